What follows belongs to an exercise in optimizing a design on an open flow for small area, a short achievable clock period and few clock cycles; a production flow would make more cautious choices. RTL that was checked went through simulation tests only; none was proved equivalent to the original. Runs are listed by start time; runs that overlapped did not see each other's results, and the first one shown may already differ from the original design. The series may have gaps, and a smaller design here may also do less where the tests do not look. Function not checked in runs 1 and 2: the RTL went through the layout flow alone.

**flow/run.sh**
```bash
#!/bin/bash
# synth_recipe.tcl (not shown) runs the flow's synth.tcl, then flattens the netlist and writes it again
# the make line also repeats each setting of config.mk as NAME=value (left out here)
make -C /OpenROAD-flow-scripts/flow DESIGN_CONFIG=/design/flow/config.mk WORK_HOME=/design/flow/orfs CLKGATE_MAP_FILE= SYNTH_SCRIPT=/design/flow/synth_recipe.tcl finish
```
**flow/config.mk**
```make
export PLATFORM = sky130hd
export DESIGN_NAME = sha256_block
export DESIGN_NICKNAME = sha256_block
export VERILOG_FILES = /design/flow/design.v
export SDC_FILE = /design/flow/constraint.sdc
export NUM_CORES = 4
export LEC_CHECK = 0
export CAP_MARGIN = 20
export CORE_MARGIN = 2
export CORE_UTILIZATION = 40
export PLACE_DENSITY = 0.6
export SLEW_MARGIN = 20
```
**flow/constraint.sdc**
```tcl
create_clock -name core_clock -period 11.0 [get_ports {clk}]
set_input_delay 2.2000 -clock core_clock [delete_from_list [all_inputs] [get_ports {clk}]]
set_output_delay 2.2000 -clock core_clock [all_outputs]
set_load 0.01 [all_outputs]
```
**flow/design.v**
```verilog
module sha256_block (
    input  wire         clk,
    input  wire         rst_n,
    input  wire         in_valid,
    output wire         in_ready,
    input  wire         in_first,    
    input  wire [511:0] in_block,    
    output reg          out_valid,
    output wire [255:0] out_digest   
);
    localparam [255:0] IV = {
        32'h6a09e667, 32'hbb67ae85, 32'h3c6ef372, 32'ha54ff53a,
        32'h510e527f, 32'h9b05688c, 32'h1f83d9ab, 32'h5be0cd19};
    localparam S_IDLE = 2'd0, S_ROUND = 2'd1, S_DONE = 2'd2;
    reg [1:0]   state;
    reg [5:0]   t;
    reg [255:0] h;           
    reg [31:0]  a, b, c, d, e, f, g, hh;
    reg [31:0]  w [0:15];    
    reg [31:0] k_t;
    always @* begin
        case (t)
            6'd0:  k_t = 32'h428a2f98; 6'd1:  k_t = 32'h71374491;
            6'd2:  k_t = 32'hb5c0fbcf; 6'd3:  k_t = 32'he9b5dba5;
            6'd4:  k_t = 32'h3956c25b; 6'd5:  k_t = 32'h59f111f1;
            6'd6:  k_t = 32'h923f82a4; 6'd7:  k_t = 32'hab1c5ed5;
            6'd8:  k_t = 32'hd807aa98; 6'd9:  k_t = 32'h12835b01;
            6'd10: k_t = 32'h243185be; 6'd11: k_t = 32'h550c7dc3;
            6'd12: k_t = 32'h72be5d74; 6'd13: k_t = 32'h80deb1fe;
            6'd14: k_t = 32'h9bdc06a7; 6'd15: k_t = 32'hc19bf174;
            6'd16: k_t = 32'he49b69c1; 6'd17: k_t = 32'hefbe4786;
            6'd18: k_t = 32'h0fc19dc6; 6'd19: k_t = 32'h240ca1cc;
            6'd20: k_t = 32'h2de92c6f; 6'd21: k_t = 32'h4a7484aa;
            6'd22: k_t = 32'h5cb0a9dc; 6'd23: k_t = 32'h76f988da;
            6'd24: k_t = 32'h983e5152; 6'd25: k_t = 32'ha831c66d;
            6'd26: k_t = 32'hb00327c8; 6'd27: k_t = 32'hbf597fc7;
            6'd28: k_t = 32'hc6e00bf3; 6'd29: k_t = 32'hd5a79147;
            6'd30: k_t = 32'h06ca6351; 6'd31: k_t = 32'h14292967;
            6'd32: k_t = 32'h27b70a85; 6'd33: k_t = 32'h2e1b2138;
            6'd34: k_t = 32'h4d2c6dfc; 6'd35: k_t = 32'h53380d13;
            6'd36: k_t = 32'h650a7354; 6'd37: k_t = 32'h766a0abb;
            6'd38: k_t = 32'h81c2c92e; 6'd39: k_t = 32'h92722c85;
            6'd40: k_t = 32'ha2bfe8a1; 6'd41: k_t = 32'ha81a664b;
            6'd42: k_t = 32'hc24b8b70; 6'd43: k_t = 32'hc76c51a3;
            6'd44: k_t = 32'hd192e819; 6'd45: k_t = 32'hd6990624;
            6'd46: k_t = 32'hf40e3585; 6'd47: k_t = 32'h106aa070;
            6'd48: k_t = 32'h19a4c116; 6'd49: k_t = 32'h1e376c08;
            6'd50: k_t = 32'h2748774c; 6'd51: k_t = 32'h34b0bcb5;
            6'd52: k_t = 32'h391c0cb3; 6'd53: k_t = 32'h4ed8aa4a;
            6'd54: k_t = 32'h5b9cca4f; 6'd55: k_t = 32'h682e6ff3;
            6'd56: k_t = 32'h748f82ee; 6'd57: k_t = 32'h78a5636f;
            6'd58: k_t = 32'h84c87814; 6'd59: k_t = 32'h8cc70208;
            6'd60: k_t = 32'h90befffa; 6'd61: k_t = 32'ha4506ceb;
            6'd62: k_t = 32'hbef9a3f7; default: k_t = 32'hc67178f2;
        endcase
    end
    assign in_ready   = rst_n && (state == S_IDLE);
    assign out_digest = h;
    wire [31:0] s1  = {e[5:0], e[31:6]} ^ {e[10:0], e[31:11]} ^ {e[24:0], e[31:25]};
    wire [31:0] ch  = (e & f) ^ (~e & g);
    wire [31:0] t1  = hh + s1 + ch + k_t + w[0];
    wire [31:0] s0  = {a[1:0], a[31:2]} ^ {a[12:0], a[31:13]} ^ {a[21:0], a[31:22]};
    wire [31:0] maj = (a & b) ^ (a & c) ^ (b & c);
    wire [31:0] t2  = s0 + maj;
    wire [31:0] ws0   = {w[1][6:0], w[1][31:7]} ^ {w[1][17:0], w[1][31:18]} ^ (w[1] >> 3);
    wire [31:0] ws1   = {w[14][16:0], w[14][31:17]} ^ {w[14][18:0], w[14][31:19]} ^ (w[14] >> 10);
    wire [31:0] w_new = ws1 + w[9] + ws0 + w[0];
    wire [255:0] start = in_first ? IV : h;
    integer i;
    always @(posedge clk) begin
        if (!rst_n) begin
            state     <= S_IDLE;
            out_valid <= 1'b0;
        end else begin
            out_valid <= 1'b0;
            case (state)
                S_IDLE: begin
                    if (in_valid) begin
                        {a, b, c, d, e, f, g, hh} <= start;
                        h <= start;
                        for (i = 0; i < 16; i = i + 1)
                            w[i] <= in_block[511 - 32*i -: 32];
                        t <= 6'd0;
                        state <= S_ROUND;
                    end
                end
                S_ROUND: begin
                    hh <= g;
                    g  <= f;
                    f  <= e;
                    e  <= d + t1;
                    d  <= c;
                    c  <= b;
                    b  <= a;
                    a  <= t1 + t2;
                    for (i = 0; i < 15; i = i + 1)
                        w[i] <= w[i + 1];
                    w[15] <= w_new;
                    t <= t + 6'd1;
                    if (t == 6'd63) state <= S_DONE;
                end
                default: begin
                    h <= {h[255:224] + a, h[223:192] + b, h[191:160] + c, h[159:128] + d,
                          h[127:96] + e, h[95:64] + f, h[63:32] + g, h[31:0] + hh};
                    out_valid <= 1'b1;
                    state <= S_IDLE;
                end
            endcase
        end
    end
endmodule
```
==> results.tsv, run 1 <==
stage	metric	value	unit
placed_design	dp.final_hpwl	229000	um
cts	numCtsBuffers	136	
drt	vias_per_cell	5.70	
logic_synthesis	yosysTopAreaCell	edfxtp_1	
logic_synthesis	synth_edf_count	1030	
worst_setup_path	path_common_cell	fa_1	
placed_design	dpl_cell_area	82100	um2
global_route	grt_overflow_total	0	
worst_setup_path	slowest_delay	0.61	ns
cts	clock_latency	0.82	ns
drt	drtIter0Drc	6893	
floorplan	io_pins	774	
placed_design	gp_congestion	1.01	
cts	ctsHtreeMaxLevel	4	
cts	hold_buffers	0	
worst_setup_path	arrival	8.89	ns
global_route	grt_max_degree	183	
logic_synthesis	ys_seq_area_share	43.8	%
global_route	grt_pass1_vias	59500	
cts	cts_setup_buffers	0	
global_route	grt_pass1_wl	423000	um
global_route	antenna_found_initial	38	
floorplan	core-area	179000	um2
drt	wl_met3	21300	um
worst_setup_path	cp_top_family	adder cells	
timing	worst_pin_slew	1.14	ns
placed_design	portBuffers	773	
cts	cts.sinks	1065	
timing	finClkSkew	0.0307	ns
final_layout	final_cell_mix	nand2_1, edfxtp_1, clkdlybuf4s50_1, a21oi_1, o21ai_0	
cts	cts_tree	done	
timing	timing.fmax	119	MHz
floorplan	start_util	40.3	%
timing	finalCriticalPeriod	8.37	ns
worst_setup_path	setup.worst_path.end_class	flip-flop	
logic_synthesis	ys_types	95	
floorplan	std_cell_rows	155	
drt	wl_met1	120000	um
cts	post_cts_resized	0	
cts	cts-root-buf	clkbuf_16	
timing	relSlewSlack	24.0	%
run_status	status	no timing/DRC/antenna violations	
worst_setup_path	worstSetupStartpointType	flip-flop	
logic_synthesis	synth_top_area_share	42.8	%
logic_synthesis	async_flop_share	0	%
logic_synthesis	synthCells	7878	
timing	rsz0062_at_grt	false	
worst_setup_path	cp.required	11.52	ns
drt	drt-pass1-iter-count	7	
cts	clockBufferDepth	3	
timing	finalSetupViolCount	0	
drt	drt_wl_total	299000	um
final_layout	post-route-util	48.3	%
timing	fin_ws	2.63	ns
worst_setup_path	worstSetupPathType	flip-flop to flip-flop	
flow_run	cap_viol_max_count	0	
final_layout	final_common_cell	nand2_1	
worst_setup_path	cp_slowest_cell	o41ai_1	
floorplan	die_x	429	um
floorplan	dieArea	184000	um2
cts	clkTransAtPathRegs	0.06	ns
drt	met2WireLength	143000	um
drt	top_layer_used	met5	
drt	vias	62200	
timing	final_hold_viol_count	0	
worst_setup_path	cp_max_fo	8	
drt	drc_errors	0	
timing	maxSlewViolCount	0	
timing	fin_crit_sh	76.1	%
logic_synthesis	synth.cell_area	72200	um2
final_layout	drive_gt1_share	3.96	%
worst_setup_path	path_buf_inv	4	
drt	drtAntennaViolNets	0	
global_route	grt_usage	31.5	%
drt	routedWlPerCell	27.4	um
logic_synthesis	synth_top_flop_cell	edfxtp_1	
final_layout	postLayoutCellArea	86400	um2
logic_synthesis	syn_area_per_cell	9.17	um2
placed_design	dpl_worst_slack	2.72	ns
logic_synthesis	synthTopCellsByArea	edfxtp_1, nand2_1, ha_1	
final_layout	syn_to_final_growth	19.7	%
min_path	hp-class	flip-flop to flip-flop	
floorplan	die_h	429	um
final_layout	fin_nets	9537	
final_layout	fillCellCount	17100	
logic_synthesis	synth_nets	8978	
logic_synthesis	ys_warn_count	2	
logic_synthesis	synth_seq_cells	1065	
-- synth_stat cells (all sizes together) (26+ instances only) --
| cell | n |
|---|---|
| nor2b | 50 |
| inv | 439 |
| ha | 389 |
| o21ai | 573 |
| o31ai | 35 |
| a31oi | 49 |
| xor2 | 185 |
| dfxtp | 35 |
| clkbuf | 369 |
| fa | 195 |
| nor3 | 166 |
| nor2 | 482 |
| mux2 | 29 |
| nand2 | 1942 |
| a21oi | 596 |
| xnor2 | 362 |
| buf | 38 |
| and3 | 30 |
| nand3 | 85 |
| a21o | 194 |
| nand2b | 62 |
| a211oi | 46 |
| or3 | 35 |
| edfxtp | 1030 |
| o21a | 63 |
| o21bai | 54 |
| o211ai | 26 |
-- flip-flops by register name (all words and copies together), names as in the netlist --
| register | flops |
|---|---|
| g | 32 |
| a | 32 |
| state | 2 |
| k_t | 32 |
| d | 32 |
| e | 32 |
| t | 6 |
| f | 32 |
| b | 32 |
| h | 256 |
| out_valid | 1 |
| c | 32 |
| hh | 32 |
| w | 512 |
-- cells by family after synthesis --
family          Yosys count  share of synthesized area, %
flops                  1065                          43.8
simple gates           2956                          16.9
mux                      47                         0.702
fa+ha+maj               587                          12.2
buf+inv                 847                          4.42
xor+xnor                548                          6.66
compound gates         1828                          15.3
-- tightest hold or removal path: stages, from the launching register on --
cell and delay, ns:
edfxtp_1 0.32, nand2_1 0.05, nand2_1 0.05
-- path summary, 6_finish.rpt --
check | cells after the start | startpoint | to | slack, ns
min | 2 | w[4][4] | w[3][4] | 0.51
min reg2reg | 2 | w[4][4] | w[3][4] | 0.51
max | 33 | e[26] | a[28] | 2.63
max reg2reg | 33 | e[26] | a[28] | 2.63
-- metrics by stage --
step	TNS (ns)	cells	hold WS [ns]
2_1_floorplan	-2854.13	7878	0.484
3_3_place_gp	0	10700	0.489
3_5_place_dp	0	10700	0.492
4_1_cts	0	10900	0.507
5_1_grt	0	10900	0.517
6_report	0	10900	0.505
-- area by class of cell --
class | count | area [um2] | area share (%)
multi-input cells | 5966 | 37600 | 43.5
repair buffers | 828 | 8250 | 9.55
well taps | 2355 | 2950 | 3.41
inverters | 440 | 1660 | 1.92
flip-flops and latches | 1065 | 31600 | 36.6
clock buffers | 165 | 3620 | 4.18
diodes | 16 | 40.0 | 0.0463
clock inverters | 76 | 709 | 0.821
-- metal layers --
layer | up-vias | track usage [%]
li1 | 28500 | -
met1 | 30500 | 40.2
met3 | 447 | 5.50
met5 | - | 0
met2 | 2672 | 52.1
met4 | 18 | 14.5
Power of run 1 is left out: the tool's default activity adds up to more than one toggle a clock period on the data nets, which glitch-free logic cannot reach.
==> run 2, diff against run 1 <==
==> flow/design.v (replaced) <==
module sha256_block (
    input  wire         clk,
    input  wire         rst_n,
    input  wire         in_valid,
    output wire         in_ready,
    input  wire         in_first,    
    input  wire [511:0] in_block,    
    output reg          out_valid,
    output wire [255:0] out_digest   
);
    localparam [31:0] IV_A = 32'h6a09e667, IV_B = 32'hbb67ae85,
                      IV_C = 32'h3c6ef372, IV_D = 32'ha54ff53a,
                      IV_E = 32'h510e527f, IV_F = 32'h9b05688c,
                      IV_G = 32'h1f83d9ab, IV_H = 32'h5be0cd19;
    localparam [31:0] K_0 = 32'h428a2f98;
    function [31:0] kconst;
        input [5:0] i;
        begin
            case (i)
                6'd0:  kconst = 32'h428a2f98; 6'd1:  kconst = 32'h71374491;
                6'd2:  kconst = 32'hb5c0fbcf; 6'd3:  kconst = 32'he9b5dba5;
                6'd4:  kconst = 32'h3956c25b; 6'd5:  kconst = 32'h59f111f1;
                6'd6:  kconst = 32'h923f82a4; 6'd7:  kconst = 32'hab1c5ed5;
                6'd8:  kconst = 32'hd807aa98; 6'd9:  kconst = 32'h12835b01;
                6'd10: kconst = 32'h243185be; 6'd11: kconst = 32'h550c7dc3;
                6'd12: kconst = 32'h72be5d74; 6'd13: kconst = 32'h80deb1fe;
                6'd14: kconst = 32'h9bdc06a7; 6'd15: kconst = 32'hc19bf174;
                6'd16: kconst = 32'he49b69c1; 6'd17: kconst = 32'hefbe4786;
                6'd18: kconst = 32'h0fc19dc6; 6'd19: kconst = 32'h240ca1cc;
                6'd20: kconst = 32'h2de92c6f; 6'd21: kconst = 32'h4a7484aa;
                6'd22: kconst = 32'h5cb0a9dc; 6'd23: kconst = 32'h76f988da;
                6'd24: kconst = 32'h983e5152; 6'd25: kconst = 32'ha831c66d;
                6'd26: kconst = 32'hb00327c8; 6'd27: kconst = 32'hbf597fc7;
                6'd28: kconst = 32'hc6e00bf3; 6'd29: kconst = 32'hd5a79147;
                6'd30: kconst = 32'h06ca6351; 6'd31: kconst = 32'h14292967;
                6'd32: kconst = 32'h27b70a85; 6'd33: kconst = 32'h2e1b2138;
                6'd34: kconst = 32'h4d2c6dfc; 6'd35: kconst = 32'h53380d13;
                6'd36: kconst = 32'h650a7354; 6'd37: kconst = 32'h766a0abb;
                6'd38: kconst = 32'h81c2c92e; 6'd39: kconst = 32'h92722c85;
                6'd40: kconst = 32'ha2bfe8a1; 6'd41: kconst = 32'ha81a664b;
                6'd42: kconst = 32'hc24b8b70; 6'd43: kconst = 32'hc76c51a3;
                6'd44: kconst = 32'hd192e819; 6'd45: kconst = 32'hd6990624;
                6'd46: kconst = 32'hf40e3585; 6'd47: kconst = 32'h106aa070;
                6'd48: kconst = 32'h19a4c116; 6'd49: kconst = 32'h1e376c08;
                6'd50: kconst = 32'h2748774c; 6'd51: kconst = 32'h34b0bcb5;
                6'd52: kconst = 32'h391c0cb3; 6'd53: kconst = 32'h4ed8aa4a;
                6'd54: kconst = 32'h5b9cca4f; 6'd55: kconst = 32'h682e6ff3;
                6'd56: kconst = 32'h748f82ee; 6'd57: kconst = 32'h78a5636f;
                6'd58: kconst = 32'h84c87814; 6'd59: kconst = 32'h8cc70208;
                6'd60: kconst = 32'h90befffa; 6'd61: kconst = 32'ha4506ceb;
                6'd62: kconst = 32'hbef9a3f7; default: kconst = 32'hc67178f2;
            endcase
        end
    endfunction
    function [63:0] csa;
        input [31:0] x, y, z;
        begin
            csa = {x ^ y ^ z, ((x & y) | (x & z) | (y & z)) << 1};
        end
    endfunction
    reg         busy;        
    reg  [6:0]  t;           
    reg         first_q;     
    wire        fin   = busy && (t == 7'd64);
    wire        ready = !busy || fin;
    wire        round = busy && !t[6];
    assign in_ready = ready;
    reg [31:0] a, b, c, d, e, f, g, hh;
    reg [31:0] w [0:15];           
    reg [31:0] ps, pc;             
    reg [31:0] qa0, qa1, qa2, qa3;  
    reg [31:0] qe0, qe1, qe2, qe3;  
    assign out_digest = {qa0, qa3, qa2, qa1, qe0, qe3, qe2, qe1};
    wire        add_en = busy && (t >= 7'd61);
    wire [31:0] sum_a  = qa0 + (add_en ? a : 32'd0);
    wire [31:0] sum_e  = qe0 + (add_en ? e : 32'd0);
    wire [31:0] st_a = in_first ? IV_A : sum_a;
    wire [31:0] st_b = in_first ? IV_B : qa3;
    wire [31:0] st_c = in_first ? IV_C : qa2;
    wire [31:0] st_d = in_first ? IV_D : qa1;
    wire [31:0] st_e = in_first ? IV_E : sum_e;
    wire [31:0] st_f = in_first ? IV_F : qe3;
    wire [31:0] st_g = in_first ? IV_G : qe2;
    wire [31:0] st_h = in_first ? IV_H : qe1;
    wire [31:0] s1  = {e[5:0], e[31:6]} ^ {e[10:0], e[31:11]} ^ {e[24:0], e[31:25]};
    wire [31:0] ch  = (e & f) ^ (~e & g);
    wire [31:0] s0  = {a[1:0], a[31:2]} ^ {a[12:0], a[31:13]} ^ {a[21:0], a[31:22]};
    wire [31:0] maj = (a & b) | (a & c) | (b & c);
    wire [63:0] ca1 = csa(ps, pc, ch);
    wire [63:0] ca2 = csa(s1, s0, maj);
    wire [63:0] ca3 = csa(ca1[63:32], ca1[31:0], ca2[63:32]);
    wire [63:0] ca4 = csa(ca3[63:32], ca3[31:0], ca2[31:0]);
    wire [31:0] a_new = ca4[63:32] + ca4[31:0];
    wire [63:0] ce1 = csa(ps, pc, d);
    wire [63:0] ce2 = csa(ce1[63:32], ce1[31:0], ch);
    wire [63:0] ce3 = csa(ce2[63:32], ce2[31:0], s1);
    wire [31:0] e_new = ce3[63:32] + ce3[31:0];
    wire [31:0] ws0 = {w[1][6:0], w[1][31:7]} ^ {w[1][17:0], w[1][31:18]} ^ (w[1] >> 3);
    wire [31:0] ws1 = {w[14][16:0], w[14][31:17]} ^ {w[14][18:0], w[14][31:19]} ^ (w[14] >> 10);
    wire [63:0] cw1 = csa(ws1, w[9], ws0);
    wire [63:0] cw2 = csa(cw1[63:32], cw1[31:0], w[0]);
    wire [31:0] w_new = cw2[63:32] + cw2[31:0];
    wire [63:0] p_ld  = csa(st_h, K_0, in_block[511:480]);
    wire [63:0] p_run = csa(g, kconst(t[5:0] + 6'd1), w[1]);
    integer i;
    always @(posedge clk) begin
        if (!rst_n) begin
            busy      <= 1'b0;
            out_valid <= 1'b0;
        end else begin
            out_valid <= fin;
            if (ready) begin
                busy    <= in_valid;
                t       <= 7'd0;
                first_q <= in_first;
            end else begin
                t <= t + 7'd1;
            end
        end
    end
    always @(posedge clk) begin
        if (ready) begin
            {a, b, c, d, e, f, g, hh} <= {st_a, st_b, st_c, st_d, st_e, st_f, st_g, st_h};
            for (i = 0; i < 16; i = i + 1)
                w[i] <= in_block[511 - 32*i -: 32];
            {ps, pc} <= p_ld;
        end else begin
            hh <= g;
            g  <= f;
            f  <= e;
            e  <= e_new;
            d  <= c;
            c  <= b;
            b  <= a;
            a  <= a_new;
            for (i = 0; i < 15; i = i + 1)
                w[i] <= w[i + 1];
            w[15] <= w_new;
            {ps, pc} <= p_run;
        end
    end
    always @(posedge clk) begin
        if (busy && t == 7'd0 && first_q) begin
            {qa0, qa1, qa2, qa3} <= {IV_A, IV_D, IV_C, IV_B};
            {qe0, qe1, qe2, qe3} <= {IV_E, IV_H, IV_G, IV_F};
        end else if (busy && t >= 7'd60 && t <= 7'd63) begin
            {qa0, qa1, qa2, qa3} <= {qa1, qa2, qa3, sum_a};
            {qe0, qe1, qe2, qe3} <= {qe1, qe2, qe3, sum_e};
        end else if (fin) begin
            qa0 <= sum_a;
            qe0 <= sum_e;
        end
    end
endmodule
--- a/flow/config.mk
+++ b/flow/config.mk
@@ -6,4 +6,5 @@
 export NUM_CORES = 4
 export LEC_CHECK = 0
+export ABC_CLOCK_PERIOD_IN_PS = 3500
 export CAP_MARGIN = 20
 export CORE_MARGIN = 2
==> run 2 against run 1 <==
Against the previous run: cell area is 18% lower; count of clock-buffer cells in the layout shrank 3; sequential share of layout area decreased by 6.6 points; critical path depth down 23; setup slack improved by 1.7 ns; global-route usage up 3.1 points; clock skew is 0.080 ns higher; hold slack lost 0.14 ns; routed wire length fell by 11%.
==> results.tsv, run 2 <==
stage	metric	value	unit	change
worst_setup_path	r2r_start	t[0]		
global_route	grt_overflow_total	0		unchanged
global_route	antenna_found_initial	39		+2.6%
floorplan	start_util	40.2	%	-0.16 points
logic_synthesis	synthTopCellsByArea	dfxtp_1, nand2_1, fa_1		
global_route	grt_max_degree	211		+15%
worst_setup_path	crit_end	in_ready		
worst_setup_path	worstSetupPathType	flip-flop to output port		
final_layout	syn_to_final_growth	22.0	%	
logic_synthesis	async_flop_share	0	%	unchanged
drt	wl_met3	25600	um	+20%
drt	routedWlPerCell	27.3	um	-0.42%
worst_setup_path	reg2reg_slack	5.17	ns	+2.54 ns
floorplan	core-area	145000	um2	-19%
timing	worst_pin_slew	1.21	ns	+0.0657 ns
global_route	grt_pass1_vias	51400		-14%
logic_synthesis	ys_types	97		+2.1%
final_layout	postLayoutCellArea	71300	um2	-18%
global_route	grt_usage	34.6	%	+3.1 points
logic_synthesis	synthCells	7286		-7.5%
logic_synthesis	netlist_top_cells_count	nand2_1, dfxtp_1, o21ai_0		
logic_synthesis	synth_edf_count	8		-99%
cts	hold_buffers	0		unchanged
drt	top_layer_used	met5		
cts	post_cts_resized	0		unchanged
logic_synthesis	synth_top_flop_cell	dfxtp_1		
min_path	hp-class	flip-flop to flip-flop		
final_layout	final_common_cell	nand2_1		
drt	vias_per_cell	5.51		-3.3%
logic_synthesis	synthMostInstantiatedCell	nand2_1		
cts	clock_latency	0.80	ns	-0.02 ns
final_layout	largest-register	w		
worst_setup_path	crit_start	t[0]		
logic_synthesis	synth_nets	8317		-7.4%
timing	finClkSkew	0.111	ns	+0.0804 ns
final_layout	final_cell_mix	nand2_1, dfxtp_1, clkdlybuf4s50_1, o21ai_0, inv_1		
worst_setup_path	arrival	4.47	ns	-4.42 ns
timing	relSlewSlack	19.6	%	-4.4 points
logic_synthesis	ys_seq_area_share	36.6	%	-7.2 points
worst_setup_path	slowest_delay	0.67	ns	+0.06 ns
worst_setup_path	reg2reg_depth	14		-58%
worst_setup_path	crit_chain	buf_4, clkinv_1, ha_1, buf_4, inv_1, nor4b_2, nand2_1, and2_4, inv_8, clkdlybuf4s50_1		
drt	drt_wl_total	267000	um	-11%
logic_synthesis	synth_seq_cells	1065		unchanged
logic_synthesis	synth.cell_area	58400	um2	-19%
global_route	grt_pass1_wl	371000	um	-12%
cts	cts.sinks	1065		unchanged
drt	drc_errors	0		unchanged
worst_setup_path	cp_slowest_cell	clkdlybuf4s50_1		
flow_run	cap_viol_max_count	0		unchanged
drt	met2WireLength	123000	um	-13%
logic_synthesis	syn_area_per_cell	8.02	um2	-13%
timing	finalSetupViolCount	0		unchanged
cts	ctsHtreeMaxLevel	3		-1
drt	drtIter0Drc	5499		-20%
timing	timing.fmax	150	MHz	+26%
timing	setup_tns	0	ns	unchanged
floorplan	die_h	386	um	-10%
drt	wl_met1	108000	um	-10%
drt	drt-pass1-iter-count	8		+1
worst_setup_path	r2r_end	w[2][2]		
floorplan	io_pins	774		unchanged
timing	fin_crit_sh	60.6	%	-16 points
worst_setup_path	cp.required	8.80	ns	-2.72 ns
placed_design	portBuffers	773		unchanged
drt	drtAntennaViolNets	0		unchanged
worst_setup_path	crit_cells	10		-70%
cts	numCtsBuffers	115		-15%
worst_setup_path	path_buf_inv	6		+2
logic_synthesis	synth_top_area_share	36.2	%	-6.6 points
worst_setup_path	cp_max_fo	107		+99
worst_setup_path	cp_top_family	buffers and inverters		
floorplan	std_cell_rows	140		-9.7%
cts	cts-root-buf	clkbuf_16		
placed_design	gp_congestion	1.00		-0.94%
worst_setup_path	setup.worst_path.end_class	output port		
floorplan	dieArea	149000	um2	-19%
worst_setup_path	path_common_cell	buf_4		
final_layout	largest_reg_flops	512		unchanged
placed_design	dpl_cell_area	67200	um2	-18%
run_status	status	no timing/DRC/antenna violations		
placed_design	dp.final_hpwl	209000	um	-8.7%
worst_setup_path	worstSetupStartpointType	flip-flop		
cts	clkTransAtPathRegs	0.06	ns	about the same
floorplan	die_x	386	um	-10%
final_layout	post-route-util	49.0	%	+0.73 points
final_layout	drive_gt1_share	4.09	%	+0.13 points
timing	final_hold_viol_count	0		unchanged
timing	maxSlewViolCount	0		unchanged
logic_synthesis	yosysTopAreaCell	dfxtp_1		
drt	vias	54000		-13%
timing	rsz0062_at_grt	false		
cts	cts_tree	done		
timing	finalCriticalPeriod	6.67	ns	-1.71 ns
cts	cts_setup_buffers	0		unchanged
logic_synthesis	ys_warn_count	2		unchanged
cts	clockBufferDepth	3		unchanged
final_layout	fin_nets	8803		-7.7%
run 2: layout make-up:
cell class	count	area, um2
clock buffers	162	3320
clock inverters	52	733
inverters	475	1790
flip-flops and latches	1065	21400
diodes	17	42.5
multi-input cells	5284	33400
repair buffers	831	8210
fillers	14200	74100
well taps	1917	2400
run 2: how the worst min path moves through the flow:
| stage | start | endpoint | cells after the start |
|---|---|---|---|
| 2_1_floorplan | w[11][0] | w[10][0] | 2 |
| 3_3_place_gp | w[4][31] | w[3][31] | 2 |
| 3_5_place_dp | w[8][17] | w[7][17] | 2 |
| 4_1_cts | w[4][6] | w[3][6] | 2 |
| 5_1_grt | w[15][21] | w[14][21] | 2 |
| 6_report | w[4][6] | w[3][6] | 2 |
run 2: through the flow:
| step | worst slack [ns] | hold slack [ns] | cells |
|---|---|---|---|
| finish | 4.33 | 0.366 | 9803 |
| floorplan | 6.20 | 0.392 | 7286 |
| global route | 4.04 | 0.408 | 9799 |
| global placement | 5.16 | 0.395 | 9572 |
| detailed placement | 5.08 | 0.398 | 9572 |
| CTS | 4.31 | 0.361 | 9786 |
run 2: logic make-up after synthesis:
| family | after synthesis | synth area share (%) |
|---|---|---|
| mux | 38 | 0.698 |
| fa+ha+maj | 516 | 15.0 |
| buf+inv | 937 | 6.50 |
| compound gates | 1396 | 14.9 |
| simple gates | 2952 | 20.5 |
| flops | 1065 | 36.6 |
| xor+xnor | 382 | 5.74 |
run 2: worst min-delay path: stages, from the launching register on:
cell and delay (ns):
dfxtp_1 0.31, nand2_1 0.04, nand2_1 0.04
run 2: metal layers:
metal	vias to the layer above	global-route usage (%)
met1	26300	44.5
met3	468	8.47
li1	24700	-
met4	22	13.2
met2	2555	55.9
met5	-	0
Power of run 2 is not shown: the default activity estimate is doubtful for this run.
==> run 3, diff against run 2 <==
--- a/flow/design.v
+++ b/flow/design.v
@@ -59,10 +59,10 @@
         end
     endfunction
-    reg         busy;        
     reg  [6:0]  t;           
-    reg         first_q;     
-    wire        fin   = busy && (t == 7'd64);
-    wire        ready = !busy || fin;
-    wire        round = busy && !t[6];
+    reg         ready;       
+    reg         fin;         
+    reg         rot;         
+    reg         add_en;      
+    reg         ld_iv;       
     assign in_ready = ready;
     reg [31:0] a, b, c, d, e, f, g, hh;
@@ -72,5 +72,4 @@
     reg [31:0] qe0, qe1, qe2, qe3;  
     assign out_digest = {qa0, qa3, qa2, qa1, qe0, qe3, qe2, qe1};
-    wire        add_en = busy && (t >= 7'd61);
     wire [31:0] sum_a  = qa0 + (add_en ? a : 32'd0);
     wire [31:0] sum_e  = qe0 + (add_en ? e : 32'd0);
@@ -106,16 +105,30 @@
     always @(posedge clk) begin
         if (!rst_n) begin
-            busy      <= 1'b0;
+            ready     <= 1'b1;
+            fin       <= 1'b0;
+            rot       <= 1'b0;
+            add_en    <= 1'b0;
+            ld_iv     <= 1'b0;
             out_valid <= 1'b0;
         end else begin
             out_valid <= fin;
             if (ready) begin
-                busy    <= in_valid;
-                t       <= 7'd0;
-                first_q <= in_first;
+                ready  <= !in_valid;
+                fin    <= 1'b0;
+                rot    <= 1'b0;
+                add_en <= 1'b0;
+                ld_iv  <= in_valid && in_first;
             end else begin
-                t <= t + 7'd1;
+                ready  <= (t == 7'd63);
+                fin    <= (t == 7'd63);
+                rot    <= (t >= 7'd59) && (t <= 7'd62);
+                add_en <= (t >= 7'd60);
+                ld_iv  <= 1'b0;
             end
         end
+    end
+    always @(posedge clk) begin
+        if (ready) t <= 7'd0;
+        else       t <= t + 7'd1;
     end
     always @(posedge clk) begin
@@ -141,8 +154,8 @@
     end
     always @(posedge clk) begin
-        if (busy && t == 7'd0 && first_q) begin
+        if (ld_iv) begin
             {qa0, qa1, qa2, qa3} <= {IV_A, IV_D, IV_C, IV_B};
             {qe0, qe1, qe2, qe3} <= {IV_E, IV_H, IV_G, IV_F};
-        end else if (busy && t >= 7'd60 && t <= 7'd63) begin
+        end else if (rot) begin
             {qa0, qa1, qa2, qa3} <= {qa1, qa2, qa3, sum_a};
             {qe0, qe1, qe2, qe3} <= {qe1, qe2, qe3, sum_e};
==> run 3 against run 2 <==
Against the previous run: utilization rose by 0.47 points; routed wire length shrank 4.5%; fmax up 13%.
==> results.tsv, run 3 <==
stage	metric	value	unit	change
logic_synthesis	syn_area_per_cell	9.41	um2	+17%
worst_setup_path	setup.worst_path.end_class	flip-flop		
timing	relSlewSlack	21.5	%	+1.9 points
drt	drt-pass1-iter-count	9		+1
logic_synthesis	synth_edf_count	0		-8
floorplan	core-area	145000	um2	unchanged
worst_setup_path	path_buf_inv	2		-4
timing	fin_crit_sh	53.7	%	-6.9 points
logic_synthesis	synthMostInstantiatedCell	dfxtp_1		
final_layout	final_cell_mix	dfxtp_1, clkdlybuf4s50_1, inv_1, nor2_1, nand2_1		
final_layout	largest-register	w		
floorplan	start_util	40.2	%	about the same
logic_synthesis	synth_nets	7241		-13%
worst_setup_path	cp.required	11.62	ns	+2.82 ns
timing	maxSlewViolCount	0		unchanged
timing	setup_tns	0	ns	unchanged
cts	cts_tree	done		
global_route	grt_overflow_total	0		unchanged
cts	clkTransAtPathRegs	0.07	ns	about the same
placed_design	dpl_cell_area	67800	um2	+0.86%
flow_run	cap_viol_max_count	0		unchanged
logic_synthesis	synth_seq_cells	1068		+0.28%
worst_setup_path	worstSetupStartpointType	flip-flop		
worst_setup_path	cp_max_fo	7		-93%
cts	ctsHtreeMaxLevel	3		unchanged
logic_synthesis	synthCells	6208		-15%
placed_design	portBuffers	773		unchanged
logic_synthesis	synth_top_area_share	36.6	%	+0.37 points
drt	drt_wl_total	255000	um	-4.5%
final_layout	syn_to_final_growth	23.1	%	
logic_synthesis	synthTopCellsByArea	dfxtp_1, fa_1, mux2_2		
cts	post_cts_resized	0		unchanged
worst_setup_path	path_common_cell	fa_1		
floorplan	die_x	386	um	about the same
drt	drtAntennaViolNets	0		unchanged
drt	drc_errors	0		unchanged
timing	timing.fmax	169	MHz	+13%
cts	clock_latency	0.78	ns	-0.02 ns
final_layout	fin_nets	7827		-11%
logic_synthesis	ys_types	100		+3.1%
worst_setup_path	arrival	6.53	ns	+2.06 ns
global_route	grt_pass1_vias	46500		-9.5%
global_route	antenna_found_initial	34		-13%
timing	rsz0062_at_grt	false		
timing	worst_pin_slew	1.17	ns	-0.0327 ns
cts	clockBufferDepth	3		unchanged
final_layout	drive_gt1_share	11.1	%	+7.0 points
timing	finClkSkew	0.0785	ns	-0.0326 ns
timing	final_hold_viol_count	0		unchanged
final_layout	postLayoutCellArea	72000	um2	+0.96%
logic_synthesis	async_flop_share	0	%	unchanged
cts	cts_setup_buffers	0		unchanged
drt	vias_per_cell	5.53		+0.39%
cts	cts.sinks	1068		+0.28%
drt	drtIter0Drc	5466		-0.60%
drt	vias	48800		-9.6%
placed_design	gp_congestion	1.03		+2.5%
logic_synthesis	ys_warn_count	2		unchanged
timing	finalSetupViolCount	0		unchanged
logic_synthesis	synth.cell_area	58400	um2	about the same
final_layout	largest_reg_flops	512		unchanged
global_route	met1_usage	46.6	%	+2.2 points
placed_design	dp.final_hpwl	204000	um	-2.3%
worst_setup_path	cp_top_family	adder cells		
worst_setup_path	worstSetupPathType	flip-flop to flip-flop		
cts	hold_buffers	0		unchanged
floorplan	std_cell_rows	140		unchanged
final_layout	post-route-util	49.5	%	+0.47 points
logic_synthesis	synth_top_flop_cell	dfxtp_1		
global_route	grt_most_used_layer	met2		
worst_setup_path	slowest_delay	0.70	ns	+0.03 ns
floorplan	die_h	386	um	about the same
global_route	globalRouteMet3Util	7.27	%	-1.2 points
logic_synthesis	yosysTopAreaCell	dfxtp_1		
global_route	grt_usage	33.1	%	-1.5 points
cts	numCtsBuffers	118		+2.6%
floorplan	dieArea	149000	um2	about the same
global_route	grt_max_degree	200		-5.2%
final_layout	final_common_cell	dfxtp_1		
worst_setup_path	cp_slowest_cell	xnor2_1		
global_route	gr-usage-met2	49.6	%	-6.3 points
global_route	grt_pass1_wl	350000	um	-5.7%
logic_synthesis	ys_seq_area_share	36.6	%	about the same
floorplan	io_pins	774		unchanged
cts	cts-root-buf	clkbuf_16		
timing	finalCriticalPeriod	5.91	ns	-0.756 ns
worst_setup_path	reg2reg_slack	5.09	ns	-0.08 ns
run_status	status	no timing/DRC/antenna violations		
drt	routedWlPerCell	28.9	um	+6.1%
worst_setup_path	crit_chain	xnor2_1, xnor2_1, inv_1, fa_1, fa_1, inv_1, fa_1, ha_1, fa_1, a21o_1, a21oi_1, o21ai_0, a21oi_1, o21bai_1, a41oi_1, nor2b_1, xor2_1, o21ai_0		
logic_synthesis	netlist_top_cells_count	dfxtp_1, inv_1, nor2_1		
min_path	hp-class	flip-flop to flip-flop		
run 3: cell type report:
class / instances / area [um2]
fillers: 13600 / 73400
multi-input cells: 4215 / 33700
flip-flops and latches: 1068 / 21400
repair buffers: 829 / 8200
clock buffers: 170 / 3430
well taps: 1917 / 2400
inverters: 562 / 2110
clock inverters: 46 / 706
diodes: 17 / 42.5
run 3: kinds of logic (layout without fill, tap and decap cells):
logic type,Yosys count,in the layout,synth area share (%)
compound gates,1226,1226,13.3
xor+xnor,393,393,5.89
fa+ha+maj,521,521,15.1
buf+inv,925,1607,5.98
flops,1068,1068,36.6
mux,647,647,12.0
other cells,0,17,0
simple gates,1428,1428,11.1
run 3: worst paths after layout:
check,to,cells after the start,startpoint
setup / recovery,a[26],18,e[13]
setup reg to reg,a[26],18,e[13]
hold reg to reg,g[10],2,f[10]
hold / removal,g[10],2,f[10]
run 3: metal layers:
metal | share of wire (%) | routed length, um
met1 | 44 | 112000
met5 | 0.018 | 46
met3 | 9.3 | 23600
met4 | 3.6 | 9220
met2 | 43 | 110000
run 3: worst register-to-register path, cell delays in order (launching register included):
cell	delay, ns
dfxtp_1	0.49
xnor2_1	0.14
xnor2_1	0.70
inv_1	0.15
fa_1	0.49
fa_1	0.55
inv_1	0.05
fa_1	0.44
ha_1	0.27
fa_1	0.47
a21o_1	0.19
a21oi_1	0.24
o21ai_0	0.20
a21oi_1	0.44
o21bai_1	0.21
a41oi_1	0.27
nor2b_1	0.20
xor2_1	0.17
o21ai_0	0.08
run 3: stage by stage:
stage | setup WS [ns] | hold WS, ns | std cells
2_1_floorplan | 6.21 | 0.430 | 6208
3_3_place_gp | 5.20 | 0.435 | 8591
3_5_place_dp | 5.18 | 0.441 | 8591
4_1_cts | 5.23 | 0.416 | 8807
5_1_grt | 4.88 | 0.451 | 8816
6_report | 5.09 | 0.419 | 8824
Testbench counts for the RTL of run 3, summed over its fixed seeds: cycles 208,016.
Power of run 3 is not shown: the default activity estimate is doubtful for this run.
==> run 4, diff against run 3 <==
==> flow/flow/run.sh (new file) <==
#!/bin/bash
# The standard layout (standard.sh: standard synthesis, floorplan,
# placement, CTS, routing), with two changes to how it is made:
#  * the port buffers are sky130_fd_sc_hd__buf_1 rather than the default
#    clkdlybuf4s50_1 (every port still gets its own buffer);
#  * repair_timing aims for 7 ns of setup slack at the fixed 11 ns clock, so
#    the critical paths are sized for a shorter achieved period.
# make's full output goes to flow_make.log here; each ORFS step keeps its own
# log under orfs/logs/.
set -euo pipefail
bash standard.sh SETUP_SLACK_MARGIN=7 \
    "BUFFER_PORTS_ARGS=-buffer_cell sky130_fd_sc_hd__buf_1" finish > flow_make.log 2>&1
==> flow/standard.sh (new file) <==
#!/bin/bash
# synth_recipe.tcl (not shown) runs the flow's synth.tcl, then flattens the netlist and writes it again
# the make line also repeats each setting of config.mk as NAME=value (left out here)
make -C /OpenROAD-flow-scripts/flow DESIGN_CONFIG=/design/flow/config.mk WORK_HOME=/design/flow/orfs CLKGATE_MAP_FILE= SYNTH_SCRIPT=/design/flow/synth_recipe.tcl "${@:-finish}"
--- a/flow/config.mk
+++ b/flow/config.mk
@@ -6,4 +6,5 @@
 export NUM_CORES = 4
 export LEC_CHECK = 0
+export ABC_AREA = 1
 export ABC_CLOCK_PERIOD_IN_PS = 3500
 export CAP_MARGIN = 20
removed: flow/run.sh
==> run 4 against run 3 <==
Against the previous run: area after synthesis is 3.7% higher; sequential cell count stayed put; still clean on timing, DRC and antenna; highest routed layer unchanged; critical path depth shrank 1; via count grew 24%.
==> results.tsv, run 4 <==
stage	metric	value	unit	change
placed_design	dp.final_hpwl	243000	um	+19%
timing	relSlewSlack	27.2	%	+5.6 points
final_layout	final_cell_mix	nand2_1, inv_1, dfxtp_1, buf_1, nor2_1		
timing	timing.fmax	239	MHz	+41%
cts	cts_tree	done		
logic_synthesis	synth_edf_count	0		unchanged
worst_setup_path	slowest_delay	0.55	ns	-0.15 ns
placed_design	gp_congestion	1.07		+4.7%
timing	worst_pin_slew	1.09	ns	-0.0804 ns
timing	finalCriticalPeriod	4.19	ns	-1.72 ns
drt	vias	60600		+24%
drt	drtIter0Drc	7497		+37%
cts	clock_latency	0.79	ns	about the same
timing	final_hold_viol_count	0		unchanged
worst_setup_path	arrival	4.84	ns	-1.69 ns
min_path	hp-class	flip-flop to flip-flop		
timing	setup_tns	0	ns	unchanged
logic_synthesis	netlist_top_cells_count	nand2_1, inv_1, dfxtp_1		
logic_synthesis	ys_warn_count	2		unchanged
floorplan	die_h	393	um	+1.8%
final_layout	postLayoutCellArea	73800	um2	+2.5%
cts	clkTransAtPathRegs	0.07	ns	about the same
global_route	grt_pass1_vias	54900		+18%
final_layout	fin_nets	10200		+30%
logic_synthesis	synth_top_area_share	35.3	%	-1.3 points
floorplan	io_pins	774		unchanged
drt	drt-pass1-iter-count	8		-1
floorplan	dieArea	155000	um2	+3.7%
drt	drtAntennaViolNets	0		unchanged
final_layout	syn_to_final_growth	21.7	%	
final_layout	final_common_cell	nand2_1		
cts	numCtsBuffers	119		+0.85%
logic_synthesis	synthMostInstantiatedCell	nand2_1		
worst_setup_path	worstSetupStartpointType	flip-flop		
global_route	grt_pass1_wl	408000	um	+17%
drt	wl_met1	132000	um	+18%
final_layout	fillCellCount	15200		+11%
final_layout	seqCellArea	21700	um2	+1.3%
final_layout	drive_gt1_share	10.6	%	-0.55 points
logic_synthesis	synth.cell_area	60600	um2	+3.7%
worst_setup_path	cp.required	11.65	ns	+0.03 ns
logic_synthesis	yosysTopAreaCell	dfxtp_1		
logic_synthesis	synthCells	8486		+37%
final_layout	largest_reg_flops	512		unchanged
logic_synthesis	ys_types	54		-46%
worst_setup_path	crit_chain	xnor2_4, xor2_2, buf_6, fa_1, fa_1, inv_2, fa_1, ha_4, clkinvlp_4, o21bai_4, buf_4, a21oi_4, nor2_1, o21bai_1, nand4_1, nand3_4, nand2_1		
logic_synthesis	async_flop_share	0	%	unchanged
worst_setup_path	worstSetupPathType	flip-flop to flip-flop		
worst_setup_path	setup.worst_path.end_class	flip-flop		
drt	top_layer_used	met5		
drt	met2WireLength	123000	um	+11%
cts	clockBufferDepth	3		unchanged
logic_synthesis	ys_seq_area_share	35.3	%	-1.3 points
final_layout	largest-register	w		
logic_synthesis	synth_top_flop_cell	dfxtp_1		
floorplan	core-area	150000	um2	+3.3%
cts	cts.sinks	1068		unchanged
floorplan	start_util	40.4	%	+0.18 points
drt	drt_wl_total	303000	um	+19%
worst_setup_path	cp_max_fo	5		-2
worst_setup_path	path_common_cell	fa_1		
timing	rsz0062_at_grt	true		
cts	hold_buffers	0		unchanged
global_route	grt_usage	37.5	%	+4.4 points
logic_synthesis	synth_seq_cells	1068		unchanged
placed_design	dpl_cell_area	64900	um2	-4.2%
placed_design	portBuffers	773		unchanged
timing	finalSetupViolCount	0		unchanged
run_status	status	no timing/DRC/antenna violations		
drt	routedWlPerCell	26.8	um	-7.5%
timing	fin_crit_sh	38.1	%	-16 points
global_route	antenna_found_initial	30		-12%
timing	finClkSkew	0.0840	ns	+0.00552 ns
cts	ctsHtreeMaxLevel	3		unchanged
logic_synthesis	synth_nets	9519		+31%
timing	maxSlewViolCount	0		unchanged
global_route	grt_max_degree	211		+5.5%
worst_setup_path	cp_slowest_cell	fa_1		
drt	drc_errors	0		unchanged
global_route	grt_overflow_total	0		unchanged
floorplan	std_cell_rows	142		+1.4%
cts	cts-root-buf	clkbuf_16		
logic_synthesis	synthTopCellsByArea	dfxtp_1, nand2_1, fa_1		
final_layout	multiInputGateArea	36600	um2	+8.6%
logic_synthesis	syn_area_per_cell	7.14	um2	-24%
drt	wl_met3	36500	um	+54%
floorplan	die_x	393	um	+1.8%
drt	vias_per_cell	5.36		-3.1%
flow_run	cap_viol_max_count	0		unchanged
==> run 4: cell count changes in the layout (fill, tap and decap cells not counted), moves of 178 or more <==
cell	previous run	this run
buf_1	0	772
nand3_1	67	351
clkdlybuf4s50_1	772	0
mux2i_1	204	26
xnor2_1	300	73
nand2_1	451	2891
mux2_2	442	0
inv_1	557	1162
==> run 4: per-layer routing <==
layer	vias up	track usage, %
met2	3352	51.6
li1	27600	-
met3	471	10.1
met4	22	12.6
met1	29200	55.6
met5	-	0.670
==> run 4: layout make-up <==
| cell class | count | share of cell area, % |
|---|---|---|
| Antenna cell | 29 | 0.0984 |
| Timing Repair Buffer | 932 | 5.81 |
| Sequential cell | 1068 | 29.4 |
| Clock inverter | 53 | 0.958 |
| Multi-Input combinational cell | 5858 | 49.6 |
| Inverter | 1194 | 6.13 |
| Clock buffer | 168 | 4.64 |
| Tap cell | 2016 | 3.42 |
==> run 4: worst paths after layout <==
kind            from      end  slack, ns  cells past startpoint
min          w[7][3]  w[6][3]       0.40                      2
max            e[19]    a[26]       6.81                     17
max reg2reg    e[19]    a[26]       6.81                     17
min reg2reg  w[7][3]  w[6][3]       0.40                      2
==> run 4: timing repair <==
action                                  4_1_cts  5_1_grt
endpoints found under the setup margin      113      157
pin swaps                                    40      202
gates resized for setup                     400      496
setup buffers                                47       72
==> run 4: cell families after synthesis <==
logic type | after synthesis | share of synthesized area, %
and+or+nand+nor | 3941 | 25.8
buffers and inverters | 1560 | 9.97
AOI/OAI and AO/OA | 1086 | 9.81
DFF | 1068 | 35.3
adders and majority gates | 517 | 14.5
xor gates and xnor gates | 288 | 4.17
muxes | 26 | 0.429
==> run 4: critical path: cells and delay by family, from the launching register on <==
kind	cells	cell delay, ns
adder cells (fa/ha/maj)	4	1.73
AO/OA/AOI/OAI	3	0.54
buffers and inverters	4	0.45
flip-flops	1	0.46
XOR/XNOR	2	0.37
AND/OR/NAND/NOR	4	0.48
==> run 4: metrics by stage <==
| stage | std cells | hold WS, ns | utilization, % | worst slack [ns] |
|---|---|---|---|---|
| 3_5_place_dp | 10900 | 0.401 | 43.2 | 5.83 |
| 6_report | 11300 | 0.400 | 49.1 | 6.81 |
| 2_1_floorplan | 8486 | 0.396 | - | 7.02 |
| 3_3_place_gp | 10900 | 0.399 | 43.2 | 5.82 |
| 5_1_grt | 11300 | 0.424 | 49.1 | 6.72 |
| 4_1_cts | 11200 | 0.411 | 47.3 | 6.82 |
Power of run 4 is left out: the tool's default activity adds up to more than one toggle a clock period on the data nets, which glitch-free logic cannot reach.
==> run 5, diff against run 4 <==
--- a/flow/design.v
+++ b/flow/design.v
@@ -60,26 +60,35 @@
     endfunction
     reg  [6:0]  t;           
+    reg         idle;        
     reg         ready;       
-    reg         fin;         
-    reg         rot;         
     reg         add_en;      
     reg         ld_iv;       
+    reg         first_q;     
     assign in_ready = ready;
     reg [31:0] a, b, c, d, e, f, g, hh;
     reg [31:0] w [0:15];           
     reg [31:0] ps, pc;             
-    reg [31:0] qa0, qa1, qa2, qa3;  
-    reg [31:0] qe0, qe1, qe2, qe3;  
-    assign out_digest = {qa0, qa3, qa2, qa1, qe0, qe3, qe2, qe1};
-    wire [31:0] sum_a  = qa0 + (add_en ? a : 32'd0);
-    wire [31:0] sum_e  = qe0 + (add_en ? e : 32'd0);
+    reg [31:0] qa [0:4];
+    reg [31:0] qe [0:4];
+    assign out_digest = {qa[4], qa[3], qa[2], qa[1], qe[4], qe[3], qe[2], qe[1]};
+    wire [31:0] sum_a = qa[0] + (add_en ? a : 32'd0);
+    wire [31:0] sum_e = qe[0] + (add_en ? e : 32'd0);
+    reg  [31:0] iv_a, iv_e;
+    always @* begin
+        case (t[1:0])
+            2'd1:    begin iv_a = IV_D; iv_e = IV_H; end
+            2'd2:    begin iv_a = IV_C; iv_e = IV_G; end
+            2'd3:    begin iv_a = IV_B; iv_e = IV_F; end
+            default: begin iv_a = IV_A; iv_e = IV_E; end
+        endcase
+    end
     wire [31:0] st_a = in_first ? IV_A : sum_a;
-    wire [31:0] st_b = in_first ? IV_B : qa3;
-    wire [31:0] st_c = in_first ? IV_C : qa2;
-    wire [31:0] st_d = in_first ? IV_D : qa1;
+    wire [31:0] st_b = in_first ? IV_B : qa[4];
+    wire [31:0] st_c = in_first ? IV_C : qa[3];
+    wire [31:0] st_d = in_first ? IV_D : qa[2];
     wire [31:0] st_e = in_first ? IV_E : sum_e;
-    wire [31:0] st_f = in_first ? IV_F : qe3;
-    wire [31:0] st_g = in_first ? IV_G : qe2;
-    wire [31:0] st_h = in_first ? IV_H : qe1;
+    wire [31:0] st_f = in_first ? IV_F : qe[4];
+    wire [31:0] st_g = in_first ? IV_G : qe[3];
+    wire [31:0] st_h = in_first ? IV_H : qe[2];
     wire [31:0] s1  = {e[5:0], e[31:6]} ^ {e[10:0], e[31:11]} ^ {e[24:0], e[31:25]};
     wire [31:0] ch  = (e & f) ^ (~e & g);
@@ -105,30 +114,26 @@
     always @(posedge clk) begin
         if (!rst_n) begin
+            t         <= 7'd64;
+            idle      <= 1'b1;
             ready     <= 1'b1;
-            fin       <= 1'b0;
-            rot       <= 1'b0;
             add_en    <= 1'b0;
             ld_iv     <= 1'b0;
             out_valid <= 1'b0;
         end else begin
-            out_valid <= fin;
+            out_valid <= ready && !idle;
             if (ready) begin
-                ready  <= !in_valid;
-                fin    <= 1'b0;
-                rot    <= 1'b0;
-                add_en <= 1'b0;
-                ld_iv  <= in_valid && in_first;
+                t       <= in_valid ? 7'd0 : 7'd60;
+                idle    <= !in_valid;
+                ready   <= 1'b0;
+                add_en  <= 1'b0;
+                ld_iv   <= 1'b0;
+                first_q <= in_first;
             end else begin
-                ready  <= (t == 7'd63);
-                fin    <= (t == 7'd63);
-                rot    <= (t >= 7'd59) && (t <= 7'd62);
-                add_en <= (t >= 7'd60);
-                ld_iv  <= 1'b0;
+                t       <= t + 7'd1;
+                ready   <= (t == 7'd63);
+                add_en  <= !idle && (t >= 7'd60);
+                ld_iv   <= !idle && first_q && (t <= 7'd3);
             end
         end
-    end
-    always @(posedge clk) begin
-        if (ready) t <= 7'd0;
-        else       t <= t + 7'd1;
     end
     always @(posedge clk) begin
@@ -154,14 +159,10 @@
     end
     always @(posedge clk) begin
-        if (ld_iv) begin
-            {qa0, qa1, qa2, qa3} <= {IV_A, IV_D, IV_C, IV_B};
-            {qe0, qe1, qe2, qe3} <= {IV_E, IV_H, IV_G, IV_F};
-        end else if (rot) begin
-            {qa0, qa1, qa2, qa3} <= {qa1, qa2, qa3, sum_a};
-            {qe0, qe1, qe2, qe3} <= {qe1, qe2, qe3, sum_e};
-        end else if (fin) begin
-            qa0 <= sum_a;
-            qe0 <= sum_e;
+        for (i = 0; i < 4; i = i + 1) begin
+            qa[i] <= qa[i + 1];
+            qe[i] <= qe[i + 1];
         end
+        qa[4] <= ld_iv ? iv_a : sum_a;
+        qe[4] <= ld_iv ? iv_e : sum_e;
     end
 endmodule
==> run 5 against run 4 <==
Against the previous run: still clean; count of clock-buffer cells in the layout shrank 8; area after synthesis shrank 3.8%; die area decreased by 3.8%; cell area shrank 4.1%; cell count shrank 7.1%; global-route usage down 2.1 points; utilization down 0.44 points; clock skew rose by 0.0037 ns; critical endpoint is now a[31]; largest cell class unchanged.
==> results.tsv, run 5 <==
stage	metric	value	unit	change
run_status	status	no timing/DRC/antenna violations		
worst_setup_path	cp.required	11.68	ns	+0.03 ns
cts	ctsHtreeMaxLevel	3		unchanged
logic_synthesis	ys_types	53		-1.9%
final_layout	fillCellCount	14600		-3.7%
worst_setup_path	path_common_cell	nand2_1		
cts	cts_tree	done		
timing	maxSlewViolCount	0		unchanged
worst_setup_path	slowest_delay	0.54	ns	about the same
final_layout	seqCellArea	23000	um2	+5.9%
global_route	grt_pass1_vias	51200		-6.7%
logic_synthesis	synth.cell_area	58300	um2	-3.8%
worst_setup_path	arrival	4.77	ns	-0.07 ns
cts	cts.sinks	1132		+6.0%
drt	vias	54000		-11%
worst_setup_path	cp_slowest_cell	fa_1		
flow_run	cap_viol_max_count	0		unchanged
logic_synthesis	yosysTopAreaCell	dfxtp_1		
floorplan	start_util	40.2	%	-0.21 points
worst_setup_path	cp_top_family	adder cells		
global_route	grt_usage	35.4	%	-2.1 points
global_route	grt_max_degree	177		-16%
final_layout	final_common_cell	nand2_1		
drt	vias_per_cell	5.14		-4.2%
worst_setup_path	crit_chain	xor2_1, xor2_1, buf_4, fa_1, fa_1, inv_1, fa_1, ha_2, inv_1, nor3_2, nand2_1, nor2_1, nand2_1, nand3_1, nand2_1, nand3_1, nand2_1		
timing	finClkSkew	0.0877	ns	+0.00366 ns
logic_synthesis	synth_top_flop_cell	dfxtp_1		
drt	drt_wl_total	273000	um	-9.8%
timing	final_hold_viol_count	0		unchanged
floorplan	dieArea	149000	um2	-3.8%
worst_setup_path	worstSetupPathType	flip-flop to flip-flop		
timing	relSlewSlack	20.9	%	-6.3 points
drt	drtIter0Drc	5493		-27%
timing	fin_crit_sh	37.2	%	-0.85 points
floorplan	core-area	145000	um2	-3.3%
cts	clockBufferDepth	3		unchanged
logic_synthesis	netlist_top_cells_count	nand2_1, dfxtp_1, inv_1		
drt	drc_errors	0		unchanged
final_layout	reg.largest.list	w (512), qa (160), qe (160)		
floorplan	std_cell_rows	140		-1.4%
logic_synthesis	synth_seq_cells	1132		+6.0%
global_route	grt_pass1_wl	372000	um	-8.9%
timing	worst_pin_slew	1.18	ns	+0.0864 ns
worst_setup_path	setup.worst_path.end_class	flip-flop		
placed_design	gp_congestion	1.04		-3.5%
timing	fin_hold_ws	0.339	ns	-0.0609 ns
cts	numCtsBuffers	119		unchanged
global_route	grt_overflow_total	0		unchanged
cts	clkTransAtPathRegs	0.06	ns	about the same
cts	cts-root-buf	clkbuf_16		
timing	setup_tns	0	ns	unchanged
drt	drt-pass1-iter-count	7		-1
timing	rsz0062_at_grt	true		
final_layout	multiInputGateArea	32600	um2	-11%
logic_synthesis	synth_top_area_share	38.8	%	+3.6 points
final_layout	final_cell_mix	nand2_1, inv_1, dfxtp_1, buf_1, o21ai_0		
logic_synthesis	synth_nets	8770		-7.9%
logic_synthesis	ys_warn_count	4		+2
logic_synthesis	synthCells	7735		-8.8%
final_layout	drive_gt1_share	9.98	%	-0.60 points
timing	finalSetupViolCount	0		unchanged
global_route	antenna_found_initial	32		+6.7%
worst_setup_path	path_buf_inv	3		-1
final_layout	largest-register	w		
final_layout	largest_reg_flops	512		unchanged
worst_setup_path	cp_max_fo	6		+1
min_path	hp-class	flip-flop to flip-flop		
drt	routedWlPerCell	26.0	um	-2.9%
drt	drtAntennaViolNets	0		unchanged
logic_synthesis	synthMostInstantiatedCell	nand2_1		
logic_synthesis	synthTopCellsByArea	dfxtp_1, nand2_1, fa_1		
final_layout	fin_nets	9517		-6.8%
worst_setup_path	worstSetupStartpointType	flip-flop		
placed_design	dp.final_hpwl	223000	um	-8.4%
placed_design	portBuffers	773		unchanged
timing	timing.fmax	244	MHz	+2.3%
floorplan	die_x	386	um	-1.9%
logic_synthesis	syn_area_per_cell	7.54	um2	+5.6%
floorplan	io_pins	774		unchanged
cts	clock_latency	0.80	ns	about the same
final_layout	syn_to_final_growth	21.3	%	
floorplan	die_h	386	um	-1.9%
logic_synthesis	ys_seq_area_share	38.9	%	+3.6 points
logic_synthesis	async_flop_share	0	%	unchanged
timing	finalCriticalPeriod	4.09	ns	-0.0933 ns
logic_synthesis	synth_edf_count	1		+1
## run 5: changes by cell type after synthesis, moves of 10 or more
cell / before / now
nand2_1: 2970 / 2694
a21oi_1: 394 / 275
clkbuf_1: 263 / 148
nand3_1: 389 / 312
inv_1: 1186 / 1113
dfxtp_1: 1068 / 1131
nor2_1: 429 / 369
o21ai_0: 464 / 422
buf_2: 69 / 102
a22oi_1: 30 / 2
o22ai_1: 28 / 1
o211ai_1: 46 / 21
a221oi_1: 21 / 0
a22o_1: 1 / 11
## run 5: path summary, 6_finish.rpt
| kind | from | end | slack (ns) | cells after the start |
|---|---|---|---|---|
| setup / recovery | e[8] | a[31] | 6.91 | 17 |
| setup reg to reg | e[8] | a[31] | 6.91 | 17 |
| hold reg to reg | qa[1][29] | qa[0][29] | 0.34 | 0 |
| hold / removal | qa[1][29] | qa[0][29] | 0.34 | 0 |
## run 5: worst reg2reg max path, delay by kind of cell (launching register included)
| family | cells | cell delay [ns] |
|---|---|---|
| fa+ha+maj | 4 | 1.86 |
| buf+inv | 3 | 0.33 |
| simple gates | 8 | 0.82 |
| flops | 1 | 0.45 |
| xor+xnor | 2 | 0.54 |
## run 5: final cells by class
type / count / area share (%)
inverter: 1123 / 5.99
clock inverter: 65 / 1.52
sequential: 1132 / 32.5
multi-input combinational: 5193 / 46.1
clock buffer: 160 / 4.77
tap: 1917 / 3.39
timing repair buffer: 913 / 5.74
antenna: 13 / 0.0460
## run 5: logic make-up after synthesis
family / synth area share (%)
buf+inv: 9.51
simple gates: 24.0
xor+xnor: 4.31
mux: 0.446
flops: 38.9
compound gates: 7.74
fa+ha+maj: 15.1
## run 5: stage by stage
step | util [%] | instances | worst slack, ns | cell area (um2)
floorplan | - | 7735 | 7.04 | 58300
global placement | 43.1 | 10200 | 6.08 | 62600
detailed placement | 43.1 | 10200 | 6.04 | 62600
CTS | 47.4 | 10500 | 6.93 | 68900
global route | 48.7 | 10500 | 6.80 | 70700
finish | 48.7 | 10500 | 6.91 | 70700
## run 5: repair_timing
action,in CTS,in global routing
setup buffers,54,46
gates resized for setup,356,328
hold buffers,0,0
pin swaps,31,76
setup endpoints to repair,171,90
## run 5: metal layers
layer  global-route usage, %  part of all wire [%]  up-vias
met5                       0                 0.072        -
met4                    14.8                   4.8       28
met3                    7.57                   8.6      504
met2                    55.9                    45     2402
met1                    46.8                    41    25900
li1                        -                     -    25200
Testbench counts for the RTL of run 5, summed over its fixed seeds: cycles 208,016.
Power of run 5 is left out for the same reason.
==> run 6, diff against run 5 <==
--- a/flow/config.mk
+++ b/flow/config.mk
@@ -11,4 +11,6 @@
 export CORE_MARGIN = 2
 export CORE_UTILIZATION = 40
+export CTS_CLUSTER_DIAMETER = 100
+export CTS_CLUSTER_SIZE = 25
 export PLACE_DENSITY = 0.6
 export SLEW_MARGIN = 20
==> run 6 against run 5 <==
Against the previous run: still clean on timing, DRC and antenna; utilization is 1.5 points lower; clock skew is 0.052 ns lower; fmax is 1.5% higher; sequential cell count stayed put; count of clock-buffer cells in the layout is 100 lower; sequential share of layout area is 1.0 points higher.
==> results.tsv, run 6 <==
stage	metric	value	unit	change
run_status	status	no timing/DRC/antenna violations		
final_layout	post-route-util	47.2	%	-1.5 points
worst_setup_path	r2r_end	a[22]		
timing	fin_hold_ws	0.345	ns	+0.00639 ns
cts	numCtsBuffers	57		-52%
logic_synthesis	synthCells	7735		unchanged
final_layout	drive_gt1_share	9.45	%	-0.54 points
timing	relSlewSlack	17.2	%	-3.7 points
min_path	min_from	qe[1][8]		
min_path	min_to	qe[0][8]		
global_route	gr-usage-met2	55.7	%	-0.22 points
final_layout	reg.largest.list	w (512), qa (160), qe (160)		
logic_synthesis	ys_types	53		unchanged
drt	vias	53300		-1.2%
worst_setup_path	cp_max_fo	4		-2
placed_design	portBuffers	773		unchanged
drt	routedWlPerCell	26.1	um	+0.49%
global_route	grt_usage	35.1	%	-0.31 points
placed_design	gp_congestion	1.04		unchanged
floorplan	die_x	386	um	unchanged
cts	cts.sinks	1132		unchanged
drt	drtAntennaViolNets	0		unchanged
worst_setup_path	arrival	4.71	ns	-0.06 ns
global_route	grt_pass1_vias	50400		-1.7%
timing	finalCriticalPeriod	4.03	ns	-0.0611 ns
worst_setup_path	worstSetupPathType	flip-flop to flip-flop		
drt	drt-pass1-iter-count	6		-1
timing	final_hold_viol_count	0		unchanged
timing	rsz0062_at_grt	true		
logic_synthesis	synthTopCellsByArea	dfxtp_1, nand2_1, fa_1		
timing	finClkSkew	0.0359	ns	-0.0518 ns
logic_synthesis	syn_area_per_cell	7.54	um2	unchanged
timing	timing.fmax	248	MHz	+1.5%
placed_design	dpl_cell_area	62600	um2	unchanged
timing	setup_tns	0	ns	unchanged
cts	ctsHtreeMaxLevel	2		-1
min_path	holdPathStages	0		unchanged
placed_design	dp.final_hpwl	223000	um	unchanged
final_layout	fillCellCount	14800		+1.5%
final_layout	largest-register	w		
final_layout	postLayoutCellArea	68600	um2	-3.0%
logic_synthesis	synth_nets	8770		unchanged
cts	clkTransAtPathRegs	0.10	ns	+0.04 ns
worst_setup_path	reg2reg_depth	19		+2
worst_setup_path	setup.worst_path.end_class	flip-flop		
global_route	grt_overflow_total	0		unchanged
cts	cts_tree	done		
worst_setup_path	worstSetupStartpointType	flip-flop		
worst_setup_path	r2r_start	e[27]		
drt	drc_errors	0		unchanged
timing	finalSetupViolCount	0		unchanged
final_layout	multiInputGateArea	32900	um2	+1.0%
logic_synthesis	synth_seq_cells	1132		unchanged
global_route	met1_usage	46.6	%	-0.21 points
floorplan	start_util	40.2	%	unchanged
floorplan	dieArea	149000	um2	unchanged
timing	fin_crit_sh	36.6	%	-0.56 points
logic_synthesis	async_flop_share	0	%	unchanged
worst_setup_path	cp.required	11.68	ns	about the same
final_layout	final_common_cell	nand2_1		
global_route	grt_max_degree	177		unchanged
timing	maxSlewViolCount	0		unchanged
drt	drtIter0Drc	5306		-3.4%
final_layout	seqCellArea	23000	um2	about the same
final_layout	syn_to_final_growth	17.7	%	
logic_synthesis	synth_edf_count	1		unchanged
worst_setup_path	reg2reg_slack	6.97	ns	+0.06 ns
min_path	hp-class	flip-flop to flip-flop		
floorplan	std_cell_rows	140		unchanged
drt	drt_wl_total	271000	um	-0.72%
cts	cts-root-buf	clkbuf_16		
logic_synthesis	ys_warn_count	4		unchanged
global_route	globalRouteMet3Util	7.31	%	-0.26 points
floorplan	core-area	145000	um2	unchanged
logic_synthesis	synthMostInstantiatedCell	nand2_1		
logic_synthesis	netlist_top_cells_count	nand2_1, dfxtp_1, inv_1		
timing	worst_pin_slew	1.23	ns	+0.0551 ns
logic_synthesis	synth_top_area_share	38.8	%	unchanged
final_layout	final_cell_mix	nand2_1, inv_1, dfxtp_1, buf_1, o21ai_0		
floorplan	die_h	386	um	unchanged
floorplan	io_pins	774		unchanged
final_layout	fin_nets	9475		-0.44%
logic_synthesis	synth_top_flop_cell	dfxtp_1		
logic_synthesis	synth.cell_area	58300	um2	unchanged
flow_run	cap_viol_max_count	0		unchanged
drt	vias_per_cell	5.13		about the same
global_route	grt_pass1_wl	370000	um	-0.67%
global_route	grt_most_used_layer	met2		
logic_synthesis	ys_seq_area_share	38.9	%	unchanged
cts	clockBufferDepth	3		unchanged
cts	clock_latency	0.75	ns	-0.05 ns
global_route	antenna_found_initial	36		+13%
logic_synthesis	yosysTopAreaCell	dfxtp_1		
final_layout	largest_reg_flops	512		unchanged
[run 6: changes by cell type in the layout (fill, tap and decap cells not counted), sizes merged]
cell / delta
bufinv: -21
clkbuf: -101
clkinv: -20
buf: +21
clkinvlp: -2
inv: -4
[run 6: per-stage QoR]
stage / std cells / setup WS, ns
finish: 10400 / 6.97
global route: 10400 / 6.86
CTS: 10300 / 6.95
detailed placement: 10200 / 6.04
global placement: 10200 / 6.08
floorplan: 7735 / 7.04
[run 6: cell families after synthesis]
family                     Yosys count  synth area share, %
AOI/OAI and AO/OA                  839                 7.74
xor gates and xnor gates           287                 4.31
adders and majority gates          519                 15.1
buffers and inverters             1410                 9.51
DFF                               1132                 38.9
muxes                               26                0.446
and+or+nand+nor                   3522                 24.0
[run 6: critical path: stages, from the launching register on]
cell     delay [ns]
dfxtp_4        0.46
xor2_4         0.23
xor2_4         0.23
fa_1           0.47
fa_1           0.54
inv_2          0.04
fa_1           0.51
ha_4           0.19
fa_2           0.41
inv_2          0.08
o21ai_4        0.07
nand2_1        0.08
nand2_2        0.11
nand2_1        0.10
nand2_2        0.08
nand2_2        0.10
nand2_1        0.05
nand2_1        0.06
nand3_2        0.07
nand2_1        0.09
[run 6: worst max path at each step]
| stage | slack, ns | endpoint | startpoint |
|---|---|---|---|
| after global routing | 6.86 | a[22] | e[27] |
| final | 6.97 | a[22] | e[27] |
| after CTS | 6.95 | a[29] | a[17] |
| after global placement | 6.08 | a[5] | in_first |
| after floorplan | 7.04 | a[22] | e[13] |
| after detailed placement | 6.04 | d[24] | in_first |
[run 6: routing by layer]
layer,share of wire [%],vias up
met1,41,25600
met5,0.16,-
met3,8.7,451
li1,-,25000
met2,45,2206
met4,4.8,40
[run 6: layout make-up]
cell class                      instances  share of cell area, %
Multi-Input combinational cell       5193                   48.0
Inverter                             1123                   6.19
Antenna cell                           13                 0.0474
Timing Repair Buffer                  933                   6.21
Clock buffer                           60                   2.11
Tap cell                             1917                   3.50
Sequential cell                      1132                   33.5
Clock inverter                         18                  0.467
[run 6: what timing repair did]
action                                  CTS  global route
hold buffers                              0             0
resized for setup                       374           378
endpoints found under the setup margin  173            89
setup buffers                            63            57
pin swaps                                41           117
Power of run 6 is left out for the same reason.
==> run 7, diff against run 6 <==
--- a/flow/design.v
+++ b/flow/design.v
@@ -13,5 +13,4 @@
                       IV_E = 32'h510e527f, IV_F = 32'h9b05688c,
                       IV_G = 32'h1f83d9ab, IV_H = 32'h5be0cd19;
-    localparam [31:0] K_0 = 32'h428a2f98;
     function [31:0] kconst;
         input [5:0] i;
@@ -68,5 +67,5 @@
     reg [31:0] a, b, c, d, e, f, g, hh;
     reg [31:0] w [0:15];           
-    reg [31:0] ps, pc;             
+    reg [31:0] kq;                 
     reg [31:0] qa [0:4];
     reg [31:0] qe [0:4];
@@ -95,10 +94,11 @@
     wire [31:0] s0  = {a[1:0], a[31:2]} ^ {a[12:0], a[31:13]} ^ {a[21:0], a[31:22]};
     wire [31:0] maj = (a & b) | (a & c) | (b & c);
-    wire [63:0] ca1 = csa(ps, pc, ch);
-    wire [63:0] ca2 = csa(s1, s0, maj);
-    wire [63:0] ca3 = csa(ca1[63:32], ca1[31:0], ca2[63:32]);
-    wire [63:0] ca4 = csa(ca3[63:32], ca3[31:0], ca2[31:0]);
-    wire [31:0] a_new = ca4[63:32] + ca4[31:0];
-    wire [63:0] ce1 = csa(ps, pc, d);
+    wire [63:0] cx  = csa(hh, kq, w[0]);
+    wire [63:0] cy  = csa(cx[63:32], cx[31:0], ch);
+    wire [63:0] cz  = csa(s1, s0, maj);
+    wire [63:0] ca1 = csa(cy[63:32], cy[31:0], cz[63:32]);
+    wire [63:0] ca2 = csa(ca1[63:32], ca1[31:0], cz[31:0]);
+    wire [31:0] a_new = ca2[63:32] + ca2[31:0];
+    wire [63:0] ce1 = csa(cx[63:32], cx[31:0], d);
     wire [63:0] ce2 = csa(ce1[63:32], ce1[31:0], ch);
     wire [63:0] ce3 = csa(ce2[63:32], ce2[31:0], s1);
@@ -109,6 +109,4 @@
     wire [63:0] cw2 = csa(cw1[63:32], cw1[31:0], w[0]);
     wire [31:0] w_new = cw2[63:32] + cw2[31:0];
-    wire [63:0] p_ld  = csa(st_h, K_0, in_block[511:480]);
-    wire [63:0] p_run = csa(g, kconst(t[5:0] + 6'd1), w[1]);
     integer i;
     always @(posedge clk) begin
@@ -142,5 +140,5 @@
             for (i = 0; i < 16; i = i + 1)
                 w[i] <= in_block[511 - 32*i -: 32];
-            {ps, pc} <= p_ld;
+            kq <= kconst(6'd0);
         end else begin
             hh <= g;
@@ -155,5 +153,5 @@
                 w[i] <= w[i + 1];
             w[15] <= w_new;
-            {ps, pc} <= p_run;
+            kq    <= kconst(t[5:0] + 6'd1);
         end
     end
==> run 7 against run 6 <==
Against the previous run: first-iteration DRC count up 17%; via count increased by 0.41%; routed wire length down 1.7%; critical endpoint is now a[30]; largest cell class unchanged; fmax down 3.6%; still clean on timing, DRC and antenna; highest routed layer unchanged; synthesized cell count decreased by 3.3%; clock skew up 0.0090 ns; count of clock-buffer cells in the layout down 2; critical path type unchanged.
==> results.tsv, run 7 <==
stage	metric	value	unit	change
floorplan	std_cell_rows	138		-1.4%
logic_synthesis	netlist_top_cells_count	nand2_1, dfxtp_1, inv_1		
global_route	grt_usage	35.3	%	+0.25 points
placed_design	portBuffers	773		unchanged
timing	final_hold_viol_count	0		unchanged
placed_design	dp.final_hpwl	217000	um	-2.6%
worst_setup_path	arrival	4.84	ns	+0.13 ns
logic_synthesis	ys_warn_count	4		unchanged
timing	fin_crit_sh	38.0	%	+1.4 points
drt	top_layer_used	met5		
logic_synthesis	synth_top_area_share	39.9	%	+1.1 points
drt	drt_wl_total	267000	um	-1.7%
floorplan	dieArea	145000	um2	-2.6%
drt	wl_met1	116000	um	+4.0%
final_layout	fillCellCount	14400		-3.0%
timing	maxSlewViolCount	0		unchanged
final_layout	final_common_cell	nand2_1		
cts	clkTransAtPathRegs	0.12	ns	+0.02 ns
worst_setup_path	r2r_end	a[30]		
logic_synthesis	ys_types	58		+9.4%
global_route	grt_overflow_total	0		unchanged
floorplan	core-area	141000	um2	-2.7%
timing	rsz0062_at_grt	true		
drt	wl_met3	26400	um	+12%
final_layout	multiInputGateArea	32600	um2	-1.1%
logic_synthesis	yosys.area_share.simple	24.1	%	+0.088 points
timing	setup_tns	0	ns	unchanged
cts	cts-root-buf	clkbuf_16		
logic_synthesis	synth_seq_cells	1133		+0.088%
worst_setup_path	cp_slowest_cell	fa_1		
logic_synthesis	synth_comb_area_leader	simple AND/OR/NAND/NOR gates		
logic_synthesis	synthMostInstantiatedCell	nand2_1		
drt	drc_errors	0		unchanged
worst_setup_path	r2r_start	e[8]		
final_layout	seqCellArea	23100	um2	+0.69%
global_route	grt_max_degree	237		+34%
worst_setup_path	setup.worst_path.end_class	flip-flop		
placed_design	dp_cells	9908		-2.7%
final_layout	largest-register	w		
logic_synthesis	synth_fa_ha_area_share	13.9	%	-1.2 points
min_path	hp-class	flip-flop to flip-flop		
logic_synthesis	yosysTopAreaCell	dfxtp_1		
final_layout	fin_nets	9205		-2.8%
logic_synthesis	synth_edf_count	1		unchanged
final_layout	drive_gt1_share	12.2	%	+2.7 points
logic_synthesis	synth_nets	8453		-3.6%
worst_setup_path	worstSetupPathType	flip-flop to flip-flop		
logic_synthesis	synth_mux_area_share	0.141	%	-0.31 points
final_layout	final_cell_mix	nand2_1, dfxtp_1, inv_1, buf_1, nor2_1		
drt	drt-pass1-iter-count	9		+3
timing	fin_hold_ws	0.343	ns	-0.00251 ns
logic_synthesis	synth_top_flop_cell	dfxtp_1		
logic_synthesis	async_flop_share	0	%	unchanged
min_path	min_to	qa[0][14]		
flow_run	cap_viol_max_count	0		unchanged
cts	hold_buffers	0		unchanged
final_layout	syn_to_final_growth	19.8	%	
drt	routedWlPerCell	26.3	um	+0.64%
logic_synthesis	synth.cell_area	56800	um2	-2.7%
cts	clockBufferDepth	3		unchanged
worst_setup_path	crit_chain	buf_4, xnor2_1, xor2_1, buf_4, fa_1, fa_1, inv_1, fa_1, ha_1, a21oi_1, nand3_1, a21oi_4, nand2_2, nand2_2, nand3_2, nand2_2, inv_2		
drt	drtIter0Drc	6229		+17%
drt	met2WireLength	114000	um	-6.9%
cts	cts_tree	done		
run_status	status	no timing/DRC/antenna violations		
logic_synthesis	synthTopCellsByArea	dfxtp_1, nand2_1, fa_1		
global_route	antenna_found_initial	24		-33%
worst_setup_path	cp.required	11.66	ns	-0.02 ns
min_path	min_from	qa[1][14]		
worst_setup_path	slowest_delay	0.57	ns	+0.03 ns
timing	finClkSkew	0.0449	ns	+0.00902 ns
final_layout	largest_reg_flops	512		unchanged
cts	clock_latency	0.75	ns	about the same
logic_synthesis	synth_xor_area_share	4.96	%	+0.65 points
timing	relSlewSlack	27.3	%	+10 points
floorplan	io_pins	774		unchanged
floorplan	start_util	40.2	%	about the same
final_layout	postLayoutCellArea	68000	um2	-0.89%
cts	cts.sinks	1133		+0.088%
drt	vias	53600		+0.41%
floorplan	die_x	381	um	-1.3%
timing	worst_pin_slew	1.09	ns	-0.144 ns
global_route	grt_pass1_wl	368000	um	-0.50%
global_route	grt_pass1_vias	50100		-0.46%
timing	finalSetupViolCount	0		unchanged
timing	timing.fmax	239	MHz	-3.6%
final_layout	reg.largest.list	w (512), qa (160), qe (160)		
worst_setup_path	reg2reg_depth	17		-2
logic_synthesis	synth-compound-area-share	8.42	%	+0.67 points
logic_synthesis	synthCells	7477		-3.3%
timing	finalCriticalPeriod	4.18	ns	+0.149 ns
cts	ctsHtreeMaxLevel	2		unchanged
placed_design	gp_congestion	1.04		+0.29%
final_layout	fin_cells	10200		-2.3%
placed_design	dpl_cell_area	61200	um2	-2.3%
drt	drtAntennaViolNets	0		unchanged
cts	numCtsBuffers	57		unchanged
drt	vias_per_cell	5.28		+2.8%
floorplan	die_h	381	um	-1.3%
worst_setup_path	cp_max_fo	5		+1
min_path	holdPathStages	0		unchanged
logic_synthesis	ys_seq_area_share	40.0	%	+1.1 points
worst_setup_path	worstSetupStartpointType	flip-flop		
worst_setup_path	reg2reg_slack	6.82	ns	-0.15 ns
logic_synthesis	syn_area_per_cell	7.59	um2	+0.70%
## run 7: changes by cell type after synthesis, sizes merged, moves of 38 or more
cell,previous run,this run
inv,1123,976
nand2,2699,2569
nor2,372,452
o21ai,455,403
a21oi,277,322
nand3,313,275
## run 7: logic make-up after synthesis
logic type / after synthesis
AOI/OAI and AO/OA: 872
xor gates and xnor gates: 320
adders and majority gates: 460
buffers and inverters: 1244
DFF: 1133
muxes: 8
and+or+nand+nor: 3440
## run 7: layout make-up
| type | instances | area share, % |
|---|---|---|
| antenna | 12 | 0.0442 |
| clock buffer | 58 | 2.13 |
| clock inverter | 20 | 0.407 |
| inverter | 976 | 5.42 |
| multi-input combinational | 5100 | 47.9 |
| sequential | 1133 | 34.0 |
| tap | 1890 | 3.48 |
| timing repair buffer | 961 | 6.60 |
## run 7: repair_timing
action	CTS	global route
cloned	0	0
pin swaps	144	119
setup buffers	98	54
setup endpoints to repair	356	108
gates resized for setup	705	345
## run 7: how the worst max path moves through the flow
stage,endpoint,slack (ns),from
floorplan,a[28],7.01,a[4]
global placement,d[10],5.96,in_first
detailed placement,d[3],5.89,in_first
CTS,e[19],6.91,w[0][1]
global route,a[26],6.71,w[0][1]
finish,a[30],6.82,e[8]
## run 7: critical path: cells and delay by family, from the launching register on
family / cells / cell delay [ns]
buffers and inverters: 4 / 0.46
and+or+nand+nor: 5 / 0.58
DFF: 1 / 0.39
xor gates and xnor gates: 2 / 0.37
adders and majority gates: 4 / 1.82
AOI/OAI and AO/OA: 2 / 0.52
## run 7: layer usage
| layer | vias up | track usage (%) |
|---|---|---|
| met5 | - | 0 |
| met2 | 2629 | 52.8 |
| met4 | 12 | 11.7 |
| met3 | 436 | 7.38 |
| li1 | 24400 | - |
| met1 | 26000 | 50.7 |
## run 7: per-stage QoR
stage	utilization (%)	setup WS, ns
3_3_place_gp	43.3	5.96
5_1_grt	48.1	6.71
4_1_cts	46.9	6.91
3_5_place_dp	43.3	5.89
2_1_floorplan	-	7.01
6_report	48.1	6.82
Testbench counts for the RTL of run 7, summed over its fixed seeds: cycles 208,016.
Power of run 7 is left out for the same reason.
==> run 8, diff against run 7 <==
--- a/flow/design.v
+++ b/flow/design.v
@@ -13,4 +13,5 @@
                       IV_E = 32'h510e527f, IV_F = 32'h9b05688c,
                       IV_G = 32'h1f83d9ab, IV_H = 32'h5be0cd19;
+    localparam [31:0] K_0 = 32'h428a2f98;
     function [31:0] kconst;
         input [5:0] i;
@@ -67,5 +68,5 @@
     reg [31:0] a, b, c, d, e, f, g, hh;
     reg [31:0] w [0:15];           
-    reg [31:0] kq;                 
+    reg [31:0] hk;                 
     reg [31:0] qa [0:4];
     reg [31:0] qe [0:4];
@@ -94,11 +95,10 @@
     wire [31:0] s0  = {a[1:0], a[31:2]} ^ {a[12:0], a[31:13]} ^ {a[21:0], a[31:22]};
     wire [31:0] maj = (a & b) | (a & c) | (b & c);
-    wire [63:0] cx  = csa(hh, kq, w[0]);
-    wire [63:0] cy  = csa(cx[63:32], cx[31:0], ch);
-    wire [63:0] cz  = csa(s1, s0, maj);
-    wire [63:0] ca1 = csa(cy[63:32], cy[31:0], cz[63:32]);
-    wire [63:0] ca2 = csa(ca1[63:32], ca1[31:0], cz[31:0]);
-    wire [31:0] a_new = ca2[63:32] + ca2[31:0];
-    wire [63:0] ce1 = csa(cx[63:32], cx[31:0], d);
+    wire [63:0] ca1 = csa(hk, w[0], ch);
+    wire [63:0] ca2 = csa(s1, s0, maj);
+    wire [63:0] ca3 = csa(ca1[63:32], ca1[31:0], ca2[63:32]);
+    wire [63:0] ca4 = csa(ca3[63:32], ca3[31:0], ca2[31:0]);
+    wire [31:0] a_new = ca4[63:32] + ca4[31:0];
+    wire [63:0] ce1 = csa(hk, w[0], d);
     wire [63:0] ce2 = csa(ce1[63:32], ce1[31:0], ch);
     wire [63:0] ce3 = csa(ce2[63:32], ce2[31:0], s1);
@@ -109,4 +109,6 @@
     wire [63:0] cw2 = csa(cw1[63:32], cw1[31:0], w[0]);
     wire [31:0] w_new = cw2[63:32] + cw2[31:0];
+    wire [31:0] hk_sum = (ready ? qe[2] : g) + kconst(ready ? 6'd0 : t[5:0] + 6'd1);
+    wire [31:0] hk_ld  = in_first ? IV_H + K_0 : hk_sum;
     integer i;
     always @(posedge clk) begin
@@ -140,5 +142,5 @@
             for (i = 0; i < 16; i = i + 1)
                 w[i] <= in_block[511 - 32*i -: 32];
-            kq <= kconst(6'd0);
+            hk <= hk_ld;
         end else begin
             hh <= g;
@@ -153,5 +155,5 @@
                 w[i] <= w[i + 1];
             w[15] <= w_new;
-            kq    <= kconst(t[5:0] + 6'd1);
+            hk <= hk_sum;
         end
     end
==> run 8 against run 7 <==
Against the previous run: count of clock-buffer cells in the layout increased by 1; clock skew fell by 0.0021 ns; sequential share of layout area down 1.8 points; die area grew 0.82%; first-iteration DRC count down 7.7%; utilization up 0.96 points; still clean; synthesized cell count increased by 2.2%; area after synthesis rose by 0.83%; hold slack better by 0.0048 ns; fmax down 0.26%; global-route usage down 1.2 points; critical path type unchanged; critical endpoint is now a[27]; register-to-register slack barely moved.
==> results.tsv, run 8 <==
stage	metric	value	unit	change
run_status	status	no timing/DRC/antenna violations		
logic_synthesis	netlist_top_cells_count	nand2_1, dfxtp_1, inv_1		
final_layout	reg.largest.list	w (512), qa (160), qe (160)		
logic_synthesis	synth_top_area_share	38.5	%	-1.4 points
floorplan	die_h	382	um	+0.41%
timing	finalCriticalPeriod	4.19	ns	+0.0110 ns
logic_synthesis	synth_seq_cells	1101		-2.8%
placed_design	dp.final_hpwl	212000	um	-2.4%
final_layout	final_common_cell	nand2_1		
timing	finClkSkew	0.0428	ns	-0.00209 ns
cts	cts_tree	done		
worst_setup_path	arrival	4.75	ns	-0.09 ns
cts	clockBufferDepth	3		unchanged
cts	clkTransAtPathRegs	0.12	ns	about the same
drt	drt-pass1-iter-count	7		-2
floorplan	dieArea	146000	um2	+0.82%
final_layout	post-route-util	49.1	%	+0.96 points
cts	cts.sinks	1101		-2.8%
global_route	grt_overflow_total	0		unchanged
logic_synthesis	ys_types	61		+5.2%
cts	cts-root-buf	clkbuf_16		
final_layout	syn_to_final_growth	21.6	%	
drt	drtAntennaViolNets	0		unchanged
logic_synthesis	synth_top_flop_cell	dfxtp_1		
timing	fin_ws	6.81	ns	-0.0110 ns
timing	setup_tns	0	ns	unchanged
timing	fin_crit_sh	38.1	%	+0.10 points
worst_setup_path	worstSetupPathType	flip-flop to flip-flop		
logic_synthesis	synthMostInstantiatedCell	nand2_1		
drt	vias	54600		+2.0%
cts	numCtsBuffers	54		-5.3%
global_route	grt_max_degree	215		-9.3%
global_route	grt_pass1_wl	364000	um	-1.2%
floorplan	start_util	40.4	%	+0.19 points
floorplan	std_cell_rows	138		unchanged
logic_synthesis	yosysTopAreaCell	dfxtp_1		
floorplan	core-area	142000	um2	+0.37%
placed_design	dpl_cell_area	61600	um2	+0.73%
final_layout	postLayoutCellArea	69600	um2	+2.4%
worst_setup_path	cp_max_fo	5		unchanged
final_layout	final_cell_mix	nand2_1, dfxtp_1, inv_1, buf_1, nor2_1		
placed_design	gp_congestion	1.03		-1.1%
global_route	antenna_found_initial	18		-25%
timing	relSlewSlack	15.4	%	-12 points
timing	timing.fmax	239	MHz	-0.26%
final_layout	largest_reg_flops	512		unchanged
logic_synthesis	ys_warn_count	4		unchanged
cts	hold_buffers	0		unchanged
drt	routedWlPerCell	25.2	um	-4.2%
timing	final_hold_viol_count	0		unchanged
logic_synthesis	synth_edf_count	1		unchanged
timing	finalSetupViolCount	0		unchanged
drt	drc_errors	0		unchanged
worst_setup_path	setup.worst_path.end_class	flip-flop		
logic_synthesis	synthCells	7641		+2.2%
placed_design	dpl_worst_slack	5.73	ns	-0.157 ns
min_path	hp-class	flip-flop to flip-flop		
logic_synthesis	syn_area_per_cell	7.49	um2	-1.3%
logic_synthesis	synth_nets	8649		+2.3%
final_layout	largest-register	w		
cts	clock_latency	0.72	ns	-0.03 ns
timing	rsz0062_at_grt	true		
worst_setup_path	cp.required	11.56	ns	-0.10 ns
drt	drt_wl_total	261000	um	-2.1%
timing	worst_pin_slew	1.26	ns	+0.165 ns
drt	drtIter0Drc	5752		-7.7%
final_layout	fin_nets	9468		+2.9%
placed_design	portBuffers	773		unchanged
logic_synthesis	ys_seq_area_share	38.5	%	-1.4 points
logic_synthesis	synth.cell_area	57200	um2	+0.83%
cts	ctsHtreeMaxLevel	2		unchanged
timing	maxSlewViolCount	0		unchanged
global_route	grt_usage	34.2	%	-1.2 points
worst_setup_path	worstSetupStartpointType	flip-flop		
final_layout	drive_gt1_share	13.3	%	+1.1 points
drt	vias_per_cell	5.26		-0.22%
flow_run	cap_viol_max_count	0		unchanged
floorplan	io_pins	774		unchanged
logic_synthesis	synthTopCellsByArea	dfxtp_1, nand2_1, fa_1		
logic_synthesis	async_flop_share	0	%	unchanged
floorplan	die_x	382	um	+0.41%
global_route	grt_pass1_vias	52000		+3.7%
==> run 8: timing repair <==
action,4_1_cts,5_1_grt
cloned,4,5
setup buffers,102,116
gates resized for setup,598,494
pin swaps,101,176
endpoints found under the setup margin,190,143
==> run 8: worst max-delay path, cell delays in order (launching register included) <==
cell	delay (ns)
dfxtp_4	0.42
xnor2_2	0.35
xor2_2	0.22
fa_1	0.47
fa_1	0.55
inv_1	0.05
fa_1	0.48
ha_4	0.28
a21oi_1	0.17
nand2_2	0.12
nand2_2	0.10
nand2_4	0.09
nand2_1	0.11
nand2_2	0.13
nand2_1	0.12
nand4_1	0.13
nand3_2	0.15
nand3_1	0.08
==> run 8: area by class of cell <==
class                   instances  area (um2)
diodes                         14        35.0
clock buffers                  59        1400
clock inverters                12         166
fillers                     14200       72200
inverters                     980        3800
multi-input cells            5296       34400
flip-flops and latches       1101       22400
well taps                    1890        2360
repair buffers               1024        5030
repair inverters                3        28.8
==> run 8: routing by layer <==
| layer | share of wire [%] | vias up | track usage [%] |
|---|---|---|---|
| li1 | - | 25200 | - |
| met1 | 43 | 26500 | 47.5 |
| met2 | 44 | 2384 | 53.0 |
| met3 | 7.9 | 480 | 5.46 |
| met4 | 4.5 | 8 | 13.3 |
| met5 | 0.020 | - | 0 |
==> run 8: worst paths after layout <==
path                            startpoint         to  cells past startpoint  slack [ns]
worst max-delay path                 a[26]      a[27]                     17        6.81
worst min-delay path             qe[1][21]  qe[0][21]                      0        0.35
worst min register to register   qe[1][21]  qe[0][21]                      0        0.35
worst max register to register       a[26]      a[27]                     17        6.81
==> run 8: metrics by stage <==
step                hold WS [ns]  cells
CTS                        0.348  10200
detailed placement         0.337  10100
global placement           0.332  10100
global route               0.354  10400
floorplan                  0.382   7641
finish                     0.348  10400
==> run 8: cell families (layout without fill, tap and decap cells) <==
group / after synthesis / after routing / synth area share (%)
AO/OA/AOI/OAI: 945 / 945 / 9.10
flip-flops: 1101 / 1101 / 38.5
adder cells (fa/ha/maj): 493 / 493 / 14.4
AND/OR/NAND/NOR: 3563 / 3569 / 25.0
other: 0 / 14 / 0
XOR/XNOR: 289 / 289 / 4.42
buffers and inverters: 1250 / 2078 / 8.48
Testbench counts for the RTL of run 8, summed over its fixed seeds: cycles 208,016.
Power of run 8 is left out for the same reason.
==> run 9, diff against run 8 <==
--- a/flow/design.v
+++ b/flow/design.v
@@ -69,4 +69,6 @@
     reg [31:0] w [0:15];           
     reg [31:0] hk;                 
+    reg  [5:0] kidx;               
+    reg [31:0] k_n;                
     reg [31:0] qa [0:4];
     reg [31:0] qe [0:4];
@@ -109,5 +111,6 @@
     wire [63:0] cw2 = csa(cw1[63:32], cw1[31:0], w[0]);
     wire [31:0] w_new = cw2[63:32] + cw2[31:0];
-    wire [31:0] hk_sum = (ready ? qe[2] : g) + kconst(ready ? 6'd0 : t[5:0] + 6'd1);
+    always @* k_n = kconst(kidx);
+    wire [31:0] hk_sum = (ready ? qe[2] : g) + k_n;
     wire [31:0] hk_ld  = in_first ? IV_H + K_0 : hk_sum;
     integer i;
@@ -119,4 +122,5 @@
             add_en    <= 1'b0;
             ld_iv     <= 1'b0;
+            kidx      <= 6'd0;
             out_valid <= 1'b0;
         end else begin
@@ -129,4 +133,5 @@
                 ld_iv   <= 1'b0;
                 first_q <= in_first;
+                kidx    <= in_valid ? 6'd1 : 6'd0;
             end else begin
                 t       <= t + 7'd1;
@@ -134,4 +139,5 @@
                 add_en  <= !idle && (t >= 7'd60);
                 ld_iv   <= !idle && first_q && (t <= 7'd3);
+                kidx    <= (t >= 7'd63) ? 6'd0 : t[5:0] + 6'd2;
             end
         end
==> run 9 against run 8 <==
Against the previous run: highest routed layer unchanged; setup slack improved by 0.041 ns; utilization fell by 1.3 points; sequential cell count rose by 6; synthesized cell count is 1.4% higher; via count is 0.64% lower; global-route usage rose by 2.0 points; die area increased by 0.76%; area after synthesis grew 0.77%; largest cell class unchanged; clock skew increased by 0.015 ns; still clean; sequential share of layout area increased by 0.66 points; first-iteration DRC count shrank 14%.
==> results.tsv, run 9 <==
stage	metric	value	unit	change
worst_setup_path	cp_slowest_cell	fa_1		
drt	drt_wl_total	276000	um	+5.5%
flow_run	cap_viol_max_count	0		unchanged
cts	cts_tree	done		
placed_design	gp_congestion	1.01		-1.5%
logic_synthesis	synth_top_area_share	38.4	%	-0.085 points
global_route	antenna_found_initial	28		+10
final_layout	post-route-util	47.8	%	-1.3 points
final_layout	seqCellArea	22500	um2	+0.46%
logic_synthesis	async_flop_share	0	%	unchanged
final_layout	largest-register	w		
worst_setup_path	cp_top_family	adder cells		
floorplan	dieArea	147000	um2	+0.76%
timing	relSlewSlack	21.5	%	+6.0 points
logic_synthesis	syn_area_per_cell	7.44	um2	-0.64%
drt	vias	54300		-0.64%
logic_synthesis	ys_seq_area_share	38.4	%	-0.085 points
min_path	min_to	qe[0][17]		
logic_synthesis	synthTopCellsByArea	dfxtp_1, nand2_1, fa_1		
logic_synthesis	synthMostInstantiatedCell	nand2_1		
worst_setup_path	cp_max_fo	6		+1
final_layout	final_common_cell	nand2_1		
floorplan	die_h	384	um	+0.38%
timing	rsz0062_at_grt	true		
timing	setup_tns	0	ns	unchanged
worst_setup_path	worstSetupStartpointType	flip-flop		
worst_setup_path	arrival	4.77	ns	+0.02 ns
logic_synthesis	synth_edf_count	1		unchanged
worst_setup_path	r2r_end	a[24]		
worst_setup_path	reg2reg_depth	14		-3
placed_design	portBuffers	773		unchanged
final_layout	fillCellCount	14600		+2.4%
logic_synthesis	synth_fa_ha_area_share	14.4	%	-0.088 points
drt	routedWlPerCell	26.5	um	+5.2%
cts	ctsHtreeMaxLevel	2		unchanged
worst_setup_path	reg2reg_slack	6.85	ns	+0.04 ns
logic_synthesis	synth_xor_area_share	4.33	%	-0.097 points
worst_setup_path	slowest_delay	0.56	ns	about the same
timing	maxSlewViolCount	0		unchanged
drt	vias_per_cell	5.22		-0.90%
final_layout	multiInputGateArea	33700	um2	-1.9%
worst_setup_path	setup.worst_path.end_class	flip-flop		
floorplan	std_cell_rows	139		+0.72%
min_path	min_from	qe[1][17]		
logic_synthesis	synth_comb_area_leader	simple AND/OR/NAND/NOR gates		
worst_setup_path	cp.required	11.62	ns	+0.06 ns
cts	clkTransAtPathRegs	0.10	ns	-0.02 ns
final_layout	reg.largest.list	w (512), qa (160), qe (160)		
final_layout	final_cell_mix	nand2_1, dfxtp_1, inv_1, buf_1, nor2_1		
run_status	status	no timing/DRC/antenna violations		
timing	finClkSkew	0.0577	ns	+0.0149 ns
logic_synthesis	yosys.area_share.simple	25.3	%	+0.24 points
final_layout	fin_nets	9473		+0.053%
global_route	grt_usage	36.2	%	+2.0 points
worst_setup_path	path_common_cell	fa_1		
floorplan	core-area	143000	um2	+1.1%
global_route	grt_overflow_total	0		unchanged
cts	clock_latency	0.73	ns	about the same
global_route	grt_pass1_vias	52200		+0.46%
cts	cts.sinks	1107		+0.54%
timing	fin_crit_sh	37.7	%	-0.37 points
drt	drc_errors	0		unchanged
floorplan	die_x	384	um	+0.38%
cts	clockBufferDepth	3		unchanged
logic_synthesis	synth.cell_area	57700	um2	+0.77%
timing	finalCriticalPeriod	4.15	ns	-0.0412 ns
global_route	grt_pass1_wl	380000	um	+4.5%
final_layout	largest_reg_flops	512		unchanged
logic_synthesis	netlist_top_cells_count	nand2_1, dfxtp_1, inv_1		
timing	timing.fmax	241	MHz	+0.99%
cts	cts-root-buf	clkbuf_16		
floorplan	io_pins	774		unchanged
global_route	grt_max_degree	231		+7.4%
logic_synthesis	ys_types	69		+13%
logic_synthesis	synth_nets	8758		+1.3%
logic_synthesis	synth_mux_area_share	0.0174	%	+0.017 points
min_path	holdPathStages	0		unchanged
floorplan	start_util	40.2	%	-0.13 points
logic_synthesis	synth_top_flop_cell	dfxtp_1		
cts	numCtsBuffers	55		+1.9%
placed_design	dp.final_hpwl	228000	um	+7.8%
timing	finalSetupViolCount	0		unchanged
worst_setup_path	worstSetupPathType	flip-flop to flip-flop		
logic_synthesis	yosysTopAreaCell	dfxtp_1		
drt	drtAntennaViolNets	0		unchanged
logic_synthesis	synthCells	7749		+1.4%
worst_setup_path	path_buf_inv	1		unchanged
final_layout	drive_gt1_share	10.4	%	-2.9 points
min_path	hp-class	flip-flop to flip-flop		
timing	worst_pin_slew	1.17	ns	-0.0851 ns
drt	drt-pass1-iter-count	7		unchanged
drt	drtIter0Drc	4973		-14%
timing	final_hold_viol_count	0		unchanged
logic_synthesis	synth-compound-area-share	8.91	%	-0.19 points
worst_setup_path	r2r_start	e[28]		
final_layout	syn_to_final_growth	18.8	%	
logic_synthesis	ys_warn_count	4		unchanged
worst_setup_path	crit_chain	xor2_2, xor2_4, fa_1, fa_1, inv_1, fa_1, ha_4, nand2_2, nor3_4, nand4_1, nand3_1, nand2_1, nand3_1, nand2_1		
logic_synthesis	synth_seq_cells	1107		+0.54%
## run 9: cell families (layout without fill, tap and decap cells)
group | Yosys count | in the layout
and+or+nand+nor | 3667 | 3667
buffers and inverters | 1279 | 2012
DFF | 1107 | 1107
AOI/OAI and AO/OA | 917 | 917
adders and majority gates | 494 | 494
xor gates and xnor gates | 284 | 284
muxes | 1 | 1
other | 0 | 22
## run 9: worst register-to-register path: stages, from the launching register on
cell and delay, ns:
dfxtp_2 0.47, xor2_2 0.30, xor2_4 0.34, fa_1 0.51, fa_1 0.56, inv_1 0.07, fa_1 0.48, ha_4 0.34
nand2_2 0.15, nor3_4 0.26, nand4_1 0.25, nand3_1 0.15, nand2_1 0.06, nand3_1 0.10, nand2_1 0.07
## run 9: what timing repair did
action                     4_1_cts  5_1_grt
setup endpoints to repair      154       88
pin swaps                      104      112
hold buffers                     0        0
setup buffers                   68       56
resized for setup              583      324
## run 9: stage by stage
stage / worst slack [ns] / instance area (um2) / hold WS, ns / std cells
2_1_floorplan: 7.03 / 57700 / 0.382 / 7749
3_3_place_gp: 5.85 / 62000 / 0.333 / 10200
3_5_place_dp: 5.86 / 62000 / 0.334 / 10200
4_1_cts: 6.90 / 66800 / 0.330 / 10300
5_1_grt: 6.76 / 68500 / 0.325 / 10400
6_report: 6.85 / 68500 / 0.328 / 10400
## run 9: worst max path at each step
stage | to | depth (start not counted) | startpoint
finish | a[24] | 14 | e[28]
global route | a[24] | 15 | e[16]
CTS | w[15][27] | 18 | w[1][7]
floorplan | a[16] | 21 | e[12]
detailed placement | a[19] | 17 | e[21]
global placement | a[19] | 17 | e[21]
## run 9: cell type report
class / count / share of cell area, %
multi-input combinational: 5363 / 49.2
sequential: 1107 / 32.8
timing repair buffer: 929 / 6.31
inverter: 1008 / 5.64
tap: 1903 / 3.47
clock buffer: 59 / 2.06
clock inverter: 16 / 0.402
antenna: 22 / 0.0803
## run 9: per-layer routing
| metal | GRT usage (%) | vias to the layer above | part of all wire [%] |
|---|---|---|---|
| met2 | 59.4 | 2244 | 46 |
| met4 | 16.4 | 16 | 5.6 |
| li1 | - | 25300 | - |
| met1 | 47.6 | 26200 | 42 |
| met3 | 4.48 | 473 | 6.6 |
| met5 | 0 | - | 0.036 |
Testbench counts for the RTL of run 9, summed over its fixed seeds: cycles 208,016.
Power of run 9 is left out for the same reason.
==> run 10, diff against run 9 <==
--- a/flow/design.v
+++ b/flow/design.v
@@ -59,4 +59,44 @@
         end
     endfunction
+    function [31:0] kadd;
+        input [31:0] x, y;
+        reg   [31:0] gg, pp, gn, pn;
+        integer j, k;
+        begin
+            gg = x & y;
+            pp = x | y;
+            for (k = 1; k < 32; k = k * 2) begin
+                gn = gg;
+                pn = pp;
+                for (j = k; j < 32; j = j + 1) begin
+                    gn[j] = gg[j] | (pp[j] & gg[j - k]);
+                    pn[j] = pp[j] & pp[j - k];
+                end
+                gg = gn;
+                pp = pn;
+            end
+            kadd = x ^ (y ^ {gg[30:0], 1'b0});
+        end
+    endfunction
+    function [31:0] badd;
+        input [31:0] x, y;
+        reg   [31:0] gg, pp;
+        integer j, k;
+        begin
+            gg = x & y;
+            pp = x | y;
+            for (k = 1; k < 32; k = k * 2)
+                for (j = 2 * k - 1; j < 32; j = j + 2 * k) begin
+                    gg[j] = gg[j] | (pp[j] & gg[j - k]);
+                    pp[j] = pp[j] & pp[j - k];
+                end
+            for (k = 8; k >= 1; k = k / 2)
+                for (j = 3 * k - 1; j < 32; j = j + 2 * k) begin
+                    gg[j] = gg[j] | (pp[j] & gg[j - k]);
+                    pp[j] = pp[j] & pp[j - k];
+                end
+            badd = x ^ (y ^ {gg[30:0], 1'b0});
+        end
+    endfunction
     reg  [6:0]  t;           
     reg         idle;        
@@ -68,12 +108,10 @@
     reg [31:0] a, b, c, d, e, f, g, hh;
     reg [31:0] w [0:15];           
-    reg [31:0] hk;                 
-    reg  [5:0] kidx;               
-    reg [31:0] k_n;                
+    reg [31:0] ps, pc;             
     reg [31:0] qa [0:4];
     reg [31:0] qe [0:4];
     assign out_digest = {qa[4], qa[3], qa[2], qa[1], qe[4], qe[3], qe[2], qe[1]};
-    wire [31:0] sum_a = qa[0] + (add_en ? a : 32'd0);
-    wire [31:0] sum_e = qe[0] + (add_en ? e : 32'd0);
+    wire [31:0] sum_a = badd(qa[0], add_en ? a : 32'd0);
+    wire [31:0] sum_e = badd(qe[0], add_en ? e : 32'd0);
     reg  [31:0] iv_a, iv_e;
     always @* begin
@@ -97,21 +135,20 @@
     wire [31:0] s0  = {a[1:0], a[31:2]} ^ {a[12:0], a[31:13]} ^ {a[21:0], a[31:22]};
     wire [31:0] maj = (a & b) | (a & c) | (b & c);
-    wire [63:0] ca1 = csa(hk, w[0], ch);
+    wire [63:0] ca1 = csa(ps, pc, ch);
     wire [63:0] ca2 = csa(s1, s0, maj);
     wire [63:0] ca3 = csa(ca1[63:32], ca1[31:0], ca2[63:32]);
     wire [63:0] ca4 = csa(ca3[63:32], ca3[31:0], ca2[31:0]);
-    wire [31:0] a_new = ca4[63:32] + ca4[31:0];
-    wire [63:0] ce1 = csa(hk, w[0], d);
+    wire [31:0] a_new = kadd(ca4[63:32], ca4[31:0]);
+    wire [63:0] ce1 = csa(ps, pc, d);
     wire [63:0] ce2 = csa(ce1[63:32], ce1[31:0], ch);
     wire [63:0] ce3 = csa(ce2[63:32], ce2[31:0], s1);
-    wire [31:0] e_new = ce3[63:32] + ce3[31:0];
+    wire [31:0] e_new = kadd(ce3[63:32], ce3[31:0]);
     wire [31:0] ws0 = {w[1][6:0], w[1][31:7]} ^ {w[1][17:0], w[1][31:18]} ^ (w[1] >> 3);
     wire [31:0] ws1 = {w[14][16:0], w[14][31:17]} ^ {w[14][18:0], w[14][31:19]} ^ (w[14] >> 10);
     wire [63:0] cw1 = csa(ws1, w[9], ws0);
     wire [63:0] cw2 = csa(cw1[63:32], cw1[31:0], w[0]);
-    wire [31:0] w_new = cw2[63:32] + cw2[31:0];
-    always @* k_n = kconst(kidx);
-    wire [31:0] hk_sum = (ready ? qe[2] : g) + k_n;
-    wire [31:0] hk_ld  = in_first ? IV_H + K_0 : hk_sum;
+    wire [31:0] w_new = kadd(cw2[63:32], cw2[31:0]);
+    wire [63:0] p_ld  = csa(st_h, K_0, in_block[511:480]);
+    wire [63:0] p_run = csa(g, kconst(t[5:0] + 6'd1), w[1]);
     integer i;
     always @(posedge clk) begin
@@ -122,5 +159,4 @@
             add_en    <= 1'b0;
             ld_iv     <= 1'b0;
-            kidx      <= 6'd0;
             out_valid <= 1'b0;
         end else begin
@@ -133,5 +169,4 @@
                 ld_iv   <= 1'b0;
                 first_q <= in_first;
-                kidx    <= in_valid ? 6'd1 : 6'd0;
             end else begin
                 t       <= t + 7'd1;
@@ -139,5 +174,4 @@
                 add_en  <= !idle && (t >= 7'd60);
                 ld_iv   <= !idle && first_q && (t <= 7'd3);
-                kidx    <= (t >= 7'd63) ? 6'd0 : t[5:0] + 6'd2;
             end
         end
@@ -148,5 +182,5 @@
             for (i = 0; i < 16; i = i + 1)
                 w[i] <= in_block[511 - 32*i -: 32];
-            hk <= hk_ld;
+            {ps, pc} <= p_ld;
         end else begin
             hh <= g;
@@ -161,5 +195,5 @@
                 w[i] <= w[i + 1];
             w[15] <= w_new;
-            hk <= hk_sum;
+            {ps, pc} <= p_run;
         end
     end
==> run 10 against run 9 <==
Against the previous run: cell count shrank 5.6%; area after synthesis decreased by 3.1%; first-iteration DRC count is 7.2% lower; critical path type unchanged; routed wire length fell by 9.4%; setup slack gained 0.077 ns; still clean on timing, DRC and antenna; non-clock buffer count down 50.
==> results.tsv, run 10 <==
stage	metric	value	unit	change
logic_synthesis	synthTopCellsByArea	dfxtp_1, nand2_1, fa_1		
worst_setup_path	crit_start	e[23]		
logic_synthesis	synth_seq_cells	1132		+2.3%
drt	wl_met1	105000	um	-8.3%
min_path	min_from	qa[1][13]		
worst_setup_path	cp.required	11.57	ns	-0.05 ns
cts	cts.sinks	1132		+2.3%
global_route	grt_max_degree	208		-10%
timing	timing.fmax	246	MHz	+1.9%
floorplan	core-area	139000	um2	-3.0%
timing	relSlewSlack	33.7	%	+12 points
drt	top_layer_used	met5		
worst_setup_path	reg2reg_slack	6.93	ns	+0.08 ns
final_layout	largest-register	w		
placed_design	gp_congestion	1.01		+0.11%
worst_setup_path	crit_chain	xnor2_2, xor2_2, fa_1, fa_1, fa_1, nand2_2, nand2_1, inv_1, nand2_2, nor2_4, nand4_1, nand3_1, nand3_1, nand3_1, o21ai_0		
logic_synthesis	synth_nets	8217		-6.2%
drt	drtAntennaViolNets	0		unchanged
final_layout	fin_nets	8853		-6.5%
drt	drt_wl_total	250000	um	-9.4%
worst_setup_path	r2r_end	a[22]		
flow_run	cap_viol_max_count	0		unchanged
cts	hold_buffers	0		unchanged
timing	finalSetupViolCount	0		unchanged
drt	drtIter0Drc	4616		-7.2%
drt	vias	49800		-8.3%
floorplan	std_cell_rows	137		-1.4%
final_layout	reg.largest.list	w (512), qa (160), qe (160)		
logic_synthesis	async_flop_share	0	%	unchanged
drt	vias_per_cell	5.07		-2.9%
timing	finClkSkew	0.0540	ns	-0.00376 ns
drt	drc_errors	0		unchanged
global_route	grt_usage	33.9	%	-2.3 points
timing	fin_hold_ws	0.345	ns	+0.0168 ns
floorplan	die_h	378	um	-1.6%
logic_synthesis	synthMostInstantiatedCell	nand2_1		
logic_synthesis	netlist_top_cells_count	nand2_1, dfxtp_1, inv_1		
logic_synthesis	synth_top_flop_cell	dfxtp_1		
drt	drt-pass1-iter-count	6		-1
cts	ctsHtreeMaxLevel	2		unchanged
cts	cts_tree	done		
timing	finalCriticalPeriod	4.07	ns	-0.0767 ns
worst_setup_path	cp_max_fo	7		+1
global_route	grt_pass1_vias	47400		-9.3%
drt	routedWlPerCell	25.4	um	-4.1%
min_path	holdPathStages	0		unchanged
logic_synthesis	ys_warn_count	4		unchanged
final_layout	syn_to_final_growth	15.0	%	
final_layout	largest_reg_flops	512		unchanged
timing	worst_pin_slew	0.995	ns	-0.176 ns
timing	final_hold_viol_count	0		unchanged
worst_setup_path	arrival	4.64	ns	-0.13 ns
worst_setup_path	worstSetupStartpointType	flip-flop		
worst_setup_path	path_buf_inv	1		unchanged
min_path	hp-class	flip-flop to flip-flop		
final_layout	fillCellCount	14200		-2.9%
logic_synthesis	synthCells	7298		-5.8%
logic_synthesis	syn_area_per_cell	7.66	um2	+2.9%
cts	clkTransAtPathRegs	0.10	ns	about the same
drt	met2WireLength	115000	um	-9.8%
worst_setup_path	reg2reg_depth	15		+1
logic_synthesis	synth_top_area_share	40.5	%	+2.1 points
final_layout	final_common_cell	nand2_1		
worst_setup_path	setup.worst_path.end_class	flip-flop		
cts	cts-root-buf	clkbuf_16		
worst_setup_path	slowest_delay	0.57	ns	about the same
drt	wl_met3	17200	um	-4.8%
final_layout	drive_gt1_share	7.47	%	-2.9 points
global_route	grt_pass1_wl	342000	um	-9.9%
logic_synthesis	yosysTopAreaCell	dfxtp_1		
floorplan	dieArea	143000	um2	-3.1%
placed_design	portBuffers	773		unchanged
worst_setup_path	cp_slowest_cell	fa_1		
cts	clockBufferDepth	3		unchanged
global_route	antenna_found_initial	28		unchanged
logic_synthesis	synth.cell_area	55900	um2	-3.1%
timing	rsz0062_at_grt	true		
floorplan	start_util	40.2	%	-0.048 points
timing	setup_tns	0	ns	unchanged
worst_setup_path	worstSetupPathType	flip-flop to flip-flop		
cts	numCtsBuffers	57		+3.6%
run_status	status	no timing/DRC/antenna violations		
logic_synthesis	ys_seq_area_share	40.6	%	+2.1 points
floorplan	io_pins	774		unchanged
cts	clock_latency	0.75	ns	+0.02 ns
logic_synthesis	synth_edf_count	1		unchanged
logic_synthesis	ys_types	62		-10%
floorplan	die_x	378	um	-1.6%
timing	maxSlewViolCount	0		unchanged
worst_setup_path	cp_top_family	adder cells		
min_path	min_to	qa[0][13]		
worst_setup_path	r2r_start	e[23]		
timing	fin_crit_sh	37.0	%	-0.70 points
final_layout	final_cell_mix	nand2_1, dfxtp_1, inv_1, buf_1, nor2_1		
global_route	grt_overflow_total	0		unchanged
placed_design	dp.final_hpwl	205000	um	-10%
## run 10: cell types whose count changed after synthesis, moves of 22 or more
cell and change:
fa_1 +60, ha_1 -150, dfxtp_1 +25, mux2i_1 +25, inv_1 -52, xnor2_1 +22
buf_2 -40, nand2_1 -349, o21ai_0 +132, a21oi_1 -135, or2_2 +24, nand3_1 -66
clkbuf_1 +63, nor2_1 +64
## run 10: worst max-delay path by stage
stage,endpoint,cells after the start
final,a[22],15
after global routing,a[22],15
after CTS,e[30],17
after detailed placement,ps[24],14
after global placement,ps[23],14
after floorplan,a[30],19
## run 10: cell families after synthesis
kind of cell	synth area share, %
flops	40.6
buf+inv	8.74
compound gates	8.27
mux	0.466
xor+xnor	4.85
fa+ha+maj	13.6
simple gates	23.5
## run 10: repair_timing
action                     CTS  global route
setup buffers               36            38
setup endpoints to repair  239           169
pin swaps                   26            52
resized for setup          265           266
## run 10: layer usage
metal  global-route usage, %  vias up
met5                       0        -
met4                    14.3       31
met3                    4.73      393
met2                    54.6     1831
met1                    45.6    24100
li1                        -    23500
## run 10: area by class of cell
cell class / count / area (um2) / share of cell area, %
diodes: 5 / 12.5 / 0.0195
clock buffers: 58 / 1430 / 2.23
clock inverters: 14 / 302 / 0.469
inverters: 957 / 3600 / 5.61
multi-input cells: 4907 / 29800 / 46.4
flip-flops and latches: 1132 / 22900 / 35.7
well taps: 1876 / 2350 / 3.65
repair buffers: 879 / 3840 / 5.97
## run 10: metrics by stage
step	area (um2)	std cells	utilization, %	setup slack (ns)
4_1_cts	63000	9785	45.3	6.97
2_1_floorplan	55900	7298	-	7.07
5_1_grt	64200	9827	46.2	6.84
3_3_place_gp	60100	9677	43.3	6.07
3_5_place_dp	60100	9677	43.3	5.95
6_report	64200	9828	46.2	6.93
Testbench counts for the RTL of run 10, summed over its fixed seeds: cycles 208,016.
Power of run 10 is left out for the same reason.
==> run 11, diff against run 10 <==
--- a/flow/design.v
+++ b/flow/design.v
@@ -99,4 +99,25 @@
         end
     endfunction
+    function [31:0] sadd;
+        input [31:0] x, y;
+        reg   [31:0] gg, pp, gn, pn;
+        integer j, k;
+        begin
+            gg = x & y;
+            pp = x | y;
+            for (k = 1; k < 32; k = k * 2) begin
+                gn = gg;
+                pn = pp;
+                for (j = 0; j < 32; j = j + 1)
+                    if (j % (2 * k) >= k) begin
+                        gn[j] = gg[j] | (pp[j] & gg[j - j % k - 1]);
+                        pn[j] = pp[j] & pp[j - j % k - 1];
+                    end
+                gg = gn;
+                pp = pn;
+            end
+            sadd = x ^ (y ^ {gg[30:0], 1'b0});
+        end
+    endfunction
     reg  [6:0]  t;           
     reg         idle;        
@@ -139,9 +160,9 @@
     wire [63:0] ca3 = csa(ca1[63:32], ca1[31:0], ca2[63:32]);
     wire [63:0] ca4 = csa(ca3[63:32], ca3[31:0], ca2[31:0]);
-    wire [31:0] a_new = kadd(ca4[63:32], ca4[31:0]);
+    wire [31:0] a_new = sadd(ca4[63:32], ca4[31:0]);
     wire [63:0] ce1 = csa(ps, pc, d);
     wire [63:0] ce2 = csa(ce1[63:32], ce1[31:0], ch);
     wire [63:0] ce3 = csa(ce2[63:32], ce2[31:0], s1);
-    wire [31:0] e_new = kadd(ce3[63:32], ce3[31:0]);
+    wire [31:0] e_new = sadd(ce3[63:32], ce3[31:0]);
     wire [31:0] ws0 = {w[1][6:0], w[1][31:7]} ^ {w[1][17:0], w[1][31:18]} ^ (w[1] >> 3);
     wire [31:0] ws1 = {w[14][16:0], w[14][31:17]} ^ {w[14][18:0], w[14][31:19]} ^ (w[14] >> 10);
==> run 11 against run 10 <==
Against the previous run: utilization shrank 0.53 points; hold slack lost 0.014 ns; register-to-register slack lost 0.12 ns; sequential cell count is the same; cell count shrank 3.5%; first-iteration DRC count shrank 1.4%; fmax shrank 2.8%; sequential share of layout area grew 1.2 points; synthesized cell count shrank 3.1%; clock skew shrank 0.0054 ns; critical path type unchanged; critical endpoint is now a[16]; largest cell class unchanged; highest routed layer unchanged.
==> results.tsv, run 11 <==
stage	metric	value	unit	change
timing	finalSetupViolCount	0		unchanged
logic_synthesis	synthMostInstantiatedCell	nand2_1		
timing	fin_crit_sh	38.1	%	+1.1 points
final_layout	largest-register	w		
global_route	grt_usage	31.5	%	-2.4 points
floorplan	core-area	136000	um2	-2.3%
logic_synthesis	synth_edf_count	1		unchanged
logic_synthesis	synth_seq_cells	1132		unchanged
logic_synthesis	ys_warn_count	4		unchanged
flow_run	cap_viol_max_count	0		unchanged
drt	vias_per_cell	5.03		-0.78%
final_layout	syn_to_final_growth	13.0	%	
floorplan	std_cell_rows	135		-1.5%
drt	wl_met3	16100	um	-6.5%
logic_synthesis	netlist_top_cells_count	nand2_1, dfxtp_1, inv_1		
min_path	hp-class	flip-flop to flip-flop		
final_layout	post-route-util	45.7	%	-0.53 points
placed_design	portBuffers	773		unchanged
logic_synthesis	ys_types	56		-9.7%
floorplan	io_pins	774		unchanged
drt	drc_errors	0		unchanged
timing	rsz0062_at_grt	true		
placed_design	gp_congestion	0.991		-2.3%
floorplan	die_x	375	um	-0.85%
worst_setup_path	crit_end	a[16]		
final_layout	postLayoutCellArea	62000	um2	-3.4%
worst_setup_path	setup.worst_path.end_class	flip-flop		
cts	cts.sinks	1132		unchanged
worst_setup_path	r2r_start	a[16]		
drt	wl_met1	94100	um	-11%
worst_setup_path	cp_max_fo	6		-1
cts	cts_tree	done		
run_status	status	no timing/DRC/antenna violations		
final_layout	fin_nets	8598		-2.9%
drt	drtAntennaViolNets	0		unchanged
timing	final_hold_viol_count	0		unchanged
logic_synthesis	syn_area_per_cell	7.76	um2	+1.4%
logic_synthesis	synthCells	7073		-3.1%
final_layout	drive_gt1_share	5.53	%	-1.9 points
cts	clockBufferDepth	3		unchanged
drt	drt-pass1-iter-count	8		+2
drt	top_layer_used	met5		
cts	hold_buffers	0		unchanged
logic_synthesis	async_flop_share	0	%	unchanged
timing	setup_tns	0	ns	unchanged
worst_setup_path	reg2reg_depth	16		+1
cts	ctsHtreeMaxLevel	2		unchanged
cts	clock_latency	0.73	ns	-0.02 ns
logic_synthesis	synth_top_area_share	41.2	%	+0.71 points
timing	finalCriticalPeriod	4.19	ns	+0.117 ns
timing	finClkSkew	0.0485	ns	-0.00544 ns
global_route	grt_pass1_vias	45800		-3.4%
drt	vias	47700		-4.3%
logic_synthesis	yosysTopAreaCell	dfxtp_1		
drt	routedWlPerCell	24.1	um	-5.3%
worst_setup_path	reg2reg_slack	6.81	ns	-0.12 ns
drt	drt_wl_total	228000	um	-8.6%
worst_setup_path	crit_start	a[16]		
final_layout	final_cell_mix	nand2_1, dfxtp_1, inv_1, buf_1, nor2_1		
worst_setup_path	worstSetupPathType	flip-flop to flip-flop		
worst_setup_path	arrival	4.83	ns	+0.19 ns
timing	relSlewSlack	32.4	%	-1.3 points
cts	clkTransAtPathRegs	0.10	ns	about the same
final_layout	reg.largest.list	w (512), qa (160), qe (160)		
global_route	grt_max_degree	182		-13%
logic_synthesis	synthTopCellsByArea	dfxtp_1, nand2_1, fa_1		
global_route	antenna_found_initial	25		-11%
placed_design	dp.final_hpwl	185000	um	-9.8%
placed_design	dpl_cell_area	59200	um2	-1.6%
final_layout	largest_reg_flops	512		unchanged
drt	drtIter0Drc	4550		-1.4%
timing	maxSlewViolCount	0		unchanged
timing	timing.fmax	239	MHz	-2.8%
logic_synthesis	synth_top_flop_cell	dfxtp_1		
drt	met2WireLength	106000	um	-7.2%
cts	cts-root-buf	clkbuf_16		
global_route	grt_pass1_wl	319000	um	-6.8%
global_route	grt_overflow_total	0		unchanged
worst_setup_path	r2r_end	a[16]		
timing	worst_pin_slew	1.01	ns	+0.0193 ns
logic_synthesis	ys_seq_area_share	41.3	%	+0.71 points
final_layout	final_common_cell	nand2_1		
cts	numCtsBuffers	54		-5.3%
floorplan	dieArea	140000	um2	-1.7%
floorplan	die_h	375	um	-0.85%
logic_synthesis	synth_nets	7998		-2.7%
worst_setup_path	cp.required	11.64	ns	+0.07 ns
logic_synthesis	synth.cell_area	54900	um2	-1.7%
worst_setup_path	worstSetupStartpointType	flip-flop		
floorplan	start_util	40.4	%	+0.24 points
==> run 11: cell families after synthesis <==
kind of cell               synth area share, %
AOI/OAI and AO/OA                         8.02
xor gates and xnor gates                  4.93
DFF                                       41.3
buffers and inverters                     8.72
and+or+nand+nor                           22.5
muxes                                    0.474
adders and majority gates                 14.0
==> run 11: cell type report <==
type,count,area [um2]
fill,13900,73800
antenna,13,32.5
tap,1781,2230
clock inverter,13,234
timing repair buffer,845,3540
inverter,939,3550
multi-input combinational,4701,28200
clock buffer,58,1380
sequential,1132,22900
==> run 11: worst min path at each step <==
stage                     startpoint         to  cells after the start
after floorplan             qa[1][0]   qa[0][0]                      0
after global placement     qa[1][12]  qa[0][12]                      0
after detailed placement   qa[1][16]  qa[0][16]                      0
after CTS                  qe[1][18]  qe[0][18]                      0
after global routing       qe[1][18]  qe[0][18]                      0
final                      qe[1][18]  qe[0][18]                      0
==> run 11: per-stage QoR <==
| stage | worst slack (ns) | instances | hold WS [ns] |
|---|---|---|---|
| after detailed placement | 6.12 | 9360 | 0.333 |
| after floorplan | 6.92 | 7073 | 0.382 |
| after global placement | 6.14 | 9360 | 0.331 |
| final | 6.81 | 9482 | 0.331 |
| after global routing | 6.67 | 9476 | 0.345 |
| after CTS | 6.86 | 9448 | 0.329 |
==> run 11: what timing repair did <==
action / 4_1_cts / 5_1_grt
setup endpoints to repair: 193 / 150
resized for setup: 181 / 112
setup buffers: 17 / 21
pin swaps: 9 / 14
==> run 11: worst max-delay path: stages, from the launching register on <==
cell and delay [ns]:
dfxtp_2 0.46, xnor2_2 0.16, xor2_2 0.28, fa_1 0.49, fa_1 0.51, fa_1 0.49, inv_1 0.06, fa_2 0.39
nand2_2 0.08, nand3_4 0.08, nand3_4 0.09, nand2_4 0.08, nand3_4 0.09, nand3_4 0.12, fa_2 0.54, nor2_1 0.04
a21oi_1 0.16
==> run 11: metal layers <==
layer / vias to the layer above / global-route usage [%]
li1: 22600 / -
met2: 1959 / 51.8
met4: 22 / 13.8
met5: - / 0
met1: 22700 / 41.2
met3: 385 / 4.45
Testbench counts for the RTL of run 11, summed over its fixed seeds: cycles 208,016.
Power of run 11 is left out for the same reason.
==> run 12, diff against run 11 <==
--- a/flow/design.v
+++ b/flow/design.v
@@ -99,25 +99,4 @@
         end
     endfunction
-    function [31:0] sadd;
-        input [31:0] x, y;
-        reg   [31:0] gg, pp, gn, pn;
-        integer j, k;
-        begin
-            gg = x & y;
-            pp = x | y;
-            for (k = 1; k < 32; k = k * 2) begin
-                gn = gg;
-                pn = pp;
-                for (j = 0; j < 32; j = j + 1)
-                    if (j % (2 * k) >= k) begin
-                        gn[j] = gg[j] | (pp[j] & gg[j - j % k - 1]);
-                        pn[j] = pp[j] & pp[j - j % k - 1];
-                    end
-                gg = gn;
-                pp = pn;
-            end
-            sadd = x ^ (y ^ {gg[30:0], 1'b0});
-        end
-    endfunction
     reg  [6:0]  t;           
     reg         idle;        
@@ -160,9 +139,8 @@
     wire [63:0] ca3 = csa(ca1[63:32], ca1[31:0], ca2[63:32]);
     wire [63:0] ca4 = csa(ca3[63:32], ca3[31:0], ca2[31:0]);
-    wire [31:0] a_new = sadd(ca4[63:32], ca4[31:0]);
-    wire [63:0] ce1 = csa(ps, pc, d);
-    wire [63:0] ce2 = csa(ce1[63:32], ce1[31:0], ch);
+    wire [31:0] a_new = kadd(ca4[63:32], ca4[31:0]);
+    wire [63:0] ce2 = csa(ca1[63:32], ca1[31:0], d);
     wire [63:0] ce3 = csa(ce2[63:32], ce2[31:0], s1);
-    wire [31:0] e_new = sadd(ce3[63:32], ce3[31:0]);
+    wire [31:0] e_new = kadd(ce3[63:32], ce3[31:0]);
     wire [31:0] ws0 = {w[1][6:0], w[1][31:7]} ^ {w[1][17:0], w[1][31:18]} ^ (w[1] >> 3);
     wire [31:0] ws1 = {w[14][16:0], w[14][31:17]} ^ {w[14][18:0], w[14][31:19]} ^ (w[14] >> 10);
==> run 12 against run 11 <==
Against the previous run: area after synthesis is 0.11% higher; global-route usage is 2.4 points higher; utilization up 1.8 points; via count up 5.0%; setup slack improved by 0.083 ns; sequential cell count stayed put; count of clock-buffer cells in the layout grew 1; sequential share of layout area shrank 1.6 points; clock skew increased by 0.0075 ns; register-to-register slack gained 0.08 ns.
==> results.tsv, run 12 <==
stage	metric	value	unit	change
final_layout	multiInputGateArea	30400	um2	+7.9%
cts	clock_latency	0.74	ns	about the same
cts	numCtsBuffers	56		+3.7%
worst_setup_path	reg2reg_slack	6.89	ns	+0.08 ns
floorplan	io_pins	774		unchanged
logic_synthesis	ys_warn_count	4		unchanged
logic_synthesis	async_flop_share	0	%	unchanged
cts	clkTransAtPathRegs	0.10	ns	about the same
logic_synthesis	synth_nets	8051		+0.66%
worst_setup_path	worstSetupPathType	flip-flop to flip-flop		
drt	vias	50100		+5.0%
placed_design	gp_congestion	0.992		about the same
final_layout	fin_nets	8742		+1.7%
logic_synthesis	netlist_top_cells_count	nand2_1, dfxtp_1, inv_1		
logic_synthesis	synth_top_area_share	41.2	%	-0.045 points
floorplan	die_h	375	um	about the same
drt	drtAntennaViolNets	0		unchanged
final_layout	fillCellCount	14000		+0.71%
final_layout	syn_to_final_growth	18.4	%	
global_route	grt_max_degree	256		+41%
global_route	grt_overflow_total	0		unchanged
timing	finalSetupViolCount	0		unchanged
global_route	grt_pass1_vias	46400		+1.4%
placed_design	dp_cells	9475		+1.2%
timing	maxSlewViolCount	0		unchanged
global_route	globalRouteMet3Util	7.42	%	+3.0 points
floorplan	core-area	137000	um2	+0.87%
drt	drtIter0Drc	5354		+18%
logic_synthesis	synth_seq_cells	1132		unchanged
floorplan	die_x	375	um	about the same
placed_design	dp.final_hpwl	199000	um	+7.6%
logic_synthesis	synth_edf_count	1		unchanged
cts	cts.sinks	1132		unchanged
drt	drc_errors	0		unchanged
drt	drt_wl_total	247000	um	+8.4%
placed_design	portBuffers	773		unchanged
timing	relSlewSlack	23.3	%	-9.1 points
global_route	grt_most_used_layer	met1		
cts	clockBufferDepth	3		unchanged
final_layout	largest_reg_flops	512		unchanged
cts	cts_tree	done		
logic_synthesis	synth.cell_area	55000	um2	+0.11%
logic_synthesis	synthMostInstantiatedCell	nand2_1		
logic_synthesis	synthCells	7163		+1.3%
global_route	met1_usage	51.7	%	+10 points
global_route	grt_pass1_wl	342000	um	+7.2%
final_layout	post-route-util	47.5	%	+1.8 points
min_path	hp-class	flip-flop to flip-flop		
global_route	grt_usage	33.9	%	+2.4 points
timing	finClkSkew	0.0560	ns	+0.00748 ns
worst_setup_path	worstSetupStartpointType	flip-flop		
logic_synthesis	yosysTopAreaCell	dfxtp_1		
final_layout	largest-register	w		
worst_setup_path	setup.worst_path.end_class	flip-flop		
drt	vias_per_cell	5.17		+2.9%
global_route	antenna_found_initial	23		-8.0%
logic_synthesis	ys_types	59		+5.4%
run_status	status	no timing/DRC/antenna violations		
final_layout	final_cell_mix	nand2_1, dfxtp_1, inv_1, buf_1, nor2_1		
worst_setup_path	cp_max_fo	4		-2
timing	finalCriticalPeriod	4.11	ns	-0.0834 ns
logic_synthesis	synthTopCellsByArea	dfxtp_1, nand2_1, fa_1		
cts	cts-root-buf	clkbuf_16		
drt	routedWlPerCell	25.6	um	+6.2%
timing	fin_crit_sh	37.3	%	-0.76 points
logic_synthesis	syn_area_per_cell	7.68	um2	-1.1%
cts	ctsHtreeMaxLevel	2		unchanged
final_layout	final_common_cell	nand2_1		
final_layout	drive_gt1_share	11.2	%	+5.7 points
logic_synthesis	synth_top_flop_cell	dfxtp_1		
flow_run	cap_viol_max_count	0		unchanged
final_layout	fin_cells	9676		+2.0%
timing	setup_tns	0	ns	unchanged
worst_setup_path	cp.required	11.62	ns	-0.02 ns
floorplan	start_util	40.1	%	-0.30 points
timing	rsz0062_at_grt	true		
global_route	gr-usage-met2	48.6	%	-3.2 points
worst_setup_path	arrival	4.73	ns	-0.10 ns
timing	worst_pin_slew	1.15	ns	+0.136 ns
final_layout	reg.largest.list	w (512), qa (160), qe (160)		
drt	drt-pass1-iter-count	8		unchanged
timing	timing.fmax	244	MHz	+2.0%
logic_synthesis	ys_seq_area_share	41.2	%	-0.045 points
timing	final_hold_viol_count	0		unchanged
final_layout	seqCellArea	22900	um2	+0.30%
floorplan	dieArea	140000	um2	+0.11%
floorplan	std_cell_rows	136		+0.74%
[run 12: cell types whose count changed after synthesis, sizes merged, moves of 23 or more]
cell,before,now
fa,346,310
inv,938,877
a21oi,226,203
o21ai,461,506
nor2,443,489
nand2,2382,2442
[run 12: through the flow]
| step | hold slack (ns) | cell area (um2) | setup WS [ns] |
|---|---|---|---|
| floorplan | 0.382 | 55000 | 7.03 |
| global placement | 0.331 | 59200 | 5.23 |
| detailed placement | 0.336 | 59200 | 5.28 |
| CTS | 0.356 | 62600 | 6.89 |
| global route | 0.359 | 65100 | 6.73 |
| finish | 0.354 | 65100 | 6.89 |
[run 12: final timing paths]
check / end / cells past startpoint / start
setup / recovery: a[31] / 19 / e[4]
setup reg to reg: a[31] / 19 / e[4]
hold reg to reg: qe[0][29] / 0 / qe[1][29]
hold / removal: qe[0][29] / 0 / qe[1][29]
[run 12: routing by layer]
| metal | vias up | share of wire, % |
|---|---|---|
| li1 | 23300 | - |
| met1 | 24400 | 46 |
| met2 | 2188 | 42 |
| met3 | 238 | 9.9 |
| met4 | 6 | 2.2 |
| met5 | - | 0.015 |
[run 12: kinds of logic after synthesis]
kind of cell	Yosys count	synth area share [%]
AO/OA/AOI/OAI	865	8.73
AND/OR/NAND/NOR	3288	23.6
buffers and inverters	1178	8.36
flip-flops	1132	41.2
adder cells (fa/ha/maj)	372	12.7
XOR/XNOR	302	4.88
multiplexers	26	0.473
[run 12: critical path, stage by stage, from the launching register on]
cell	delay, ns
dfxtp_4	0.42
buf_4	0.16
xnor2_2	0.29
xor2_2	0.19
fa_1	0.50
inv_1	0.05
fa_1	0.53
inv_1	0.05
fa_1	0.51
nand2_1	0.11
nand2_1	0.18
inv_1	0.06
nand2_1	0.09
nand2_1	0.11
a21oi_4	0.22
nand2_1	0.08
a21oi_1	0.13
nand3_1	0.10
nand3_2	0.11
nand2_1	0.07
[run 12: area by class of cell]
class | instances | share of cell area (%)
timing repair buffer | 932 | 6.75
sequential | 1132 | 35.2
clock inverter | 15 | 0.375
clock buffer | 59 | 2.24
inverter | 879 | 5.12
antenna | 12 | 0.0461
tap | 1794 | 3.45
multi-input combinational | 4853 | 46.8
[run 12: timing repair]
action / CTS / global route
setup buffers: 36 / 78
pin swaps: 20 / 113
cloned: 0 / 1
setup endpoints to repair: 204 / 147
hold buffers: 0 / 0
resized for setup: 396 / 486
Testbench counts for the RTL of run 12, summed over its fixed seeds: cycles 208,016.
Power of run 12 is left out for the same reason.
==> run 13, diff against run 12 <==
--- a/flow/design.v
+++ b/flow/design.v
@@ -99,4 +99,25 @@
         end
     endfunction
+    function [31:0] sadd;
+        input [31:0] x, y;
+        reg   [31:0] gg, pp, gn, pn;
+        integer j, k;
+        begin
+            gg = x & y;
+            pp = x | y;
+            for (k = 1; k < 32; k = k * 2) begin
+                gn = gg;
+                pn = pp;
+                for (j = 0; j < 32; j = j + 1)
+                    if (j % (2 * k) >= k) begin
+                        gn[j] = gg[j] | (pp[j] & gg[j - j % k - 1]);
+                        pn[j] = pp[j] & pp[j - j % k - 1];
+                    end
+                gg = gn;
+                pp = pn;
+            end
+            sadd = x ^ (y ^ {gg[30:0], 1'b0});
+        end
+    endfunction
     reg  [6:0]  t;           
     reg         idle;        
@@ -139,8 +160,8 @@
     wire [63:0] ca3 = csa(ca1[63:32], ca1[31:0], ca2[63:32]);
     wire [63:0] ca4 = csa(ca3[63:32], ca3[31:0], ca2[31:0]);
-    wire [31:0] a_new = kadd(ca4[63:32], ca4[31:0]);
+    wire [31:0] a_new = sadd(ca4[63:32], ca4[31:0]);
     wire [63:0] ce2 = csa(ca1[63:32], ca1[31:0], d);
     wire [63:0] ce3 = csa(ce2[63:32], ce2[31:0], s1);
-    wire [31:0] e_new = kadd(ce3[63:32], ce3[31:0]);
+    wire [31:0] e_new = sadd(ce3[63:32], ce3[31:0]);
     wire [31:0] ws0 = {w[1][6:0], w[1][31:7]} ^ {w[1][17:0], w[1][31:18]} ^ (w[1] >> 3);
     wire [31:0] ws1 = {w[14][16:0], w[14][31:17]} ^ {w[14][18:0], w[14][31:19]} ^ (w[14] >> 10);
==> run 13 against run 12 <==
Against the previous run: sequential share of layout area increased by 1.7 points; synthesized cell count decreased by 3.8%; via count decreased by 6.0%; setup slack got worse by 0.11 ns; fmax decreased by 2.6%; critical path type unchanged; critical endpoint is now a[17]; largest cell class unchanged; highest routed layer unchanged.
==> results.tsv, run 13 <==
stage	metric	value	unit	change
run_status	status	no timing/DRC/antenna violations		
logic_synthesis	synthCells	6891		-3.8%
logic_synthesis	synth_seq_cells	1132		unchanged
drt	wl_met1	101000	um	-12%
logic_synthesis	yosysTopAreaCell	dfxtp_1		
timing	finClkSkew	0.0455	ns	-0.0105 ns
cts	hold_buffers	0		unchanged
placed_design	portBuffers	773		unchanged
final_layout	reg.largest.list	w (512), qa (160), qe (160)		
final_layout	fin_nets	8420		-3.7%
logic_synthesis	synthMostInstantiatedCell	nand2_1		
logic_synthesis	ys_seq_area_share	41.9	%	+0.68 points
timing	setup_tns	0	ns	unchanged
floorplan	std_cell_rows	134		-1.5%
floorplan	start_util	40.4	%	+0.29 points
placed_design	dpl_cell_area	58200	um2	-1.7%
cts	ctsHtreeMaxLevel	2		unchanged
final_layout	post-route-util	46.3	%	-1.2 points
timing	finalSetupViolCount	0		unchanged
drt	vias_per_cell	5.05		-2.4%
drt	met2WireLength	97000	um	-5.8%
placed_design	gp_congestion	0.971		-2.1%
global_route	grt_max_degree	223		-13%
logic_synthesis	synth.cell_area	54100	um2	-1.6%
cts	cts-root-buf	clkbuf_16		
final_layout	postLayoutCellArea	62000	um2	-4.8%
placed_design	dp_cells	9163		-3.3%
flow_run	cap_viol_max_count	0		unchanged
global_route	grt_overflow_total	0		unchanged
placed_design	dp.final_hpwl	178000	um	-11%
drt	wl_met3	18800	um	-24%
timing	worst_pin_slew	1.20	ns	+0.0477 ns
logic_synthesis	netlist_top_cells_count	nand2_1, dfxtp_1, inv_1		
cts	numCtsBuffers	56		unchanged
worst_setup_path	cp_max_fo	4		unchanged
global_route	grt_pass1_wl	306000	um	-10%
logic_synthesis	async_flop_share	0	%	unchanged
cts	clockBufferDepth	3		unchanged
floorplan	dieArea	138000	um2	-1.6%
drt	top_layer_used	met5		
global_route	grt_pass1_vias	43800		-5.6%
floorplan	die_h	372	um	-0.81%
drt	drt-pass1-iter-count	6		-2
logic_synthesis	synth_edf_count	1		unchanged
cts	clock_latency	0.72	ns	-0.02 ns
final_layout	largest-register	w		
floorplan	die_x	372	um	-0.81%
logic_synthesis	ys_types	59		unchanged
timing	rsz0062_at_grt	true		
logic_synthesis	syn_area_per_cell	7.85	um2	+2.3%
final_layout	final_common_cell	nand2_1		
worst_setup_path	worstSetupStartpointType	flip-flop		
worst_setup_path	worstSetupPathType	flip-flop to flip-flop		
final_layout	syn_to_final_growth	14.6	%	
drt	drtIter0Drc	4910		-8.3%
min_path	hp-class	flip-flop to flip-flop		
global_route	antenna_found_initial	23		unchanged
timing	finalCriticalPeriod	4.21	ns	+0.108 ns
timing	maxSlewViolCount	0		unchanged
timing	relSlewSlack	20.1	%	-3.2 points
cts	cts_tree	done		
timing	final_hold_viol_count	0		unchanged
logic_synthesis	synthTopCellsByArea	dfxtp_1, nand2_1, fa_1		
drt	drc_errors	0		unchanged
logic_synthesis	synth_top_area_share	41.9	%	+0.68 points
floorplan	core-area	134000	um2	-2.3%
logic_synthesis	ys_warn_count	4		unchanged
worst_setup_path	cp.required	11.55	ns	-0.07 ns
timing	fin_crit_sh	38.3	%	+0.98 points
logic_synthesis	synth_nets	7785		-3.3%
worst_setup_path	setup.worst_path.end_class	flip-flop		
cts	cts.sinks	1132		unchanged
timing	timing.fmax	237	MHz	-2.6%
drt	drt_wl_total	222000	um	-10%
final_layout	drive_gt1_share	7.06	%	-4.2 points
final_layout	final_cell_mix	nand2_1, dfxtp_1, inv_1, buf_1, nor2_1		
worst_setup_path	arrival	4.77	ns	+0.04 ns
final_layout	largest_reg_flops	512		unchanged
floorplan	io_pins	774		unchanged
final_layout	fin_cells	9320		-3.7%
cts	clkTransAtPathRegs	0.10	ns	about the same
drt	vias	47100		-6.0%
global_route	grt_usage	30.8	%	-3.1 points
drt	drtAntennaViolNets	0		unchanged
logic_synthesis	synth_top_flop_cell	dfxtp_1		
drt	routedWlPerCell	23.8	um	-6.8%
run 13: cell types whose count changed after synthesis, moves of 7 or more:
| cell | change |
|---|---|
| nor2_1 | -84 |
| or2_2 | +15 |
| nand2_1 | -110 |
| o21ai_0 | -56 |
| clkbuf_1 | -22 |
| nand3_1 | +7 |
| inv_2 | -11 |
| buf_2 | +23 |
| nand4_1 | -14 |
| o21ai_1 | -30 |
| nor3_1 | -19 |
run 13: path summary, 6_finish.rpt:
| path | slack, ns | depth (start not counted) | start | end |
|---|---|---|---|---|
| max | 6.79 | 16 | a[4] | a[17] |
| min | 0.34 | 0 | qa[1][15] | qa[0][15] |
| max reg2reg | 6.79 | 16 | a[4] | a[17] |
| min reg2reg | 0.34 | 0 | qa[1][15] | qa[0][15] |
run 13: cell type report:
cell class                      instances  area, um2
Fill cell                           13700      71800
Multi-Input combinational cell       4597      28100
Sequential cell                      1132      22900
Timing Repair Buffer                  875       3880
Inverter                              863       3260
Tap cell                             1768       2210
Clock buffer                           61       1450
Clock inverter                         16        200
Antenna cell                            7       17.5
Timing Repair inverter                  1       7.51
run 13: timing repair:
action	4_1_cts	5_1_grt
cloned	2	2
hold endpoints to repair	0	0
pin swaps	15	45
endpoints found under the setup margin	160	92
setup buffers	27	41
gates resized for setup	188	206
run 13: cell families (layout without fill, tap and decap cells):
group | Yosys count | after routing | synth area share, %
AOI/OAI and AO/OA | 805 | 805 | 8.40
xor gates and xnor gates | 307 | 307 | 5.02
adders and majority gates | 378 | 378 | 13.1
buffers and inverters | 1162 | 1816 | 8.48
DFF | 1132 | 1132 | 41.9
muxes | 26 | 26 | 0.481
other | 0 | 7 | 0
and+or+nand+nor | 3081 | 3081 | 22.6
run 13: per-layer routing:
layer,track usage (%),vias up
met5,0,-
met2,46.6,1751
met1,45.3,22800
li1,-,22300
met3,6.01,232
met4,6.93,30
run 13: metrics by stage:
stage / hold slack (ns) / worst slack [ns]
floorplan: 0.382 / 6.91
global placement: 0.335 / 6.10
detailed placement: 0.338 / 6.11
CTS: 0.331 / 6.75
global route: 0.348 / 6.63
finish: 0.337 / 6.79
run 13: worst max-delay path: stages, from the launching register on:
cell and delay (ns):
dfxtp_4 0.41, xnor2_4 0.16, xor2_4 0.18, fa_1 0.56, inv_2 0.04, fa_1 0.52, fa_1 0.44, ha_2 0.20
fa_2 0.41, nand3_2 0.09, nand3_4 0.12, nand2_4 0.12, nand2_8 0.05, fa_2 0.33, xor2_1 0.16, xor2_1 0.16
o22ai_1 0.08
Testbench counts for the RTL of run 13, summed over its fixed seeds: cycles 208,016.
Power of run 13 is left out for the same reason.
==> run 14, diff against run 13 <==
--- a/flow/design.v
+++ b/flow/design.v
@@ -160,6 +160,7 @@
     wire [63:0] ca3 = csa(ca1[63:32], ca1[31:0], ca2[63:32]);
     wire [63:0] ca4 = csa(ca3[63:32], ca3[31:0], ca2[31:0]);
-    wire [31:0] a_new = sadd(ca4[63:32], ca4[31:0]);
-    wire [63:0] ce2 = csa(ca1[63:32], ca1[31:0], d);
+    wire [31:0] a_new = kadd(ca4[63:32], ca4[31:0]);
+    wire [63:0] ce1 = csa(ps, pc, d);
+    wire [63:0] ce2 = csa(ce1[63:32], ce1[31:0], ch);
     wire [63:0] ce3 = csa(ce2[63:32], ce2[31:0], s1);
     wire [31:0] e_new = sadd(ce3[63:32], ce3[31:0]);
==> run 14 against run 13 <==
Against the previous run: non-clock buffer count shrank 19; routed wire length up 6.9%; synthesized cell count up 4.3%; die area grew 2.6%; register-to-register slack better by 0.16 ns; cell count rose by 3.3%; critical path depth is 3 higher; clock skew rose by 0.013 ns; via count up 4.4%; count of clock-buffer cells in the layout decreased by 3; critical path type unchanged; first-iteration DRC count is 5.0% lower; fmax grew 3.9%.
==> results.tsv, run 14 <==
stage	metric	value	unit	change
run_status	status	no timing/DRC/antenna violations		
cts	ctsHtreeMaxLevel	2		unchanged
timing	relSlewSlack	22.9	%	+2.7 points
timing	finClkSkew	0.0580	ns	+0.0125 ns
worst_setup_path	worstSetupPathType	flip-flop to flip-flop		
worst_setup_path	arrival	4.68	ns	-0.09 ns
drt	drtIter0Drc	4666		-5.0%
cts	clock_latency	0.76	ns	+0.04 ns
final_layout	seqCellArea	22900	um2	+0.24%
floorplan	io_pins	774		unchanged
logic_synthesis	synth_edf_count	1		unchanged
logic_synthesis	synth.cell_area	55500	um2	+2.6%
final_layout	postLayoutCellArea	63400	um2	+2.3%
global_route	grt_usage	32.5	%	+1.7 points
floorplan	std_cell_rows	136		+1.5%
floorplan	core-area	137000	um2	+2.8%
worst_setup_path	setup.worst_path.end_class	flip-flop		
worst_setup_path	cp_max_fo	7		+3
min_path	min_to	qe[0][22]		
logic_synthesis	synth_top_flop_cell	dfxtp_1		
logic_synthesis	synth_nets	8106		+4.1%
worst_setup_path	cp.required	11.63	ns	+0.08 ns
final_layout	syn_to_final_growth	14.3	%	
timing	setup_tns	0	ns	unchanged
worst_setup_path	r2r_start	a[4]		
timing	fin_crit_sh	36.9	%	-1.4 points
final_layout	multiInputGateArea	29200	um2	+4.1%
floorplan	dieArea	142000	um2	+2.6%
global_route	grt_overflow_total	0		unchanged
final_layout	final_common_cell	nand2_1		
placed_design	portBuffers	773		unchanged
timing	finalSetupViolCount	0		unchanged
timing	finalCriticalPeriod	4.06	ns	-0.157 ns
flow_run	cap_viol_max_count	0		unchanged
min_path	holdPathStages	0		unchanged
logic_synthesis	ys_warn_count	4		unchanged
logic_synthesis	synthCells	7184		+4.3%
cts	cts_tree	done		
worst_setup_path	r2r_end	a[24]		
drt	drtAntennaViolNets	0		unchanged
logic_synthesis	yosysTopAreaCell	dfxtp_1		
placed_design	dpl_cell_area	59700	um2	+2.5%
logic_synthesis	synthTopCellsByArea	dfxtp_1, nand2_1, fa_1		
drt	vias_per_cell	5.11		+1.1%
global_route	antenna_found_initial	29		+26%
logic_synthesis	synth_top_area_share	40.8	%	-1.1 points
logic_synthesis	synth_seq_cells	1132		unchanged
drt	routedWlPerCell	24.7	um	+3.5%
floorplan	die_h	376	um	+1.3%
logic_synthesis	ys_types	59		unchanged
final_layout	drive_gt1_share	7.33	%	+0.26 points
timing	timing.fmax	246	MHz	+3.9%
global_route	grt_pass1_vias	46800		+6.8%
global_route	grt_max_degree	231		+3.6%
cts	cts.sinks	1132		unchanged
logic_synthesis	syn_area_per_cell	7.72	um2	-1.6%
drt	vias	49200		+4.4%
timing	worst_pin_slew	1.16	ns	-0.0410 ns
logic_synthesis	ys_seq_area_share	40.9	%	-1.1 points
min_path	min_from	qe[1][22]		
floorplan	start_util	40.3	%	-0.072 points
worst_setup_path	cp_slowest_cell	fa_1		
cts	clkTransAtPathRegs	0.10	ns	about the same
worst_setup_path	worstSetupStartpointType	flip-flop		
timing	rsz0062_at_grt	true		
min_path	hp-class	flip-flop to flip-flop		
final_layout	reg.largest.list	w (512), qa (160), qe (160)		
final_layout	fin_nets	8726		+3.6%
worst_setup_path	slowest_delay	0.55	ns	about the same
timing	final_hold_viol_count	0		unchanged
timing	maxSlewViolCount	0		unchanged
placed_design	dp.final_hpwl	193000	um	+8.4%
logic_synthesis	synthMostInstantiatedCell	nand2_1		
cts	clockBufferDepth	3		unchanged
cts	cts-root-buf	clkbuf_16		
placed_design	gp_congestion	1.05		+8.1%
floorplan	die_x	376	um	+1.3%
cts	numCtsBuffers	56		unchanged
final_layout	final_cell_mix	nand2_1, dfxtp_1, inv_1, buf_1, nor2_1		
drt	drc_errors	0		unchanged
global_route	grt_pass1_wl	330000	um	+7.6%
worst_setup_path	reg2reg_slack	6.94	ns	+0.16 ns
logic_synthesis	netlist_top_cells_count	nand2_1, dfxtp_1, inv_1		
final_layout	largest_reg_flops	512		unchanged
drt	drt-pass1-iter-count	6		unchanged
worst_setup_path	crit_chain	xnor2_4, xor2_2, fa_1, fa_1, inv_1, fa_1, ha_2, fa_2, buf_6, nand2_2, nand3_2, nand2_2, a21oi_2, buf_6, nand4_1, nand3_1, nand3_1, nand3_1, nand2_1		
logic_synthesis	async_flop_share	0	%	unchanged
drt	drt_wl_total	237000	um	+6.9%
worst_setup_path	reg2reg_depth	19		+3
final_layout	fillCellCount	14000		+2.2%
final_layout	largest-register	w		
cts	hold_buffers	0		unchanged
-- run 14: cell families after synthesis --
| kind of cell | share of synthesized area [%] |
|---|---|
| adder cells (fa/ha/maj) | 13.8 |
| XOR/XNOR | 4.88 |
| AO/OA/AOI/OAI | 8.35 |
| multiplexers | 0.469 |
| buffers and inverters | 8.82 |
| AND/OR/NAND/NOR | 22.8 |
| flip-flops | 40.9 |
-- run 14: cell type report --
class	count	share of cell area, %
clock buffers	58	2.22
diodes	13	0.0513
inverters	963	5.72
multi-input cells	4794	46.1
repair buffers	856	5.77
well taps	1794	3.54
repair inverters	1	0.0118
flip-flops and latches	1132	36.2
clock inverters	14	0.414
-- run 14: metal layers --
layer	vias up	global-route usage [%]	share of wire [%]
li1	23100	-	-
met1	23700	44.7	43
met2	1993	51.0	45
met3	390	5.16	7.5
met4	22	12.7	4.5
met5	-	0	0.058
-- run 14: metrics by stage --
step / utilization [%] / instances / hold WS [ns] / setup slack [ns]
finish: 46.1 / 9625 / 0.352 / 6.94
global route: 46.1 / 9620 / 0.356 / 6.79
CTS: 45.3 / 9590 / 0.350 / 6.90
detailed placement: 43.4 / 9489 / 0.334 / 5.70
global placement: 43.4 / 9489 / 0.333 / 5.75
floorplan: - / 7184 / 0.382 / 7.04
-- run 14: worst max path at each step --
| stage | start | to | slack (ns) | depth (start not counted) |
|---|---|---|---|---|
| after floorplan | e[13] | a[30] | 7.04 | 21 |
| after global placement | e[13] | a[30] | 5.75 | 20 |
| after detailed placement | e[13] | a[30] | 5.70 | 20 |
| after CTS | e[8] | a[30] | 6.90 | 20 |
| after global routing | e[12] | a[23] | 6.79 | 17 |
| final | a[4] | a[24] | 6.94 | 19 |
-- run 14: worst max-delay path: cells and delay by family (launching register included) --
| kind | cells | cell delay (ns) |
|---|---|---|
| adder cells (fa/ha/maj) | 5 | 1.94 |
| AND/OR/NAND/NOR | 8 | 0.68 |
| flip-flops | 1 | 0.46 |
| XOR/XNOR | 2 | 0.42 |
| buffers and inverters | 3 | 0.30 |
| AO/OA/AOI/OAI | 1 | 0.14 |
-- run 14: timing repair --
item | 4_1_cts | 5_1_grt
pin swaps | 15 | 28
setup buffers | 27 | 22
gates cloned | 2 | 0
gates resized for setup | 219 | 271
setup endpoints to repair | 142 | 63
Testbench counts for the RTL of run 14, summed over its fixed seeds: cycles 208,016.
Power of run 14 is left out for the same reason.
==> run 15, diff against run 14 <==
--- a/flow/config.mk
+++ b/flow/config.mk
@@ -10,7 +10,7 @@
 export CAP_MARGIN = 20
 export CORE_MARGIN = 2
-export CORE_UTILIZATION = 40
+export CORE_UTILIZATION = 50
 export CTS_CLUSTER_DIAMETER = 100
 export CTS_CLUSTER_SIZE = 25
-export PLACE_DENSITY = 0.6
+export PLACE_DENSITY = 0.65
 export SLEW_MARGIN = 20
==> run 15 against run 14 <==
Against the previous run: via count rose by 0.29%; clock skew decreased by 0.017 ns; cell area down 0.57%; synthesized cell count stayed put; routed wire length shrank 4.6%; count of clock-buffer cells in the layout fell by 2; area after synthesis unchanged; die area down 20%; fmax rose by 3.2%; global-route usage rose by 6.0 points; cell count fell by 3.4%; first-iteration DRC count rose by 7.9%; largest cell class unchanged.
==> results.tsv, run 15 <==
stage	metric	value	unit	change
drt	drt-pass1-iter-count	7		+1
logic_synthesis	ys_types	59		unchanged
min_path	holdPathStages	0		unchanged
final_layout	largest_reg_flops	512		unchanged
floorplan	dieArea	114000	um2	-20%
worst_setup_path	reg2reg_depth	16		-3
timing	finalSetupViolCount	0		unchanged
timing	finalCriticalPeriod	3.93	ns	-0.124 ns
timing	worst_pin_slew	1.12	ns	-0.0411 ns
drt	drtIter0Drc	5033		+7.9%
floorplan	std_cell_rows	122		-10%
timing	finClkSkew	0.0408	ns	-0.0172 ns
placed_design	gp_congestion	1.04		-1.2%
timing	setup_tns	0	ns	unchanged
logic_synthesis	async_flop_share	0	%	unchanged
logic_synthesis	netlist_top_cells_count	nand2_1, dfxtp_1, inv_1		
flow_run	cap_viol_max_count	0		unchanged
logic_synthesis	ys_seq_area_share	40.9	%	unchanged
worst_setup_path	cp_max_fo	4		-3
logic_synthesis	yosysTopAreaCell	dfxtp_1		
worst_setup_path	arrival	4.53	ns	-0.15 ns
cts	clock_latency	0.72	ns	-0.04 ns
final_layout	drive_gt1_share	7.19	%	-0.14 points
drt	routedWlPerCell	24.4	um	-1.3%
cts	cts-root-buf	clkbuf_16		
floorplan	start_util	50.3	%	+9.9 points
worst_setup_path	cp.required	11.60	ns	-0.03 ns
global_route	grt_pass1_vias	45600		-2.6%
cts	cts_tree	done		
worst_setup_path	worstSetupPathType	flip-flop to flip-flop		
global_route	grt_overflow_total	0		unchanged
logic_synthesis	synth_top_area_share	40.8	%	unchanged
timing	rsz0062_at_grt	true		
final_layout	fillCellCount	10600		-24%
final_layout	final_common_cell	nand2_1		
floorplan	die_x	337	um	-10%
logic_synthesis	synth_seq_cells	1132		unchanged
timing	fin_crit_sh	35.8	%	-1.1 points
logic_synthesis	synth_edf_count	1		unchanged
final_layout	syn_to_final_growth	13.6	%	
placed_design	dp.final_hpwl	183000	um	-5.0%
timing	relSlewSlack	25.1	%	+2.2 points
final_layout	post-route-util	57.1	%	+11 points
drt	drtAntennaViolNets	0		unchanged
cts	cts.sinks	1132		unchanged
min_path	hp-class	flip-flop to flip-flop		
drt	drt_wl_total	227000	um	-4.6%
final_layout	reg.largest.list	w (512), qa (160), qe (160)		
logic_synthesis	ys_warn_count	4		unchanged
floorplan	io_pins	774		unchanged
logic_synthesis	synthCells	7184		unchanged
logic_synthesis	synth_nets	8106		unchanged
worst_setup_path	worstSetupStartpointType	flip-flop		
logic_synthesis	synth.cell_area	55500	um2	unchanged
cts	clockBufferDepth	3		unchanged
cts	clkTransAtPathRegs	0.11	ns	about the same
global_route	antenna_found_initial	22		-24%
final_layout	final_cell_mix	nand2_1, dfxtp_1, inv_1, buf_1, nor2_1		
timing	fin_hold_ws	0.334	ns	-0.0185 ns
cts	numCtsBuffers	53		-5.4%
global_route	grt_usage	38.5	%	+6.0 points
timing	maxSlewViolCount	0		unchanged
logic_synthesis	synthMostInstantiatedCell	nand2_1		
drt	drc_errors	0		unchanged
placed_design	portBuffers	773		unchanged
global_route	grt_max_degree	179		-23%
floorplan	core-area	110000	um2	-20%
logic_synthesis	synthTopCellsByArea	dfxtp_1, nand2_1, fa_1		
drt	vias	49300		+0.29%
logic_synthesis	synth_top_flop_cell	dfxtp_1		
timing	final_hold_viol_count	0		unchanged
global_route	grt_pass1_wl	312000	um	-5.2%
timing	timing.fmax	254	MHz	+3.2%
cts	ctsHtreeMaxLevel	2		unchanged
run_status	status	no timing/DRC/antenna violations		
floorplan	die_h	337	um	-10%
worst_setup_path	setup.worst_path.end_class	flip-flop		
final_layout	fin_nets	8717		-0.10%
final_layout	largest-register	w		
drt	vias_per_cell	5.30		+3.8%
logic_synthesis	syn_area_per_cell	7.72	um2	unchanged
-- run 15: final cells by class --
| cell class | count | area (um2) | area share (%) |
|---|---|---|---|
| diodes | 9 | 22.5 | 0.0357 |
| clock buffers | 56 | 1340 | 2.12 |
| clock inverters | 9 | 173 | 0.274 |
| inverters | 963 | 3620 | 5.75 |
| multi-input cells | 4793 | 29400 | 46.6 |
| flip-flops and latches | 1132 | 23000 | 36.4 |
| well taps | 1488 | 1860 | 2.95 |
| repair buffers | 852 | 3700 | 5.87 |
-- run 15: worst max-delay path, cell delays in order, from the launching register on --
cell	delay, ns
dfxtp_4	0.39
buf_4	0.16
xnor2_4	0.26
xor2_2	0.25
fa_1	0.48
fa_1	0.56
fa_1	0.44
nand2_2	0.12
nand2_1	0.11
nor2_2	0.16
inv_1	0.11
nor3_2	0.31
o211ai_1	0.18
nand3_1	0.10
nand2_1	0.05
nand3_1	0.09
nand2_1	0.05
-- run 15: kinds of logic (layout without fill, tap and decap cells) --
group                    count (synthesis)  count (layout)  share of synthesized area [%]
buffers and inverters                 1259            1880                           8.82
AO/OA/AOI/OAI                          850             850                           8.35
XOR/XNOR                               308             308                           4.88
other                                    0               9                              0
adder cells (fa/ha/maj)                406             406                           13.8
multiplexers                            26              26                          0.469
AND/OR/NAND/NOR                       3203            3203                           22.8
flip-flops                            1132            1132                           40.9
-- run 15: through the flow --
stage          area (um2)  setup slack (ns)  instances
3_5_place_dp        59300              6.05       9184
4_1_cts             61600              6.98       9259
6_report            63000              7.07       9302
2_1_floorplan       55500              7.04       7184
3_3_place_gp        59300              6.09       9184
5_1_grt             63000              6.84       9297
-- run 15: repair_timing --
action	4_1_cts	5_1_grt
setup endpoints to repair	168	132
cloned	1	2
resized for setup	200	300
pin swaps	7	42
hold buffers	0	0
setup buffers	9	32
hold endpoints to repair	0	0
-- run 15: worst paths after layout --
kind                            slack (ns)  startpoint   endpoint
worst min register to register        0.33   qa[1][19]  qa[0][19]
worst max-delay path                  7.07       e[13]      a[25]
worst max register to register        7.07       e[13]      a[25]
worst min-delay path                  0.33   qa[1][19]  qa[0][19]
-- run 15: metal layers --
layer | wire length [um] | vias up | GRT usage [%]
met2 | 101000 | 2358 | 59.4
met4 | 10900 | 24 | 15.2
li1 | - | 23000 | -
met1 | 94500 | 23500 | 53.8
met3 | 20400 | 437 | 6.74
met5 | 154 | - | 0
Power of run 15 is left out for the same reason.
==> run 16, diff against run 15 <==
--- a/flow/design.v
+++ b/flow/design.v
@@ -160,5 +160,5 @@
     wire [63:0] ca3 = csa(ca1[63:32], ca1[31:0], ca2[63:32]);
     wire [63:0] ca4 = csa(ca3[63:32], ca3[31:0], ca2[31:0]);
-    wire [31:0] a_new = kadd(ca4[63:32], ca4[31:0]);
+    wire [31:0] a_new = sadd(ca4[63:32], ca4[31:0]);
     wire [63:0] ce1 = csa(ps, pc, d);
     wire [63:0] ce2 = csa(ce1[63:32], ce1[31:0], ch);
==> run 16 against run 15 <==
Against the previous run: register-to-register slack worse by 0.16 ns; clock skew is 0.023 ns higher; count of clock-buffer cells in the layout is 2 lower; hold slack hardly changed; cell count is 2.2% lower; cell area is 2.2% lower; fmax is 3.9% lower; synthesized cell count is 1.5% lower; first-iteration DRC count is 1.2% lower; sequential share of layout area is 0.70 points higher; non-clock buffer count is 11 lower; still clean; highest routed layer unchanged.
==> results.tsv, run 16 <==
stage	metric	value	unit	change
placed_design	gp_congestion	1.03		-0.38%
timing	finalSetupViolCount	0		unchanged
cts	clockBufferDepth	3		unchanged
worst_setup_path	worstSetupStartpointType	flip-flop		
floorplan	std_cell_rows	121		-0.82%
worst_setup_path	reg2reg_slack	6.91	ns	-0.16 ns
cts	numCtsBuffers	53		unchanged
worst_setup_path	cp_max_fo	4		unchanged
logic_synthesis	synthCells	7073		-1.5%
worst_setup_path	setup.worst_path.end_class	flip-flop		
worst_setup_path	r2r_end	a[16]		
logic_synthesis	synth_edf_count	1		unchanged
floorplan	dieArea	113000	um2	-0.99%
final_layout	reg.largest.list	w (512), qa (160), qe (160)		
timing	relSlewSlack	24.7	%	-0.41 points
placed_design	dp.final_hpwl	183000	um	about the same
min_path	min_from	qe[1][25]		
timing	rsz0062_at_grt	true		
logic_synthesis	synthMostInstantiatedCell	nand2_1		
cts	cts.sinks	1132		unchanged
logic_synthesis	synth_seq_cells	1132		unchanged
floorplan	io_pins	774		unchanged
logic_synthesis	netlist_top_cells_count	nand2_1, dfxtp_1, inv_1		
placed_design	dp_cells	8993		-2.1%
logic_synthesis	synthTopCellsByArea	dfxtp_1, nand2_1, fa_1		
timing	worst_pin_slew	1.13	ns	+0.0136 ns
worst_setup_path	cp.required	11.64	ns	+0.04 ns
timing	final_hold_viol_count	0		unchanged
min_path	holdPathStages	0		unchanged
floorplan	die_x	335	um	-0.50%
drt	drt_wl_total	227000	um	about the same
logic_synthesis	ys_types	56		-5.1%
global_route	grt_overflow_total	0		unchanged
floorplan	core-area	109000	um2	-1.4%
drt	drtIter0Drc	4973		-1.2%
final_layout	largest_reg_flops	512		unchanged
logic_synthesis	async_flop_share	0	%	unchanged
final_layout	largest-register	w		
global_route	grt_usage	39.1	%	+0.62 points
logic_synthesis	synth_top_flop_cell	dfxtp_1		
cts	clock_latency	0.75	ns	+0.03 ns
timing	finClkSkew	0.0640	ns	+0.0232 ns
worst_setup_path	reg2reg_depth	17		+1
drt	drt-pass1-iter-count	6		-1
worst_setup_path	worstSetupPathType	flip-flop to flip-flop		
timing	finalCriticalPeriod	4.09	ns	+0.158 ns
global_route	antenna_found_initial	23		+4.5%
drt	routedWlPerCell	24.9	um	+2.2%
drt	vias	48400		-1.9%
timing	setup_tns	0	ns	unchanged
global_route	grt_pass1_vias	45300		-0.58%
global_route	grt_pass1_wl	315000	um	+0.70%
timing	timing.fmax	244	MHz	-3.9%
logic_synthesis	synth.cell_area	54900	um2	-1.0%
final_layout	final_common_cell	nand2_1		
logic_synthesis	ys_warn_count	4		unchanged
timing	fin_crit_sh	37.2	%	+1.4 points
logic_synthesis	yosysTopAreaCell	dfxtp_1		
cts	ctsHtreeMaxLevel	2		unchanged
cts	clkTransAtPathRegs	0.11	ns	about the same
final_layout	fin_cells	9102		-2.2%
floorplan	die_h	335	um	-0.50%
final_layout	final_cell_mix	nand2_1, dfxtp_1, inv_1, buf_1, nor2_1		
logic_synthesis	syn_area_per_cell	7.76	um2	+0.55%
worst_setup_path	r2r_start	a[15]		
floorplan	start_util	50.5	%	+0.18 points
placed_design	portBuffers	773		unchanged
global_route	grt_max_degree	203		+13%
logic_synthesis	synth_top_area_share	41.2	%	+0.42 points
final_layout	syn_to_final_growth	12.3	%	
drt	drtAntennaViolNets	0		unchanged
flow_run	cap_viol_max_count	0		unchanged
worst_setup_path	arrival	4.73	ns	+0.20 ns
final_layout	fin_nets	8593		-1.4%
logic_synthesis	ys_seq_area_share	41.3	%	+0.42 points
min_path	min_to	qe[0][25]		
cts	cts-root-buf	clkbuf_16		
timing	maxSlewViolCount	0		unchanged
final_layout	drive_gt1_share	5.64	%	-1.5 points
drt	drc_errors	0		unchanged
cts	hold_buffers	0		unchanged
drt	vias_per_cell	5.32		+0.28%
logic_synthesis	synth_nets	7998		-1.3%
run_status	status	no timing/DRC/antenna violations		
min_path	hp-class	flip-flop to flip-flop		
cts	cts_tree	done		
## run 16: per-layer routing
layer,vias to the layer above,global-route usage [%],part of all wire [%]
met5,-,0,0.020
met4,8,20.8,6.6
met3,453,6.91,8.6
met2,2222,62.2,45
met1,23100,50.9,40
li1,22600,-,-
## run 16: how the worst max path moves through the flow
stage	slack, ns	start	to	cells after the start
detailed placement	6.11	a[4]	a[16]	17
floorplan	6.92	e[8]	a[16]	19
CTS	6.80	a[4]	a[16]	17
finish	6.91	a[15]	a[16]	17
global placement	6.11	a[4]	a[16]	17
global route	6.78	a[5]	a[9]	17
## run 16: logic make-up (layout without fill, tap and decap cells)
kind of cell | count (synthesis) | in the layout | share of synthesized area [%]
other cells | 0 | 10 | 0
mux | 26 | 26 | 0.474
flops | 1132 | 1132 | 41.3
compound gates | 812 | 812 | 8.02
simple gates | 3146 | 3146 | 22.5
xor+xnor | 308 | 308 | 4.93
fa+ha+maj | 409 | 409 | 14.0
buf+inv | 1240 | 1845 | 8.72
## run 16: critical path: stages, from the launching register on
cell,delay (ns)
dfxtp_4,0.39
xnor2_4,0.21
xor2_4,0.25
fa_1,0.47
fa_1,0.49
inv_1,0.05
fa_1,0.44
ha_2,0.19
fa_2,0.36
nand2_2,0.07
nand3_2,0.07
nand3_2,0.09
nand2_4,0.08
nand3_4,0.08
nand3_4,0.08
fa_2,0.54
nor2_2,0.03
a21oi_1,0.13
## run 16: area by class of cell
type / count / area [um2]
fillers: 10400 / 47200
multi-input cells: 4701 / 28400
flip-flops and latches: 1132 / 22900
repair buffers: 841 / 3560
inverters: 939 / 3540
well taps: 1414 / 1770
clock buffers: 54 / 1330
clock inverters: 11 / 159
diodes: 10 / 25.0
## run 16: repair_timing
item,4_1_cts,5_1_grt
resized for setup,157,176
pin swaps,15,30
setup buffers,12,19
endpoints found under the setup margin,168,76
cloned,0,3
## run 16: through the flow
step	setup slack, ns	utilization [%]	hold WS (ns)	instance area [um2]
floorplan	6.92	-	0.382	55000
global placement	6.11	53.9	0.333	58700
detailed placement	6.11	53.9	0.334	58700
CTS	6.80	55.9	0.334	60800
global route	6.78	56.6	0.340	61700
finish	6.91	56.7	0.334	61700
Testbench counts for the RTL of run 16, summed over its fixed seeds: cycles 208,016.
Power of run 16 is left out for the same reason.
==> run 17, diff against run 16 <==
--- a/flow/design.v
+++ b/flow/design.v
@@ -161,6 +161,5 @@
     wire [63:0] ca4 = csa(ca3[63:32], ca3[31:0], ca2[31:0]);
     wire [31:0] a_new = sadd(ca4[63:32], ca4[31:0]);
-    wire [63:0] ce1 = csa(ps, pc, d);
-    wire [63:0] ce2 = csa(ce1[63:32], ce1[31:0], ch);
+    wire [63:0] ce2 = csa(ca1[63:32], ca1[31:0], d);
     wire [63:0] ce3 = csa(ce2[63:32], ce2[31:0], s1);
     wire [31:0] e_new = sadd(ce3[63:32], ce3[31:0]);
==> run 17 against run 16 <==
Against the previous run: fmax is 4.6% lower; count of clock-buffer cells in the layout is 7 higher; cell area is 0.65% higher; first-iteration DRC count is 1.9% higher; die area is 1.5% lower; area after synthesis is 1.5% lower; non-clock buffer count is 57 higher; cell count is 1.3% lower; utilization is 1.2 points higher; critical endpoint is now a[17]; highest routed layer unchanged.
==> results.tsv, run 17 <==
stage	metric	value	unit	change
timing	finalCriticalPeriod	4.29	ns	+0.199 ns
logic_synthesis	async_flop_share	0	%	unchanged
timing	finalSetupViolCount	0		unchanged
flow_run	cap_viol_max_count	0		unchanged
floorplan	core-area	107000	um2	-1.5%
worst_setup_path	worstSetupStartpointType	flip-flop		
logic_synthesis	synth_seq_cells	1132		unchanged
cts	cts_tree	done		
timing	setup_tns	0	ns	unchanged
logic_synthesis	ys_types	59		+5.4%
drt	drt_wl_total	214000	um	-5.4%
final_layout	fin_nets	8443		-1.7%
logic_synthesis	synthTopCellsByArea	dfxtp_1, nand2_1, fa_1		
logic_synthesis	synth_top_flop_cell	dfxtp_1		
placed_design	gp_congestion	1.02		-0.99%
min_path	min_from	qa[1][21]		
min_path	holdPathStages	0		unchanged
logic_synthesis	syn_area_per_cell	7.85	um2	+1.1%
timing	rsz0062_at_grt	true		
timing	worst_pin_slew	1.20	ns	+0.0697 ns
worst_setup_path	setup.worst_path.end_class	flip-flop		
cts	clkTransAtPathRegs	0.10	ns	about the same
logic_synthesis	synth_nets	7785		-2.7%
final_layout	postLayoutCellArea	62100	um2	+0.65%
logic_synthesis	synth.cell_area	54100	um2	-1.5%
placed_design	dp.final_hpwl	170000	um	-7.2%
cts	clockBufferDepth	3		unchanged
logic_synthesis	synth_edf_count	1		unchanged
global_route	grt_overflow_total	0		unchanged
logic_synthesis	synthCells	6891		-2.6%
drt	drtIter0Drc	5068		+1.9%
drt	drtAntennaViolNets	0		unchanged
placed_design	dp_cells	8801		-2.1%
cts	cts.sinks	1132		unchanged
global_route	grt_pass1_wl	299000	um	-5.0%
drt	routedWlPerCell	23.9	um	-4.1%
worst_setup_path	r2r_start	a[15]		
final_layout	fillCellCount	10000		-4.0%
cts	numCtsBuffers	56		+5.7%
min_path	hp-class	flip-flop to flip-flop		
logic_synthesis	ys_warn_count	4		unchanged
drt	drc_errors	0		unchanged
drt	drt-pass1-iter-count	8		+2
cts	ctsHtreeMaxLevel	2		unchanged
logic_synthesis	netlist_top_cells_count	nand2_1, dfxtp_1, inv_1		
cts	cts-root-buf	clkbuf_16		
global_route	grt_usage	37.0	%	-2.2 points
worst_setup_path	arrival	4.86	ns	+0.13 ns
logic_synthesis	ys_seq_area_share	41.9	%	+0.64 points
final_layout	largest-register	w		
floorplan	die_x	333	um	-0.76%
drt	vias_per_cell	5.33		+0.28%
logic_synthesis	synth_top_area_share	41.9	%	+0.64 points
floorplan	dieArea	111000	um2	-1.5%
worst_setup_path	cp_max_fo	6		+2
final_layout	final_common_cell	nand2_1		
floorplan	io_pins	774		unchanged
placed_design	portBuffers	773		unchanged
timing	finClkSkew	0.0407	ns	-0.0234 ns
placed_design	dpl_worst_slack	6.10	ns	-0.00479 ns
final_layout	fin_cells	8980		-1.3%
floorplan	std_cell_rows	120		-0.83%
floorplan	start_util	50.4	%	about the same
timing	fin_crit_sh	39.0	%	+1.8 points
global_route	grt_pass1_vias	43900		-3.1%
logic_synthesis	synthMostInstantiatedCell	nand2_1		
timing	maxSlewViolCount	0		unchanged
final_layout	drive_gt1_share	8.08	%	+2.4 points
worst_setup_path	reg2reg_depth	16		-1
cts	clock_latency	0.74	ns	about the same
timing	fin_ws	6.71	ns	-0.199 ns
final_layout	largest_reg_flops	512		unchanged
global_route	grt_max_degree	237		+17%
timing	final_hold_viol_count	0		unchanged
placed_design	dpl_cell_area	57800	um2	-1.6%
worst_setup_path	cp.required	11.57	ns	-0.07 ns
timing	relSlewSlack	19.8	%	-4.9 points
drt	vias	47900		-1.1%
global_route	antenna_found_initial	26		+13%
timing	timing.fmax	233	MHz	-4.6%
final_layout	syn_to_final_growth	14.8	%	
worst_setup_path	crit_start	a[15]		
final_layout	reg.largest.list	w (512), qa (160), qe (160)		
worst_setup_path	worstSetupPathType	flip-flop to flip-flop		
logic_synthesis	yosysTopAreaCell	dfxtp_1		
final_layout	final_cell_mix	nand2_1, dfxtp_1, inv_1, buf_1, nor2_1		
floorplan	die_h	333	um	-0.76%
run_status	status	no timing/DRC/antenna violations		
==> run 17: logic make-up after synthesis <==
group,after synthesis,share of synthesized area [%]
flip-flops,1132,41.9
AND/OR/NAND/NOR,3081,22.6
adder cells (fa/ha/maj),378,13.1
XOR/XNOR,307,5.02
buffers and inverters,1162,8.48
multiplexers,26,0.481
AO/OA/AOI/OAI,805,8.40
==> run 17: layout make-up <==
type / instances / area [um2] / share of cell area, %
Clock inverter: 11 / 210 / 0.339
Multi-Input combinational cell: 4597 / 28400 / 45.7
Clock buffer: 61 / 1460 / 2.35
Sequential cell: 1132 / 22900 / 36.9
Tap cell: 1403 / 1760 / 2.83
Antenna cell: 14 / 35.0 / 0.0564
Timing Repair inverter: 1 / 7.51 / 0.0121
Timing Repair Buffer: 898 / 4080 / 6.57
Inverter: 863 / 3270 / 5.26
==> run 17: through the flow <==
step           util (%)  hold slack [ns]
2_1_floorplan         -            0.382
3_3_place_gp       53.9            0.336
3_5_place_dp       53.9            0.336
4_1_cts            56.4            0.342
5_1_grt            57.9            0.353
6_report           57.9            0.348
==> run 17: final timing paths <==
kind | end | slack, ns
worst max register to register | a[17] | 6.71
worst min register to register | qa[0][21] | 0.35
worst max-delay path | a[17] | 6.71
worst min-delay path | qa[0][21] | 0.35
==> run 17: metal layers <==
layer  wire length (um)  track usage, %  vias to the layer above
li1                   -               -                    22300
met1              94300            55.3                    23000
met2              89300            52.8                     2263
met3              24400            9.16                      284
met4               6180            9.92                       20
met5                123               0                        -
==> run 17: worst max-delay path, stage by stage (launching register included) <==
cell and delay (ns):
dfxtp_4 0.39, xnor2_2 0.20, xor2_2 0.32, fa_1 0.50
inv_2 0.08, fa_1 0.40, fa_1 0.47, ha_2 0.20
fa_2 0.35, nand3_2 0.09, nand3_4 0.15, nand2_4 0.14
nand2_8 0.07, fa_2 0.34, xor2_1 0.16, xor2_1 0.18
o22ai_1 0.09
==> run 17: repair_timing <==
action	in CTS	in global routing
pin swaps	24	67
setup endpoints to repair	203	130
setup buffers	38	51
gates cloned	1	3
gates resized for setup	199	287
hold buffers	0	0
Testbench counts for the RTL of run 17, summed over its fixed seeds: cycles 208,016.
Power of run 17 is left out for the same reason.

## afterwards: timing with drivers on the ports
The flow's constraints put no driver on any port. The routed layouts listed below were extracted and timed again, unchanged, in two steps.
Step 1 assumes that a clkbuf_16 drives the clock port and a buf_2 every other input.
Step 2 moves the port delays by t, midway between the first and last clock arrival at a register: inputs arrive t later, outputs are due t later. That takes back most of the time a late clock gives input paths.
a / b / c = ideal / step 1 / step 2; a / b = the first two.
run	t, ns	slack for setup (ns)	worst setup path at the end	worst data-port slew with drivers (ns)
run 1	0.895	2.626 / 2.626 / 2.626	register to register	0.23
run 2	0.844	4.334 / 4.234 / 5.077	register to output	0.21
run 3	0.833	5.090 / 5.090 / 5.090	register to register	0.16
run 4	0.830	6.814 / 6.814 / 6.256	input to register	0.15
run 5	0.829	6.908 / 6.908 / 6.208	input to register	0.16
run 6	0.801	6.969 / 6.969 / 6.229	input to register	0.17
run 7	0.811	6.820 / 6.820 / 6.343	input to register	0.10
run 8	0.772	6.809 / 6.809 / 6.371	input to register	0.09
run 9	0.780	6.850 / 6.850 / 6.364	input to register	0.18
run 10	0.794	6.927 / 6.927 / 6.361	input to register	0.20
run 11	0.777	6.810 / 6.810 / 6.419	input to register	0.20
run 12	0.799	6.893 / 6.893 / 6.249	input to register	0.23
run 13	0.776	6.785 / 6.785 / 6.494	input to register	0.19
run 14	0.810	6.943 / 6.943 / 6.442	input to register	0.23
run 15	0.772	7.067 / 7.067 / 6.379	input to register	0.21
run 16	0.791	6.909 / 6.909 / 6.502	input to register	0.22
run 17	0.796	6.710 / 6.710 / 6.404	input to register	0.17
After both steps setup and hold are still met in every run listed. The setup slack of run 6, which loses most, moves by 0.000 ns with the drivers and by -0.740 ns with both steps.
